Background: an optimization exercise with open tools, aiming at small area. Do not read the settings as production practice.
Only simulation tests tie the RTL to the original design; equivalence was not proved.
Runs are listed by start time; runs that overlapped did not see each other's results, and the first one shown may already differ from the original design.
Some runs may be left out. An edit can pass the tests and still lose a function that they never use.
Power figures rest on the tool's default switching activity, not on a simulated workload.

==> design/flow/design.v <==
module lpe_vstage (
    input  wire        clk,
    input  wire        rst,
    input  wire        clear,       
    input  wire        start,       
    input  wire [15:0] e,           
    input  wire [15:0] kp_k,        
    input  wire [3:0]  kp_s,
    input  wire [15:0] ki_k,
    input  wire [3:0]  ki_s,
    input  wire [15:0] ilim_lo,     
    input  wire [15:0] ilim_hi,
    input  wire [15:0] ulim_lo,     
    input  wire [15:0] ulim_hi,
    input  wire        cond,        
    input  wire        bq1_en,
    input  wire [15:0] bq1_b0, bq1_b1, bq1_b2, bq1_a1, bq1_a2,    
    input  wire        bq2_en,
    input  wire [15:0] bq2_b0, bq2_b1, bq2_b2, bq2_a1, bq2_a2,
    input  wire [15:0] vulim_lo,    
    input  wire [15:0] vulim_hi,
    output reg         done,
    output reg  [15:0] iq0,
    output reg         clamp_i
);
    localparam S_IDLE = 4'd0, S_P = 4'd1, S_I = 4'd2, S_U = 4'd3,
               S_B0 = 4'd4, S_B1 = 4'd5, S_B2 = 4'd6, S_A1 = 4'd7, S_A2 = 4'd8,
               S_BE = 4'd9, S_FIN = 4'd10;
    localparam signed [39:0] Q30_MIN = -40'sd1073741824;            
    localparam signed [39:0] Q30_MAX =  40'sd1073709056;            
    reg [3:0] state;
    reg       bq;                    
    reg signed [39:0] integ;         
    reg signed [1:0]  lim_prev;      
    reg signed [15:0] x1 [0:1];
    reg signed [15:0] x2 [0:1];
    reg signed [31:0] y1 [0:1];      
    reg signed [31:0] y2 [0:1];
    reg signed [15:0] e_r;
    reg signed [39:0] gp;            
    reg signed [15:0] y;             
    reg signed [39:0] acc;           
    reg               cli;           
    function automatic signed [39:0] rdiv15(input signed [39:0] n);
        begin
            if (n >= 0) rdiv15 = (n + 40'sd16384) >>> 15;
            else        rdiv15 = (n + 40'sd16383) >>> 15;
        end
    endfunction
    function automatic signed [47:0] rdiv13(input signed [47:0] n);
        begin
            if (n >= 0) rdiv13 = (n + 48'sd4096) >>> 13;
            else        rdiv13 = (n + 48'sd4095) >>> 13;
        end
    endfunction
    function automatic signed [15:0] sat15(input signed [39:0] n);
        begin
            if (n > 40'sd32767)       sat15 = 16'sd32767;
            else if (n < -40'sd32768) sat15 = -16'sd32768;
            else                      sat15 = n[15:0];
        end
    endfunction
    reg  signed [15:0] ma;
    reg  signed [31:0] mb;
    wire signed [47:0] prod = ma * mb;
    wire signed [47:0] pr13 = rdiv13(prod);      
    wire [15:0] b0 = bq ? bq2_b0 : bq1_b0;
    wire [15:0] b1 = bq ? bq2_b1 : bq1_b1;
    wire [15:0] b2 = bq ? bq2_b2 : bq1_b2;
    wire [15:0] a1 = bq ? bq2_a1 : bq1_a1;
    wire [15:0] a2 = bq ? bq2_a2 : bq1_a2;
    always @(*) begin
        case (state)
            S_P:     begin ma = kp_k; mb = {{16{e_r[15]}}, e_r}; end
            S_I:     begin ma = ki_k; mb = {{16{e_r[15]}}, e_r}; end
            S_B0:    begin ma = b0;   mb = {{16{y[15]}}, y}; end
            S_B1:    begin ma = b1;   mb = {{16{x1[bq][15]}}, x1[bq]}; end
            S_B2:    begin ma = b2;   mb = {{16{x2[bq][15]}}, x2[bq]}; end
            S_A1:    begin ma = a1;   mb = y1[bq]; end
            S_A2:    begin ma = a2;   mb = y2[bq]; end
            default: begin ma = 16'sd0; mb = 32'sd0; end
        endcase
    end
    wire [3:0]         gs   = (state == S_P) ? kp_s : ki_s;
    wire signed [39:0] gprd = $signed(prod[39:0]) <<< gs;
    wire signed [39:0] ilo  = $signed({{24{ilim_lo[15]}}, ilim_lo}) <<< 15;
    wire signed [39:0] ihi  = $signed({{24{ilim_hi[15]}}, ilim_hi}) <<< 15;
    wire               hold = cond && ((lim_prev == 2'sd1 && e_r > 16'sd0) ||
                                       (lim_prev == -2'sd1 && e_r < 16'sd0));
    wire signed [39:0] isum = integ + gprd;
    wire signed [39:0] usum = gp + integ;
    wire signed [39:0] uraw = rdiv15(usum);
    wire signed [15:0] us   = sat15(uraw);
    wire signed [15:0] ulo  = ulim_lo;
    wire signed [15:0] uhi  = ulim_hi;
    wire signed [15:0] u    = (us < ulo) ? ulo : (us > uhi) ? uhi : us;
    wire signed [39:0] braw = rdiv15(acc);
    wire signed [15:0] by   = sat15(braw);
    wire signed [31:0] by1  = (acc < Q30_MIN) ? Q30_MIN[31:0] :
                              (acc > Q30_MAX) ? Q30_MAX[31:0] : acc[31:0];
    wire signed [15:0] vlo = vulim_lo;
    wire signed [15:0] vhi = vulim_hi;
    wire signed [15:0] fy  = (y < vlo) ? vlo : (y > vhi) ? vhi : y;
    wire run_bq2 = bq2_en;
    always @(posedge clk) begin
        if (rst) begin
            state    <= S_IDLE;
            bq       <= 1'b0;
            done     <= 1'b0;
            iq0      <= 16'd0;
            clamp_i  <= 1'b0;
            cli      <= 1'b0;
            integ    <= 40'sd0;
            lim_prev <= 2'sd0;
            x1[0] <= 16'sd0; x2[0] <= 16'sd0; y1[0] <= 32'sd0; y2[0] <= 32'sd0;
            x1[1] <= 16'sd0; x2[1] <= 16'sd0; y1[1] <= 32'sd0; y2[1] <= 32'sd0;
            e_r <= 16'sd0; gp <= 40'sd0; y <= 16'sd0; acc <= 40'sd0;
        end else begin
            done <= 1'b0;
            case (state)
                S_IDLE: begin
                    if (clear) begin
                        integ    <= 40'sd0;
                        lim_prev <= 2'sd0;
                        x1[0] <= 16'sd0; x2[0] <= 16'sd0; y1[0] <= 32'sd0; y2[0] <= 32'sd0;
                        x1[1] <= 16'sd0; x2[1] <= 16'sd0; y1[1] <= 32'sd0; y2[1] <= 32'sd0;
                    end else if (start) begin
                        e_r   <= e;
                        state <= S_P;
                    end
                end
                S_P: begin
                    gp    <= gprd;
                    state <= S_I;
                end
                S_I: begin
                    cli <= 1'b0;
                    if (!hold) begin
                        if (isum < ilo) begin
                            integ <= ilo; cli <= 1'b1;
                        end else if (isum > ihi) begin
                            integ <= ihi; cli <= 1'b1;
                        end else begin
                            integ <= isum;
                        end
                    end
                    state <= S_U;
                end
                S_U: begin
                    y        <= u;
                    lim_prev <= (u < uraw) ? 2'sd1 : (u > uraw) ? -2'sd1 : 2'sd0;
                    acc      <= 40'sd0;
                    if (bq1_en) begin
                        bq    <= 1'b0;
                        state <= S_B0;
                    end else begin
                        x1[0] <= 16'sd0; x2[0] <= 16'sd0; y1[0] <= 32'sd0; y2[0] <= 32'sd0;
                        if (run_bq2) begin
                            bq    <= 1'b1;
                            state <= S_B0;
                        end else begin
                            x1[1] <= 16'sd0; x2[1] <= 16'sd0; y1[1] <= 32'sd0; y2[1] <= 32'sd0;
                            state <= S_FIN;
                        end
                    end
                end
                S_B0: begin acc <= acc + ($signed(prod[39:0]) <<< 2); state <= S_B1; end
                S_B1: begin acc <= acc + ($signed(prod[39:0]) <<< 2); state <= S_B2; end
                S_B2: begin acc <= acc + ($signed(prod[39:0]) <<< 2); state <= S_A1; end
                S_A1: begin acc <= acc - pr13[39:0];        state <= S_A2; end
                S_A2: begin acc <= acc - pr13[39:0];        state <= S_BE; end
                S_BE: begin
                    y <= by;
                    if (by < braw)      lim_prev <= 2'sd1;
                    else if (by > braw) lim_prev <= -2'sd1;
                    x2[bq] <= x1[bq];
                    x1[bq] <= y;
                    y2[bq] <= y1[bq];
                    y1[bq] <= by1;
                    acc    <= 40'sd0;
                    if (!bq && run_bq2) begin
                        bq    <= 1'b1;
                        state <= S_B0;
                    end else begin
                        if (!bq) begin
                            x1[1] <= 16'sd0; x2[1] <= 16'sd0; y1[1] <= 32'sd0; y2[1] <= 32'sd0;
                        end
                        state <= S_FIN;
                    end
                end
                S_FIN: begin
                    iq0     <= fy;
                    clamp_i <= cli;
                    if (fy < y)      lim_prev <= 2'sd1;
                    else if (fy > y) lim_prev <= -2'sd1;
                    done  <= 1'b1;
                    state <= S_IDLE;
                end
                default: state <= S_IDLE;
            endcase
        end
    end
endmodule
==> design/flow/run.sh <==
#!/bin/bash
# synth_recipe.tcl (not shown) runs the flow's synth.tcl, then flattens the netlist and writes it again
# the make line also repeats each setting of config.mk as NAME=value (left out here)
make -C /OpenROAD-flow-scripts/flow DESIGN_CONFIG=/design/flow/config.mk WORK_HOME=/design/flow/orfs CLKGATE_MAP_FILE= SYNTH_SCRIPT=/design/flow/synth_recipe.tcl finish
==> design/flow/config.mk <==
export PLATFORM = sky130hd
export DESIGN_NAME = lpe_vstage
export DESIGN_NICKNAME = lpe_vstage
export VERILOG_FILES = /design/flow/design.v
export SDC_FILE = /design/flow/constraint.sdc
export NUM_CORES = 4
export LEC_CHECK = 0
export CAP_MARGIN = 20
export CORE_MARGIN = 2
export CORE_UTILIZATION = 40
export PLACE_DENSITY = 0.6
export SLEW_MARGIN = 20
==> design/flow/constraint.sdc <==
create_clock -name core_clock -period 15.0 [get_ports {clk}]
set_input_delay 3.0000 -clock core_clock [delete_from_list [all_inputs] [get_ports {clk}]]
set_output_delay 3.0000 -clock core_clock [all_outputs]
set_load 0.01 [all_outputs]
==> summary.md, run 1 <==
| Metric | Value |
|---|---|
| Hold Path Class | reg2reg |
| CTS H-tree lvls | 2 |
| Die area | 0.132 mm² |
| CP Launch Type | primary input |
| CTS root buf | clkbuf_16 |
| Compound-cell area share of the yosys netlist | 17.8% |
| Hold Path Stages | 2 |
| Met3 usage | 4.05% |
| CP top delay family | adder cells |
| Rel. slew slack | 24.8% |
| Commonest cells after routing, fill and taps aside | nor2_1 (777), inv_1 (691), buf_4 (685) |
| Final nets | 8458 |
| DRT Pass-1 Iters | 6 |
| Footprint of the multi-input gates | 0.0407 mm² |
| Actual slew at the worst max-slew pin | 1120 ps |
| Worst r2r src | state[3] |
| I/O pins | 337 |
| Main combinational cell family by area after synthesis | adder cells |
| Worst-path clk slew | 60 ps |
| Placer Congestion | 0.997 |
| Post-synth cell types | 110 |
| Crit share post-route | 97.3% |
| Final hold violation count | 0 |
| Worst Min Path Start | y1[1][31] |
| Total track usage | 28.9% |
| Share of cells above drive strength 1 | 16.2% |
| R2R Setup Slk | 1090 ps |
| Remaining DRCs | 0 |
| Via count | 50400 |
| Synth Cell Area | 0.0516 mm² |
| Slew Viols, Final | 0 |
| R2R cell count | 56 |
| Global route overflow | 0 |
| Via density | 5.66 |
| Pwr dens | 65.9 mW/mm² |
| Xor and xnor area share after synthesis | 4.11% |
| Vias in the first global route | 49600 |
| Std cell rows | 131 |
| Layout Cells excl Fill | 8895 |
| Met1 GRT Util | 37.5% |
| WP data arrival | 15130 ps |
| Final setup fails | 0 |
| CTS tree | built |
| Placed Cells | 8756 |
| Met2 usage | 48.2% |
| First-pass GRT wire length | 297 mm |
| Drt initial violations | 3889 |
| Fillers | 12300 |
| CP max FO | 5 |
| WHS Endpoint | y1[1][31] |
| Min Clock Period, post-route | 14600 ps |
| Status | complete, no violations |
| Skew-Pair Late Insertion Delay | 630 ps |
| Synth Flop Type | dfxtp_1 |
| Simple logic cell fraction of the synthesized area | 18.9% |
| Maximum achievable frequency | 68.5 MHz |
| CTS Sinks | 371 |
| Largest net degree at the start of global routing | 75 |
| RR Endpoint | integ[37] |
| Slowest CP cell | fa_1 |
| WP data required | 15530 ps |
| Max-Cap Viols | 0 |
| Die extent in y | 363 µm |
| GRT busiest layer | met2 |
| Drt total wl | 195 mm |
| Mux cell area share after synthesis | 5.28% |
| CTS buffer count | 43 |
| Seq/Total Area, Yosys | 16.2% |
| Yosys reg bits | 371 |
| Core region area | 0.128 mm² |
| Most common library cell in the layout ignoring fill and taps | nor2_1 |
| Antenna Nets Post-Route | 0 |
| Ys Warns | 1 |
| Instance count of the mapped netlist | 6410 |
| Post-synth EDFFs | 96 |
| Worst path bufs/invs | 10 |
| CP Class | in2reg |
| Initial Utilization | 40.4% |
| Worst vdd ir | 0.0000904 V |
| Clock skew | 40.7 ps |
| Avg Synthesized Cell Area | 8.05 µm² |
| IO buf count | 336 |
| Instance count on the critical path | 55 |
| Clk buf depth | 3 |
| DP Wirelength | 157 mm |
| Initial antenna violation count | 2 |
| Slowest stage delay, CP | 550 ps |
| Hold-fix buffers, CTS | 0 |
| Net Count, Synth | 7672 |
| Syn-to-layout area delta | 25.0% |
| Asr flop ratio synth | 0% |
| Adder-cell share of the synthesized area | 30.0% |
| Setup TNS | 0 ps |
| DR WL/cell | 21.9 µm |
| Die W | 363 µm |
| Leakage power | 0.0295 µW |
| Storage cell area | 0.00840 mm² |
| Setup crit end kind | register |
synth_stat cells, types with 15 or more instances:
master    number  area [µm²]
nand4_1       97         607
nor4_1        35         219
o21ai_0      247        1240
dfxtp_1      275        5510
xnor2_1      146        1280
edfxtp_1      96        2880
o21bai_1      34         255
o22ai_1       39         244
buf_1         30         113
or3_1         23         144
fa_1         490        9810
a21o_1       130         976
nor3_1        92         460
nor3b_1       21         158
and3_1        35         219
nor2_1       806        3030
mux2i_1      229        2290
a21oi_1      427        2140
nand2_1      673        2530
ha_1         453        5670
xor2_1        96         841
o31ai_1       16         120
nor2b_1       73         457
a31oi_1       23         144
a211o_1       20         175
or2_2         29         181
nand2b_1      61         382
a221oi_1      44         385
nand3_1       87         435
o21a_1        65         488
a211oi_1      34         255
mux2_2        28         315
a22oi_1       96         721
and4_1        19         166
and2_1        57         357
clkbuf_1     259         972
o22a_1        15         131
inv_1        724        2720
o211ai_1      28         210
buf_2         15        75.1
kinds of logic after synthesis:
logic type      Yosys count
buf+inv                1037
mux                     265
xor+xnor                242
flops                   371
fa+ha+maj               943
simple gates           2157
compound gates         1395
final cells by class:
class	instances	share of cell area, %
multi-input combinational	5002	63.1
timing repair buffer	1053	14.2
sequential	371	13.0
inverter	725	4.24
tap	1662	3.22
clock buffer	60	1.81
clock inverter	18	0.382
antenna	4	0.0155
routing by layer:
metal	wire length, µm	vias to the layer above	share of wire (%)
li1	-	23400	-
met1	80000	24500	41
met2	91100	2035	47
met3	14300	374	7.3
met4	9690	0	5.0
met5	0	-	0
registers in the layout (all words and copies together), names as in the netlist, 2 cells and up, named ones only:
name,flops
y1,64
lim_prev,2
state,4
x1,32
iq0,16
y,16
y2,64
gp,40
integ,40
acc,40
x2,32
e_r,16
worst max-delay path by stage:
stage	slack [ps]	startpoint	end
after floorplan	30	bq2_b2[15]	integ[0]
after global placement	-670	bq1_b2[3]	integ[2]
after detailed placement	-890	bq1_a1[3]	integ[2]
after CTS	4	bq1_b2[15]	integ[35]
after global routing	-140	bq2_b1[13]	integ[34]
final	400	ki_k[15]	integ[37]
tightest hold or removal path, stage by stage (launching register included):
cell and delay [ps]:
dfxtp_1 310, nand2_1 50, a21oi_1 50
per-stage QoR:
stage / setup WS [ps] / cell area [µm²] / util [%] / power (µW) / hold WS, ps
after floorplan: 32.6 / 51700 / - / 2260 / 436
after global placement: -669 / 61200 / 47.9 / 3030 / 443
after detailed placement: -887 / 61200 / 47.9 / 3050 / 448
after CTS: 3.82 / 62700 / 49.0 / 4160 / 455
after global routing: -145 / 64500 / 50.5 / 4490 / 467
final: 399 / 64500 / 50.5 / 4250 / 455
power by group:
part           switching [µW]  internal [µW]
clock                     475            621
sequential               26.7           1060
combinational            1140            927
total                    1650           2610
timing repair:
action | in CTS | in global routing
resized for setup | 19 | 362
endpoints found under the setup margin | 41 | 51
setup buffers | 1 | 54
pin swaps | 0 | 232
cloned | 0 | 3
==> run 2: changes to the inputs <==
==> design/flow/design.v (replaced) <==
module lpe_vstage (
    input  wire        clk,
    input  wire        rst,
    input  wire        clear,
    input  wire        start,
    input  wire [15:0] e,
    input  wire [15:0] kp_k,
    input  wire [3:0]  kp_s,
    input  wire [15:0] ki_k,
    input  wire [3:0]  ki_s,
    input  wire [15:0] ilim_lo,
    input  wire [15:0] ilim_hi,
    input  wire [15:0] ulim_lo,
    input  wire [15:0] ulim_hi,
    input  wire        cond,
    input  wire        bq1_en,
    input  wire [15:0] bq1_b0, bq1_b1, bq1_b2, bq1_a1, bq1_a2,
    input  wire        bq2_en,
    input  wire [15:0] bq2_b0, bq2_b1, bq2_b2, bq2_a1, bq2_a2,
    input  wire [15:0] vulim_lo,
    input  wire [15:0] vulim_hi,
    output reg         done,
    output reg  [15:0] iq0,         
    output reg         clamp_i
);
    localparam OP_KI = 4'd0, OP_KP = 4'd1,
               OP_A2A = 4'd2, OP_A1A = 4'd3, OP_B2A = 4'd4, OP_B1A = 4'd5, OP_B0A = 4'd6,
               OP_A2B = 4'd7, OP_A1B = 4'd8, OP_B2B = 4'd9, OP_B1B = 4'd10, OP_B0B = 4'd11,
               OP_NONE = 4'd15;
    reg [2:0] ph;                    
    reg [15:0] x1a, x2a, x1b, x2b;   
    reg [31:0] y1a, y2a, y1b, y2b;   
    reg [30:0] integ;
    reg [1:0]  lp;                   
    reg        zI, zB1, zB2;         
    reg        busy;
    reg [3:0]  op;
    reg [2:0]  dc;
    reg        run_m;
    reg        fin;
    reg [3:0]  fop;
    reg        clev, piend, bqend, bqj, fev;
    reg        wact, wsel;
    reg [2:0]  wcnt;
    reg [15:0] yv;                   
    reg [19:0] P;
    reg [23:0] L;
    reg        rb, zl;               
    reg [39:0] A;
    wire is_pi = (op == OP_KI) || (op == OP_KP);
    wire is_a  = (op == OP_A2A) || (op == OP_A1A) || (op == OP_A2B) || (op == OP_A1B);
    wire is_b  = (op == OP_B2A) || (op == OP_B1A) || (op == OP_B0A) ||
                 (op == OP_B2B) || (op == OP_B1B) || (op == OP_B0B);
    wire go    = busy && !run_m && (is_pi || (is_a && ph == 3'd0) || (is_b && ph[1:0] == 2'd0));
    wire act   = run_m || go;
    wire [2:0] dcc  = run_m ? dc : 3'd0;
    wire [2:0] lastd = is_pi ? 3'd5 : is_a ? 3'd7 : 3'd3;
    wire last  = act && (dcc == lastd);
    reg [3:0] nxt;
    always @(*) begin
        case (op)
            OP_KP:   nxt = bq1_en ? OP_A2A : bq2_en ? OP_A2B : OP_NONE;
            OP_B0A:  nxt = bq2_en ? OP_A2B : OP_NONE;
            OP_B0B:  nxt = OP_NONE;
            default: nxt = op + 4'd1;
        endcase
    end
    wire [3:0] m1 = {4{~zB1}};
    wire [3:0] m2 = {4{~zB2}};
    wire [3:0] x1a_o = x1a[3:0] & m1, x2a_o = x2a[3:0] & m1;
    wire [3:0] y1a_o = y1a[3:0] & m1, y2a_o = y2a[3:0] & m1;
    wire [3:0] x1b_o = x1b[3:0] & m2, x2b_o = x2b[3:0] & m2;
    wire [3:0] y1b_o = y1b[3:0] & m2, y2b_o = y2b[3:0] & m2;
    wire [3:0] ydig = yv[4*ph[1:0] +: 4];
    wire [1:0] q    = (op == OP_KI) ? ki_s[3:2] : kp_s[3:2];
    wire [2:0] eidx = dcc - {1'b0, q};
    wire       ev   = (dcc >= {1'b0, q}) && (eidx <= 3'd3);
    wire [3:0] edig = iq0[4*eidx[1:0] +: 4];
    reg [3:0]  D;
    reg        sgn;
    reg [15:0] coef;
    reg [1:0]  sh;
    always @(*) begin
        D = 4'd0; sgn = 1'b0; coef = 16'd0; sh = 2'd0;
        case (op)
            OP_KI:  begin D = ev ? edig : 4'd0; sgn = ev && eidx == 3'd3; coef = ki_k; sh = ki_s[1:0]; end
            OP_KP:  begin D = ev ? edig : 4'd0; sgn = ev && eidx == 3'd3; coef = kp_k; sh = kp_s[1:0]; end
            OP_A2A: begin D = y2a_o; sgn = dcc == 3'd7; coef = bq1_a2; sh = 2'd3; end
            OP_A1A: begin D = y1a_o; sgn = dcc == 3'd7; coef = bq1_a1; sh = 2'd3; end
            OP_B2A: begin D = x2a_o; sgn = dcc == 3'd3; coef = bq1_b2; sh = 2'd2; end
            OP_B1A: begin D = x1a_o; sgn = dcc == 3'd3; coef = bq1_b1; sh = 2'd2; end
            OP_B0A: begin D = ydig;  sgn = dcc == 3'd3; coef = bq1_b0; sh = 2'd2; end
            OP_A2B: begin D = y2b_o; sgn = dcc == 3'd7; coef = bq2_a2; sh = 2'd3; end
            OP_A1B: begin D = y1b_o; sgn = dcc == 3'd7; coef = bq2_a1; sh = 2'd3; end
            OP_B2B: begin D = x2b_o; sgn = dcc == 3'd3; coef = bq2_b2; sh = 2'd2; end
            OP_B1B: begin D = x1b_o; sgn = dcc == 3'd3; coef = bq2_b1; sh = 2'd2; end
            OP_B0B: begin D = ydig;  sgn = dcc == 3'd3; coef = bq2_b0; sh = 2'd2; end
            default: ;
        endcase
    end
    wire signed [18:0] K    = $signed({{3{coef[15]}}, coef}) <<< sh;
    wire signed [4:0]  Dm   = {sgn & D[3], D};
    wire signed [23:0] prod = K * Dm;
    wire signed [23:0] Pin  = run_m ? {{4{P[19]}}, P} : 24'sd0;
    wire signed [23:0] S    = Pin + prod;
    wire fpi   = (fop == OP_KI) || (fop == OP_KP);
    wire fa    = (fop == OP_A2A) || (fop == OP_A1A) || (fop == OP_A2B) || (fop == OP_A1B);
    wire ffst  = (fop == OP_A2A) || (fop == OP_A2B);
    wire [39:0] ext_bq = {{4{P[19]}}, P, L[23:8]};
    wire [39:0] ext_pi = {P[15:0], L};
    wire        rc     = rb & ~(P[19] & zl);        
    wire [39:0] Im     = zI ? 40'd0 : {{9{integ[30]}}, integ};
    wire [39:0] op1    = fpi ? Im : ffst ? 40'd0 : A;
    wire [39:0] op2    = fpi ? ext_pi : fa ? ~ext_bq : ext_bq;
    wire [39:0] Asum   = op1 + op2 + {39'd0, fa & ~rc};
    wire signed [39:0] As  = A;
    wire signed [39:0] ilo = {{9{ilim_lo[15]}}, ilim_lo, 15'd0};
    wire signed [39:0] ihi = {{9{ilim_hi[15]}}, ilim_hi, 15'd0};
    wire below = As < ilo;
    wire above = As > ihi;
    wire signed [15:0] es = iq0;
    wire hold = cond && ((lp == 2'b01 && es > 16'sd0) || (lp == 2'b11 && es < 16'sd0));
    wire        inc = A[14] & ~(A[39] & ~|A[13:0]);
    wire signed [25:0] raw = $signed({A[39], A[39:15]}) + $signed({25'd0, inc});
    wire signed [15:0] us  = (raw > 26'sd32767) ? 16'sd32767 :
                             (raw < -26'sd32768) ? -16'sd32768 : raw[15:0];
    wire signed [15:0] ulo = ulim_lo;
    wire signed [15:0] uhi = ulim_hi;
    wire signed [15:0] u   = (us < ulo) ? ulo : (us > uhi) ? uhi : us;
    wire [31:0] cA = (As < -40'sd1073741824) ? 32'hC0000000 :
                     (As >  40'sd1073709056) ? 32'h3FFF8000 : A[31:0];
    wire [3:0]  cdig = cA[4*ph +: 4];
    wire        wr   = bqend | wact;
    wire        wj   = bqend ? bqj : wsel;
    wire signed [15:0] ys  = yv;
    wire signed [15:0] vlo = vulim_lo;
    wire signed [15:0] vhi = vulim_hi;
    wire signed [15:0] fy  = (ys < vlo) ? vlo : (ys > vhi) ? vhi : ys;
    wire lastend = (piend & ~bq1_en & ~bq2_en) | (bqend & (bqj | ~bq2_en));
    always @(posedge clk) begin
        x2a <= {(act && op == OP_B2A) ? x1a_o : x2a[3:0], x2a[15:4]};
        x1a <= {(act && op == OP_B0A) ? ydig  : x1a[3:0], x1a[15:4]};
        y2a <= {(act && op == OP_A2A) ? y1a_o : y2a[3:0], y2a[31:4]};
        y1a <= {(wr && !wj)           ? cdig  : y1a[3:0], y1a[31:4]};
        x2b <= {(act && op == OP_B2B) ? x1b_o : x2b[3:0], x2b[15:4]};
        x1b <= {(act && op == OP_B0B) ? ydig  : x1b[3:0], x1b[15:4]};
        y2b <= {(act && op == OP_A2B) ? y1b_o : y2b[3:0], y2b[31:4]};
        y1b <= {(wr && wj)            ? cdig  : y1b[3:0], y1b[31:4]};
    end
    always @(posedge clk) begin
        P <= S[23:4];
        L <= {S[3:0], L[23:4]};
        case (dcc)
            3'd0:    zl <= (S[3:0] == 4'd0);
            3'd1,
            3'd2:    zl <= zl & (S[3:0] == 4'd0);
            3'd3:    begin zl <= zl & (S[2:0] == 3'd0); rb <= S[3]; end
            default: ;
        endcase
        if (fin) A <= Asum;
    end
    always @(posedge clk) begin
        if (rst) begin
            ph <= 3'd0;
            busy <= 1'b0; op <= OP_NONE; dc <= 3'd0; run_m <= 1'b0;
            fin <= 1'b0; fop <= 4'd0;
            clev <= 1'b0; piend <= 1'b0; bqend <= 1'b0; bqj <= 1'b0; fev <= 1'b0;
            wact <= 1'b0; wsel <= 1'b0; wcnt <= 3'd0;
            done <= 1'b0;
            zI <= 1'b1; zB1 <= 1'b1; zB2 <= 1'b1;
            lp <= 2'b00;
        end else begin
            ph   <= ph + 3'd1;
            done <= 1'b0;
            fin <= act && last;
            fop <= op;
            if (act) begin
                if (last) begin
                    run_m <= 1'b0;
                    op    <= nxt;
                end else begin
                    run_m <= 1'b1;
                    dc    <= dcc + 3'd1;
                end
            end
            clev  <= fin && fop == OP_KI;
            piend <= fin && fop == OP_KP;
            bqend <= fin && (fop == OP_B0A || fop == OP_B0B);
            bqj   <= fop == OP_B0B;
            fev   <= lastend;
            if (bqend) begin
                wact <= 1'b1; wsel <= bqj; wcnt <= 3'd6;
            end else if (wact) begin
                if (wcnt == 3'd0) wact <= 1'b0;
                wcnt <= wcnt - 3'd1;
            end
            if (!busy) begin
                if (clear) begin
                    zI <= 1'b1; zB1 <= 1'b1; zB2 <= 1'b1;
                    lp <= 2'b00;
                end else if (start) begin
                    iq0   <= e;
                    busy  <= 1'b1;
                    op    <= OP_KI;
                    run_m <= 1'b0;
                    zB1   <= zB1 | ~bq1_en;
                    zB2   <= zB2 | ~bq2_en;
                end
            end
            if (clev) begin
                clamp_i <= ~hold & (below | above);
                if (!hold) begin
                    integ <= below ? ilo[30:0] : above ? ihi[30:0] : A[30:0];
                    zI    <= 1'b0;
                end
            end
            if (piend) begin
                yv <= u;
                lp <= (u < raw) ? 2'b01 : (u > raw) ? 2'b11 : 2'b00;
            end
            if (bqend) begin
                yv <= us;
                if (us < raw)      lp <= 2'b01;
                else if (us > raw) lp <= 2'b11;
                if (bqj) zB2 <= 1'b0; else zB1 <= 1'b0;
            end
            if (fev) begin
                iq0 <= fy;
                if (fy < ys)      lp <= 2'b01;
                else if (fy > ys) lp <= 2'b11;
                done <= 1'b1;
                busy <= 1'b0;
            end
        end
    end
endmodule
==> run 2 against run 1 <==
Effect of this change:
- still clean
- non-clock buffer count shrank 685
- synthesized cell count shrank 57%
- combinational power fell by 71%
- clock power down 7%
- clock skew down 16 ps
- first-iteration DRC count shrank 58%
- critical path type unchanged
- critical endpoint is now P[19]
- highest routed layer unchanged
==> summary.md, run 2 <==
| Metric | Value |
|---|---|
| CTS tree | built |
| Initial Utilization | 40.3% |
| DR WL/cell | 21.0 µm |
| Pwr dens | 86.6 mW/mm² |
| Setup crit end kind | register |
| Cells taking the most area after synthesis | dfxtp_1 (21%), ha_1 (14%), edfxtp_1 (12%) |
| Die W | 258 µm |
| Pre-CTS WS | 3710 ps |
| Synth Flop Type | dfxtp_1 |
| Crit share post-route | 71.4% |
| Met3 wire len | 4.23 mm |
| Setup TNS | 0 ps |
| Instance count of the mapped netlist | 2780 |
| CTS H-tree lvls | 2 |
| RSZ-0062 raised after global routing | false |
| Count leader, synth | ha_1 |
| Avg Synthesized Cell Area | 9.29 µm² |
| Commonest cells after routing, fill and taps aside | clkdlybuf4s50_1 (336), ha_1 (279), dfxtp_1 (268) |
| IO buf count | 336 |
| Post-CTS setup buffers | 0 |
| Share of cells above drive strength 1 | 6.58% |
| Status | complete, no violations |
| Max-Cap Viols | 0 |
| Remaining DRCs | 0 |
| Largest register FFs | 40 |
| Top Metal Used | met4 |
| Most common library cell in the layout ignoring fill and taps | clkdlybuf4s50_1 |
| Total track usage | 24.6% |
| Ys Warns | 1 |
| Net Count, Synth | 3459 |
| Largest reg by FF count | A |
| Top-area cell type share of the netlist area | 20.9% |
| Rel. slew slack | 24.1% |
| Via count | 21900 |
| Synth Cell Area | 0.0258 mm² |
| Syn-to-layout area delta | 21.9% |
| Maximum achievable frequency | 93.4 MHz |
| Commonest cells post-synth | ha_1 (279), dfxtp_1 (269), inv_1 (250), nand2_1 (231), nor2_1 (203) |
| Worst-path clk slew | 60 ps |
| I/O pins | 337 |
| Largest net degree at the start of global routing | 72 |
| Resize count post-CTS | 0 |
| CTS buffer count | 39 |
| CP max FO | 19 |
| Ant. Diodes | 0 |
| Actual slew at the worst max-slew pin | 1120 ps |
| Hold Path Stages | 0 |
| Skew-Pair Late Insertion Delay | 580 ps |
| R2R cell count | 29 |
| M1 WL | 37.8 mm |
| WP data required | 15500 ps |
| Core Util, Final | 49.1% |
| Fillers | 5945 |
| Hold-fix buffers, CTS | 0 |
| Final nets | 3750 |
| Clk buf depth | 3 |
| CTS root buf | clkbuf_16 |
| Clock skew | 25.2 ps |
| Via density | 5.53 |
| CP Launch Type | primary input |
| DP Wirelength | 65.7 mm |
| Hold Path Class | reg2reg |
| Post-synth cell types | 72 |
| Final setup fails | 0 |
| Std cell rows | 93 |
| CTS Sinks | 375 |
| Die area | 0.0666 mm² |
| Vias in the first global route | 22100 |
| Asr flop ratio synth | 0% |
| Seq/Total Area, Yosys | 33.2% |
| Slew Viols, Final | 0 |
| Die extent in y | 258 µm |
| First-pass GRT wire length | 128 mm |
| Drt initial violations | 1618 |
| WP data arrival | 11200 ps |
| Metal2 WL | 39.0 mm |
| CP Class | in2reg |
| Min Clock Period, post-route | 10710 ps |
| Drt total wl | 83.2 mm |
| Post-synth EDFFs | 106 |
| Final hold violation count | 0 |
| Antenna Nets Post-Route | 0 |
| Area leader, netlist | dfxtp_1 |
| Worst vdd ir | 0.000101 V |
| Final setup margin | 4290 ps |
| Yosys reg bits | 375 |
| Leakage power | 0.0138 µW |
| Global route overflow | 0 |
| Initial antenna violation count | 0 |
| Placer Congestion | 0.870 |
| Core region area | 0.0641 mm² |
| DRT Pass-1 Iters | 5 |
-- run 2: cells by family (layout without fill, tap and decap cells) --
family / Yosys count / in the layout / synth area share [%]
flops: 375 / 375 / 33.2
buf+inv: 368 / 690 / 5.37
fa+ha+maj: 360 / 360 / 19.8
mux: 129 / 129 / 5.92
simple gates: 785 / 785 / 14.8
compound gates: 644 / 644 / 16.9
xor+xnor: 119 / 119 / 4.04
-- run 2: worst paths after layout --
check / startpoint / to / slack [ps]
max: ki_s[2] / P[19] / 4290
min: y1a[8] / y1a[4] / 320
max reg2reg: A[13] / lp[1] / 4920
min reg2reg: y1a[8] / y1a[4] / 320
-- run 2: critical path: stages --
cell	delay (ps)
clkdlybuf4s50_1	410
mux2_2	310
ha_1	460
o21ai_0	130
a21oi_1	150
a21oi_1	80
nor2_1	250
a221o_1	680
and2_1	510
inv_1	280
fa_1	610
fa_1	450
fa_1	540
inv_1	60
fa_1	530
fa_1	470
a21o_1	170
a21oi_1	220
o21bai_1	90
a21oi_1	230
o21bai_1	110
a21oi_1	380
o211ai_1	200
nand2_1	120
o2111ai_1	150
a31o_2	260
a21oi_1	180
xnor2_1	140
-- run 2: final cells by class --
cell class / instances / area, µm² / share of cell area [%]
clock inverters: 22 / 259 / 0.823
flip-flops and latches: 375 / 8570 / 27.2
well taps: 855 / 1070 / 3.40
inverters: 250 / 938 / 2.98
multi-input cells: 2037 / 15900 / 50.5
clock buffers: 50 / 1120 / 3.55
repair buffers: 368 / 3600 / 11.5
-- run 2: where the power goes --
group | internal [µW] | total [µW] | switching, µW | leakage [µW]
Sequential | 1070 | 1100 | 22.2 | 0.00313
Clock | 591 | 1020 | 431 | 0.000675
Combinational | 284 | 608 | 324 | 0.00999
-- run 2: routing by layer --
layer / GRT usage, % / up-vias
met5: 0 / -
met4: 7.43 / 0
met3: 3.24 / 125
met2: 39.7 / 634
met1: 34.2 / 10700
li1: - / 10500
-- run 2: stage by stage --
step / cells / total power [µW] / cell area [µm²] / hold slack (ps)
3_3_place_gp: 3885 / 1710 / 30100 / 309
4_1_cts: 3957 / 2740 / 31500 / 322
6_report: 3957 / 2720 / 31500 / 321
3_5_place_dp: 3885 / 1720 / 30100 / 312
2_1_floorplan: 2780 / 1490 / 25800 / 310
5_1_grt: 3957 / 2850 / 31500 / 328
==> run 3: changes to the inputs <==
--- a/design/flow/design.v
+++ b/design/flow/design.v
@@ -29,2 +29,26 @@
                OP_NONE = 4'd15;
+    function automatic [39:0] add40(input [39:0] a, input [39:0] b, input c);
+        integer i;
+        reg cy;
+        begin
+            cy = c;
+            for (i = 0; i < 40; i = i + 1) begin
+                add40[i] = a[i] ^ b[i] ^ cy;
+                cy = (a[i] & b[i]) | (cy & (a[i] ^ b[i]));
+            end
+        end
+    endfunction
+    function automatic lt26(input [25:0] a, input [25:0] b);
+        integer i;
+        reg cy;
+        reg [25:0] x, y;
+        begin
+            x = a ^ 26'h2000000;
+            y = b ^ 26'h2000000;
+            cy = 1'b1;
+            for (i = 0; i < 26; i = i + 1)
+                cy = (x[i] & ~y[i]) | ((x[i] | ~y[i]) & cy);
+            lt26 = ~cy;
+        end
+    endfunction
     reg [2:0] ph;                    
@@ -44,5 +68,5 @@
     reg [2:0]  wcnt;
-    reg [15:0] yv;                   
     reg [19:0] P;
     reg [23:0] L;
+    reg        pb;                   
     reg        rb, zl;               
@@ -73,3 +97,3 @@
     wire [3:0] y1b_o = y1b[3:0] & m2, y2b_o = y2b[3:0] & m2;
-    wire [3:0] ydig = yv[4*ph[1:0] +: 4];
+    wire [3:0] ydig = iq0[4*ph[1:0] +: 4];
     wire [1:0] q    = (op == OP_KI) ? ki_s[3:2] : kp_s[3:2];
@@ -100,7 +124,29 @@
     end
-    wire signed [18:0] K    = $signed({{3{coef[15]}}, coef}) <<< sh;
-    wire signed [4:0]  Dm   = {sgn & D[3], D};
-    wire signed [23:0] prod = K * Dm;
-    wire signed [23:0] Pin  = run_m ? {{4{P[19]}}, P} : 24'sd0;
-    wire signed [23:0] S    = Pin + prod;
+    wire [18:0] K   = $signed({{3{coef[15]}}, coef}) <<< sh;
+    wire        yp  = run_m & pb;                  
+    wire        n0  = D[1] & ~(D[0] & yp);
+    wire        o0  = D[0] ^ yp;
+    wire        t0  = (D[1] & ~D[0] & ~yp) | (~D[1] & D[0] & yp);
+    wire        n1  = D[3] & ~(D[2] & D[1]);
+    wire        o1  = D[2] ^ D[1];
+    wire        t1  = (D[3] & ~D[2] & ~D[1]) | (~D[3] & D[2] & D[1]);
+    wire [19:0] K2  = {K, 1'b0};
+    wire [19:0] Ks  = {K[18], K};
+    wire [19:0] R0  = ((Ks & {20{o0}}) | (K2 & {20{t0}})) ^ {20{n0}};
+    wire [19:0] R1  = ((Ks & {20{o1}}) | (K2 & {20{t1}})) ^ {20{n1}};
+    wire [23:0] X   = run_m ? {{4{P[19]}}, P} : 24'd0;
+    wire [23:0] Y   = {{4{R0[19]}}, R0};
+    wire [23:0] Z   = {{2{R1[19]}}, R1, n1, n1};
+    wire [23:0] cs  = X ^ Y ^ Z;
+    wire [23:0] cc  = {((X[22:0] & Y[22:0]) | (X[22:0] & Z[22:0]) | (Y[22:0] & Z[22:0])), n0};
+    reg  [23:0] S;
+    always @(*) begin : cpa
+        integer i;
+        reg cy;
+        cy = n1;
+        for (i = 0; i < 24; i = i + 1) begin
+            S[i] = cs[i] ^ cc[i] ^ cy;
+            cy = (cs[i] & cc[i]) | (cy & (cs[i] ^ cc[i]));
+        end
+    end
     wire fpi   = (fop == OP_KI) || (fop == OP_KP);
@@ -114,8 +160,9 @@
     wire [39:0] op2    = fpi ? ext_pi : fa ? ~ext_bq : ext_bq;
-    wire [39:0] Asum   = op1 + op2 + {39'd0, fa & ~rc};
-    wire signed [39:0] As  = A;
-    wire signed [39:0] ilo = {{9{ilim_lo[15]}}, ilim_lo, 15'd0};
-    wire signed [39:0] ihi = {{9{ilim_hi[15]}}, ilim_hi, 15'd0};
-    wire below = As < ilo;
-    wire above = As > ihi;
+    wire [39:0] Asum   = add40(op1, op2, fa & ~rc);
+    wire [24:0] Ah  = A[39:15];
+    wire        Anz = |A[14:0];
+    wire [24:0] ilo = {{9{ilim_lo[15]}}, ilim_lo};
+    wire [24:0] ihi = {{9{ilim_hi[15]}}, ilim_hi};
+    wire below = lt26({Ah[24], Ah}, {ilo[24], ilo});           
+    wire above = lt26({ihi, 1'b0}, {Ah, Anz});                 
     wire signed [15:0] es = iq0;
@@ -123,10 +170,21 @@
     wire        inc = A[14] & ~(A[39] & ~|A[13:0]);
-    wire signed [25:0] raw = $signed({A[39], A[39:15]}) + $signed({25'd0, inc});
-    wire signed [15:0] us  = (raw > 26'sd32767) ? 16'sd32767 :
-                             (raw < -26'sd32768) ? -16'sd32768 : raw[15:0];
-    wire signed [15:0] ulo = ulim_lo;
-    wire signed [15:0] uhi = ulim_hi;
-    wire signed [15:0] u   = (us < ulo) ? ulo : (us > uhi) ? uhi : us;
-    wire [31:0] cA = (As < -40'sd1073741824) ? 32'hC0000000 :
-                     (As >  40'sd1073709056) ? 32'h3FFF8000 : A[31:0];
+    reg  [25:0] raw;
+    always @(*) begin : rinc
+        integer i;
+        reg cy;
+        cy = inc;
+        for (i = 0; i < 26; i = i + 1) begin
+            raw[i] = (i == 25 ? A[39] : A[15 + (i > 24 ? 24 : i)]) ^ cy;
+            cy = (i == 25 ? A[39] : A[15 + (i > 24 ? 24 : i)]) & cy;
+        end
+    end
+    wire        sat_hi = ~raw[25] & |raw[24:15];
+    wire        sat_lo =  raw[25] & ~&raw[24:15];
+    wire [15:0] us     = sat_hi ? 16'h7FFF : sat_lo ? 16'h8000 : raw[15:0];
+    wire        u_hi   = lt26({{10{ulim_hi[15]}}, ulim_hi}, raw);
+    wire        u_lo   = lt26(raw, {{10{ulim_lo[15]}}, ulim_lo});
+    wire [15:0] u      = u_hi ? ulim_hi : u_lo ? ulim_lo : raw[15:0];
+    wire        c_lo = A[39] & ~&A[38:30];
+    wire        c_hi = ~A[39] & (|A[38:30] | (&A[29:15] & Anz));
+    wire [31:0] cA = c_lo ? 32'hC0000000 : c_hi ? 32'h3FFF8000 : A[31:0];
     wire [3:0]  cdig = cA[4*ph +: 4];
@@ -134,6 +192,5 @@
     wire        wj   = bqend ? bqj : wsel;
-    wire signed [15:0] ys  = yv;
-    wire signed [15:0] vlo = vulim_lo;
-    wire signed [15:0] vhi = vulim_hi;
-    wire signed [15:0] fy  = (ys < vlo) ? vlo : (ys > vhi) ? vhi : ys;
+    wire        f_lo = lt26({{10{iq0[15]}}, iq0}, {{10{vulim_lo[15]}}, vulim_lo});
+    wire        f_hi = lt26({{10{vulim_hi[15]}}, vulim_hi}, {{10{iq0[15]}}, iq0});
+    wire [15:0] fy   = f_lo ? vulim_lo : f_hi ? vulim_hi : iq0;
     wire lastend = (piend & ~bq1_en & ~bq2_en) | (bqend & (bqj | ~bq2_en));
@@ -151,2 +208,3 @@
         P <= S[23:4];
+        pb <= D[3] & ~sgn;
         L <= {S[3:0], L[23:4]};
@@ -212,3 +270,3 @@
                 if (!hold) begin
-                    integ <= below ? ilo[30:0] : above ? ihi[30:0] : A[30:0];
+                    integ <= below ? {ilim_lo, 15'd0} : above ? {ilim_hi, 15'd0} : A[30:0];
                     zI    <= 1'b0;
@@ -217,9 +275,9 @@
             if (piend) begin
-                yv <= u;
-                lp <= (u < raw) ? 2'b01 : (u > raw) ? 2'b11 : 2'b00;
+                iq0 <= u;
+                lp <= u_hi ? 2'b01 : u_lo ? 2'b11 : 2'b00;
             end
             if (bqend) begin
-                yv <= us;
-                if (us < raw)      lp <= 2'b01;
-                else if (us > raw) lp <= 2'b11;
+                iq0 <= us;
+                if (sat_hi)      lp <= 2'b01;
+                else if (sat_lo) lp <= 2'b11;
                 if (bqj) zB2 <= 1'b0; else zB1 <= 1'b0;
@@ -228,4 +286,4 @@
                 iq0 <= fy;
-                if (fy < ys)      lp <= 2'b01;
-                else if (fy > ys) lp <= 2'b11;
+                if (f_hi)      lp <= 2'b01;
+                else if (f_lo) lp <= 2'b11;
                 done <= 1'b1;
==> run 3 against run 2 <==
Effect of this change:
- flip-flop and latch count down 15
- synthesized cell count down 27%
- count of clock-buffer cells in the layout down 1
- clock skew up 2.7 ps
- utilization up 2.7 points
- critical path depth up 8
- maximum frequency down 27%
- first-iteration DRC count down 17%
- via count down 20%
- hold slack worse by 3.2 ps
- register-to-register slack worse by 4500 ps
- largest cell class unchanged
- highest routed layer is now met5
==> summary.md, run 3 <==
| Metric | Value |
|---|---|
| Status | complete, no violations |
| Synth Flop Type | dfxtp_1 |
| Fillers | 4531 |
| Avg Synthesized Cell Area | 9.92 µm² |
| Pwr dens | 102 mW/mm² |
| Slowest stage delay, CP | 480 ps |
| Total track usage | 26.7% |
| CTS root buf | clkbuf_16 |
| Crit share post-route | 97.8% |
| Net Count, Synth | 2486 |
| Cell mode on critical path | fa_2 |
| CTS tree | built |
| Via count | 17600 |
| Worst Min Path Start | x2a[13] |
| RSZ-0062 raised after global routing | false |
| Top-area cell type share of the netlist area | 26.7% |
| I/O pins | 337 |
| Std cell rows | 82 |
| Placer Congestion | 0.958 |
| Synth Cell Area | 0.0202 mm² |
| Worst path bufs/invs | 3 |
| DRT Pass-1 Iters | 6 |
| Skew-Pair Late Insertion Delay | 550 ps |
| CP max FO | 4 |
| WP data arrival | 15060 ps |
| Asr flop ratio synth | 0% |
| Antenna Nets Post-Route | 0 |
| Storage cell area | 0.00812 mm² |
| Setup TNS | 0 ps |
| Cells taking the most area after synthesis | dfxtp_1 (27%), edfxtp_1 (13%), fa_1 (8.3%) |
| Footprint of the multi-input gates | 0.0113 mm² |
| CP Class | in2reg |
| Largest net degree at the start of global routing | 72 |
| Area leader, netlist | dfxtp_1 |
| Die W | 229 µm |
| Metal2 WL | 33.0 mm |
| Commonest cells after routing, fill and taps aside | clkdlybuf4s50_1 (335), dfxtp_1 (264), inv_1 (155) |
| CP Launch Type | primary input |
| RR Endpoint | A[39] |
| Hold-fix buffers, CTS | 0 |
| Post-synth EDFFs | 90 |
| CTS H-tree lvls | 2 |
| Maximum achievable frequency | 68.2 MHz |
| Global route overflow | 0 |
| Largest reg by FF count | A |
| Count leader, synth | dfxtp_1 |
| Max-Cap Viols | 0 |
| WP data required | 15400 ps |
| Slowest CP cell | fa_2 |
| Worst r2r src | fop[3] |
| DR WL/cell | 23.2 µm |
| Initial Utilization | 40.4% |
| First-pass GRT wire length | 108 mm |
| Core region area | 0.0501 mm² |
| Setup crit end kind | register |
| Final hold violation count | 0 |
| Overall Power | 2640 µW |
| Top Metal Used | met5 |
| Min Hold Slack | 317 ps |
| Seq/Total Area, Yosys | 40.1% |
| Actual slew at the worst max-slew pin | 1120 ps |
| Instance count of the mapped netlist | 2040 |
| Slew Viols, Final | 0 |
| Worst-path clk slew | 70 ps |
| Final setup fails | 0 |
| Ys Warns | 1 |
| Drt initial violations | 1343 |
| Pre-CTS WS | -955 ps |
| Hold Path Stages | 0 |
| Leakage power | 0.0102 µW |
| Final setup margin | 336 ps |
| Die area | 0.0524 mm² |
| Min Clock Period, post-route | 14660 ps |
| Post-CTS setup buffers | 0 |
| CTS buffer count | 37 |
| Via density | 5.75 |
| Post-synth cell types | 93 |
| Worst vdd ir | 0.0000826 V |
| Met3 wire len | 5.81 mm |
| IO buf count | 336 |
| Largest register FFs | 40 |
| M1 WL | 29.9 mm |
| Clock skew | 27.9 ps |
| Area after DPL | 0.0246 mm² |
| WHS Endpoint | x2a[9] |
| Hold Path Class | reg2reg |
| CP top delay family | adder cells |
| Worst Setup SP | ki_s[2] |
| CTS Sinks | 360 |
| Die extent in y | 229 µm |
| Initial antenna violation count | 5 |
| DP Wirelength | 55.6 mm |
| Vias in the first global route | 17600 |
| Clk buf depth | 3 |
| Cell area after layout | 0.0259 mm² |
| R2R cell count | 48 |
| Share of cells above drive strength 1 | 11.5% |
| Remaining DRCs | 0 |
| Yosys reg bits | 360 |
| Commonest cells post-synth | dfxtp_1 (270), inv_1 (156), nor2_1 (129), o21ai_0 (120), nand2_1 (118) |
| Rel. slew slack | 23.4% |
| R2R Setup Slk | 440 ps |
| Final nets | 2804 |
| Drt total wl | 71.2 mm |
| Syn-to-layout area delta | 28.2% |
| Most common library cell in the layout ignoring fill and taps | clkdlybuf4s50_1 |
==> run 3: cell count changes after synthesis, moves of 22 or more <==
cell and delta:
a21o_1 -62, ha_1 -236, inv_1 -94, nand2_1 -113, nor2_1 -74, mux2i_1 -27, nand4_1 -45, a22o_1 -31
o21a_1 -26, mux2_2 -35, a21oi_1 -97, a22oi_1 +33, buf_2 +22
==> run 3: routing by layer <==
layer | up-vias | track usage, %
met5 | - | 0
met4 | 2 | 9.25
met3 | 107 | 5.59
met2 | 831 | 44.1
met1 | 8559 | 34.6
li1 | 8116 | -
==> run 3: area by class of cell <==
cell class | instances | share of cell area (%)
Antenna cell | 3 | 0.0289
Clock buffer | 49 | 4.07
Clock inverter | 19 | 0.728
Inverter | 157 | 2.27
Multi-Input combinational cell | 1406 | 43.7
Sequential cell | 360 | 31.3
Tap cell | 672 | 3.24
Timing Repair Buffer | 396 | 14.7
==> run 3: worst register-to-register path: cells and delay by family, from the launching register on <==
kind	cells	cell delay [ps]
AND/OR/NAND/NOR	2	350
XOR/XNOR	3	410
adder cells (fa/ha/maj)	39	12830
buffers and inverters	3	300
AO/OA/AOI/OAI	1	140
flip-flops	1	330
==> run 3: worst max-delay path by stage <==
stage / slack [ps] / cells past startpoint / endpoint
global placement: -730 / 35 / P[18]
CTS: -10 / 36 / P[18]
floorplan: 20 / 50 / A[39]
detailed placement: -960 / 35 / P[18]
global route: 20 / 48 / A[39]
finish: 340 / 36 / P[18]
==> run 3: logic make-up after synthesis <==
kind of cell / synth area share (%)
muxes: 4.38
and+or+nand+nor: 14.0
xor gates and xnor gates: 3.64
buffers and inverters: 5.43
AOI/OAI and AO/OA: 20.7
DFF: 40.1
adders and majority gates: 11.8
==> run 3: stage by stage <==
stage / instances / utilization, %
floorplan: 2040 / -
global placement: 2991 / 49.1
detailed placement: 2991 / 49.1
CTS: 3059 / 51.7
global route: 3061 / 51.8
finish: 3062 / 51.8
==> run 3: report_power, final <==
part	internal [µW]	switching (µW)
Combinational	274	324
Clock	526	403
Sequential	1060	47.9
==> run 3: repair_timing <==
action                                  4_1_cts  5_1_grt
pin swaps                                    11       34
endpoints found under the setup margin        5        5
gates resized for setup                      17        9
==> run 4: changes to the inputs <==
--- a/design/flow/config.mk
+++ b/design/flow/config.mk
@@ -9,4 +9,4 @@
 export CORE_MARGIN = 2
-export CORE_UTILIZATION = 40
-export PLACE_DENSITY = 0.6
+export CORE_UTILIZATION = 65
+export PLACE_DENSITY = 0.75
 export SLEW_MARGIN = 20
==> run 4 against run 3 <==
Effect of this change:
- combinational power up 9.2%
- power up 1.9%
- largest power group unchanged
- hold slack better by 3.2 ps
- utilization up 32 points
- design area down 1.7%
- register-to-register slack worse by 220 ps
- die area down 38%
- synthesized cell count unchanged
- flip-flop and latch count unchanged
- clock skew down 3.1 ps
- clock power down 2%
==> summary.md, run 4 <==
| Metric | Value |
|---|---|
| CTS root buf | clkbuf_16 |
| Worst r2r src | fop[1] |
| Share of cells above drive strength 1 | 11.0% |
| DP Wirelength | 52.6 mm |
| Final setup margin | 224 ps |
| WP data required | 15270 ps |
| CTS H-tree lvls | 2 |
| Total track usage | 45.4% |
| Count leader, synth | dfxtp_1 |
| Clock skew | 24.8 ps |
| R2R Setup Slk | 220 ps |
| First-pass GRT wire length | 114 mm |
| Final setup fails | 0 |
| Fillers | 1674 |
| Avg Synthesized Cell Area | 9.92 µm² |
| Seq/Total Area, Yosys | 40.1% |
| Synth Cell Area | 0.0202 mm² |
| Yosys reg bits | 360 |
| Worst-path clk slew | 70 ps |
| Initial Utilization | 66.2% |
| Post-synth cell types | 93 |
| Via count | 19700 |
| CTS buffer count | 34 |
| Die area | 0.0326 mm² |
| CTS Sinks | 360 |
| WP data arrival | 15040 ps |
| CP max FO | 5 |
| IO buf count | 336 |
| Global route overflow | 0 |
| CTS tree | built |
| Std cell rows | 64 |
| Core region area | 0.0306 mm² |
| CP Class | reg2reg |
| Pwr dens | 105 mW/mm² |
| Largest register FFs | 40 |
| Most common library cell in the layout ignoring fill and taps | clkdlybuf4s50_1 |
| WHS Endpoint | y1a[9] |
| Asr flop ratio synth | 0% |
| Top-area cell type share of the netlist area | 26.7% |
| Final nets | 2798 |
| Die extent in y | 180 µm |
| Max-Cap Viols | 0 |
| Slowest stage delay, CP | 420 ps |
| Ys Warns | 1 |
| Instance count of the mapped netlist | 2040 |
| Drt total wl | 77.3 mm |
| Actual slew at the worst max-slew pin | 1140 ps |
| Cells taking the most area after synthesis | dfxtp_1 (27%), edfxtp_1 (13%), fa_1 (8.3%) |
| Commonest cells post-synth | dfxtp_1 (270), inv_1 (156), nor2_1 (129), o21ai_0 (120), nand2_1 (118) |
| Largest reg by FF count | A |
| Slowest CP cell | fa_2 |
| Crit share post-route | 98.5% |
| Hold Path Class | reg2reg |
| Worst vdd ir | 0.0000832 V |
| Slew Viols, Final | 0 |
| Final hold violation count | 0 |
| Hold Path Stages | 0 |
| RR Endpoint | A[39] |
| Drt initial violations | 2931 |
| Pre-CTS WS | -759 ps |
| R2R cell count | 48 |
| Vias in the first global route | 19700 |
| Worst Min Path Start | y1a[13] |
| Synth Flop Type | dfxtp_1 |
| Leakage power | 0.0101 µW |
| Min Clock Period, post-route | 14780 ps |
| Remaining DRCs | 0 |
| Clk buf depth | 3 |
| Min Hold Slack | 321 ps |
| Via density | 7.08 |
| Net Count, Synth | 2486 |
| Largest net degree at the start of global routing | 63 |
| Die W | 180 µm |
| DR WL/cell | 27.8 µm |
| Skew-Pair Late Insertion Delay | 540 ps |
| Antenna Nets Post-Route | 0 |
| CP Launch Type | register |
| Initial antenna violation count | 8 |
| Maximum achievable frequency | 67.7 MHz |
| I/O pins | 337 |
| Post-synth EDFFs | 90 |
| Setup crit end kind | register |
| Commonest cells after routing, fill and taps aside | clkdlybuf4s50_1 (336), dfxtp_1 (264), inv_1 (154) |
| Status | complete, no violations |
| Area leader, netlist | dfxtp_1 |
| DRT Pass-1 Iters | 9 |
| Rel. slew slack | 23.3% |
| Cell mode on critical path | fa_2 |
| Placer Congestion | 1.01 |
| Syn-to-layout area delta | 25.9% |
run 4: cell count changes in the layout (fill, tap and decap cells not counted), sizes merged:
cell	previous run	this run
inv	164	160
buf	60	57
clkbuf	49	46
clkinvlp	4	1
bufinv	1	3
clkdlybuf4s50	335	336
clkinv	7	8
diode	3	4
dlygate4sd2	1	0
run 4: layout make-up:
type,count,area (µm²),area share [%]
inverters,157,589,2.31
well taps,396,495,1.94
repair buffers,393,3790,14.9
multi-input cells,1406,11300,44.5
clock buffers,46,957,3.76
clock inverters,15,195,0.766
flip-flops and latches,360,8120,31.8
diodes,4,10.0,0.0393
run 4: cell families (layout without fill, tap and decap cells):
group	Yosys count	after routing	synth area share, %
flip-flops	360	360	40.1
AO/OA/AOI/OAI	578	578	20.7
XOR/XNOR	84	84	3.64
buffers and inverters	274	611	5.43
other	0	4	0
AND/OR/NAND/NOR	533	533	14.0
multiplexers	68	68	4.38
adder cells (fa/ha/maj)	143	143	11.8
run 4: per-layer routing:
| metal | up-vias | wire [µm] | global-route usage (%) |
|---|---|---|---|
| met5 | - | 16 | 0 |
| met4 | 2 | 7550 | 35.7 |
| met3 | 581 | 9690 | 13.3 |
| met2 | 1918 | 35200 | 74.0 |
| met1 | 9067 | 24800 | 49.8 |
| li1 | 8098 | - | - |
run 4: worst max-delay path by stage:
stage	startpoint	endpoint	cells past startpoint
finish	fop[1]	A[39]	48
global route	ki_s[2]	P[18]	35
CTS	fop[0]	A[39]	48
detailed placement	kp_s[2]	P[18]	35
global placement	ki_s[2]	P[18]	35
floorplan	fop[0]	A[39]	50
run 4: where the power goes:
part	switching [µW]	internal, µW	leakage (µW)
Sequential	57.2	1060	0.00301
Combinational	367	286	0.00655
Clock	405	509	0.000559
run 4: metrics by stage:
step | cells | total power [µW] | setup TNS (ps) | area [µm²] | utilization, %
after floorplan | 2040 | 1460 | 0 | 20400 | -
after global placement | 2711 | 1680 | -1070 | 24200 | 79.1
after detailed placement | 2711 | 1720 | -2330 | 24200 | 79.1
after CTS | 2773 | 2630 | -2.48 | 25400 | 83.2
after global routing | 2776 | 2750 | -71.5 | 25500 | 83.3
final | 2777 | 2690 | 0 | 25500 | 83.3
run 4: worst max-delay path: cells and delay by family (launching register included):
family,cells,cell delay [ps]
buffers and inverters,4,430
AO/OA/AOI/OAI,1,230
AND/OR/NAND/NOR,2,340
adder cells (fa/ha/maj),38,12650
XOR/XNOR,3,460
flip-flops,1,380
run 4: what timing repair did:
| item | CTS | global route |
|---|---|---|
| cloned | 0 | 0 |
| gates resized for setup | 19 | 10 |
| pin swaps | 26 | 41 |
| hold buffers | 0 | 0 |
| setup endpoints to repair | 5 | 6 |
| setup buffers | 1 | 0 |
==> run 5: changes to the inputs <==
--- a/design/flow/design.v
+++ b/design/flow/design.v
@@ -126,6 +126,6 @@
     wire        yp  = run_m & pb;                  
-    wire        n0  = D[1] & ~(D[0] & yp);
+    wire        n0  = (D[1] & ~(D[0] & yp)) ^ is_a;    
     wire        o0  = D[0] ^ yp;
     wire        t0  = (D[1] & ~D[0] & ~yp) | (~D[1] & D[0] & yp);
-    wire        n1  = D[3] & ~(D[2] & D[1]);
+    wire        n1  = (D[3] & ~(D[2] & D[1])) ^ is_a;
     wire        o1  = D[2] ^ D[1];
@@ -159,4 +159,4 @@
     wire [39:0] op1    = fpi ? Im : ffst ? 40'd0 : A;
-    wire [39:0] op2    = fpi ? ext_pi : fa ? ~ext_bq : ext_bq;
-    wire [39:0] Asum   = add40(op1, op2, fa & ~rc);
+    wire [39:0] op2    = fpi ? ext_pi : ext_bq;
+    wire [39:0] Asum   = add40(op1, op2, fa & rc);
     wire [24:0] Ah  = A[39:15];
@@ -180,8 +180,7 @@
     end
-    wire        sat_hi = ~raw[25] & |raw[24:15];
-    wire        sat_lo =  raw[25] & ~&raw[24:15];
-    wire [15:0] us     = sat_hi ? 16'h7FFF : sat_lo ? 16'h8000 : raw[15:0];
-    wire        u_hi   = lt26({{10{ulim_hi[15]}}, ulim_hi}, raw);
-    wire        u_lo   = lt26(raw, {{10{ulim_lo[15]}}, ulim_lo});
-    wire [15:0] u      = u_hi ? ulim_hi : u_lo ? ulim_lo : raw[15:0];
+    wire [15:0] clo    = piend ? ulim_lo : 16'h8000;
+    wire [15:0] chi    = piend ? ulim_hi : 16'h7FFF;
+    wire        u_hi   = lt26({{10{chi[15]}}, chi}, raw);
+    wire        u_lo   = lt26(raw, {{10{clo[15]}}, clo});
+    wire [15:0] u      = u_hi ? chi : u_lo ? clo : raw[15:0];
     wire        c_lo = A[39] & ~&A[38:30];
@@ -279,5 +278,5 @@
             if (bqend) begin
-                iq0 <= us;
-                if (sat_hi)      lp <= 2'b01;
-                else if (sat_lo) lp <= 2'b11;
+                iq0 <= u;
+                if (u_hi)      lp <= 2'b01;
+                else if (u_lo) lp <= 2'b11;
                 if (bqj) zB2 <= 1'b0; else zB1 <= 1'b0;
==> design/flow/flow/run.sh (new file) <==
#!/bin/bash
# The standard layout, with every port buffered by a buf_1 instead of the
# default clkdlybuf4s50_1.  make's output goes to layout.log here; ORFS keeps
# each step's log under orfs/logs.
set -euo pipefail
bash standard.sh "BUFFER_PORTS_ARGS=-buffer_cell sky130_fd_sc_hd__buf_1" finish > layout.log 2>&1
==> design/flow/standard.sh (new file) <==
#!/bin/bash
# synth_recipe.tcl (not shown) runs the flow's synth.tcl, then flattens the netlist and writes it again
# the make line also repeats each setting of config.mk as NAME=value (left out here)
make -C /OpenROAD-flow-scripts/flow DESIGN_CONFIG=/design/flow/config.mk WORK_HOME=/design/flow/orfs CLKGATE_MAP_FILE= SYNTH_SCRIPT=/design/flow/synth_recipe.tcl "${@:-finish}"
--- a/design/flow/config.mk
+++ b/design/flow/config.mk
@@ -9,4 +9,4 @@
 export CORE_MARGIN = 2
-export CORE_UTILIZATION = 65
-export PLACE_DENSITY = 0.75
+export CORE_UTILIZATION = 40
+export PLACE_DENSITY = 0.6
 export SLEW_MARGIN = 20
removed: design/flow/run.sh
==> run 5 against run 4 <==
Effect of this change:
- still clean on timing, DRC and antenna
- utilization shrank 35 points
- sequential power up 4%
- synthesized area fell by 1.8%
- largest power group unchanged
==> summary.md, run 5 <==
| Metric | Value |
|---|---|
| Yosys reg bits | 360 |
| Die W | 227 µm |
| Max-Cap Viols | 0 |
| Clk buf depth | 3 |
| Final hold violation count | 0 |
| Rel. slew slack | 28.5% |
| Maximum achievable frequency | 68.5 MHz |
| CTS Sinks | 360 |
| Setup crit end kind | register |
| Final setup margin | 391 ps |
| Pwr dens | 115 mW/mm² |
| Clock skew | 26.1 ps |
| I/O pins | 337 |
| Slew Viols, Final | 0 |
| Slowest CP cell | fa_2 |
| Drt initial violations | 1618 |
| Top-area cell type share of the netlist area | 27.2% |
| CP Class | reg2reg |
| Remaining DRCs | 0 |
| CTS root buf | clkbuf_16 |
| Hold Path Stages | 0 |
| Antenna Nets Post-Route | 0 |
| R2R Setup Slk | 390 ps |
| Seq/Total Area, Yosys | 40.8% |
| Initial antenna violation count | 0 |
| Actual slew at the worst max-slew pin | 1070 ps |
| Crit share post-route | 97.4% |
| Skew-Pair Late Insertion Delay | 550 ps |
| Total track usage | 26.7% |
| Avg Synthesized Cell Area | 10.1 µm² |
| RR Endpoint | A[38] |
| Worst vdd ir | 0.0000852 V |
| Post-synth cell types | 97 |
| CP max FO | 4 |
| Die area | 0.0515 mm² |
| RSZ-0062 raised after global routing | false |
| Ys Warns | 1 |
| Asr flop ratio synth | 0% |
| Commonest cells post-synth | dfxtp_1 (270), nand2_1 (157), inv_1 (117), a22oi_1 (103), nor2_1 (98) |
| Syn-to-layout area delta | 18.0% |
| Final nets | 2734 |
| Min Hold Slack | 322 ps |
| Area after DPL | 0.0221 mm² |
| WHS Endpoint | y1b[4] |
| Share of cells above drive strength 1 | 12.0% |
| First-pass GRT wire length | 102 mm |
| R2R cell count | 45 |
| Core Util, Final | 47.9% |
| CTS tree | built |
| Largest register FFs | 40 |
| Area leader, netlist | dfxtp_1 |
| Drt total wl | 70.1 mm |
| Leakage power | 0.00880 µW |
| Pre-CTS WS | -278 ps |
| Via density | 5.75 |
| Most common library cell in the layout ignoring fill and taps | buf_1 |
| Worst Setup SP | fop[2] |
| Cells taking the most area after synthesis | dfxtp_1 (27%), edfxtp_1 (14%), fa_1 (8.5%) |
| Cell mode on critical path | fa_2 |
| Count leader, synth | dfxtp_1 |
| DR WL/cell | 23.5 µm |
| Initial Utilization | 40.6% |
| Status | complete, no violations |
| DP Wirelength | 53.6 mm |
| Cell area after layout | 0.0234 mm² |
| Die extent in y | 227 µm |
| Core region area | 0.0490 mm² |
| Final setup fails | 0 |
| DRT Pass-1 Iters | 6 |
| Post-synth EDFFs | 90 |
| Hold Path Class | reg2reg |
| Synth Flop Type | dfxtp_1 |
| Via count | 17100 |
| Commonest cells after routing, fill and taps aside | buf_1 (336), dfxtp_1 (268), nand2_1 (157) |
| Worst-path clk slew | 60 ps |
| Placer Congestion | 0.897 |
| Slowest stage delay, CP | 410 ps |
| Largest net degree at the start of global routing | 56 |
| Global route overflow | 0 |
| WP data arrival | 14890 ps |
| Vias in the first global route | 16700 |
| Synth Cell Area | 0.0199 mm² |
| CTS H-tree lvls | 2 |
| Min Clock Period, post-route | 14610 ps |
| Instance count of the mapped netlist | 1965 |
| Std cell rows | 81 |
| Worst Min Path Start | y1b[8] |
| CTS buffer count | 37 |
| Largest reg by FF count | A |
| Setup TNS | 0 ps |
| IO buf count | 336 |
| Net Count, Synth | 2411 |
| Worst r2r src | fop[2] |
| WP data required | 15280 ps |
| CP Launch Type | register |
==> run 5: changes by cell type after synthesis, sizes merged, moves of 11 or more <==
cell,previous run,this run
nand2,118,157
a2111oi,23,8
nand3,36,47
o21ai,130,85
inv,157,119
and4b,16,1
and2,26,43
xor2,38,3
mux2i,41,78
nor2,130,99
o211ai,18,33
==> run 5: what timing repair did <==
action	in CTS	in global routing
gates resized for setup	8	5
setup buffers	1	0
endpoints found under the hold margin	0	0
pin swaps	5	13
hold buffers	0	0
cloned	0	0
endpoints found under the setup margin	3	4
==> run 5: report_power, final <==
part           total [µW]  switching, µW  internal [µW]
clock network         924            392            532
logic                 618            367            251
registers            1160           68.8           1100
==> run 5: through the flow <==
| stage | power (µW) | std cells |
|---|---|---|
| 3_5_place_dp | 1790 | 2911 |
| 4_1_cts | 2720 | 2976 |
| 5_1_grt | 2830 | 2977 |
| 2_1_floorplan | 1540 | 1965 |
| 3_3_place_gp | 1780 | 2911 |
| 6_report | 2710 | 2978 |
==> run 5: how the worst max path moves through the flow <==
stage,to,slack (ps),cells after the start
after floorplan,A[38],10,46
after global placement,P[18],-140,37
after detailed placement,P[18],-280,36
after CTS,A[38],20,44
after global routing,P[18],2,37
final,A[38],390,45
==> run 5: logic make-up (layout without fill, tap and decap cells) <==
group	count (synthesis)	count (layout)	synth area share [%]
compound gates	507	507	18.8
xor+xnor	51	51	2.25
fa+ha+maj	151	151	12.4
buf+inv	233	581	4.75
flops	360	360	40.8
mux	107	107	6.65
other cells	0	1	0
simple gates	556	556	14.3
==> run 5: routing by layer <==
metal	global-route usage [%]	routed length (µm)	vias up
met3	5.05	5330	127
li1	-	-	7833
met2	45.8	33400	814
met5	0	0	-
met4	10.0	2600	0
met1	33.2	28800	8335
==> run 5: layout make-up <==
type	count	area (µm²)
Antenna cell	1	2.50
Clock buffer	48	1050
Clock inverter	16	171
Fill cell	4626	25500
Inverter	120	450
Multi-Input combinational cell	1372	11100
Sequential cell	360	8110
Tap cell	664	831
Timing Repair Buffer	397	1720
==> run 5: critical path, delay by kind of cell (launching register included) <==
family          cells  cell delay, ps
compound gates      2             390
simple gates        1              80
fa+ha+maj          39           13180
flops               1             370
buf+inv             3             300
==> run 6: changes to the inputs <==
--- a/design/flow/design.v
+++ b/design/flow/design.v
@@ -29,3 +29,3 @@
                OP_NONE = 4'd15;
-    function automatic [39:0] add40(input [39:0] a, input [39:0] b, input c);
+    function automatic [35:0] add36(input [35:0] a, input [35:0] b, input c);
         integer i;
@@ -34,4 +34,4 @@
             cy = c;
-            for (i = 0; i < 40; i = i + 1) begin
-                add40[i] = a[i] ^ b[i] ^ cy;
+            for (i = 0; i < 36; i = i + 1) begin
+                add36[i] = a[i] ^ b[i] ^ cy;
                 cy = (a[i] & b[i]) | (cy & (a[i] ^ b[i]));
@@ -40,13 +40,26 @@
     endfunction
-    function automatic lt26(input [25:0] a, input [25:0] b);
+    function automatic lt22(input [21:0] a, input [21:0] b);
         integer i;
         reg cy;
-        reg [25:0] x, y;
+        reg [21:0] x, y;
         begin
-            x = a ^ 26'h2000000;
-            y = b ^ 26'h2000000;
+            x = a ^ 22'h200000;
+            y = b ^ 22'h200000;
             cy = 1'b1;
-            for (i = 0; i < 26; i = i + 1)
+            for (i = 0; i < 22; i = i + 1)
                 cy = (x[i] & ~y[i]) | ((x[i] | ~y[i]) & cy);
-            lt26 = ~cy;
+            lt22 = ~cy;
+        end
+    endfunction
+    function automatic lt16(input [15:0] a, input [15:0] b);
+        integer i;
+        reg cy;
+        reg [15:0] x, y;
+        begin
+            x = a ^ 16'h8000;
+            y = b ^ 16'h8000;
+            cy = 1'b1;
+            for (i = 0; i < 16; i = i + 1)
+                cy = (x[i] & ~y[i]) | ((x[i] | ~y[i]) & cy);
+            lt16 = ~cy;
         end
@@ -72,3 +85,3 @@
     reg        rb, zl;               
-    reg [39:0] A;
+    reg [35:0] A;                    
     wire is_pi = (op == OP_KI) || (op == OP_KP);
@@ -154,19 +167,20 @@
     wire ffst  = (fop == OP_A2A) || (fop == OP_A2B);
-    wire [39:0] ext_bq = {{4{P[19]}}, P, L[23:8]};
-    wire [39:0] ext_pi = {P[15:0], L};
+    wire [35:0] ext_bq = {P, L[23:8]};
+    wire        psat   = (P[15:10] != {6{P[15]}});
+    wire [35:0] ext_pi = psat ? {P[15], 1'b1, 34'd0} : {P[11:0], L};
     wire        rc     = rb & ~(P[19] & zl);        
-    wire [39:0] Im     = zI ? 40'd0 : {{9{integ[30]}}, integ};
-    wire [39:0] op1    = fpi ? Im : ffst ? 40'd0 : A;
-    wire [39:0] op2    = fpi ? ext_pi : ext_bq;
-    wire [39:0] Asum   = add40(op1, op2, fa & rc);
-    wire [24:0] Ah  = A[39:15];
+    wire [35:0] Im     = zI ? 36'd0 : {{5{integ[30]}}, integ};
+    wire [35:0] op1    = fpi ? Im : ffst ? 36'd0 : A;
+    wire [35:0] op2    = fpi ? ext_pi : ext_bq;
+    wire [35:0] Asum   = add36(op1, op2, fa & rc);
+    wire [20:0] Ah  = A[35:15];
     wire        Anz = |A[14:0];
-    wire [24:0] ilo = {{9{ilim_lo[15]}}, ilim_lo};
-    wire [24:0] ihi = {{9{ilim_hi[15]}}, ilim_hi};
-    wire below = lt26({Ah[24], Ah}, {ilo[24], ilo});           
-    wire above = lt26({ihi, 1'b0}, {Ah, Anz});                 
+    wire [20:0] ilo = {{5{ilim_lo[15]}}, ilim_lo};
+    wire [20:0] ihi = {{5{ilim_hi[15]}}, ilim_hi};
+    wire below = lt22({Ah[20], Ah}, {ilo[20], ilo});           
+    wire above = lt22({ihi, 1'b0}, {Ah, Anz});                 
     wire signed [15:0] es = iq0;
     wire hold = cond && ((lp == 2'b01 && es > 16'sd0) || (lp == 2'b11 && es < 16'sd0));
-    wire        inc = A[14] & ~(A[39] & ~|A[13:0]);
-    reg  [25:0] raw;
+    wire        inc = A[14] & ~(A[35] & ~|A[13:0]);
+    reg  [21:0] raw;
     always @(*) begin : rinc
@@ -174,6 +188,8 @@
         reg cy;
+        reg [21:0] h;
+        h = {A[35], A[35:15]};
         cy = inc;
-        for (i = 0; i < 26; i = i + 1) begin
-            raw[i] = (i == 25 ? A[39] : A[15 + (i > 24 ? 24 : i)]) ^ cy;
-            cy = (i == 25 ? A[39] : A[15 + (i > 24 ? 24 : i)]) & cy;
+        for (i = 0; i < 22; i = i + 1) begin
+            raw[i] = h[i] ^ cy;
+            cy = h[i] & cy;
         end
@@ -182,7 +198,7 @@
     wire [15:0] chi    = piend ? ulim_hi : 16'h7FFF;
-    wire        u_hi   = lt26({{10{chi[15]}}, chi}, raw);
-    wire        u_lo   = lt26(raw, {{10{clo[15]}}, clo});
+    wire        u_hi   = lt22({{6{chi[15]}}, chi}, raw);
+    wire        u_lo   = lt22(raw, {{6{clo[15]}}, clo});
     wire [15:0] u      = u_hi ? chi : u_lo ? clo : raw[15:0];
-    wire        c_lo = A[39] & ~&A[38:30];
-    wire        c_hi = ~A[39] & (|A[38:30] | (&A[29:15] & Anz));
+    wire        c_lo = A[35] & ~&A[34:30];
+    wire        c_hi = ~A[35] & (|A[34:30] | (&A[29:15] & Anz));
     wire [31:0] cA = c_lo ? 32'hC0000000 : c_hi ? 32'h3FFF8000 : A[31:0];
@@ -191,4 +207,4 @@
     wire        wj   = bqend ? bqj : wsel;
-    wire        f_lo = lt26({{10{iq0[15]}}, iq0}, {{10{vulim_lo[15]}}, vulim_lo});
-    wire        f_hi = lt26({{10{vulim_hi[15]}}, vulim_hi}, {{10{iq0[15]}}, iq0});
+    wire        f_lo = lt16(iq0, vulim_lo);
+    wire        f_hi = lt16(vulim_hi, iq0);
     wire [15:0] fy   = f_lo ? vulim_lo : f_hi ? vulim_hi : iq0;
==> design/flow/flow/run.sh (replaced) <==
#!/bin/bash
# The standard layout with two changes:
#  - every port is buffered by a buf_1 instead of the default clkdlybuf4s50_1;
#  - clock tree synthesis builds from clkbuf_4/clkbuf_8 and adds no dummy loads.
# make's output goes to layout.log here; ORFS keeps each step's log under orfs/logs.
set -euo pipefail
bash standard.sh \
  "BUFFER_PORTS_ARGS=-buffer_cell sky130_fd_sc_hd__buf_1" \
  "CTS_ARGS=-sink_clustering_enable -repair_clock_nets -dont_use_dummy_load -buf_list {sky130_fd_sc_hd__clkbuf_4 sky130_fd_sc_hd__clkbuf_8}" \
  finish > layout.log 2>&1
==> run 6 against run 5 <==
Effect of this change:
- first-iteration DRC count decreased by 21%
- wire length decreased by 4.0%
- count of clock-buffer cells in the layout increased by 9
- clock skew increased by 47 ps
- global-route usage decreased by 0.11 points
- worst setup slack improved by 17 ps
- power decreased by 12%
- final cell count decreased by 4.2%
- critical path depth decreased by 10
- via count decreased by 4.8%
- non-clock buffer count increased by 16
- critical endpoint is now P[18]
- highest routed layer unchanged
==> summary.md, run 6 <==
| Metric | Value |
|---|---|
| I/O pins | 337 |
| WP data arrival | 15020 ps |
| Largest reg by FF count | A |
| Ys Warns | 1 |
| DP Wirelength | 52.9 mm |
| Top-area cell type share of the netlist area | 28.3% |
| Worst path bufs/invs | 2 |
| Min Clock Period, post-route | 14590 ps |
| Synth Cell Area | 0.0191 mm² |
| Via count | 16300 |
| Die W | 222 µm |
| CTS root buf | clkbuf_8 |
| Commonest cells post-synth | dfxtp_1 (270), nand2_1 (128), inv_1 (126), a22oi_1 (118), a21oi_1 (97) |
| CP Launch Type | primary input |
| Slowest CP cell | fa_2 |
| Initial Utilization | 40.3% |
| Vias in the first global route | 16300 |
| Core region area | 0.0473 mm² |
| Crit share post-route | 97.3% |
| RSZ-0062 raised after global routing | false |
| Area leader, netlist | dfxtp_1 |
| Final nets | 2678 |
| Via density | 5.71 |
| Remaining DRCs | 0 |
| Net Count, Synth | 2310 |
| Total track usage | 26.6% |
| CTS Sinks | 356 |
| DRT Pass-1 Iters | 6 |
| Post-synth cell types | 87 |
| Avg Synthesized Cell Area | 10.2 µm² |
| Placer Congestion | 0.925 |
| Actual slew at the worst max-slew pin | 1100 ps |
| Drt total wl | 67.3 mm |
| Final hold violation count | 0 |
| Ant. Diodes | 0 |
| Clock skew | 73.5 ps |
| Setup crit end kind | register |
| Die extent in y | 222 µm |
| Instance count of the mapped netlist | 1872 |
| Drt initial violations | 1278 |
| Clk buf depth | 3 |
| First-pass GRT wire length | 99.5 mm |
| Share of cells above drive strength 1 | 11.6% |
| Count leader, synth | dfxtp_1 |
| Final setup fails | 0 |
| Die area | 0.0494 mm² |
| IO buf count | 336 |
| Post-synth EDFFs | 86 |
| Max-Cap Viols | 0 |
| Pre-CTS WS | -255 ps |
| Std cell rows | 80 |
| Final setup margin | 408 ps |
| Asr flop ratio synth | 0% |
| Area after DPL | 0.0214 mm² |
| Overall Power | 2380 µW |
| Seq/Total Area, Yosys | 41.9% |
| WP data required | 15420 ps |
| Pwr dens | 107 mW/mm² |
| CTS buffer count | 57 |
| Leakage power | 0.00865 µW |
| Initial antenna violation count | 0 |
| CTS tree | built |
| Rel. slew slack | 26.6% |
| Slowest stage delay, CP | 490 ps |
| Cells taking the most area after synthesis | dfxtp_1 (28%), edfxtp_1 (14%), fa_1 (8.4%) |
| Syn-to-layout area delta | 16.6% |
| CP Class | in2reg |
| Commonest cells after routing, fill and taps aside | buf_1 (335), dfxtp_1 (270), nand2_1 (128) |
| CP top delay family | adder cells |
| Setup TNS | 0 ps |
| Skew-Pair Late Insertion Delay | 620 ps |
| Cell mode on critical path | fa_2 |
| Yosys reg bits | 356 |
| DR WL/cell | 23.6 µm |
| Synth Flop Type | dfxtp_1 |
| CP max FO | 5 |
| Hold Path Class | reg2reg |
| Antenna Nets Post-Route | 0 |
| Largest register FFs | 36 |
| Largest net degree at the start of global routing | 38 |
| Global route overflow | 0 |
| Worst-path clk slew | 60 ps |
| Worst vdd ir | 0.0000728 V |
| Fillers | 4584 |
| Status | complete, no violations |
| Most common library cell in the layout ignoring fill and taps | buf_1 |
| Slew Viols, Final | 0 |
| CTS H-tree lvls | 2 |
| Maximum achievable frequency | 68.5 MHz |
| Cell area after layout | 0.0222 mm² |
run 6: where the power goes:
group          switching, µW  internal [µW]
registers               65.9           1080
clock network            335            333
logic                    329            241
run 6: kinds of logic after synthesis:
group                      Yosys count  share of synthesized area, %
DFF                                356                          41.9
and+or+nand+nor                    463                          12.4
AOI/OAI and AO/OA                  496                          18.3
muxes                              130                          7.83
xor gates and xnor gates            51                          2.34
buffers and inverters              230                          4.85
adders and majority gates          146                          12.4
run 6: path summary, 6_finish.rpt:
kind,endpoint,start,slack (ps),cells past startpoint
setup / recovery,P[18],ki_s[2],410,35
hold / removal,y2b[17],y2b[21],290,0
setup reg to reg,A[35],P[13],510,44
hold reg to reg,y2b[17],y2b[21],290,0
run 6: worst reg2reg max path: cells and delay by family, from the launching register on:
family | cells | cell delay (ps)
and+or+nand+nor | 4 | 610
xor gates and xnor gates | 2 | 220
adders and majority gates | 35 | 12780
AOI/OAI and AO/OA | 1 | 90
buffers and inverters | 2 | 170
DFF | 1 | 360
run 6: routing by layer:
| metal | routed length, µm | up-vias | GRT usage, % |
|---|---|---|---|
| met5 | 0 | - | 0 |
| met4 | 3030 | 0 | 10.5 |
| met3 | 4660 | 148 | 4.34 |
| met2 | 31900 | 735 | 45.6 |
| met1 | 27700 | 7889 | 33.5 |
| li1 | - | 7511 | - |
run 6: what timing repair did:
item	CTS	global route
gates resized for setup	5	11
pin swaps	1	2
cloned	0	0
hold buffers	0	0
hold endpoints to repair	0	0
setup endpoints to repair	3	4
setup buffers	1	1
run 6: layout make-up:
cell class,instances,area (µm²),area share (%)
repair buffers,413,1840,8.28
multi-input cells,1286,10400,46.7
well taps,615,769,3.46
flip-flops and latches,356,7990,35.9
clock buffers,57,785,3.53
inverters,126,473,2.13
run 6: per-stage QoR:
stage               hold slack (ps)  cells  util (%)
detailed placement              312   2794      45.2
global placement                310   2794      45.2
floorplan                       310   1872         -
CTS                             291   2852      46.9
global route                    279   2853      47.0
finish                          293   2853      47.0
==> run 7: changes to the inputs <==
--- a/design/flow/design.v
+++ b/design/flow/design.v
@@ -117,19 +117,17 @@
     reg        sgn;
-    reg [15:0] coef;
-    reg [1:0]  sh;
     always @(*) begin
-        D = 4'd0; sgn = 1'b0; coef = 16'd0; sh = 2'd0;
+        D = 4'd0; sgn = 1'b0;
         case (op)
-            OP_KI:  begin D = ev ? edig : 4'd0; sgn = ev && eidx == 3'd3; coef = ki_k; sh = ki_s[1:0]; end
-            OP_KP:  begin D = ev ? edig : 4'd0; sgn = ev && eidx == 3'd3; coef = kp_k; sh = kp_s[1:0]; end
-            OP_A2A: begin D = y2a_o; sgn = dcc == 3'd7; coef = bq1_a2; sh = 2'd3; end
-            OP_A1A: begin D = y1a_o; sgn = dcc == 3'd7; coef = bq1_a1; sh = 2'd3; end
-            OP_B2A: begin D = x2a_o; sgn = dcc == 3'd3; coef = bq1_b2; sh = 2'd2; end
-            OP_B1A: begin D = x1a_o; sgn = dcc == 3'd3; coef = bq1_b1; sh = 2'd2; end
-            OP_B0A: begin D = ydig;  sgn = dcc == 3'd3; coef = bq1_b0; sh = 2'd2; end
-            OP_A2B: begin D = y2b_o; sgn = dcc == 3'd7; coef = bq2_a2; sh = 2'd3; end
-            OP_A1B: begin D = y1b_o; sgn = dcc == 3'd7; coef = bq2_a1; sh = 2'd3; end
-            OP_B2B: begin D = x2b_o; sgn = dcc == 3'd3; coef = bq2_b2; sh = 2'd2; end
-            OP_B1B: begin D = x1b_o; sgn = dcc == 3'd3; coef = bq2_b1; sh = 2'd2; end
-            OP_B0B: begin D = ydig;  sgn = dcc == 3'd3; coef = bq2_b0; sh = 2'd2; end
+            OP_KI:  begin D = ev ? edig : 4'd0; sgn = ev && eidx == 3'd3; end
+            OP_KP:  begin D = ev ? edig : 4'd0; sgn = ev && eidx == 3'd3; end
+            OP_A2A: begin D = y2a_o; sgn = dcc == 3'd7; end
+            OP_A1A: begin D = y1a_o; sgn = dcc == 3'd7; end
+            OP_B2A: begin D = x2a_o; sgn = dcc == 3'd3; end
+            OP_B1A: begin D = x1a_o; sgn = dcc == 3'd3; end
+            OP_B0A: begin D = ydig;  sgn = dcc == 3'd3; end
+            OP_A2B: begin D = y2b_o; sgn = dcc == 3'd7; end
+            OP_A1B: begin D = y1b_o; sgn = dcc == 3'd7; end
+            OP_B2B: begin D = x2b_o; sgn = dcc == 3'd3; end
+            OP_B1B: begin D = x1b_o; sgn = dcc == 3'd3; end
+            OP_B0B: begin D = ydig;  sgn = dcc == 3'd3; end
             default: ;
@@ -137,3 +135,17 @@
     end
-    wire [18:0] K   = $signed({{3{coef[15]}}, coef}) <<< sh;
+    wire        pisel = (op == OP_KI) | (op == OP_KP);
+    wire [15:0] kpi   = (op == OP_KI) ? ki_k : kp_k;
+    wire [1:0]  rpi   = (op == OP_KI) ? ki_s[1:0] : kp_s[1:0];
+    wire [18:0] Kpi   = $signed({{3{kpi[15]}}, kpi}) <<< rpi;
+    wire [18:0] K     = ({19{pisel}}          & Kpi) |
+                        ({19{op == OP_A2A}}  & {bq1_a2, 3'd0}) |
+                        ({19{op == OP_A1A}}  & {bq1_a1, 3'd0}) |
+                        ({19{op == OP_B2A}}  & {bq1_b2[15], bq1_b2, 2'd0}) |
+                        ({19{op == OP_B1A}}  & {bq1_b1[15], bq1_b1, 2'd0}) |
+                        ({19{op == OP_B0A}}  & {bq1_b0[15], bq1_b0, 2'd0}) |
+                        ({19{op == OP_A2B}}  & {bq2_a2, 3'd0}) |
+                        ({19{op == OP_A1B}}  & {bq2_a1, 3'd0}) |
+                        ({19{op == OP_B2B}}  & {bq2_b2[15], bq2_b2, 2'd0}) |
+                        ({19{op == OP_B1B}}  & {bq2_b1[15], bq2_b1, 2'd0}) |
+                        ({19{op == OP_B0B}}  & {bq2_b0[15], bq2_b0, 2'd0});
     wire        yp  = run_m & pb;                  
==> design/flow/flow/run.sh (replaced) <==
#!/bin/bash
# The standard layout with two changes:
#  - every port is buffered by a buf_1 instead of the default clkdlybuf4s50_1;
#  - clock tree synthesis builds from clkbuf_4/clkbuf_8 and adds no dummy loads; sinks are clustered 20 to a buffer within 50 um.
# make's output goes to layout.log here; ORFS keeps each step's log under orfs/logs.
set -euo pipefail
bash standard.sh \
  "BUFFER_PORTS_ARGS=-buffer_cell sky130_fd_sc_hd__buf_1" \
  "CTS_ARGS=-sink_clustering_enable -repair_clock_nets -dont_use_dummy_load -sink_clustering_size 20 -sink_clustering_max_diameter 50 -buf_list {sky130_fd_sc_hd__clkbuf_4 sky130_fd_sc_hd__clkbuf_8}" \
  finish > layout.log 2>&1
==> run 7 against run 6 <==
Effect of this change:
- largest cell class unchanged
- clock power shrank 21%
- worst setup slack lost 80 ps
- design area is essentially flat
- highest routed layer is now met5
- sequential share of layout area is essentially flat
- wire length shrank 4.3%
- via count grew 1.3%
- maximum frequency shrank 0.54%
- count of clock-buffer cells in the layout shrank 21
- global-route usage shrank 1.3 points
==> summary.md, run 7 <==
| Metric | Value |
|---|---|
| Min Hold Slack | 281 ps |
| Worst vdd ir | 0.0000508 V |
| Syn-to-layout area delta | 14.8% |
| Leakage power | 0.00847 µW |
| Final hold violation count | 0 |
| Avg Synthesized Cell Area | 10.0 µm² |
| Area leader, netlist | dfxtp_1 |
| Hold Path Stages | 0 |
| CP Launch Type | primary input |
| Via count | 16500 |
| Maximum achievable frequency | 68.2 MHz |
| Synth Cell Area | 0.0193 mm² |
| Instance count of the mapped netlist | 1933 |
| Yosys reg bits | 356 |
| Net Count, Synth | 2371 |
| Via density | 5.71 |
| Share of cells above drive strength 1 | 10.2% |
| Hold Path Class | reg2reg |
| Actual slew at the worst max-slew pin | 972 ps |
| CTS buffer count | 36 |
| Synth Flop Type | dfxtp_1 |
| CTS H-tree lvls | 2 |
| WHS Endpoint | y2a[5] |
| Worst r2r src | P[12] |
| Die W | 224 µm |
| Worst-path clk slew | 80 ps |
| Largest register FFs | 36 |
| Vias in the first global route | 16300 |
| First-pass GRT wire length | 96.4 mm |
| Cell mode on critical path | fa_2 |
| Post-synth cell types | 81 |
| Slew Viols, Final | 0 |
| Initial Utilization | 40.5% |
| Cell area after layout | 0.0222 mm² |
| DRT Pass-1 Iters | 7 |
| Asr flop ratio synth | 0% |
| Seq/Total Area, Yosys | 41.3% |
| Final setup fails | 0 |
| Ys Warns | 1 |
| Final nets | 2712 |
| CTS tree | built |
| CP max FO | 4 |
| Largest net degree at the start of global routing | 43 |
| Commonest cells after routing, fill and taps aside | buf_1 (336), dfxtp_1 (270), a22oi_1 (132) |
| DP Wirelength | 50.3 mm |
| DR WL/cell | 22.3 µm |
| Initial antenna violation count | 4 |
| Remaining DRCs | 0 |
| WP data required | 15450 ps |
| Area after DPL | 0.0216 mm² |
| Overall Power | 2200 µW |
| Drt initial violations | 1553 |
| I/O pins | 337 |
| CTS Sinks | 356 |
| WP data arrival | 15130 ps |
| Core region area | 0.0477 mm² |
| Min Clock Period, post-route | 14670 ps |
| Post-synth EDFFs | 86 |
| Setup crit end kind | register |
| Slowest stage delay, CP | 470 ps |
| Top-area cell type share of the netlist area | 27.9% |
| Placer Congestion | 0.936 |
| Cells taking the most area after synthesis | dfxtp_1 (28%), edfxtp_1 (13%), fa_1 (8.3%) |
| Most common library cell in the layout ignoring fill and taps | buf_1 |
| Crit share post-route | 97.8% |
| Worst Min Path Start | y2a[9] |
| Clk buf depth | 3 |
| CP Class | in2reg |
| RSZ-0062 raised after global routing | true |
| Total track usage | 25.3% |
| IO buf count | 336 |
| Skew-Pair Late Insertion Delay | 610 ps |
| Drt total wl | 64.4 mm |
| RR Endpoint | A[35] |
| Slowest CP cell | fa_2 |
| Antenna Nets Post-Route | 0 |
| Clock skew | 71.8 ps |
| Setup TNS | 0 ps |
| Status | complete, no violations |
| Largest reg by FF count | A |
| Rel. slew slack | 35.0% |
| Pwr dens | 99.0 mW/mm² |
| Die area | 0.0501 mm² |
| CTS root buf | clkbuf_8 |
| Global route overflow | 0 |
| Std cell rows | 80 |
| R2R Setup Slk | 480 ps |
| Max-Cap Viols | 0 |
| Count leader, synth | dfxtp_1 |
| R2R cell count | 44 |
| Commonest cells post-synth | dfxtp_1 (270), a22oi_1 (132), inv_1 (127), nand2_1 (124), a21oi_1 (109) |
| Die extent in y | 224 µm |
## run 7: changes by cell type after synthesis, moves of 14 or more
cell and delta:
o211ai_1 +14, a211oi_1 +18, mux2i_1 -30, xor2_1 +20, xnor2_1 -21, o2111ai_1 +14
a22oi_1 +14
## run 7: report_power, final
group          total, µW  internal [µW]  switching, µW  leakage (µW)
Sequential          1140           1070           65.2       0.00297
Clock                528            214            314      0.000259
Combinational        531            220            311       0.00524
Total               2200           1510            690       0.00847
## run 7: kinds of logic after synthesis
family	after synthesis	synth area share, %
and+or+nand+nor	517	13.9
xor gates and xnor gates	50	2.26
adders and majority gates	141	12.0
muxes	102	6.41
DFF	356	41.3
AOI/OAI and AO/OA	544	19.6
buffers and inverters	223	4.53
## run 7: area by class of cell
cell class / count / area (µm²)
multi-input combinational: 1354 / 10700
clock buffer: 36 / 495
timing repair buffer: 397 / 1720
inverter: 129 / 484
fill: 4609 / 25500
sequential: 356 / 7990
tap: 615 / 769
antenna: 3 / 7.51
## run 7: worst max-delay path, delay by kind of cell
kind	cells	cell delay [ps]
xor gates and xnor gates	2	390
buffers and inverters	3	320
AOI/OAI and AO/OA	2	490
adders and majority gates	26	10040
muxes	3	750
and+or+nand+nor	1	130
## run 7: how the worst max path moves through the flow
stage / slack, ps / to / from / cells past startpoint
global route: -10 / P[18] / ki_s[2] / 37
global placement: -130 / P[18] / ki_s[2] / 37
detailed placement: -270 / P[18] / ki_s[2] / 37
floorplan: 20 / P[18] / ki_s[2] / 35
CTS: 60 / A[35] / P[15] / 44
finish: 330 / P[18] / ki_s[2] / 37
## run 7: repair_timing
action / CTS / global route
resized for setup: 9 / 10
pin swaps: 2 / 3
hold buffers: 0 / 0
gates cloned: 0 / 0
setup buffers: 1 / 1
endpoints found under the setup margin: 2 / 4
## run 7: per-layer routing
layer	share of wire, %	track usage (%)	vias to the layer above
met5	0.020	0	-
met1	44	34.8	7958
met2	45	40.1	708
met3	7.1	4.13	114
met4	3.3	9.55	2
li1	-	-	7715
## run 7: through the flow
stage               cells  setup slack, ps  util (%)
floorplan            1933             18.7         -
global placement     2849             -131      45.3
detailed placement   2849             -273      45.3
CTS                  2886             61.8      46.4
global route         2889            -12.4      46.5
finish               2890              328      46.5
==> run 8: changes to the inputs <==
--- a/design/flow/design.v
+++ b/design/flow/design.v
@@ -53,15 +53,2 @@
     endfunction
-    function automatic lt16(input [15:0] a, input [15:0] b);
-        integer i;
-        reg cy;
-        reg [15:0] x, y;
-        begin
-            x = a ^ 16'h8000;
-            y = b ^ 16'h8000;
-            cy = 1'b1;
-            for (i = 0; i < 16; i = i + 1)
-                cy = (x[i] & ~y[i]) | ((x[i] | ~y[i]) & cy);
-            lt16 = ~cy;
-        end
-    endfunction
     reg [2:0] ph;                    
@@ -208,7 +195,8 @@
     end
-    wire [15:0] clo    = piend ? ulim_lo : 16'h8000;
-    wire [15:0] chi    = piend ? ulim_hi : 16'h7FFF;
-    wire        u_hi   = lt22({{6{chi[15]}}, chi}, raw);
-    wire        u_lo   = lt22(raw, {{6{clo[15]}}, clo});
-    wire [15:0] u      = u_hi ? chi : u_lo ? clo : raw[15:0];
+    wire [15:0] clo    = piend ? ulim_lo : fev ? vulim_lo : 16'h8000;
+    wire [15:0] chi    = piend ? ulim_hi : fev ? vulim_hi : 16'h7FFF;
+    wire [21:0] cx     = fev ? {{6{iq0[15]}}, iq0} : raw;
+    wire        u_hi   = lt22({{6{chi[15]}}, chi}, cx);
+    wire        u_lo   = lt22(cx, {{6{clo[15]}}, clo});
+    wire [15:0] u      = u_hi ? chi : u_lo ? clo : cx[15:0];
     wire        c_lo = A[35] & ~&A[34:30];
@@ -219,5 +207,2 @@
     wire        wj   = bqend ? bqj : wsel;
-    wire        f_lo = lt16(iq0, vulim_lo);
-    wire        f_hi = lt16(vulim_hi, iq0);
-    wire [15:0] fy   = f_lo ? vulim_lo : f_hi ? vulim_hi : iq0;
     wire lastend = (piend & ~bq1_en & ~bq2_en) | (bqend & (bqj | ~bq2_en));
@@ -312,5 +297,5 @@
             if (fev) begin
-                iq0 <= fy;
-                if (f_hi)      lp <= 2'b01;
-                else if (f_lo) lp <= 2'b11;
+                iq0 <= u;
+                if (u_hi)      lp <= 2'b01;
+                else if (u_lo) lp <= 2'b11;
                 done <= 1'b1;
==> run 8 against run 7 <==
Effect of this change:
- via count is 3.3% lower
- worst setup slack better by 15 ps
- clock skew is 24 ps higher
- utilization is 0.18 points lower
- count of clock-buffer cells in the layout is 1 lower
- synthesized cell count is 5.9% lower
- power is 2.8% lower
- maximum frequency is 0.10% higher
- critical path type unchanged
==> summary.md, run 8 <==
| Metric | Value |
|---|---|
| Leakage power | 0.00798 µW |
| DRT Pass-1 Iters | 6 |
| Yosys reg bits | 356 |
| Clock skew | 95.4 ps |
| Asr flop ratio synth | 0% |
| WP data required | 15430 ps |
| Slew Viols, Final | 0 |
| CTS H-tree lvls | 2 |
| Crit share post-route | 97.7% |
| Largest register FFs | 36 |
| Synth Flop Type | dfxtp_1 |
| Final setup margin | 343 ps |
| Rel. slew slack | 28.7% |
| Synth Cell Area | 0.0188 mm² |
| Mux cell area share after synthesis | 6.88% |
| Syn-to-layout area delta | 14.6% |
| Worst-path clk slew | 110 ps |
| Commonest cells after routing, fill and taps aside | buf_1 (336), dfxtp_1 (267), a22oi_1 (160) |
| Drt initial violations | 1394 |
| CP Class | in2reg |
| Drt total wl | 63.3 mm |
| Final setup fails | 0 |
| Avg Synthesized Cell Area | 10.3 µm² |
| Clock power frac | 24.1% |
| Cell mode on critical path | fa_2 |
| Top-area cell type share of the netlist area | 28.8% |
| DP Wirelength | 49.0 mm |
| Via count | 16000 |
| CTS tree | built |
| CP Launch Type | primary input |
| Max-Cap Viols | 0 |
| Maximum achievable frequency | 68.2 MHz |
| Via density | 5.80 |
| Adder-cell share of the synthesized area | 11.6% |
| Pint | 1490 µW |
| CTS root buf | clkbuf_8 |
| Initial Utilization | 40.4% |
| Final nets | 2584 |
| Setup crit end kind | register |
| Net Count, Synth | 2256 |
| Status | complete, no violations |
| Post-synth cell types | 80 |
| Post-synth EDFFs | 86 |
| IO buf count | 336 |
| Largest reg by FF count | A |
| Commonest cells post-synth | dfxtp_1 (270), a22oi_1 (160), nand2_1 (113), a21oi_1 (92), edfxtp_1 (86) |
| Share of cells above drive strength 1 | 11.9% |
| Skew-Pair Late Insertion Delay | 590 ps |
| Xor and xnor area share after synthesis | 2.28% |
| Count leader, synth | dfxtp_1 |
| Slowest stage delay, CP | 540 ps |
| Sequential share of power | 53.3% |
| DR WL/cell | 23.0 µm |
| Simple logic cell fraction of the synthesized area | 12.7% |
| Sw frac | 30.4% |
| RSZ-0062 raised after global routing | false |
| Remaining DRCs | 0 |
| Main combinational cell family by area after synthesis | compound AO/OA/AOI/OAI gates |
| Compound-cell area share of the yosys netlist | 20.0% |
| CTS buffer count | 35 |
| Vias in the first global route | 15400 |
| Core Util, Final | 46.3% |
| Total track usage | 25.6% |
| Hold-fix buffers, CTS | 0 |
| Hold Path Class | reg2reg |
| Largest net degree at the start of global routing | 50 |
| Die extent in y | 221 µm |
| Instance count of the mapped netlist | 1818 |
| Psw | 650 µW |
| CP max FO | 3 |
| Pwr dens | 99.2 mW/mm² |
| Seq/Total Area, Yosys | 42.5% |
| Std cell rows | 79 |
| Actual slew at the worst max-slew pin | 1070 ps |
| Initial antenna violation count | 3 |
| Worst vdd ir | 0.0000843 V |
| Slowest CP cell | fa_2 |
| Logic pwr share | 22.6% |
| Global route overflow | 0 |
| Placer Congestion | 0.951 |
| WP data arrival | 15080 ps |
| Most common library cell in the layout ignoring fill and taps | buf_1 |
| Die W | 221 µm |
| Clk buf depth | 3 |
| Pre-CTS WS | -261 ps |
| Min Clock Period, post-route | 14660 ps |
| Cells taking the most area after synthesis | dfxtp_1 (29%), edfxtp_1 (14%), fa_1 (8.5%) |
| CTS Sinks | 356 |
| Die area | 0.0487 mm² |
| Ys Warns | 1 |
| First-pass GRT wire length | 93.7 mm |
| I/O pins | 337 |
| Core region area | 0.0465 mm² |
| Antenna Nets Post-Route | 0 |
| Area leader, netlist | dfxtp_1 |
| Final hold violation count | 0 |
run 8: cell count changes in the layout (fill, tap and decap cells not counted), sizes merged, moves of 22 or more:
cell / before / now
a22oi: 132 / 160
inv: 127 / 82
mux2: 25 / 56
mux2i: 64 / 37
nand3: 37 / 15
xnor2: 27 / 49
xor2: 23 / 0
run 8: worst paths after layout:
kind	from	end	slack (ps)	cells after the start
min reg2reg	x2a[9]	x2a[5]	300	0
max reg2reg	P[12]	A[35]	490	44
min	x2a[9]	x2a[5]	300	0
max	kp_s[2]	P[18]	340	35
run 8: logic make-up (layout without fill, tap and decap cells):
kind of cell,Yosys count,count (layout)
AO/OA/AOI/OAI,535,535
XOR/XNOR,49,49
adder cells (fa/ha/maj),128,128
buffers and inverters,188,514
flip-flops,356,356
multiplexers,106,106
other,0,1
AND/OR/NAND/NOR,456,456
run 8: through the flow:
step / hold WS (ps) / std cells / instance area [µm²] / power [µW] / setup TNS, ps
5_1_grt: 294 / 2752 / 21500 / 2250 / 0
6_report: 297 / 2752 / 21500 / 2140 / 0
3_5_place_dp: 312 / 2716 / 21000 / 1640 / -664
3_3_place_gp: 310 / 2716 / 21000 / 1620 / -121
2_1_floorplan: 310 / 1818 / 19000 / 1430 / 0
4_1_cts: 289 / 2751 / 21500 / 2150 / 0
run 8: critical path: cells and delay by family:
kind | cells | cell delay, ps
and+or+nand+nor | 3 | 250
xor gates and xnor gates | 1 | 170
buffers and inverters | 2 | 140
adders and majority gates | 26 | 10300
AOI/OAI and AO/OA | 1 | 360
muxes | 2 | 840
run 8: area by class of cell:
| class | count | area (µm²) |
|---|---|---|
| antenna | 1 | 2.50 |
| clock buffer | 35 | 482 |
| fill | 4517 | 24900 |
| inverter | 82 | 308 |
| multi-input combinational | 1274 | 10300 |
| sequential | 356 | 7990 |
| tap | 607 | 759 |
| timing repair buffer | 397 | 1720 |
run 8: power by group through the flow:
stage	Combinational (µW)	Sequential (µW)	Clock, µW
2_1_floorplan	305	1130	0
3_3_place_gp	463	1160	0
3_5_place_dp	478	1160	0
4_1_cts	483	1140	528
5_1_grt	546	1150	562
6_report	483	1140	514
run 8: layer usage:
layer	up-vias	part of all wire, %	global-route usage, %
li1	7351	-	-
met1	7812	44	36.9
met2	682	46	39.9
met3	108	6.8	3.22
met4	4	3.0	7.84
met5	-	0.030	0
run 8: repair_timing:
item | CTS | global route
resized for setup | 4 | 14
endpoints found under the setup margin | 2 | 3
setup buffers | 0 | 0
pin swaps | 1 | 2
hold endpoints to repair | 0 | 0
==> run 9: changes to the inputs <==
==> design/flow/flow/run.sh (replaced) <==
#!/bin/bash
# The standard layout with two changes:
#  - every port is buffered by a buf_1 instead of the default clkdlybuf4s50_1;
#  - clock tree synthesis builds from clkbuf_4/clkbuf_8 and adds no dummy loads.
# make's output goes to layout.log here; ORFS keeps each step's log under orfs/logs.
set -euo pipefail
bash standard.sh \
  "BUFFER_PORTS_ARGS=-buffer_cell sky130_fd_sc_hd__buf_1" \
  "CTS_ARGS=-sink_clustering_enable -repair_clock_nets -dont_use_dummy_load -buf_list {sky130_fd_sc_hd__clkbuf_4 sky130_fd_sc_hd__clkbuf_8}" \
  finish > layout.log 2>&1
==> run 9 against run 8 <==
Effect of this change:
- wire length rose by 0.45%
- design area grew 1.4%
- clock skew up 19 ps
- synthesized cell count is the same
- count of clock-buffer cells in the layout up 21
- clock power increased by 28%
- hold slack better by 7.4 ps
- maximum frequency grew 0.20%
- die area did not move
- critical path type unchanged
- largest cell class unchanged
==> summary.md, run 9 <==
| Metric | Value |
|---|---|
| Asr flop ratio synth | 0% |
| Worst Min Path Start | L[5] |
| Post-CTS setup buffers | 0 |
| Avg Synthesized Cell Area | 10.3 µm² |
| Final setup fails | 0 |
| Slowest CP cell | fa_2 |
| Area leader, netlist | dfxtp_1 |
| Area after DPL | 0.0210 mm² |
| Post-synth cell types | 80 |
| Seq/Total Area, Yosys | 42.5% |
| Drt total wl | 63.6 mm |
| Cells taking the most area after synthesis | dfxtp_1 (29%), edfxtp_1 (14%), fa_1 (8.5%) |
| Worst-path clk slew | 60 ps |
| Final hold violation count | 0 |
| Std cell rows | 79 |
| Synth Flop Type | dfxtp_1 |
| Count leader, synth | dfxtp_1 |
| Min Clock Period, post-route | 14630 ps |
| Die area | 0.0487 mm² |
| Largest register FFs | 36 |
| IO buf count | 336 |
| CTS H-tree lvls | 2 |
| Core region area | 0.0465 mm² |
| Die extent in y | 221 µm |
| WP data required | 15460 ps |
| RSZ-0062 raised after global routing | false |
| Yosys reg bits | 356 |
| Logic pwr share | 21.1% |
| Crit share post-route | 97.5% |
| CP max FO | 3 |
| Vias in the first global route | 15600 |
| CTS buffer count | 56 |
| Largest net degree at the start of global routing | 50 |
| Final setup margin | 372 ps |
| Placer Congestion | 0.951 |
| Rel. slew slack | 28.8% |
| Syn-to-layout area delta | 16.1% |
| Sw frac | 29.7% |
| Cell area after layout | 0.0218 mm² |
| Remaining DRCs | 0 |
| Final nets | 2605 |
| I/O pins | 337 |
| Die W | 221 µm |
| CTS tree | built |
| Commonest cells after routing, fill and taps aside | buf_1 (336), dfxtp_1 (267), a22oi_1 (160) |
| Worst path bufs/invs | 2 |
| Leakage power | 0.00813 µW |
| CP Class | in2reg |
| Slowest stage delay, CP | 540 ps |
| Setup crit end kind | register |
| Cell mode on critical path | fa_2 |
| Drt initial violations | 1392 |
| Initial antenna violation count | 3 |
| Maximum achievable frequency | 68.4 MHz |
| Most common library cell in the layout ignoring fill and taps | buf_1 |
| Worst r2r src | P[12] |
| Via density | 5.81 |
| Antenna Nets Post-Route | 0 |
| CTS root buf | clkbuf_8 |
| First-pass GRT wire length | 94.1 mm |
| Initial Utilization | 40.4% |
| Instance count of the mapped netlist | 1818 |
| Hold-fix buffers, CTS | 0 |
| Clock power frac | 28.9% |
| WP data arrival | 15090 ps |
| Status | complete, no violations |
| Synth Cell Area | 0.0188 mm² |
| Clock skew | 114 ps |
| Clk buf depth | 3 |
| Worst vdd ir | 0.0000970 V |
| Worst Setup SP | kp_s[2] |
| Post-synth EDFFs | 86 |
| Ys Warns | 1 |
| CTS Sinks | 356 |
| Psw | 677 µW |
| Pwr dens | 105 mW/mm² |
| Total track usage | 25.7% |
| Pre-CTS WS | -261 ps |
| Sequential share of power | 49.9% |
| DR WL/cell | 22.9 µm |
| Max-Cap Viols | 0 |
| DP Wirelength | 49.0 mm |
| Actual slew at the worst max-slew pin | 1070 ps |
| Hold Path Class | reg2reg |
| Share of cells above drive strength 1 | 12.8% |
| Via count | 16100 |
| Pint | 1610 µW |
| Skew-Pair Late Insertion Delay | 620 ps |
| CP Launch Type | primary input |
| CP top delay family | adder cells |
| Global route overflow | 0 |
| Net Count, Synth | 2256 |
| DRT Pass-1 Iters | 6 |
| Commonest cells post-synth | dfxtp_1 (270), a22oi_1 (160), nand2_1 (113), a21oi_1 (92), edfxtp_1 (86) |
| Slew Viols, Final | 0 |
| Top-area cell type share of the netlist area | 28.8% |
| Largest reg by FF count | A |
==> run 9: changes by cell type in the layout (fill, tap and decap cells not counted), sizes merged <==
cell,before,now
clkbuf,35,56
==> run 9: power by group through the flow <==
stage	sequential [µW]	combinational, µW	clock, µW
after floorplan	1130	305	0
after global placement	1160	463	0
after detailed placement	1160	478	0
after CTS	1140	483	678
after global routing	1150	546	715
final	1140	482	660
==> run 9: final timing paths <==
path                            slack (ps)     to  cells past startpoint
worst min-delay path                   300   L[1]                      0
worst max register to register         530  A[35]                     44
worst max-delay path                   370  P[18]                     35
worst min register to register         300   L[1]                      0
==> run 9: worst reg2reg max path, delay by kind of cell (launching register included) <==
kind                       cells  cell delay, ps
AOI/OAI and AO/OA              1              90
xor gates and xnor gates       2             230
adders and majority gates     35           12860
buffers and inverters          2             160
DFF                            1             320
and+or+nand+nor                4             610
==> run 9: per-layer routing <==
layer | vias up | track usage [%] | share of wire [%]
li1 | 7389 | - | -
met1 | 7922 | 36.7 | 45
met2 | 711 | 40.1 | 46
met3 | 97 | 3.52 | 6.5
met4 | 4 | 8.29 | 2.6
met5 | - | 0 | 0.035
==> run 9: timing repair <==
item,CTS,global route
endpoints found under the setup margin,2,3
pin swaps,1,2
resized for setup,3,15
==> run 9: cell families (layout without fill, tap and decap cells) <==
kind of cell	after synthesis	in the layout	synth area share (%)
other cells	0	1	0
flops	356	356	42.5
xor+xnor	49	49	2.28
fa+ha+maj	128	128	11.6
buf+inv	188	535	4.00
simple gates	456	456	12.7
compound gates	535	535	20.0
mux	106	106	6.88
==> run 9: area by class of cell <==
class,instances,area (µm²)
antenna,1,2.50
clock buffer,56,771
fill,4507,24600
inverter,82,308
multi-input combinational,1274,10300
sequential,356,7990
tap,607,759
timing repair buffer,397,1720
==> run 9: per-stage QoR <==
stage | TNS [ps] | hold WS, ps | std cells | util [%] | total power, µW
2_1_floorplan | 0 | 310 | 1818 | - | 1430
3_3_place_gp | -121 | 310 | 2716 | 45.2 | 1620
3_5_place_dp | -664 | 312 | 2716 | 45.2 | 1640
4_1_cts | 0 | 297 | 2772 | 46.9 | 2300
5_1_grt | 0 | 301 | 2773 | 47.0 | 2410
6_report | 0 | 304 | 2773 | 47.0 | 2280
==> run 10: changes to the inputs <==
--- a/design/flow/design.v
+++ b/design/flow/design.v
@@ -40,13 +40,13 @@
     endfunction
-    function automatic lt22(input [21:0] a, input [21:0] b);
+    function automatic lt23(input [22:0] a, input [22:0] b);
         integer i;
         reg cy;
-        reg [21:0] x, y;
+        reg [22:0] x, y;
         begin
-            x = a ^ 22'h200000;
-            y = b ^ 22'h200000;
+            x = a ^ 23'h400000;
+            y = b ^ 23'h400000;
             cy = 1'b1;
-            for (i = 0; i < 22; i = i + 1)
+            for (i = 0; i < 23; i = i + 1)
                 cy = (x[i] & ~y[i]) | ((x[i] | ~y[i]) & cy);
-            lt22 = ~cy;
+            lt23 = ~cy;
         end
@@ -174,8 +174,3 @@
     wire [35:0] Asum   = add36(op1, op2, fa & rc);
-    wire [20:0] Ah  = A[35:15];
     wire        Anz = |A[14:0];
-    wire [20:0] ilo = {{5{ilim_lo[15]}}, ilim_lo};
-    wire [20:0] ihi = {{5{ilim_hi[15]}}, ilim_hi};
-    wire below = lt22({Ah[20], Ah}, {ilo[20], ilo});           
-    wire above = lt22({ihi, 1'b0}, {Ah, Anz});                 
     wire signed [15:0] es = iq0;
@@ -195,7 +190,8 @@
     end
-    wire [15:0] clo    = piend ? ulim_lo : fev ? vulim_lo : 16'h8000;
-    wire [15:0] chi    = piend ? ulim_hi : fev ? vulim_hi : 16'h7FFF;
-    wire [21:0] cx     = fev ? {{6{iq0[15]}}, iq0} : raw;
-    wire        u_hi   = lt22({{6{chi[15]}}, chi}, cx);
-    wire        u_lo   = lt22(cx, {{6{clo[15]}}, clo});
+    wire [15:0] clo    = clev ? ilim_lo : piend ? ulim_lo : fev ? vulim_lo : 16'h8000;
+    wire [15:0] chi    = clev ? ilim_hi : piend ? ulim_hi : fev ? vulim_hi : 16'h7FFF;
+    wire [21:0] cx     = clev ? {A[35], A[35:15]} : fev ? {{6{iq0[15]}}, iq0} : raw;
+    wire        cxl    = clev & Anz;
+    wire        u_hi   = lt23({{6{chi[15]}}, chi, 1'b0}, {cx, cxl});
+    wire        u_lo   = lt23({cx, cxl}, {{6{clo[15]}}, clo, 1'b0});
     wire [15:0] u      = u_hi ? chi : u_lo ? clo : cx[15:0];
@@ -280,5 +276,5 @@
             if (clev) begin
-                clamp_i <= ~hold & (below | above);
+                clamp_i <= ~hold & (u_lo | u_hi);
                 if (!hold) begin
-                    integ <= below ? {ilim_lo, 15'd0} : above ? {ilim_hi, 15'd0} : A[30:0];
+                    integ <= u_lo ? {clo, 15'd0} : u_hi ? {chi, 15'd0} : A[30:0];
                     zI    <= 1'b0;
==> design/flow/flow/run.sh (replaced) <==
#!/bin/bash
# The standard layout with two changes:
#  - every port is buffered by a buf_1 instead of the default clkdlybuf4s50_1;
#  - clock tree synthesis builds from clkbuf_4/clkbuf_8 and adds no dummy loads; sinks are clustered 20 to a buffer within 50 um.
# make's output goes to layout.log here; ORFS keeps each step's log under orfs/logs.
set -euo pipefail
bash standard.sh \
  "BUFFER_PORTS_ARGS=-buffer_cell sky130_fd_sc_hd__buf_1" \
  "CTS_ARGS=-sink_clustering_enable -repair_clock_nets -dont_use_dummy_load -sink_clustering_size 20 -sink_clustering_max_diameter 50 -buf_list {sky130_fd_sc_hd__clkbuf_4 sky130_fd_sc_hd__clkbuf_8}" \
  finish > layout.log 2>&1
==> run 10 against run 9 <==
Effect of this change:
- die area fell by 0.34%
- still clean on timing, DRC and antenna
- critical path type unchanged
- utilization is 0.64 points lower
- worst setup slack gained 62 ps
- maximum frequency increased by 0.43%
- via count is 2.9% lower
- non-clock buffer count rose by 5
- flip-flop and latch count unchanged
- global-route usage decreased by 0.65 points
- largest power group unchanged
- hold slack lost 49 ps
- critical path depth up 2
==> summary.md, run 10 <==
| Metric | Value |
|---|---|
| Yosys reg bits | 356 |
| Fillers | 4421 |
| DP Wirelength | 47.7 mm |
| Status | complete, no violations |
| Met3 usage | 4.60% |
| Placer Congestion | 0.909 |
| Die area | 0.0486 mm² |
| Hold-fix buffers, CTS | 0 |
| Sw frac | 30.5% |
| Total track usage | 25.0% |
| Remaining DRCs | 0 |
| Syn-to-layout area delta | 14.7% |
| CP top delay family | adder cells |
| Pwr dens | 102 mW/mm² |
| Clock skew | 143 ps |
| Min Hold Slack | 255 ps |
| WP data arrival | 15000 ps |
| CP max FO | 4 |
| CTS tree | built |
| Hold Path Stages | 0 |
| CTS buffer count | 38 |
| Die W | 220 µm |
| Ys Warns | 1 |
| Post-synth cell types | 74 |
| Commonest cells post-synth | dfxtp_1 (270), a22oi_1 (150), nand2_1 (131), a21oi_1 (92), edfxtp_1 (86) |
| Count leader, synth | dfxtp_1 |
| Maximum achievable frequency | 68.7 MHz |
| Leakage power | 0.00796 µW |
| Area after DPL | 0.0208 mm² |
| Slowest CP cell | fa_1 |
| Vias in the first global route | 15200 |
| First-pass GRT wire length | 90.7 mm |
| CTS root buf | clkbuf_8 |
| CP Class | in2reg |
| Final setup margin | 434 ps |
| CTS Sinks | 356 |
| Cell area after layout | 0.0215 mm² |
| Cell mode on critical path | fa_2 |
| Sequential share of power | 52.1% |
| Die extent in y | 220 µm |
| Share of cells above drive strength 1 | 11.4% |
| Asr flop ratio synth | 0% |
| Cells taking the most area after synthesis | dfxtp_1 (29%), edfxtp_1 (14%), fa_1 (8.6%) |
| Final hold violation count | 0 |
| Met2 usage | 43.9% |
| Top-area cell type share of the netlist area | 28.9% |
| Initial antenna violation count | 0 |
| WHS Endpoint | y1a[14] |
| GRT busiest layer | met2 |
| Final nets | 2589 |
| DR WL/cell | 22.5 µm |
| Area leader, netlist | dfxtp_1 |
| R2R cell count | 44 |
| Ant. Diodes | 0 |
| Storage cell area | 0.00800 mm² |
| Net Count, Synth | 2263 |
| Clock power frac | 24.5% |
| Footprint of the multi-input gates | 0.0102 mm² |
| Pre-CTS WS | -364 ps |
| CP Launch Type | primary input |
| Avg Synthesized Cell Area | 10.3 µm² |
| Min Clock Period, post-route | 14570 ps |
| Instance count of the mapped netlist | 1825 |
| Commonest cells after routing, fill and taps aside | buf_1 (335), dfxtp_1 (265), a22oi_1 (150) |
| Final setup fails | 0 |
| Slowest stage delay, CP | 590 ps |
| Pint | 1520 µW |
| Initial Utilization | 40.4% |
| Largest net degree at the start of global routing | 65 |
| Std cell rows | 79 |
| Via density | 5.68 |
| DRT Pass-1 Iters | 6 |
| Seq/Total Area, Yosys | 42.7% |
| Drt initial violations | 1291 |
| Core Util, Final | 46.3% |
| Largest register FFs | 36 |
| Worst r2r src | fop[2] |
| R2R Setup Slk | 470 ps |
| Drt total wl | 62.0 mm |
| Core region area | 0.0464 mm² |
| Worst Min Path Start | y1a[18] |
| Most common library cell in the layout ignoring fill and taps | buf_1 |
| Worst-path clk slew | 100 ps |
| Global route overflow | 0 |
| Synth Flop Type | dfxtp_1 |
| Slew Viols, Final | 0 |
| WP data required | 15430 ps |
| RR Endpoint | A[35] |
| Crit share post-route | 97.1% |
| Largest reg by FF count | A |
| IO buf count | 336 |
| Logic pwr share | 23.4% |
| Synth Cell Area | 0.0187 mm² |
| Met1 GRT Util | 30.3% |
| Actual slew at the worst max-slew pin | 963 ps |
| Rel. slew slack | 35.7% |
| Via count | 15700 |
| Max-Cap Viols | 0 |
| Post-synth EDFFs | 86 |
| Worst path bufs/invs | 3 |
| Psw | 669 µW |
| CTS H-tree lvls | 2 |
| Hold Path Class | reg2reg |
| I/O pins | 337 |
| Antenna Nets Post-Route | 0 |
| Worst vdd ir | 0.0000397 V |
| Setup crit end kind | register |
| Skew-Pair Late Insertion Delay | 640 ps |
| Clk buf depth | 3 |
[run 10: cell count changes after synthesis, moves of 11 or more]
cell	change
mux2i_1	+12
nand2_1	+18
mux2_2	-33
nand2b_1	-11
o21ai_0	-15
inv_1	-14
o31ai_1	+13
o21ai_1	+19
[run 10: logic make-up (layout without fill, tap and decap cells)]
logic type	count (synthesis)	in the layout	share of synthesized area, %
AOI/OAI and AO/OA	515	515	19.4
xor gates and xnor gates	50	50	2.34
adders and majority gates	125	125	11.5
buffers and inverters	186	510	4.22
DFF	356	356	42.7
muxes	89	89	5.81
and+or+nand+nor	504	504	14.1
[run 10: repair_timing]
action,CTS,global route
setup buffers,9,0
endpoints found under the setup margin,3,5
pin swaps,3,3
gates resized for setup,9,13
[run 10: power by group through the flow]
stage / Clock [µW] / Sequential (µW) / Combinational [µW]
final: 537 / 1140 / 513
after global placement: 0 / 1160 / 471
after detailed placement: 0 / 1160 / 473
after floorplan: 0 / 1130 / 299
after CTS: 555 / 1140 / 508
after global routing: 587 / 1150 / 578
[run 10: layer usage]
metal | vias to the layer above | wire length [µm]
li1 | 7311 | -
met1 | 7489 | 25200
met2 | 737 | 29600
met3 | 114 | 4910
met4 | 0 | 2310
met5 | - | 0
[run 10: how the worst max path moves through the flow]
stage	from	to	slack, ps	cells after the start
final	kp_s[2]	P[18]	430	37
after global routing	P[13]	A[35]	-30	44
after CTS	P[11]	A[35]	30	44
after detailed placement	kp_s[2]	P[18]	-360	37
after global placement	kp_s[2]	P[18]	-190	37
after floorplan	ki_s[2]	P[18]	-0.4	38
[run 10: stage by stage]
| step | power (µW) | std cells | setup TNS, ps |
|---|---|---|---|
| 5_1_grt | 2310 | 2756 | -28.2 |
| 2_1_floorplan | 1420 | 1825 | -0.351 |
| 3_5_place_dp | 1630 | 2708 | -1090 |
| 4_1_cts | 2200 | 2755 | 0 |
| 6_report | 2190 | 2756 | 0 |
| 3_3_place_gp | 1630 | 2708 | -371 |
[run 10: area by class of cell]
type,count,area share [%]
repair buffers,402,8.17
well taps,607,3.54
inverters,70,1.22
multi-input cells,1283,47.4
clock buffers,38,2.43
flip-flops and latches,356,37.2
==> run 11: changes to the inputs <==
--- a/design/flow/design.v
+++ b/design/flow/design.v
@@ -63,2 +63,3 @@
     reg        run_m;
+    reg [2:0]  ec;                   
     reg        fin;
@@ -98,6 +99,4 @@
     wire [3:0] ydig = iq0[4*ph[1:0] +: 4];
-    wire [1:0] q    = (op == OP_KI) ? ki_s[3:2] : kp_s[3:2];
-    wire [2:0] eidx = dcc - {1'b0, q};
-    wire       ev   = (dcc >= {1'b0, q}) && (eidx <= 3'd3);
-    wire [3:0] edig = iq0[4*eidx[1:0] +: 4];
+    wire       ev   = ~ec[2];
+    wire [3:0] edig = iq0[4*ec[1:0] +: 4];
     reg [3:0]  D;
@@ -107,4 +106,4 @@
         case (op)
-            OP_KI:  begin D = ev ? edig : 4'd0; sgn = ev && eidx == 3'd3; end
-            OP_KP:  begin D = ev ? edig : 4'd0; sgn = ev && eidx == 3'd3; end
+            OP_KI:  begin D = ev ? edig : 4'd0; sgn = ev && ec == 3'd3; end
+            OP_KP:  begin D = ev ? edig : 4'd0; sgn = ev && ec == 3'd3; end
             OP_A2A: begin D = y2a_o; sgn = dcc == 3'd7; end
@@ -171,5 +170,5 @@
     wire [35:0] Im     = zI ? 36'd0 : {{5{integ[30]}}, integ};
-    wire [35:0] op1    = fpi ? Im : ffst ? 36'd0 : A;
-    wire [35:0] op2    = fpi ? ext_pi : ext_bq;
-    wire [35:0] Asum   = add36(op1, op2, fa & rc);
+    wire [35:0] op1    = (fin & fpi) ? Im : (fin & ffst) ? 36'd0 : A;
+    wire [35:0] op2    = ~fin ? 36'd0 : fpi ? ext_pi : ext_bq;
+    wire [35:0] Asum   = add36(op1, op2, fin & fa & rc);
     wire        Anz = |A[14:0];
@@ -225,3 +224,3 @@
         endcase
-        if (fin) A <= Asum;
+        A <= Asum;
     end
@@ -242,2 +241,3 @@
             fop <= op;
+            if (act && is_pi) ec <= last ? -{1'b0, kp_s[3:2]} : ec + 3'd1;
             if (act) begin
@@ -268,2 +268,3 @@
                     iq0   <= e;
+                    ec    <= -{1'b0, ki_s[3:2]};
                     busy  <= 1'b1;
==> run 11 against run 10 <==
Effect of this change:
- clock skew is 51 ps lower
- sequential share of layout area shrank 1.2 points
- first-iteration DRC count down 4.0%
- highest routed layer unchanged
- still clean
- global-route usage is 1.1 points higher
- maximum frequency is 0.31% higher
- wire length rose by 5.5%
- design area shrank 0.30%
- flip-flop and latch count grew 3
- clock power fell by 3%
- hold slack improved by 26 ps
- final cell count is 1.7% higher
==> summary.md, run 11 <==
| Metric | Value |
|---|---|
| Drt initial violations | 1239 |
| Ys Warns | 1 |
| Skew-Pair Late Insertion Delay | 600 ps |
| Final setup fails | 0 |
| Initial antenna violation count | 4 |
| Remaining DRCs | 0 |
| Worst vdd ir | 0.0000448 V |
| Hold-fix buffers, CTS | 0 |
| First-pass GRT wire length | 98.3 mm |
| Cell mode on critical path | fa_2 |
| Cells taking the most area after synthesis | dfxtp_1 (32%), edfxtp_1 (8.4%), fa_1 (8.4%) |
| Layout Cells excl Fill | 2803 |
| Die W | 221 µm |
| DR WL/cell | 23.3 µm |
| Largest register FFs | 36 |
| Synth Cell Area | 0.0189 mm² |
| Initial Utilization | 40.5% |
| WP data required | 15460 ps |
| Die extent in y | 221 µm |
| Met3 usage | 4.06% |
| Max-Cap Viols | 0 |
| Overall Power | 2020 µW |
| Synth Flop Type | dfxtp_1 |
| Largest net degree at the start of global routing | 78 |
| CP Launch Type | register |
| Status | complete, no violations |
| Total track usage | 26.1% |
| CP max FO | 4 |
| Slowest CP cell | fa_2 |
| Asr flop ratio synth | 0% |
| DP Wirelength | 51.2 mm |
| Met1 GRT Util | 30.9% |
| Antenna Nets Post-Route | 0 |
| Pre-CTS WS | -144 ps |
| Via density | 5.78 |
| IO buf count | 336 |
| CTS tree | built |
| Global route overflow | 0 |
| Crit share post-route | 96.8% |
| Worst-path clk slew | 100 ps |
| Slowest stage delay, CP | 420 ps |
| Area leader, netlist | dfxtp_1 |
| Min Clock Period, post-route | 14520 ps |
| Fillers | 4481 |
| Setup TNS | 0 ps |
| Pwr dens | 94.2 mW/mm² |
| Yosys reg bits | 359 |
| CTS H-tree lvls | 2 |
| Top-area cell type share of the netlist area | 32.5% |
| Largest reg by FF count | A |
| CTS buffer count | 35 |
| Clk buf depth | 3 |
| Rel. slew slack | 29.6% |
| Clock skew | 92.2 ps |
| Post-synth cell types | 85 |
| Syn-to-layout area delta | 13.6% |
| Slew Viols, Final | 0 |
| GRT busiest layer | met2 |
| CP Class | reg2reg |
| Setup crit end kind | register |
| Final hold violation count | 0 |
| Final nets | 2633 |
| Placer Congestion | 0.970 |
| Net Count, Synth | 2322 |
| CTS Sinks | 359 |
| Count leader, synth | dfxtp_1 |
| RSZ-0062 raised after global routing | false |
| Most common library cell in the layout ignoring fill and taps | buf_1 |
| Leakage power | 0.00786 µW |
| Post-synth EDFFs | 53 |
| Std cell rows | 79 |
| Met2 usage | 45.2% |
| DRT Pass-1 Iters | 5 |
| Share of cells above drive strength 1 | 8.90% |
| I/O pins | 337 |
| CTS root buf | clkbuf_8 |
| Via count | 16200 |
| Vias in the first global route | 16400 |
| Final setup margin | 479 ps |
| Actual slew at the worst max-slew pin | 1040 ps |
| Drt total wl | 65.4 mm |
| Instance count of the mapped netlist | 1883 |
| Maximum achievable frequency | 68.9 MHz |
| Commonest cells post-synth | dfxtp_1 (306), nand2_1 (174), a22oi_1 (120), fa_1 (79), clkbuf_1 (75) |
| Commonest cells after routing, fill and taps aside | buf_1 (335), dfxtp_1 (300), nand2_1 (174) |
| Hold Path Class | reg2reg |
| Seq/Total Area, Yosys | 40.9% |
| Die area | 0.0489 mm² |
| Placed Cells | 2764 |
| Avg Synthesized Cell Area | 10.0 µm² |
| WP data arrival | 14980 ps |
| Core region area | 0.0466 mm² |
-- run 11: path summary, 6_finish.rpt --
kind / start / end / slack, ps / cells past startpoint
hold / removal: y1b[21] / y1b[17] / 280 / 0
hold reg to reg: y1b[21] / y1b[17] / 280 / 0
setup / recovery: fop[1] / A[35] / 480 / 42
setup reg to reg: fop[1] / A[35] / 480 / 42
-- run 11: layout make-up --
type | instances | area, µm² | share of cell area, %
antenna | 4 | 10.0 | 0.0467
clock buffer | 35 | 482 | 2.25
inverter | 46 | 174 | 0.812
multi-input combinational | 1357 | 10600 | 49.3
sequential | 359 | 7720 | 36.1
tap | 607 | 759 | 3.55
timing repair buffer | 395 | 1710 | 7.96
-- run 11: per-layer routing --
metal	vias up	part of all wire [%]
met3	156	6.6
met4	0	5.7
met1	7747	39
met2	770	48
li1	7518	-
met5	-	0
-- run 11: cells by family after synthesis --
kind of cell	after synthesis	synth area share [%]
muxes	107	6.70
adders and majority gates	123	11.3
xor gates and xnor gates	51	2.37
AOI/OAI and AO/OA	543	20.5
and+or+nand+nor	533	14.5
buffers and inverters	167	3.76
DFF	359	40.9
-- run 11: stage by stage --
stage,hold WS [ps],cell area [µm²],util [%]
floorplan,310,18900,-
global placement,310,20900,44.8
detailed placement,312,20900,44.9
CTS,277,21400,45.9
global route,282,21400,46.0
finish,281,21400,46.0
-- run 11: repair_timing --
item,4_1_cts,5_1_grt
endpoints found under the setup margin,2,4
pin swaps,0,3
setup buffers,0,0
hold endpoints to repair,0,0
resized for setup,3,14
-- run 11: worst max-delay path, delay by kind of cell, from the launching register on --
kind | cells | cell delay [ps]
adder cells (fa/ha/maj) | 35 | 13110
XOR/XNOR | 3 | 390
AO/OA/AOI/OAI | 1 | 260
flip-flops | 1 | 340
AND/OR/NAND/NOR | 2 | 210
buffers and inverters | 1 | 100
-- run 11: power breakdown --
group          internal (µW)  switching [µW]  total (µW)
registers               1050            72.2        1130
logic                    146             225         372
clock network            209             310         519
total                   1410             608        2020
==> run 12: changes to the inputs <==
--- a/design/flow/config.mk
+++ b/design/flow/config.mk
@@ -9,4 +9,4 @@
 export CORE_MARGIN = 2
-export CORE_UTILIZATION = 40
-export PLACE_DENSITY = 0.6
+export CORE_UTILIZATION = 55
+export PLACE_DENSITY = 0.7
 export SLEW_MARGIN = 20
==> run 12 against run 11 <==
Effect of this change:
- largest power group unchanged
- worst setup slack better by 45 ps
- maximum frequency is 0.31% higher
- synthesized cell count is the same
- critical path type unchanged
- final cell count down 6.0%
==> summary.md, run 12 <==
| Metric | Value |
|---|---|
| Core region area | 0.0336 mm² |
| Met1 GRT Util | 41.9% |
| Seq/Total Area, Yosys | 40.9% |
| Psw | 598 µW |
| Overall Power | 2000 µW |
| Syn-to-layout area delta | 12.1% |
| Worst path bufs/invs | 1 |
| Maximum achievable frequency | 69.1 MHz |
| Clock power frac | 25.3% |
| CTS buffer count | 34 |
| CTS Sinks | 359 |
| CP max FO | 3 |
| Antenna Nets Post-Route | 0 |
| Rel. slew slack | 15.6% |
| Area after DPL | 0.0206 mm² |
| IO buf count | 336 |
| Commonest cells after routing, fill and taps aside | buf_1 (336), dfxtp_1 (300), nand2_1 (174) |
| Slew Viols, Final | 0 |
| Via count | 16300 |
| Drt total wl | 61.6 mm |
| Final nets | 2622 |
| Ys Warns | 1 |
| Pre-CTS WS | -263 ps |
| Actual slew at the worst max-slew pin | 1270 ps |
| DR WL/cell | 23.4 µm |
| Setup TNS | 0 ps |
| Net Count, Synth | 2322 |
| Std cell rows | 67 |
| Synth Cell Area | 0.0189 mm² |
| CTS H-tree lvls | 2 |
| Total track usage | 33.8% |
| Vias in the first global route | 15800 |
| Hold-fix buffers, CTS | 0 |
| Skew-Pair Late Insertion Delay | 570 ps |
| Max-Cap Viols | 0 |
| Post-synth EDFFs | 53 |
| Via density | 6.19 |
| Clock skew | 77.8 ps |
| Die W | 189 µm |
| Setup crit end kind | register |
| Cell area after layout | 0.0211 mm² |
| WP data arrival | 14920 ps |
| Final setup fails | 0 |
| Commonest cells post-synth | dfxtp_1 (306), nand2_1 (174), a22oi_1 (120), fa_1 (79), clkbuf_1 (75) |
| CP Launch Type | register |
| Count leader, synth | dfxtp_1 |
| CTS tree | built |
| Instance count of the mapped netlist | 1883 |
| GRT busiest layer | met2 |
| Hold Path Class | reg2reg |
| Worst vdd ir | 0.0000657 V |
| I/O pins | 337 |
| Final hold violation count | 0 |
| Logic pwr share | 18.3% |
| Largest register FFs | 36 |
| Cells taking the most area after synthesis | dfxtp_1 (32%), edfxtp_1 (8.4%), fa_1 (8.4%) |
| Final setup margin | 523 ps |
| Pint | 1400 µW |
| Post-synth cell types | 85 |
| Die area | 0.0358 mm² |
| Met3 usage | 5.93% |
| Clk buf depth | 3 |
| Min Clock Period, post-route | 14480 ps |
| Remaining DRCs | 0 |
| CP top delay family | adder cells |
| Initial antenna violation count | 6 |
| Largest reg by FF count | A |
| Pwr dens | 94.6 mW/mm² |
| WP data required | 15450 ps |
| Placer Congestion | 0.955 |
| Area leader, netlist | dfxtp_1 |
| CP Class | reg2reg |
| Sequential share of power | 56.4% |
| First-pass GRT wire length | 92.7 mm |
| Die extent in y | 189 µm |
| Slowest stage delay, CP | 420 ps |
| Layout Cells excl Fill | 2635 |
| Share of cells above drive strength 1 | 8.39% |
| Placed Cells | 2595 |
| Cell mode on critical path | fa_2 |
| Worst-path clk slew | 110 ps |
| Initial Utilization | 56.1% |
| Status | complete, no violations |
| Avg Synthesized Cell Area | 10.0 µm² |
| Synth Flop Type | dfxtp_1 |
| RSZ-0062 raised after global routing | false |
| Met2 usage | 57.7% |
| Sw frac | 29.9% |
| DRT Pass-1 Iters | 5 |
| DP Wirelength | 46.7 mm |
| Drt initial violations | 1368 |
| Crit share post-route | 96.5% |
| Largest net degree at the start of global routing | 82 |
| Slowest CP cell | fa_2 |
| Asr flop ratio synth | 0% |
| Top-area cell type share of the netlist area | 32.5% |
| Global route overflow | 0 |
| Yosys reg bits | 359 |
| CTS root buf | clkbuf_8 |
| Most common library cell in the layout ignoring fill and taps | buf_1 |
| Leakage power | 0.00779 µW |
==> run 12: cell type report <==
cell class | count | area (µm²)
Antenna cell | 6 | 15.0
Clock buffer | 34 | 468
Fill cell | 2897 | 12500
Inverter | 46 | 174
Multi-Input combinational cell | 1357 | 10600
Sequential cell | 359 | 7720
Tap cell | 448 | 561
Timing Repair Buffer | 385 | 1630
==> run 12: timing repair <==
item	CTS	global route
setup buffers	0	0
endpoints found under the setup margin	3	5
pin swaps	0	2
gates resized for setup	9	10
==> run 12: kinds of logic (layout without fill, tap and decap cells) <==
family / after synthesis / in the layout / synth area share, %
adder cells (fa/ha/maj): 123 / 123 / 11.3
AND/OR/NAND/NOR: 533 / 533 / 14.5
AO/OA/AOI/OAI: 543 / 543 / 20.5
XOR/XNOR: 51 / 51 / 2.37
buffers and inverters: 167 / 465 / 3.76
flip-flops: 359 / 359 / 40.9
other: 0 / 6 / 0
multiplexers: 107 / 107 / 6.70
==> run 12: routing by layer <==
layer,vias up,wire length [µm]
met5,-,0
met4,0,2870
met3,140,4940
met2,816,29700
met1,7848,24100
li1,7496,-
==> run 12: final timing paths <==
kind | cells past startpoint | slack [ps] | endpoint | from
min | 0 | 270 | y1b[12] | y1b[16]
max reg2reg | 41 | 520 | A[35] | fop[1]
min reg2reg | 0 | 270 | y1b[12] | y1b[16]
max | 41 | 520 | A[35] | fop[1]
==> run 12: stage by stage <==
stage | hold slack, ps | utilization [%]
finish | 271 | 62.9
global route | 264 | 62.9
detailed placement | 312 | 61.3
CTS | 256 | 62.7
global placement | 310 | 61.3
floorplan | 310 | -
==> run 12: power by group through the flow <==
stage               clock [µW]  combinational (µW)  sequential (µW)
finish                     506                 365             1130
global route               547                 401             1140
CTS                        515                 361             1130
detailed placement           0                 355             1150
global placement             0                 349             1150
floorplan                    0                 228             1110
==> run 13: changes to the inputs <==
--- a/design/flow/config.mk
+++ b/design/flow/config.mk
@@ -9,4 +9,4 @@
 export CORE_MARGIN = 2
-export CORE_UTILIZATION = 55
-export PLACE_DENSITY = 0.7
+export CORE_UTILIZATION = 65
+export PLACE_DENSITY = 0.78
 export SLEW_MARGIN = 20
==> run 13 against run 12 <==
Effect of this change:
- flip-flop and latch count stayed put
- hold slack worse by 12 ps
- first-iteration DRC count is 28% higher
- non-clock buffer count is 5 higher
- register-to-register slack worse by 140 ps
- synthesized area stayed put
- count of clock-buffer cells in the layout is 4 lower
- critical endpoint unchanged
- largest cell class unchanged
- highest routed layer unchanged
==> summary.md, run 13 <==
| Metric | Value |
|---|---|
| Clk buf depth | 3 |
| Die area | 0.0304 mm² |
| Crit share post-route | 97.5% |
| CTS buffer count | 30 |
| Area after DPL | 0.0205 mm² |
| RR Endpoint | A[35] |
| Clock skew | 148 ps |
| Initial Utilization | 65.9% |
| CTS Sinks | 359 |
| CTS root buf | clkbuf_8 |
| WP data arrival | 15110 ps |
| Via density | 6.54 |
| Worst Setup SP | fop[1] |
| Core region area | 0.0286 mm² |
| DR WL/cell | 24.6 µm |
| Antenna Nets Post-Route | 0 |
| Commonest cells post-synth | dfxtp_1 (306), nand2_1 (174), a22oi_1 (120), fa_1 (79), clkbuf_1 (75) |
| Std cell rows | 62 |
| Final hold violation count | 0 |
| Hold Path Class | reg2reg |
| Crit path to | A[35] |
| Cell area after layout | 0.0210 mm² |
| Count leader, synth | dfxtp_1 |
| Die extent in y | 174 µm |
| CTS H-tree lvls | 1 |
| Min Clock Period, post-route | 14620 ps |
| Placer Congestion | 1.01 |
| Instance count of the mapped netlist | 1883 |
| Synth Cell Area | 0.0189 mm² |
| Remaining DRCs | 0 |
| Instance count on the critical path | 42 |
| Synth Flop Type | dfxtp_1 |
| Most common library cell in the layout ignoring fill and taps | buf_1 |
| Placed Cells | 2534 |
| Worst r2r src | fop[1] |
| Maximum achievable frequency | 68.4 MHz |
| Slowest stage delay, CP | 430 ps |
| WP data required | 15490 ps |
| Worst path bufs/invs | 1 |
| Final setup fails | 0 |
| Drt initial violations | 1747 |
| Syn-to-layout area delta | 11.6% |
| Skew-Pair Late Insertion Delay | 660 ps |
| Worst vdd ir | 0.0000842 V |
| Final nets | 2623 |
| IO buf count | 336 |
| Cell mode on critical path | fa_2 |
| Total track usage | 40.7% |
| Setup crit end kind | register |
| Global route overflow | 0 |
| Layout Cells excl Fill | 2567 |
| Actual slew at the worst max-slew pin | 1000 ps |
| Drt total wl | 63.2 mm |
| Net Count, Synth | 2322 |
| Yosys reg bits | 359 |
| Slowest CP cell | fa_1 |
| I/O pins | 337 |
| Top-area cell type share of the netlist area | 32.5% |
| CP Launch Type | register |
| Initial antenna violation count | 2 |
| Worst-path clk slew | 100 ps |
| CP top delay family | adder cells |
| Vias in the first global route | 16600 |
| R2R Setup Slk | 380 ps |
| Slew Viols, Final | 0 |
| R2R cell count | 42 |
| Leakage power | 0.00779 µW |
| Die W | 174 µm |
| CP max FO | 4 |
| First-pass GRT wire length | 95.1 mm |
| Ys Warns | 1 |
| DP Wirelength | 48.5 mm |
| Largest reg by FF count | A |
| Largest register FFs | 36 |
| Status | complete, no violations |
| Area leader, netlist | dfxtp_1 |
| Post-synth EDFFs | 53 |
| Post-synth cell types | 85 |
| Cells taking the most area after synthesis | dfxtp_1 (32%), edfxtp_1 (8.4%), fa_1 (8.4%) |
| Via count | 16800 |
| Avg Synthesized Cell Area | 10.0 µm² |
| Seq/Total Area, Yosys | 40.9% |
| Share of cells above drive strength 1 | 8.52% |
| Rel. slew slack | 33.1% |
| CTS tree | built |
| CP Class | reg2reg |
| Asr flop ratio synth | 0% |
| Commonest cells after routing, fill and taps aside | buf_1 (336), dfxtp_1 (300), nand2_1 (174) |
| Pwr dens | 93.5 mW/mm² |
| Max-Cap Viols | 0 |
| DRT Pass-1 Iters | 6 |
| Largest net degree at the start of global routing | 83 |
-- run 13: cell counts after synthesis --
Identical to the previous run, type by type.
-- run 13: area by class of cell --
type,count,area (µm²)
sequential,359,7720
tap,384,480
timing repair buffer,390,1670
fill,2051,7580
antenna,1,2.50
multi-input combinational,1357,10600
clock buffer,30,413
inverter,46,174
-- run 13: kinds of logic (layout without fill, tap and decap cells) --
logic type | after synthesis | count (layout) | synth area share (%)
compound gates | 543 | 543 | 20.5
other cells | 0 | 1 | 0
xor+xnor | 51 | 51 | 2.37
buf+inv | 167 | 466 | 3.76
flops | 359 | 359 | 40.9
fa+ha+maj | 123 | 123 | 11.3
simple gates | 533 | 533 | 14.5
mux | 107 | 107 | 6.70
-- run 13: worst register-to-register path, delay by kind of cell (launching register included) --
| family | cells | cell delay [ps] |
|---|---|---|
| buffers and inverters | 1 | 90 |
| XOR/XNOR | 3 | 440 |
| adder cells (fa/ha/maj) | 35 | 13200 |
| flip-flops | 1 | 350 |
| AO/OA/AOI/OAI | 1 | 260 |
| AND/OR/NAND/NOR | 2 | 230 |
-- run 13: timing repair --
item	4_1_cts	5_1_grt
pin swaps	0	5
endpoints found under the setup margin	3	5
cloned	0	1
hold buffers	0	0
setup buffers	0	1
gates resized for setup	10	11
-- run 13: metal layers --
metal	global-route usage, %	vias up	part of all wire, %
met5	0	-	0
met3	8.22	214	9.7
met2	71.2	1097	49
met1	48.1	7986	36
met4	19.3	0	5.8
li1	-	7496	-
-- run 13: worst min path at each step --
stage / startpoint / to / slack, ps / cells after the start
floorplan: x1a[4] / x1a[0] / 310 / 0
global placement: y1b[29] / y1b[25] / 310 / 0
detailed placement: y1b[25] / y1b[21] / 310 / 0
CTS: y1a[31] / y1a[27] / 260 / 0
global route: y1a[31] / y1a[27] / 250 / 0
finish: y1a[31] / y1a[27] / 260 / 0
-- run 13: metrics by stage --
step	setup TNS [ps]	power (µW)	util (%)	setup WS (ps)	hold slack, ps
detailed placement	-1120	1500	71.8	-401	312
floorplan	-2.41	1340	-	-2.41	310
finish	0	1970	73.5	380	259
global placement	-145	1490	71.8	-85.7	309
global route	-10.3	2040	73.5	-10.3	254
CTS	0	1950	73.3	6.89	259
-- run 13: where the power goes --
part / switching, µW / internal, µW
Clock: 290 / 177
Combinational: 227 / 143
Sequential: 75.3 / 1050
Total: 592 / 1370

==> separate check: timing with driven ports <==
In the flow no input, the clock included, has a driving cell. The finished layouts below were timed again as built, in two steps. Step 1: set_driving_cell puts a clkbuf_16 on clk and a buf_2 on each other input, an assumption about the parent block. Step 2, shift: input delay + t, output delay - t, t = (earliest + latest rising clock arrival at the registers) / 2. This alone moves slack from input paths to output paths. a / b / c = no drivers / after step 1 / after step 2; a / b = the first two.
| run | t, ns | slack for setup (ns) | worst setup path after step 2 | slew at the worst register clock pin (ns) | cell pins on the clock port's net |
|---|---|---|---|---|---|
| run 1 | 0.677 | 0.399 / 0.447 / -0.231 | input to register | 0.07 / 0.07 | 1 |
| run 2 | 0.631 | 4.294 / 4.334 / 3.702 | input to register | 0.07 / 0.07 | 1 |
| run 3 | 0.590 | 0.336 / 0.368 / -0.222 | input to register | 0.07 / 0.07 | 1 |
| run 4 | 0.588 | 0.224 / 0.224 / -0.332 | input to register | 0.08 / 0.08 | 1 |
| run 5 | 0.599 | 0.391 / 0.391 / -0.142 | input to register | 0.07 / 0.07 | 1 |
| run 6 | 0.638 | 0.408 / 0.441 / -0.197 | input to register | 0.06 / 0.06 | 1 |
| run 7 | 0.635 | 0.328 / 0.369 / -0.266 | input to register | 0.12 / 0.12 | 1 |
| run 8 | 0.600 | 0.343 / 0.379 / -0.221 | input to register | 0.11 / 0.11 | 1 |
| run 9 | 0.623 | 0.372 / 0.407 / -0.215 | input to register | 0.07 / 0.07 | 1 |
| run 10 | 0.620 | 0.434 / 0.458 / -0.162 | input to register | 0.11 / 0.11 | 1 |
| run 11 | 0.599 | 0.479 / 0.479 / -0.021 | input to register | 0.11 / 0.11 | 1 |
| run 12 | 0.582 | 0.523 / 0.523 / 0.055 | input to register | 0.11 / 0.11 | 1 |
| run 13 | 0.635 | 0.380 / 0.380 / -0.052 | input to register | 0.12 / 0.12 | 1 |
With both steps, setup timing fails in 11 of these runs, where it was met with ideal ports. For run 1, which loses most, drivers alone change the setup slack by +0.048 ns; drivers and shift together by -0.630 ns.
